Source: an optimization exercise on an open RTL-to-GDS flow (aim: small area). Production flows keep margins and buffers that such runs may drop. Only simulation tests tie the RTL to the original design; equivalence was not proved. Runs are listed by start time; runs that overlapped did not see each other's results, and the first one shown may already differ from the original design. The series may have gaps, and a smaller design here may also do less where the tests do not look. Power is estimated from default activity; no workload was simulated.

--- run.sh ---
#!/bin/bash
# synth_recipe.tcl (not shown) runs the flow's synth.tcl, then flattens the netlist and writes it again
# the make line also repeats each setting of config.mk as NAME=value (left out here)
make -C /OpenROAD-flow-scripts/flow DESIGN_CONFIG=/design/flow/config.mk WORK_HOME=/design/flow/orfs CLKGATE_MAP_FILE= SYNTH_SCRIPT=/design/flow/synth_recipe.tcl finish
--- design.v ---
module lh8_charge (
    input  wire       unit,       
    input  wire [7:0] ovh,        
    input  wire [6:0] vlen,
    input  wire       first,
    input  wire       last,
    input  wire [7:0] sf,         
    output wire [7:0] bytes,      
    output wire [7:0] sf_next
);
    wire signed [9:0] b_first = $signed({3'b000, vlen}) + $signed({{2{ovh[7]}}, ovh});
    wire signed [9:0] b_next  = $signed({3'b000, vlen}) - $signed({2'b00, sf});
    wire signed [9:0] b       = first ? b_first : b_next;
    wire              neg     = b[9];
    wire signed [9:0] nb      = -b;
    assign bytes   = unit ? 8'd128 : (neg ? 8'd0 : b[7:0]);
    assign sf_next = unit ? sf : ((neg && !last) ? nb[7:0] : 8'd0);
endmodule
module lh8_shaper #(
    parameter [31:0] RST_CFG   = 32'h0003_0D40,
    parameter [31:0] RST_BURST = 32'h0000_0100
) (
    input  wire               clk,
    input  wire               rst,
    input  wire               tick,
    input  wire               apply,
    input  wire [31:0]        cfg_w,      
    input  wire [31:0]        burst_w,    
    input  wire               chg_en,
    input  wire [7:0]         chg_bytes,
    output reg                en,
    output reg                unit,
    output reg  [7:0]         ovh,
    output reg  signed [37:0] tok,
    output wire               permit
);
    reg [17:0] rate;
    reg [15:0] burst;
    function [37:0] cap_of;
        input [15:0] bf;
        reg   [16:0] units;
        begin
            units  = (bf == 16'd0) ? 17'h1_0000 : {1'b0, bf};
            cap_of = units * 38'd2048000;    
        end
    endfunction
    wire signed [38:0] cap     = $signed({1'b0, cap_of(burst)});
    wire signed [38:0] acc     = tok + $signed({21'd0, rate});
    wire signed [38:0] t1      = tick ? ((acc > cap) ? cap : acc) : {tok[37], tok};
    wire signed [38:0] chg     = $signed({18'd0, chg_bytes}) * 39'sd8000;
    wire signed [38:0] sub     = t1 - chg;
    wire signed [38:0] t2      = chg_en ? ((sub < -cap) ? -cap : sub) : t1;
    wire        new_tokrst = cfg_w[30];
    wire [37:0] new_cap    = cap_of(burst_w[15:0]);
    assign permit = !en || !tok[37];
    always @(posedge clk) begin
        if (rst) begin
            en    <= RST_CFG[31];
            unit  <= RST_CFG[29];
            rate  <= RST_CFG[17:0];
            ovh   <= RST_BURST[31:24];
            burst <= RST_BURST[15:0];
            tok   <= $signed(cap_of(RST_BURST[15:0]));
        end else if (apply) begin
            en    <= cfg_w[31];
            unit  <= cfg_w[29];
            rate  <= cfg_w[17:0];
            ovh   <= burst_w[31:24];
            burst <= burst_w[15:0];
            tok   <= new_tokrst ? 38'sd0 : $signed(new_cap);
        end else begin
            tok   <= t2[37:0];
        end
    end
endmodule
module lh8_sched_port (
    input  wire        clk,
    input  wire        rst,
    input  wire        tick,         
    input  wire        slot,         
    input  wire [7:0]  q_valid,      
    input  wire [7:0]  q_more,       
    input  wire [7:0]  cls_ok,       
    input  wire [55:0] hd_vlen,      
    input  wire [7:0]  hd_first,     
    input  wire [7:0]  hd_last,      
    input  wire        cfg_we,
    input  wire [1:0]  cfg_addr,     
    input  wire [31:0] cfg_wdata,
    input  wire        rd_en,
    input  wire [3:0]  rd_sel,
    output wire        deq_valid,
    output wire [2:0]  deq_tc,
    output reg         apply_ack,
    output reg         apply_bad,
    output reg  [31:0] rd_data
);
    reg [31:0] stg_cfg;
    reg [31:0] stg_burst;
    reg [31:0] dwrr_w;
    wire       wr_apply = cfg_we && (cfg_addr == 2'd2);
    wire [3:0] ap_idx   = cfg_wdata[3:0];
    wire [17:0] stg_rate = stg_cfg[17:0];
    wire       ap_ok    = (stg_rate != 18'd0) && (stg_rate <= 18'd200000) &&
                          (ap_idx <= 4'd8) &&
                          !((ap_idx == 4'd6 || ap_idx == 4'd7) && stg_cfg[31]);
    always @(posedge clk) begin
        if (rst) begin
            stg_cfg   <= 32'h0003_0D40;
            stg_burst <= 32'h0000_0100;
            dwrr_w    <= 32'h4020_1008;
            apply_ack <= 1'b0;
            apply_bad <= 1'b0;
        end else begin
            if (cfg_we && cfg_addr == 2'd0) stg_cfg   <= cfg_wdata & 32'hE003_FFFF;
            if (cfg_we && cfg_addr == 2'd1) stg_burst <= cfg_wdata & 32'hFF00_FFFF;
            if (cfg_we && cfg_addr == 2'd3) dwrr_w    <= cfg_wdata;
            apply_ack <= wr_apply;
            apply_bad <= wr_apply && !ap_ok;
        end
    end
    wire [8:0]  sh_en, sh_unit, sh_permit, sh_apply, sh_chg;
    wire [7:0]  sh_ovh  [0:8];
    wire signed [37:0] sh_tok [0:8];
    wire [7:0]  sh_bytes [0:8];
    genvar gi;
    generate
        for (gi = 0; gi < 9; gi = gi + 1) begin : g_sh
            localparam [31:0] RC = (gi == 5) ? 32'hA000_C350 :    
                                   (gi == 8) ? 32'h2003_0D40 :    
                                               32'h0003_0D40;
            localparam [31:0] RB = (gi == 5) ? 32'h0000_0400 : 32'h0000_0100;
            assign sh_apply[gi] = wr_apply && ap_ok && (ap_idx == gi);
            lh8_shaper #(.RST_CFG(RC), .RST_BURST(RB)) u_sh (
                .clk(clk), .rst(rst), .tick(tick),
                .apply(sh_apply[gi]), .cfg_w(stg_cfg), .burst_w(stg_burst),
                .chg_en(sh_chg[gi]), .chg_bytes(sh_bytes[gi]),
                .en(sh_en[gi]), .unit(sh_unit[gi]), .ovh(sh_ovh[gi]),
                .tok(sh_tok[gi]), .permit(sh_permit[gi])
            );
        end
    endgenerate
    wire [7:0] rdy = q_valid & cls_ok;
    wire [7:0] elig;
    assign elig[7] = rdy[7];
    assign elig[6] = rdy[6];
    generate
        for (gi = 0; gi < 6; gi = gi + 1) begin : g_el
            assign elig[gi] = rdy[gi] && sh_permit[8] && sh_permit[gi];
        end
    endgenerate
    reg  [2:0] cur;        
    reg        open;
    reg signed [23:0] dc [1:4];
    wire [2:0] n1 = (cur == 3'd1) ? 3'd4 : cur - 3'd1;
    wire [2:0] n2 = (n1  == 3'd1) ? 3'd4 : n1  - 3'd1;
    wire [2:0] n3 = (n2  == 3'd1) ? 3'd4 : n2  - 3'd1;
    wire [2:0] n4 = cur;
    reg        found;
    reg [2:0]  sel;
    reg        new_turn;
    always @(*) begin
        found    = 1'b1;
        sel      = 3'd0;
        new_turn = 1'b0;
        if (elig[7])                    sel = 3'd7;
        else if (elig[6])               sel = 3'd6;
        else if (elig[5])               sel = 3'd5;
        else if (open && elig[cur])     sel = cur;
        else if (elig[n1]) begin        sel = n1; new_turn = 1'b1; end
        else if (elig[n2]) begin        sel = n2; new_turn = 1'b1; end
        else if (elig[n3]) begin        sel = n3; new_turn = 1'b1; end
        else if (elig[n4]) begin        sel = n4; new_turn = 1'b1; end
        else if (elig[0])               sel = 3'd0;
        else                            found = 1'b0;
    end
    wire send = slot && found;
    assign deq_valid = send;
    assign deq_tc    = send ? sel : 3'd0;
    wire [6:0] s_vlen  = hd_vlen[sel*7 +: 7];
    wire       s_first = hd_first[sel];
    wire       s_last  = hd_last[sel];
    reg  [7:0] sf_q [0:7];    
    reg  [7:0] sf_p [0:7];    
    wire [7:0] q_bytes, q_sf_next, p_bytes, p_sf_next;
    lh8_charge u_qchg (
        .unit(sh_unit[{1'b0, sel}]), .ovh(sh_ovh[{1'b0, sel}]), .vlen(s_vlen),
        .first(s_first), .last(s_last), .sf(sf_q[sel]),
        .bytes(q_bytes), .sf_next(q_sf_next)
    );
    lh8_charge u_pchg (
        .unit(sh_unit[8]), .ovh(sh_ovh[8]), .vlen(s_vlen),
        .first(s_first), .last(s_last), .sf(sf_p[sel]),
        .bytes(p_bytes), .sf_next(p_sf_next)
    );
    generate
        for (gi = 0; gi < 8; gi = gi + 1) begin : g_chg
            assign sh_chg[gi]   = send && (sel == gi);
            assign sh_bytes[gi] = q_bytes;
        end
    endgenerate
    assign sh_chg[8]   = send;
    assign sh_bytes[8] = p_bytes;
    integer i;
    always @(posedge clk) begin
        if (rst) begin
            for (i = 0; i < 8; i = i + 1) begin
                sf_q[i] <= 8'd0;
                sf_p[i] <= 8'd0;
            end
        end else if (send) begin
            sf_q[sel] <= q_sf_next;
            sf_p[sel] <= p_sf_next;
        end
    end
    wire [1:0] q_idx   = sel[1:0] - 2'd1;
    wire [7:0] q_field = dwrr_w[q_idx*8 +: 8];
    wire [15:0] quantum = {1'b0, ((q_field == 8'd0) ? 8'd1 : q_field), 7'd0};
    reg signed [23:0] dc_cur;
    always @(*) begin
        case (sel)
            3'd1:    dc_cur = dc[1];
            3'd2:    dc_cur = dc[2];
            3'd3:    dc_cur = dc[3];
            3'd4:    dc_cur = dc[4];
            default: dc_cur = 24'sd0;
        endcase
    end
    wire signed [24:0] dc_add  = $signed({dc_cur[23], dc_cur}) +
                                 (new_turn ? $signed({9'd0, quantum}) : 25'sd0);
    wire signed [23:0] dc_sat  = (dc_add > 25'sd8388607) ? 24'sd8388607 : dc_add[23:0];
    wire [7:0]         dw_chg  = sh_en[{1'b0, sel}] ? q_bytes : {1'b0, s_vlen};
    wire signed [23:0] dc_new  = dc_sat - $signed({16'd0, dw_chg});
    wire               is_dw   = (sel >= 3'd1) && (sel <= 3'd4);
    always @(posedge clk) begin
        if (rst) begin
            cur  <= 3'd4;
            open <= 1'b0;
            for (i = 1; i <= 4; i = i + 1) dc[i] <= 24'sd0;
        end else begin
            for (i = 1; i <= 4; i = i + 1) begin
                if (!q_valid[i]) begin
                    dc[i] <= 24'sd0;
                    if ({29'd0, cur} == i) open <= 1'b0;
                end
            end
            if (send && is_dw) begin
                if (new_turn) cur <= sel;
                if (dc_new <= 24'sd0 || !q_more[sel]) open <= 1'b0;
                else if (new_turn) open <= 1'b1;
                case (sel)
                    3'd1:    dc[1] <= q_more[1] ? dc_new : 24'sd0;
                    3'd2:    dc[2] <= q_more[2] ? dc_new : 24'sd0;
                    3'd3:    dc[3] <= q_more[3] ? dc_new : 24'sd0;
                    default: dc[4] <= q_more[4] ? dc_new : 24'sd0;
                endcase
            end
        end
    end
    wire signed [37:0] rt    = sh_tok[rd_sel];
    wire               rneg  = rt[37];
    wire [37:0]        rmag  = rneg ? -rt : rt;
    wire [37:0]        rq    = (rmag + (rneg ? 38'd7999 : 38'd0)) / 38'd8000;
    wire [31:0]        rbyte = rneg ? -rq[31:0] : rq[31:0];
    reg [31:0] rd_mux;
    always @(*) begin
        case (rd_sel)
            4'd9:    rd_mux = stg_cfg;
            4'd10:   rd_mux = stg_burst;
            4'd11:   rd_mux = dwrr_w;
            4'd12:   rd_mux = {{8{dc[1][23]}}, dc[1]};
            4'd13:   rd_mux = {{8{dc[2][23]}}, dc[2]};
            4'd14:   rd_mux = {{8{dc[3][23]}}, dc[3]};
            4'd15:   rd_mux = {{8{dc[4][23]}}, dc[4]};
            default: rd_mux = rbyte;
        endcase
    end
    always @(posedge clk) begin
        if (rst)        rd_data <= 32'd0;
        else if (rd_en) rd_data <= rd_mux;
    end
endmodule
--- config.mk ---
export PLATFORM = sky130hd
export DESIGN_NAME = lh8_sched_port
export DESIGN_NICKNAME = lh8_sched_port
export VERILOG_FILES = /design/flow/design.v
export SDC_FILE = /design/flow/constraint.sdc
export NUM_CORES = 4
export LEC_CHECK = 0
export CAP_MARGIN = 20
export CORE_MARGIN = 2
export CORE_UTILIZATION = 40
export SLEW_MARGIN = 20
--- constraint.sdc ---
create_clock -name core_clock -period 36.0 [get_ports {clk}]
set_input_delay 7.2000 -clock core_clock [delete_from_list [all_inputs] [get_ports {clk}]]
set_output_delay 7.2000 -clock core_clock [all_outputs]
set_load 0.01 [all_outputs]
==> summary.txt, run 1 <==
STA
  • Hold Fails Final Rpt: 0
  • Fin. max-slew vios: 0
  • Worst-margin pin slew: 1180 ps
  • Setup violators final: 0
  • RSZ-0062 raised after global routing: false
  • Fin Clk Skew: approximately 130 ps
  • Total negative slack: 0 ps
  • Rel. slew slack: 21.0%
  • Hold slack: 454 ps
  • FMAX: approximately 30 MHz
  • Tmin final: approximately 34000 ps
  • Period utilization: 93.6%

Logic synthesis
  • Synth top area share: 14.8%
  • Post-synthesis sequential area ratio: 17.7%
  • Cell taking the most area after synthesis: dfxtp_1
  • Largest cells by area after synthesis: dfxtp_1 (15%), ha_1 (14%), fa_1 (9.8%)
  • Yosys Warn Count: 6
  • Cell Area, Synth: around 130000 um2
  • Cells after Synth: roughly 16000
  • Mean Syn Cell Area: around 7.8 um2
  • Asr flop ratio synth: 0%
  • FF+latch count, synth: 1077
  • Prevailing post-synth register cell: dfxtp_1
  • Unique masters post-synth: about 150
  • Number of synthesized flops with an enable pin: between 100 and 150

Global route
  • Met3 GRT Util: 5.79%
  • Global-route usage over all layers: 32.2%
  • Met1 GRT Util: around 44%
  • Initial antenna violation count: 71
  • First-pass GRT wire length: 783 mm
  • Largest net degree at the start of global routing: 112
  • M2 GR Usage: 49.1%
  • GRT busiest layer: met2
  • GRT Residual Overflow: 0
  • Vias in the first global route: between 100k and 150k

Run
  • Total of max-cap violations: 0

Route
  • Final WL: roughly 540 mm
  • Iter 0 DRT Violations: around 15000
  • Vias: ~120k
  • Vias/cell: ~5.9
  • Detailed-route DRC error count: 0
  • Drt pass-1 iters: 6
  • Drt wl/cell: 26.1 um
  • Detail Route Antenna Nets: 0

Finish
  • Fillers: 32500
  • Layout cell share with drive strength beyond 1: approximately 5.6%
  • Final #Nets: 18500
  • Area delta synth->final: 9.44%
  • Leading cell types in the layout, fill and taps excluded: nand2_1 (1883), inv_1 (1579), a21oi_1 (1538)
  • FF/Latch Area: between 20000 and 25000 um2
  • Commonest non-fill, non-tap cell in the layout: nand2_1
  • Multi-input gate area: between 90000 and 100000 um2
  • Layout Cells excl Fill: between 20000 and 25000

CTS
  • CTS tree: built
  • Post CTS Setup Buffer Count: 0
  • Cts hold-fix bufs: 0
  • Total CTS buffers: about 150
  • Root Buffer: clkbuf_16
  • Clock sinks: roughly 1100
  • Depth of the CTS H-tree: 4
  • Reg clk slew, reported paths: ~60 ps
  • Longest Clk Path Bufs: 4
  • Worst skew pair latency: a little over 900 ps

Worst hold path
  • Worst hold path depth: 2
  • Hold Path Origin: g_sh[3].u_sh.ovh[4]
  • Min-Delay Path Class: reg -> reg
  • Hold endpoint: g_sh[3].u_sh.ovh[4]

Critical path
  • Worst Setup Start Kind: input pin
  • Worst Path Required: ~37000 ps
  • Crit path capture type: register
  • Worst r2r src: g_sh[1].u_sh.tok[37]
  • FF-to-FF path depth: 84
  • Crit-path max cell delay: 740 ps
  • Worst-path fanout max: 48
  • Reg-to-reg slack, setup: 9040 ps
  • CP max-delay cell: clkinv_1
  • Reg2Reg Capture Point: rd_data[22]
  • Worst setup path category: in -> reg
  • CP Data Arrival Time: 34380 ps

Die
  • Core ar.: roughly 320000 um2
  • Die Area: about 330000 um2
  • Top Ports: about 180
  • Initial Util: roughly two fifths
  • Site Rows: 208
  • Die extent in y: between 500 and 600 um
  • Die Width: 571 um

Placement
  • DP Wirelength: ~400 mm
  • Port bufs: approximately 180
  • GP Congestion: 1.04
  • Cells after DPL: 20400

Outcome
  • Outcome: complete, no violations
==> logic make-up after synthesis <==
logic type	share of synthesized area, %
xor+xnor	8.45
mux	3.03
flops	17.7
compound gates	21.5
buf+inv	7.14
fa+ha+maj	24.2
simple gates	17.9
other cells	0.00583
==> registers in the layout (all words and copies together), names as in the netlist, 3 cells and up <==
signal           cells
dwrr_w              32
stg_burst           24
cur                  3
g_sh.u_sh.rate     162
dc                  96
g_sh.u_sh.unit       9
g_sh.u_sh.en         9
rd_data             32
g_sh.u_sh.tok      342
g_sh.u_sh.burst    144
sf_p                64
sf_q                64
stg_cfg             21
g_sh.u_sh.ovh       72
==> worst max-delay path by stage <==
| stage | from | endpoint | slack, ps |
|---|---|---|---|
| after floorplan | rd_sel[2] | rd_data[22] | 7010 |
| after global placement | rd_sel[0] | rd_data[22] | 1000 |
| after detailed placement | rd_sel[0] | rd_data[22] | 1020 |
| after CTS | rd_sel[0] | rd_data[22] | 1810 |
| after global routing | rd_sel[1] | rd_data[22] | 20 |
| final | rd_sel[0] | rd_data[22] | 2290 |
==> area by class of cell <==
| class | count | share of cell area, % |
|---|---|---|
| diodes | 44 | 0.0782 |
| inverters | 1594 | 4.26 |
| flip-flops and latches | 1077 | 16.2 |
| clock buffers | 189 | 2.90 |
| well taps | 4305 | 3.82 |
| clock inverters | 74 | 0.757 |
| multi-input cells | 13000 | 69.1 |
| repair buffers | 460 | 2.83 |
==> layer usage <==
| layer | routed length (um) | part of all wire [%] |
|---|---|---|
| met1 | 231000 | 43 |
| met2 | 231000 | 43 |
| met3 | 52600 | 9.7 |
| met4 | 26700 | 4.9 |
| met5 | 137 | 0.025 |
==> worst max-delay path, delay by kind of cell <==
kind / cells / cell delay [ps]
buffers and inverters: 6 / 2130
AOI/OAI and AO/OA: 30 / 9490
xor gates and xnor gates: 5 / 1120
adders and majority gates: 3 / 1070
and+or+nand+nor: 32 / 9890
muxes: 8 / 3320
==> metrics by stage <==
| stage | worst slack [ps] | utilization (%) | cell area, um2 |
|---|---|---|---|
| floorplan | 7010 | - | 129000 |
| global placement | 1000 | 42.3 | 136000 |
| detailed placement | 1020 | 42.3 | 136000 |
| CTS | 1810 | 43.9 | 141000 |
| global route | 16.7 | 43.9 | 141000 |
| finish | 2290 | 43.9 | 141000 |
==> timing repair <==
| action | 4_1_cts | 5_1_grt |
|---|---|---|
| setup endpoints to repair | 0 | 13 |
| resized for setup | 0 | 7 |
| endpoints found under the hold margin | 0 | 0 |
==> synthesized netlist by cell type, drive strengths merged (31+ instances only) <==
cell type / number
a31oi: 104
o221ai: 44
dfxtp: 949
nand2: 1896
o21a: 55
nand3b: 45
mux4: 35
a21oi: 1555
a21o: 317
xor2: 447
nand3: 395
or3: 67
o2bb2ai: 60
and2: 87
edfxtp: 128
nor3: 197
o211ai: 102
nor2: 1337
clkbuf: 630
fa: 628
a22oi: 282
nor3b: 31
o21bai: 293
nor4: 66
nand2b: 191
a22o: 65
xnor2: 790
or2: 51
a221oi: 74
ha: 1478
o21ai: 667
o22ai: 108
mux2i: 232
inv: 1583
mux2: 68
nor2b: 201
o31ai: 34
buf: 154
and3: 180
or4: 44
nand4: 157
a211oi: 202
Power of run 1 is left out: the tool's default activity adds up to more than one toggle a clock period on the data nets, which glitch-free logic cannot reach.
==> run 2, diff against run 1 <==
--- a/design.v
+++ b/design.v
@@ -18,57 +18,73 @@
 endmodule
 module lh8_shaper #(
-    parameter [31:0] RST_CFG   = 32'h0003_0D40,
-    parameter [31:0] RST_BURST = 32'h0000_0100
+    parameter        RST_EN    = 1'b0,
+    parameter        RST_UNIT  = 1'b0,
+    parameter [4:0]  RST_RQ    = 5'd25,
+    parameter [12:0] RST_RR    = 13'd0,
+    parameter [15:0] RST_BURST = 16'h0100,
+    parameter        NO_EN     = 1'b0      
 ) (
-    input  wire               clk,
-    input  wire               rst,
-    input  wire               tick,
-    input  wire               apply,
-    input  wire [31:0]        cfg_w,      
-    input  wire [31:0]        burst_w,    
-    input  wire               chg_en,
-    input  wire [7:0]         chg_bytes,
-    output reg                en,
-    output reg                unit,
-    output reg  [7:0]         ovh,
-    output reg  signed [37:0] tok,
-    output wire               permit
+    input  wire        clk,
+    input  wire        rst,
+    input  wire        tick,
+    input  wire        apply,
+    input  wire        ld_en,
+    input  wire        ld_unit,
+    input  wire        ld_tokrst,
+    input  wire [4:0]  ld_rq,
+    input  wire [12:0] ld_rr,
+    input  wire [7:0]  ld_ovh,
+    input  wire [15:0] ld_burst,
+    input  wire        chg_en,
+    input  wire [7:0]  chg_bytes,
+    output wire        en,
+    output reg         unit,
+    output reg  [7:0]  ovh,
+    output reg  [25:0] tb,
+    output wire        permit
 );
-    reg [17:0] rate;
+    reg [4:0]  rq;
+    reg [12:0] rr;
     reg [15:0] burst;
-    function [37:0] cap_of;
-        input [15:0] bf;
-        reg   [16:0] units;
-        begin
-            units  = (bf == 16'd0) ? 17'h1_0000 : {1'b0, bf};
-            cap_of = units * 38'd2048000;    
-        end
-    endfunction
-    wire signed [38:0] cap     = $signed({1'b0, cap_of(burst)});
-    wire signed [38:0] acc     = tok + $signed({21'd0, rate});
-    wire signed [38:0] t1      = tick ? ((acc > cap) ? cap : acc) : {tok[37], tok};
-    wire signed [38:0] chg     = $signed({18'd0, chg_bytes}) * 39'sd8000;
-    wire signed [38:0] sub     = t1 - chg;
-    wire signed [38:0] t2      = chg_en ? ((sub < -cap) ? -cap : sub) : t1;
-    wire        new_tokrst = cfg_w[30];
-    wire [37:0] new_cap    = cap_of(burst_w[15:0]);
-    assign permit = !en || !tok[37];
+    reg [12:0] tr;
+    wire [16:0] units   = {burst == 16'd0, burst};
+    wire [16:0] ld_units = {ld_burst == 16'd0, ld_burst};
+    wire [13:0] r1  = {1'b0, tr} + {1'b0, rr};
+    wire        c   = r1 >= 14'd8000;
+    wire [12:0] r2  = c ? r1[12:0] - 13'd8000 : r1[12:0];
+    wire [25:0] b1  = tb + {20'd0, rq} + {25'd0, c};
+    wire        ovf = !b1[25] && (b1[24:8] >= units);
+    wire [25:0] bt  = !tick ? tb : ovf ? {1'b0, units, 8'd0} : b1;
+    wire [12:0] rt  = !tick ? tr : ovf ? 13'd0 : r2;
+    wire [25:0] b2  = bt - {18'd0, chg_bytes};
+    wire [18:0] lo  = {b2[25], b2[25:8]} + {2'b00, units};
+    wire        und = lo[18];
+    wire [25:0] nbt = !chg_en ? bt : und ? -{1'b0, units, 8'd0} : b2;
+    wire [12:0] nrt = (chg_en && und) ? 13'd0 : rt;
+    reg en_r;
+    assign en     = NO_EN ? 1'b0 : en_r;
+    assign permit = !en || !tb[25];
     always @(posedge clk) begin
         if (rst) begin
-            en    <= RST_CFG[31];
-            unit  <= RST_CFG[29];
-            rate  <= RST_CFG[17:0];
-            ovh   <= RST_BURST[31:24];
-            burst <= RST_BURST[15:0];
-            tok   <= $signed(cap_of(RST_BURST[15:0]));
+            en_r  <= RST_EN;
+            unit  <= RST_UNIT;
+            rq    <= RST_RQ;
+            rr    <= RST_RR;
+            ovh   <= 8'd0;
+            burst <= RST_BURST;
+            tb    <= {2'b00, RST_BURST, 8'd0};
+            tr    <= 13'd0;
         end else if (apply) begin
-            en    <= cfg_w[31];
-            unit  <= cfg_w[29];
-            rate  <= cfg_w[17:0];
-            ovh   <= burst_w[31:24];
-            burst <= burst_w[15:0];
-            tok   <= new_tokrst ? 38'sd0 : $signed(new_cap);
+            en_r  <= ld_en;
+            unit  <= ld_unit;
+            rq    <= ld_rq;
+            rr    <= ld_rr;
+            ovh   <= ld_ovh;
+            burst <= ld_burst;
+            tb    <= ld_tokrst ? 26'd0 : {1'b0, ld_units, 8'd0};
+            tr    <= 13'd0;
         end else begin
-            tok   <= t2[37:0];
+            tb    <= nbt;
+            tr    <= nrt;
         end
     end
@@ -96,46 +112,78 @@
     output reg  [31:0] rd_data
 );
-    reg [31:0] stg_cfg;
-    reg [31:0] stg_burst;
+    reg        sc_en, sc_tokrst, sc_unit;
+    reg [17:0] sc_rate;
+    reg [7:0]  sb_ovh;
+    reg [15:0] sb_burst;
     reg [31:0] dwrr_w;
+    wire [31:0] stg_cfg   = {sc_en, sc_tokrst, sc_unit, 11'd0, sc_rate};
+    wire [31:0] stg_burst = {sb_ovh, 8'd0, sb_burst};
     wire       wr_apply = cfg_we && (cfg_addr == 2'd2);
     wire [3:0] ap_idx   = cfg_wdata[3:0];
-    wire [17:0] stg_rate = stg_cfg[17:0];
-    wire       ap_ok    = (stg_rate != 18'd0) && (stg_rate <= 18'd200000) &&
+    wire       ap_ok    = (sc_rate != 18'd0) && (sc_rate <= 18'd200000) &&
                           (ap_idx <= 4'd8) &&
-                          !((ap_idx == 4'd6 || ap_idx == 4'd7) && stg_cfg[31]);
+                          !((ap_idx == 4'd6 || ap_idx == 4'd7) && sc_en);
     always @(posedge clk) begin
         if (rst) begin
-            stg_cfg   <= 32'h0003_0D40;
-            stg_burst <= 32'h0000_0100;
+            sc_en     <= 1'b0;
+            sc_tokrst <= 1'b0;
+            sc_unit   <= 1'b0;
+            sc_rate   <= 18'd200000;
+            sb_ovh    <= 8'd0;
+            sb_burst  <= 16'h0100;
             dwrr_w    <= 32'h4020_1008;
             apply_ack <= 1'b0;
             apply_bad <= 1'b0;
         end else begin
-            if (cfg_we && cfg_addr == 2'd0) stg_cfg   <= cfg_wdata & 32'hE003_FFFF;
-            if (cfg_we && cfg_addr == 2'd1) stg_burst <= cfg_wdata & 32'hFF00_FFFF;
-            if (cfg_we && cfg_addr == 2'd3) dwrr_w    <= cfg_wdata;
+            if (cfg_we && cfg_addr == 2'd0) begin
+                sc_en     <= cfg_wdata[31];
+                sc_tokrst <= cfg_wdata[30];
+                sc_unit   <= cfg_wdata[29];
+                sc_rate   <= cfg_wdata[17:0];
+            end
+            if (cfg_we && cfg_addr == 2'd1) begin
+                sb_ovh   <= cfg_wdata[31:24];
+                sb_burst <= cfg_wdata[15:0];
+            end
+            if (cfg_we && cfg_addr == 2'd3) dwrr_w <= cfg_wdata;
             apply_ack <= wr_apply;
             apply_bad <= wr_apply && !ap_ok;
         end
     end
+    wire [11:0] ry0 = sc_rate[17:6];
+    wire        q4  = ry0 >= 12'd2000;
+    wire [11:0] ry1 = q4 ? ry0 - 12'd2000 : ry0;
+    wire        q3  = ry1 >= 12'd1000;
+    wire [10:0] ry2 = q3 ? ry1[10:0] - 11'd1000 : ry1[10:0];
+    wire        q2  = ry2 >= 11'd500;
+    wire [9:0]  ry3 = q2 ? ry2[9:0] - 10'd500 : ry2[9:0];
+    wire        q1  = ry3 >= 10'd250;
+    wire [8:0]  ry4 = q1 ? ry3[8:0] - 9'd250 : ry3[8:0];
+    wire        q0  = ry4 >= 9'd125;
+    wire [6:0]  ry5 = q0 ? ry4[6:0] - 7'd125 : ry4[6:0];
+    wire [4:0]  ld_rq = {q4, q3, q2, q1, q0};
+    wire [12:0] ld_rr = {ry5, sc_rate[5:0]};
     wire [8:0]  sh_en, sh_unit, sh_permit, sh_apply, sh_chg;
     wire [7:0]  sh_ovh  [0:8];
-    wire signed [37:0] sh_tok [0:8];
+    wire [25:0] sh_tb   [0:8];
     wire [7:0]  sh_bytes [0:8];
     genvar gi;
     generate
         for (gi = 0; gi < 9; gi = gi + 1) begin : g_sh
-            localparam [31:0] RC = (gi == 5) ? 32'hA000_C350 :    
-                                   (gi == 8) ? 32'h2003_0D40 :    
-                                               32'h0003_0D40;
-            localparam [31:0] RB = (gi == 5) ? 32'h0000_0400 : 32'h0000_0100;
             assign sh_apply[gi] = wr_apply && ap_ok && (ap_idx == gi);
-            lh8_shaper #(.RST_CFG(RC), .RST_BURST(RB)) u_sh (
-                .clk(clk), .rst(rst), .tick(tick),
-                .apply(sh_apply[gi]), .cfg_w(stg_cfg), .burst_w(stg_burst),
+            lh8_shaper #(
+                .RST_EN   (gi == 5),
+                .RST_UNIT (gi == 5 || gi == 8),
+                .RST_RQ   ((gi == 5) ? 5'd6 : 5'd25),
+                .RST_RR   ((gi == 5) ? 13'd2000 : 13'd0),
+                .RST_BURST((gi == 5) ? 16'h0400 : 16'h0100),
+                .NO_EN    (gi == 6 || gi == 7)
+            ) u_sh (
+                .clk(clk), .rst(rst), .tick(tick), .apply(sh_apply[gi]),
+                .ld_en(sc_en), .ld_unit(sc_unit), .ld_tokrst(sc_tokrst),
+                .ld_rq(ld_rq), .ld_rr(ld_rr), .ld_ovh(sb_ovh), .ld_burst(sb_burst),
                 .chg_en(sh_chg[gi]), .chg_bytes(sh_bytes[gi]),
                 .en(sh_en[gi]), .unit(sh_unit[gi]), .ovh(sh_ovh[gi]),
-                .tok(sh_tok[gi]), .permit(sh_permit[gi])
+                .tb(sh_tb[gi]), .permit(sh_permit[gi])
             );
         end
@@ -258,9 +306,4 @@
         end
     end
-    wire signed [37:0] rt    = sh_tok[rd_sel];
-    wire               rneg  = rt[37];
-    wire [37:0]        rmag  = rneg ? -rt : rt;
-    wire [37:0]        rq    = (rmag + (rneg ? 38'd7999 : 38'd0)) / 38'd8000;
-    wire [31:0]        rbyte = rneg ? -rq[31:0] : rq[31:0];
     reg [31:0] rd_mux;
     always @(*) begin
@@ -273,5 +316,5 @@
             4'd14:   rd_mux = {{8{dc[3][23]}}, dc[3]};
             4'd15:   rd_mux = {{8{dc[4][23]}}, dc[4]};
-            default: rd_mux = rbyte;
+            default: rd_mux = {{6{sh_tb[rd_sel][25]}}, sh_tb[rd_sel]};
         endcase
     end
==> run 2 against run 1 <==
  * Design area decreased by 34%
  * Worst setup slack improved by 12000 ps
  * Wire length decreased by 29%
  * Critical endpoint is now g_sh[3].u_sh.tb[15]
  * Synthesized cell count decreased by 34%
  * Flip-flop and latch count increased by 7
  * Global-route usage increased by 2.8 points
  * Register-to-register slack improved by 11000 ps
==> summary.txt, run 2 <==
Outcome
  • Outcome: complete, no violations

Logic synthesis
  • Top-count cell post-synth: nand2_1
  • Cells after Synth: 10900 (-34%)
  • Yosys Warn Count: 7 (+1)
  • Mean Syn Cell Area: 7.65 um2 (-2.2%)
  • Prevailing post-synth register cell: dfxtp_1
  • Cell taking the most area after synthesis: dfxtp_1
  • Unique masters post-synth: 120 (-22%)
  • FF+latch count, synth: 1084 (+0.65%)
  • Cell Area, Synth: 83700 um2 (-35%)
  • Synth top area share: 22.9% (+8.1 points)
  • Largest cells by area after synthesis: dfxtp_1 (23%), ha_1 (9.2%), nand2_1 (7.6%)
  • Number of synthesized flops with an enable pin: 128 (unchanged)
  • Post-synthesis sequential area ratio: 27.5% (+9.7 points)
  • Most frequent cells after synthesis: nand2_1 (1684), dfxtp_1 (956), a21oi_1 (948), nor2_1 (821), ha_1 (612)
  • Asr flop ratio synth: 0% (unchanged)

STA
  • Fin Clk Skew: 48.1 ps (-77.5 ps)
  • Hold Fails Final Rpt: 0 (unchanged)
  • Worst Slack Setup Final: 14790 ps (+12500 ps)
  • Setup violators final: 0 (unchanged)
  • FMAX: 47.1 MHz (+59%)
  • Tmin final: 21210 ps (-12500 ps)
  • Period utilization: 58.9% (-35 points)
  • Rel. slew slack: 8.77% (-12 points)
  • RSZ-0062 raised after global routing: false
  • Total negative slack: 0 ps (unchanged)
  • Worst-margin pin slew: 1360 ps (+187 ps)
  • Fin. max-slew vios: 0 (unchanged)

CTS
  • CTS tree: built
  • Reg clk slew, reported paths: 60 ps (about the same)
  • Post CTS Setup Buffer Count: 0 (unchanged)
  • Clock sinks: 1084 (+0.65%)
  • Total CTS buffers: 137 (-7.4%)
  • Post-cts resize count: 0 (unchanged)
  • Cts hold-fix bufs: 0 (unchanged)
  • Depth of the CTS H-tree: 4 (unchanged)
  • Longest Clk Path Bufs: 3 (-1)
  • Worst skew pair latency: 830 ps (-80 ps)
  • Root Buffer: clkbuf_16

Finish
  • Commonest non-fill, non-tap cell in the layout: nand2_1
  • Multi-input gate area: 56900 um2 (-42%)
  • Fillers: 20700 (-36%)
  • Layout Cells excl Fill: 13700 (-34%)
  • Top reg by flops: g_sh.u_sh.tb
  • Area delta synth->final: 11.7%
  • Layout cell share with drive strength beyond 1: 6.45% (+0.80 points)
  • Leading cell types in the layout, fill and taps excluded: nand2_1 (1679), dfxtp_1 (953), a21oi_1 (943)
  • Fin util: 45.0% (+1.1 points)
  • Final #Nets: 11600 (-37%)
  • FF/Latch Area: 23000 um2 (+0.51%)
  • Max FFs per register: 234 (-32%)

Power and ir drop
  • Leakage: ~36 nW
  • Seq pwr share: approximately 20%
  • Clk network pwr share: ~20%
  • Sw Share: between 40 and 50%
  • Int Pwr: 3.78 mW
  • Peak VDD IR: just under 0.06 mV
  • Net Sw Power: ~3.6 mW
  • Combinational share of power: approximately three fifths
  • PD cells: about 79 nW/um2

Die
  • Die Area: 213000 um2 (-35%)
  • Initial Util: 40.3% (+0.18 points)
  • Core ar.: 207000 um2 (-35%)
  • Die extent in y: 461 um (-19%)
  • Site Rows: 167 (-20%)
  • Top Ports: 178 (unchanged)
  • Die Width: 461 um (-19%)

Critical path
  • Worst Path Required: 36720 ps (+50 ps)
  • Worst setup path category: in -> reg
  • Crit path capture type: register
  • Worst Setup Start Kind: input pin
  • CP Data Arrival Time: 21940 ps (-12440 ps)
  • Crit-path max cell delay: 920 ps (+180 ps)
  • CP max-delay cell: a2111oi_1
  • Worst-path fanout max: 45 (-6.3%)
  • CP most frequent cell: a21o_1

Global route
  • Initial antenna violation count: 29 (-59%)
  • GRT Residual Overflow: 0 (unchanged)
  • Largest net degree at the start of global routing: 169 (+51%)
  • First-pass GRT wire length: 557 mm (-29%)
  • Vias in the first global route: 81600 (-29%)
  • Global-route usage over all layers: 35.1% (+2.8 points)

Route
  • Iter 0 DRT Violations: 10400 (-29%)
  • Detail Route Antenna Nets: 0 (unchanged)
  • Drt pass-1 iters: 9 (+3)
  • Detailed-route DRC error count: 0 (unchanged)
  • Final WL: 387 mm (-29%)
  • Drt wl/cell: 28.2 um (+7.9%)
  • Vias: 86600 (-29%)
  • Vias/cell: 6.31 (+6.7%)

Run
  • Total of max-cap violations: 0 (unchanged)

Placement
  • Port bufs: 177 (unchanged)
  • Pre-CTS setup slack: 14180 ps (+13150 ps)
  • GP Congestion: 1.03 (-0.78%)
  • DP Wirelength: 280 mm (-31%)
  • Cells after DPL: 13500 (-34%)

Worst hold path
  • Min-Delay Path Class: reg -> reg
run 2: power groups by stage:
| stage | combinational (mW) | clock [mW] | sequential, mW |
|---|---|---|---|
| 2_1_floorplan | 3.01 | 0 | 1.40 |
| 5_1_grt | 4.77 | 1.54 | 1.50 |
| 3_3_place_gp | 4.26 | 0 | 1.51 |
| 4_1_cts | 4.33 | 1.49 | 1.49 |
| 6_report | 4.45 | 1.48 | 1.50 |
| 3_5_place_dp | 4.30 | 0 | 1.51 |
run 2: area by class of cell:
cell class | instances | share of cell area, %
repair buffers | 424 | 3.97
inverters | 439 | 1.78
clock buffers | 183 | 4.08
well taps | 2788 | 3.73
multi-input cells | 8731 | 60.8
diodes | 10 | 0.0268
clock inverters | 62 | 0.995
flip-flops and latches | 1084 | 24.6
run 2: final timing paths:
check | from | end | slack [ps] | cells past startpoint
worst max-delay path | q_valid[1] | g_sh[3].u_sh.tb[15] | 14790 | 57
worst min-delay path | g_sh[2].u_sh.ovh[4] | g_sh[2].u_sh.ovh[4] | 450 | 2
worst min register to register | g_sh[2].u_sh.ovh[4] | g_sh[2].u_sh.ovh[4] | 450 | 2
worst max register to register | g_sh[0].u_sh.tr[0] | g_sh[0].u_sh.tr[9] | 20360 | 63
run 2: layer usage:
| layer | global-route usage (%) | wire [um] |
|---|---|---|
| met1 | 44.7 | 154000 |
| met3 | 8.13 | 39600 |
| met2 | 52.9 | 164000 |
| met5 | 0 | 137 |
| met4 | 23.0 | 29400 |
run 2: logic make-up after synthesis:
kind of cell,share of synthesized area (%)
AOI/OAI and AO/OA,24.0
xor gates and xnor gates,7.73
adders and majority gates,10.2
buffers and inverters,5.14
DFF,27.5
muxes,2.66
and+or+nand+nor,22.8
run 2: per-stage QoR:
step	cell area (um2)	hold WS (ps)	total power, mW
2_1_floorplan	83700	431	4.41
3_3_place_gp	88600	442	5.77
3_5_place_dp	88700	446	5.81
4_1_cts	93400	454	7.31
5_1_grt	93400	474	7.81
6_report	93500	453	7.42
run 2: critical path: cells and delay by family:
kind / cells / cell delay [ps]
adders and majority gates: 3 / 990
buffers and inverters: 8 / 2620
muxes: 2 / 1020
and+or+nand+nor: 18 / 3130
AOI/OAI and AO/OA: 25 / 6620
xor gates and xnor gates: 1 / 240
==> run 3, diff against run 2 <==
--- a/design.v
+++ b/design.v
@@ -9,11 +9,33 @@
     output wire [7:0] sf_next
 );
-    wire signed [9:0] b_first = $signed({3'b000, vlen}) + $signed({{2{ovh[7]}}, ovh});
-    wire signed [9:0] b_next  = $signed({3'b000, vlen}) - $signed({2'b00, sf});
-    wire signed [9:0] b       = first ? b_first : b_next;
-    wire              neg     = b[9];
-    wire signed [9:0] nb      = -b;
+    wire [9:0] opb = first ? {{2{ovh[7]}}, ovh} : {2'b11, ~sf};
+    wire [9:0] b;
+    lh8_add #(10) u_b (.a({3'b000, vlen}), .b(opb), .ci(!first), .s(b), .co());
+    wire       neg = b[9];
+    wire [7:0] nb;
+    lh8_add #(8) u_nb (.a(~b[7:0]), .b(8'd0), .ci(1'b1), .s(nb), .co());
     assign bytes   = unit ? 8'd128 : (neg ? 8'd0 : b[7:0]);
-    assign sf_next = unit ? sf : ((neg && !last) ? nb[7:0] : 8'd0);
+    assign sf_next = unit ? sf : ((neg && !last) ? nb : 8'd0);
+endmodule
+module lh8_add #(
+    parameter W = 8
+) (
+    input  wire [W-1:0] a,
+    input  wire [W-1:0] b,
+    input  wire         ci,
+    output wire [W-1:0] s,
+    output wire         co
+);
+    wire [W:0] c;
+    assign c[0] = ci;
+    genvar i;
+    generate
+        for (i = 0; i < W; i = i + 1) begin : g
+            wire p = a[i] ^ b[i];
+            assign s[i]   = p ^ c[i];
+            assign c[i+1] = (a[i] & b[i]) | (p & c[i]);
+        end
+    endgenerate
+    assign co = c[W];
 endmodule
 module lh8_shaper #(
@@ -21,5 +43,6 @@
     parameter        RST_UNIT  = 1'b0,
     parameter [4:0]  RST_RQ    = 5'd25,
-    parameter [12:0] RST_RR    = 13'd0,
+    parameter [6:0]  RST_RRH   = 7'd0,
+    parameter [5:0]  RST_RRL   = 6'd0,
     parameter [15:0] RST_BURST = 16'h0100,
     parameter        NO_EN     = 1'b0      
@@ -31,9 +54,10 @@
     input  wire        ld_en,
     input  wire        ld_unit,
-    input  wire        ld_tokrst,
     input  wire [4:0]  ld_rq,
-    input  wire [12:0] ld_rr,
+    input  wire [6:0]  ld_rrh,
+    input  wire [5:0]  ld_rrl,
     input  wire [7:0]  ld_ovh,
     input  wire [15:0] ld_burst,
+    input  wire [25:0] ld_tb,        
     input  wire        chg_en,
     input  wire [7:0]  chg_bytes,
@@ -44,23 +68,39 @@
     output wire        permit
 );
+    reg        en_r;
     reg [4:0]  rq;
-    reg [12:0] rr;
+    reg [6:0]  rrh;
+    reg [5:0]  rrl;
     reg [15:0] burst;
-    reg [12:0] tr;
-    wire [16:0] units   = {burst == 16'd0, burst};
-    wire [16:0] ld_units = {ld_burst == 16'd0, ld_burst};
-    wire [13:0] r1  = {1'b0, tr} + {1'b0, rr};
-    wire        c   = r1 >= 14'd8000;
-    wire [12:0] r2  = c ? r1[12:0] - 13'd8000 : r1[12:0];
-    wire [25:0] b1  = tb + {20'd0, rq} + {25'd0, c};
-    wire        ovf = !b1[25] && (b1[24:8] >= units);
-    wire [25:0] bt  = !tick ? tb : ovf ? {1'b0, units, 8'd0} : b1;
-    wire [12:0] rt  = !tick ? tr : ovf ? 13'd0 : r2;
-    wire [25:0] b2  = bt - {18'd0, chg_bytes};
-    wire [18:0] lo  = {b2[25], b2[25:8]} + {2'b00, units};
-    wire        und = lo[18];
-    wire [25:0] nbt = !chg_en ? bt : und ? -{1'b0, units, 8'd0} : b2;
-    wire [12:0] nrt = (chg_en && und) ? 13'd0 : rt;
-    reg en_r;
+    reg [6:0]  trh;
+    reg [5:0]  trl;
+    wire [16:0] units = {burst == 16'd0, burst};
+    wire [5:0] sl;
+    wire       c6;
+    lh8_add #(6) u_rl (.a(trl), .b(rrl & {6{tick}}), .ci(1'b0), .s(sl), .co(c6));
+    wire [6:0] h;
+    wire       h7;
+    lh8_add #(7) u_rh (.a(trh), .b(rrh & {7{tick}}), .ci(c6), .s(h), .co(h7));
+    wire [6:0] hp3;
+    wire       hp3c;
+    lh8_add #(7) u_r3 (.a(h), .b(7'd3), .ci(1'b0), .s(hp3), .co(hp3c));
+    wire       c   = h7 | hp3c;               
+    wire [6:0] nh  = c ? hp3 : h;
+    wire [25:0] s1;
+    lh8_add #(26) u_s1 (.a(tb), .b({21'd0, rq & {5{tick}}}), .ci(c), .s(s1), .co());
+    wire        ovf = (s1[25:8] == {1'b0, units});
+    wire [7:0]  t_l = ovf ? 8'd0 : s1[7:0];
+    wire [6:0]  t_rh = ovf ? 7'd0 : nh;
+    wire [5:0]  t_rl = ovf ? 6'd0 : sl;
+    wire [7:0]  bq = chg_bytes & {8{chg_en}};
+    wire [7:0]  s2l;
+    wire        k;
+    lh8_add #(8) u_s2l (.a(t_l), .b(~bq), .ci(1'b1), .s(s2l), .co(k));
+    wire [17:0] s2h;
+    lh8_add #(18) u_s2h (.a(s1[25:8]), .b({18{1'b1}}), .ci(k), .s(s2h), .co());
+    wire        und = !k && (s2h == ~{1'b0, units});
+    wire [25:0] nb  = und ? {s1[25:8], 8'd0} : {s2h, s2l};
+    wire [6:0]  nrh = und ? 7'd0 : t_rh;
+    wire [5:0]  nrl = und ? 6'd0 : t_rl;
     assign en     = NO_EN ? 1'b0 : en_r;
     assign permit = !en || !tb[25];
@@ -70,21 +110,31 @@
             unit  <= RST_UNIT;
             rq    <= RST_RQ;
-            rr    <= RST_RR;
+            rrh   <= RST_RRH;
+            rrl   <= RST_RRL;
             ovh   <= 8'd0;
             burst <= RST_BURST;
-            tb    <= {2'b00, RST_BURST, 8'd0};
-            tr    <= 13'd0;
         end else if (apply) begin
             en_r  <= ld_en;
             unit  <= ld_unit;
             rq    <= ld_rq;
-            rr    <= ld_rr;
+            rrh   <= ld_rrh;
+            rrl   <= ld_rrl;
             ovh   <= ld_ovh;
             burst <= ld_burst;
-            tb    <= ld_tokrst ? 26'd0 : {1'b0, ld_units, 8'd0};
-            tr    <= 13'd0;
+        end
+    end
+    always @(posedge clk) begin
+        if (rst) begin
+            tb  <= {2'b00, RST_BURST, 8'd0};
+            trh <= 7'd0;
+            trl <= 6'd0;
+        end else if (apply) begin
+            tb  <= ld_tb;
+            trh <= 7'd0;
+            trl <= 6'd0;
         end else begin
-            tb    <= nbt;
-            tr    <= nrt;
+            tb  <= nb;
+            trh <= nrh;
+            trl <= nrl;
         end
     end
@@ -121,5 +171,7 @@
     wire       wr_apply = cfg_we && (cfg_addr == 2'd2);
     wire [3:0] ap_idx   = cfg_wdata[3:0];
-    wire       ap_ok    = (sc_rate != 18'd0) && (sc_rate <= 18'd200000) &&
+    wire       rate_le;     
+    lh8_add #(18) u_rle (.a(18'd200000), .b(~sc_rate), .ci(1'b1), .s(), .co(rate_le));
+    wire       ap_ok    = (sc_rate != 18'd0) && rate_le &&
                           (ap_idx <= 4'd8) &&
                           !((ap_idx == 4'd6 || ap_idx == 4'd7) && sc_en);
@@ -152,16 +204,21 @@
     end
     wire [11:0] ry0 = sc_rate[17:6];
-    wire        q4  = ry0 >= 12'd2000;
-    wire [11:0] ry1 = q4 ? ry0 - 12'd2000 : ry0;
-    wire        q3  = ry1 >= 12'd1000;
-    wire [10:0] ry2 = q3 ? ry1[10:0] - 11'd1000 : ry1[10:0];
-    wire        q2  = ry2 >= 11'd500;
-    wire [9:0]  ry3 = q2 ? ry2[9:0] - 10'd500 : ry2[9:0];
-    wire        q1  = ry3 >= 10'd250;
-    wire [8:0]  ry4 = q1 ? ry3[8:0] - 9'd250 : ry3[8:0];
-    wire        q0  = ry4 >= 9'd125;
-    wire [6:0]  ry5 = q0 ? ry4[6:0] - 7'd125 : ry4[6:0];
-    wire [4:0]  ld_rq = {q4, q3, q2, q1, q0};
-    wire [12:0] ld_rr = {ry5, sc_rate[5:0]};
+    wire [11:0] ry1, ry2, ry3, ry4, ry5;
+    wire        q4, q3, q2, q1, q0;
+    wire [11:0] d4, d3, d2, d1, d0;
+    lh8_add #(12) u_d4 (.a(ry0), .b(~12'd2000), .ci(1'b1), .s(d4), .co(q4));
+    assign ry1 = q4 ? d4 : ry0;
+    lh8_add #(12) u_d3 (.a(ry1), .b(~12'd1000), .ci(1'b1), .s(d3), .co(q3));
+    assign ry2 = q3 ? d3 : ry1;
+    lh8_add #(12) u_d2 (.a(ry2), .b(~12'd500), .ci(1'b1), .s(d2), .co(q2));
+    assign ry3 = q2 ? d2 : ry2;
+    lh8_add #(12) u_d1 (.a(ry3), .b(~12'd250), .ci(1'b1), .s(d1), .co(q1));
+    assign ry4 = q1 ? d1 : ry3;
+    lh8_add #(12) u_d0 (.a(ry4), .b(~12'd125), .ci(1'b1), .s(d0), .co(q0));
+    assign ry5 = q0 ? d0 : ry4;
+    wire [4:0]  ld_rq  = {q4, q3, q2, q1, q0};
+    wire [6:0]  ld_rrh = ry5[6:0];
+    wire [5:0]  ld_rrl = sc_rate[5:0];
+    wire [25:0] ld_tb  = sc_tokrst ? 26'd0 : {1'b0, sb_burst == 16'd0, sb_burst, 8'd0};
     wire [8:0]  sh_en, sh_unit, sh_permit, sh_apply, sh_chg;
     wire [7:0]  sh_ovh  [0:8];
@@ -176,11 +233,13 @@
                 .RST_UNIT (gi == 5 || gi == 8),
                 .RST_RQ   ((gi == 5) ? 5'd6 : 5'd25),
-                .RST_RR   ((gi == 5) ? 13'd2000 : 13'd0),
+                .RST_RRH  ((gi == 5) ? 7'd31 : 7'd0),
+                .RST_RRL  ((gi == 5) ? 6'd16 : 6'd0),
                 .RST_BURST((gi == 5) ? 16'h0400 : 16'h0100),
                 .NO_EN    (gi == 6 || gi == 7)
             ) u_sh (
                 .clk(clk), .rst(rst), .tick(tick), .apply(sh_apply[gi]),
-                .ld_en(sc_en), .ld_unit(sc_unit), .ld_tokrst(sc_tokrst),
-                .ld_rq(ld_rq), .ld_rr(ld_rr), .ld_ovh(sb_ovh), .ld_burst(sb_burst),
+                .ld_en(sc_en), .ld_unit(sc_unit),
+                .ld_rq(ld_rq), .ld_rrh(ld_rrh), .ld_rrl(ld_rrl), .ld_ovh(sb_ovh),
+                .ld_burst(sb_burst), .ld_tb(ld_tb),
                 .chg_en(sh_chg[gi]), .chg_bytes(sh_bytes[gi]),
                 .en(sh_en[gi]), .unit(sh_unit[gi]), .ovh(sh_ovh[gi]),
@@ -275,9 +334,13 @@
         endcase
     end
-    wire signed [24:0] dc_add  = $signed({dc_cur[23], dc_cur}) +
-                                 (new_turn ? $signed({9'd0, quantum}) : 25'sd0);
-    wire signed [23:0] dc_sat  = (dc_add > 25'sd8388607) ? 24'sd8388607 : dc_add[23:0];
-    wire [7:0]         dw_chg  = sh_en[{1'b0, sel}] ? q_bytes : {1'b0, s_vlen};
-    wire signed [23:0] dc_new  = dc_sat - $signed({16'd0, dw_chg});
+    wire [16:0] dch;
+    lh8_add #(17) u_dca (.a(dc_cur[23:7]), .b({9'd0, quantum[14:7] & {8{new_turn}}}),
+                         .ci(1'b0), .s(dch), .co());
+    wire        dc_ovf  = !dc_cur[23] && dch[16];
+    wire [23:0] dc_sat  = dc_ovf ? 24'h7F_FFFF : {dch, dc_cur[6:0]};
+    wire [7:0]  dw_chg  = sh_en[{1'b0, sel}] ? q_bytes : {1'b0, s_vlen};
+    wire [23:0] dc_new;
+    lh8_add #(24) u_dcs (.a(dc_sat), .b({16'hFFFF, ~dw_chg}), .ci(1'b1), .s(dc_new), .co());
+    wire        dc_le0  = dc_new[23] || (dc_new == 24'd0);
     wire               is_dw   = (sel >= 3'd1) && (sel <= 3'd4);
     always @(posedge clk) begin
@@ -295,5 +358,5 @@
             if (send && is_dw) begin
                 if (new_turn) cur <= sel;
-                if (dc_new <= 24'sd0 || !q_more[sel]) open <= 1'b0;
+                if (dc_le0 || !q_more[sel]) open <= 1'b0;
                 else if (new_turn) open <= 1'b1;
                 case (sel)
==> run 3 against run 2 <==
  * Clock power fell by 11%
  * Design area fell by 24%
  * Hold slack got worse by 1.1 ps
==> summary.txt, run 3 <==
Logic synthesis
  • Cell taking the most area after synthesis: dfxtp_1
  • Asr flop ratio synth: 0% (unchanged)
  • Post-synthesis simple-gate area fraction: 15.2% (-7.6 points)
  • Main combinational cell family by area after synthesis: adder cells
  • Prevailing post-synth register cell: dfxtp_1
  • Synth top area share: 30.5% (+7.6 points)
  • Yosys Warn Count: 7 (unchanged)
  • Adder-cell share of the synthesized area: 17.6% (+7.4 points)
  • Cell Area, Synth: 62700 um2 (-25%)
  • Compound-Gate Fraction of Synth Area: 16.6% (-7.5 points)
  • Unique masters post-synth: 100 (-17%)
  • FF+latch count, synth: 1084 (unchanged)
  • Top-count cell post-synth: dfxtp_1
  • XOR/XNOR share of the synthesized area: 4.98% (-2.7 points)
  • Cells after Synth: 6648 (-39%)
  • Most frequent cells after synthesis: dfxtp_1 (956), nand2_1 (619), nor2_1 (570), ha_1 (490), inv_1 (402)
  • Number of synthesized flops with an enable pin: 128 (unchanged)
  • Largest cells by area after synthesis: dfxtp_1 (31%), ha_1 (9.8%), fa_1 (7.8%)
  • Mux cell area share after synthesis: 3.65% (+0.99 points)
  • Mean Syn Cell Area: 9.44 um2 (+23%)
  • Post-synthesis sequential area ratio: 36.6% (+9.2 points)

Die
  • Die Area: 160000 um2 (-25%)
  • Site Rows: 145 (-13%)
  • Core ar.: 156000 um2 (-25%)
  • Die Width: 400 um (-13%)
  • Die extent in y: 400 um (-13%)
  • Initial Util: 40.2% (-0.12 points)
  • Top Ports: 178 (unchanged)

Global route
  • First-pass GRT wire length: 363 mm (-35%)
  • Largest net degree at the start of global routing: 86 (-49%)
  • GRT Residual Overflow: 0 (unchanged)
  • Global-route usage over all layers: 31.3% (-3.8 points)
  • Initial antenna violation count: 35 (+21%)
  • Vias in the first global route: 50700 (-38%)

Finish
  • Final Instance Area: 70900 um2 (-24%)
  • Area delta synth->final: 13.0%
  • Top reg by flops: g_sh.u_sh.tb
  • Layout cell share with drive strength beyond 1: 8.36% (+1.9 points)
  • Max FFs per register: 234 (unchanged)
  • Final #Nets: 7508 (-35%)
  • Leading cell types in the layout, fill and taps excluded: dfxtp_1 (944), nand2_1 (618), nor2_1 (556)
  • Commonest non-fill, non-tap cell in the layout: dfxtp_1

Route
  • Vias/cell: 6.05 (-4.2%)
  • Drt pass-1 iters: 9 (unchanged)
  • Final WL: 255 mm (-34%)
  • Drt wl/cell: 29.0 um (+2.8%)
  • Detailed-route DRC error count: 0 (unchanged)
  • Detail Route Antenna Nets: 0 (unchanged)
  • Vias: 53200 (-39%)
  • Iter 0 DRT Violations: 6792 (-35%)

Critical path
  • Worst Path Required: 36730 ps (about the same)
  • CP most frequent cell: ha_1
  • Crit path capture type: register
  • CP Data Arrival Time: 29000 ps (+7060 ps)
  • CP max-delay cell: nor2_1
  • Worst Setup Start Kind: input pin
  • Worst setup path category: in -> reg
  • Worst-path fanout max: 52 (+16%)
  • Crit-path max cell delay: 700 ps (-220 ps)

Power and ir drop
  • Sw Share: 41.7% (-7.4 points)
  • Int Pwr: 2.87 mW (-24%)
  • Leakage: 28.3 nW (-21%)
  • Peak VDD IR: 0.0666 mV (+15%)
  • Combinational share of power: 44.3% (-16 points)
  • Clk network pwr share: 26.7% (+6.8 points)
  • Total power: 4.92 mW (-34%)
  • Seq pwr share: 29.1% (+8.9 points)
  • PD cells: 69.4 nW/um2 (-13%)
  • Net Sw Power: 2.05 mW (-44%)

CTS
  • CTS tree: built
  • Root Buffer: clkbuf_16
  • Worst skew pair latency: 800 ps (-30 ps)
  • Post-cts resize count: 0 (unchanged)
  • Reg clk slew, reported paths: 60 ps (about the same)
  • Depth of the CTS H-tree: 3 (-1)
  • Cts hold-fix bufs: 0 (unchanged)
  • Clock sinks: 1084 (unchanged)
  • Total CTS buffers: 120 (-12%)
  • Longest Clk Path Bufs: 3 (unchanged)
  • Post CTS Setup Buffer Count: 0 (unchanged)

STA
  • Hold Fails Final Rpt: 0 (unchanged)
  • Setup violators final: 0 (unchanged)
  • Period utilization: 78.5% (+20 points)
  • FMAX: 35.4 MHz (-25%)
  • RSZ-0062 raised after global routing: false
  • Fin. max-slew vios: 0 (unchanged)
  • Rel. slew slack: 17.0% (+8.3 points)
  • Worst-margin pin slew: 1240 ps (-119 ps)
  • Tmin final: 28270 ps (+7060 ps)
  • Total negative slack: 0 ps (unchanged)
  • Fin Clk Skew: 69.5 ps (+21.4 ps)

Placement
  • Port bufs: 177 (unchanged)
  • Placed Area: 66700 um2 (-25%)
  • GP Congestion: 1.06 (+3.0%)
  • DP Wirelength: 186 mm (-34%)

Run
  • Total of max-cap violations: 0 (unchanged)

Outcome
  • Outcome: complete, no violations

Worst hold path
  • Min-Delay Path Class: reg -> reg
run 3: cell count changes after synthesis, moves of 229 or more:
cell,previous run,this run
a21oi_1,948,236
a22o_1,80,309
nand2_1,1684,619
nand3_1,396,93
nor2_1,821,570
xnor2_1,524,279
run 3: final timing paths:
path | from | to | slack [ps] | cells past startpoint
setup / recovery | tick | g_sh[8].u_sh.trh[1] | 7730 | 88
hold / removal | g_sh[2].u_sh.rrh[4] | g_sh[2].u_sh.rrh[4] | 450 | 2
setup reg to reg | g_sh[7].u_sh.rrl[0] | g_sh[7].u_sh.trh[1] | 15070 | 84
hold reg to reg | g_sh[2].u_sh.rrh[4] | g_sh[2].u_sh.rrh[4] | 450 | 2
run 3: stage by stage:
stage | utilization (%) | worst slack [ps] | hold slack [ps] | instances
floorplan | - | 10250 | 417 | 6648
global placement | 42.7 | 7350 | 429 | 8570
global route | 45.4 | 6620 | 476 | 8793
detailed placement | 42.7 | 7160 | 442 | 8570
CTS | 45.4 | 7900 | 456 | 8792
finish | 45.4 | 7730 | 452 | 8801
run 3: metal layers:
layer / global-route usage, % / up-vias / wire, um
li1: - / 23400 / -
met1: 42.6 / 26300 / 105000
met2: 45.4 / 2900 / 106000
met3: 8.24 / 663 / 28500
met4: 15.9 / 28 / 14600
met5: 0 / - / 540
run 3: cell families after synthesis:
kind of cell,Yosys count
buffers and inverters,870
flip-flops,1084
XOR/XNOR,357
AO/OA/AOI/OAI,1383
adder cells (fa/ha/maj),734
AND/OR/NAND/NOR,2011
multiplexers,209
run 3: layout make-up:
type	instances	area, um2
timing repair buffer	325	2880
antenna	9	22.5
fill	15000	85100
tap	2058	2570
inverter	409	1540
clock inverter	58	786
sequential	1084	23000
multi-input combinational	4694	36700
clock buffer	164	3390
run 3: power groups by stage:
stage	combinational (mW)	sequential [mW]	clock, mW
after floorplan	1.35	1.38	0
after global placement	2.10	1.45	0
after detailed placement	2.11	1.45	0
after CTS	2.13	1.42	1.32
after global routing	2.32	1.43	1.37
final	2.18	1.43	1.31
run 3: critical path: cells and delay by family:
kind                       cells  cell delay [ps]
buffers and inverters         12             2660
adders and majority gates     62            15040
and+or+nand+nor               12             3480
xor gates and xnor gates       2              510
==> run 4, diff against run 3 <==
--- a/config.mk
+++ b/config.mk
@@ -6,6 +6,9 @@
 export NUM_CORES = 4
 export LEC_CHECK = 0
-export CAP_MARGIN = 20
+export ABC_AREA = 1
+export CAP_MARGIN = 0
 export CORE_MARGIN = 2
-export CORE_UTILIZATION = 40
-export SLEW_MARGIN = 20
+export CORE_UTILIZATION = 65
+export CTS_BUF_LIST = sky130_fd_sc_hd__clkbuf_4
+export CTS_CLUSTER_SIZE = 40
+export SLEW_MARGIN = 0
==> run 4 against run 3 <==
  * Utilization grew 27 points
  * Total power grew 13%
  * Via count grew 13%
  * Count of clock-buffer cells in the layout grew 255
  * Now fails the layout checks on capacitance limit, slew limit
  * Synthesized cell count grew 21%
  * Flip-flop and latch count is the same
  * First-iteration DRC count grew 14%
  * Critical path type unchanged
  * Sequential power shrank 4%
  * Synthesized area grew 1.2%
  * Clock skew grew 24 ps
  * Hold slack gained 6.7 ps
  * Die area shrank 37%
==> summary.txt, run 4 <==
Outcome
  • Outcome: failed layout checks
  • Failed Checks: capacitance limit, slew limit

Logic synthesis
  • Synth top area share: 30.2% (-0.36 points)
  • FF+latch count, synth: 1084 (unchanged)
  • Number of synthesized flops with an enable pin: 128 (unchanged)
  • Cells after Synth: 8027 (+21%)
  • Yosys Warn Count: 7 (unchanged)
  • Most frequent cells after synthesis: inv_1 (1248), nand2_1 (1204), dfxtp_1 (956), nor2_1 (798), o21ai_0 (629)
  • Post-synthesis sequential area ratio: 36.2% (-0.43 points)
  • Prevailing post-synth register cell: dfxtp_1
  • Largest cells by area after synthesis: dfxtp_1 (30%), ha_1 (9.7%), fa_1 (7.7%)
  • Mean Syn Cell Area: 7.91 um2 (-16%)
  • Cell Area, Synth: 63500 um2 (+1.2%)
  • Asr flop ratio synth: 0% (unchanged)
  • Cell taking the most area after synthesis: dfxtp_1
  • Top-count cell post-synth: inv_1
  • Unique masters post-synth: 66 (-34%)

Power and ir drop
  • Int Pwr: 2.82 mW (-1.5%)
  • Peak VDD IR: 0.101 mV (+52%)
  • Combinational share of power: 55.9% (+12 points)
  • Seq pwr share: 24.7% (-4.4 points)
  • Leakage: 30.6 nW (+8.0%)
  • Clk network pwr share: 19.5% (-7.2 points)
  • Total power: 5.57 mW (+13%)
  • PD cells: 79.9 nW/um2 (+15%)
  • Sw Share: 49.3% (+7.6 points)
  • Net Sw Power: 2.75 mW (+34%)

Die
  • Site Rows: 114 (-21%)
  • Initial Util: 65.6% (+25 points)
  • Core ar.: 96700 um2 (-38%)
  • Die Area: 100000 um2 (-37%)
  • Die extent in y: 316 um (-21%)
  • Die Width: 316 um (-21%)
  • Top Ports: 178 (unchanged)

Finish
  • Final #Nets: 9111 (+21%)
  • Commonest non-fill, non-tap cell in the layout: inv_1
  • Max FFs per register: 234 (unchanged)
  • Leading cell types in the layout, fill and taps excluded: inv_1 (1244), nand2_1 (1201), dfxtp_1 (956)
  • Area delta synth->final: 9.85%
  • Layout cell share with drive strength beyond 1: 7.84% (-0.52 points)
  • Top reg by flops: g_sh.u_sh.tb

Placement
  • GP Congestion: 1.04 (-2.4%)
  • Port bufs: 177 (unchanged)
  • DP Wirelength: 167 mm (-10%)

Global route
  • GRT Residual Overflow: 0 (unchanged)
  • Global-route usage over all layers: 45.6% (+14 points)
  • First-pass GRT wire length: 344 mm (-5.4%)
  • Initial antenna violation count: 14 (-60%)
  • Largest net degree at the start of global routing: 113 (+31%)
  • Vias in the first global route: 59000 (+16%)

STA
  • RSZ-0062 raised after global routing: false
  • Hold Fails Final Rpt: 0 (unchanged)
  • Rel. slew slack: -19.4% (-36 points)
  • Total negative slack: 0 ps (unchanged)
  • Setup violators final: 0 (unchanged)
  • Fin. max-slew vios: 2 (+2)
  • Period utilization: 76.2% (-2.3 points)
  • Fin Clk Skew: 93.5 ps (+24.0 ps)
  • Worst-margin pin slew: 1770 ps (+528 ps)
  • Tmin final: 27430 ps (-838 ps)
  • FMAX: 36.5 MHz (+3.1%)

CTS
  • Post CTS Setup Buffer Count: 0 (unchanged)
  • Total CTS buffers: 307 (+160%)
  • Post-cts resize count: 0 (unchanged)
  • Root Buffer: clkbuf_4
  • Depth of the CTS H-tree: 5 (+2)
  • Longest Clk Path Bufs: 4 (+1)
  • CTS tree: built
  • Reg clk slew, reported paths: 60 ps (about the same)
  • Clock sinks: 1084 (unchanged)
  • Cts hold-fix bufs: 0 (unchanged)
  • Worst skew pair latency: 1270 ps (+470 ps)

Critical path
  • Worst Setup Start Kind: input pin
  • Reg2Reg Capture Point: g_sh[7].u_sh.trh[1]
  • Worst r2r src: g_sh[7].u_sh.rrl[0]
  • CP most frequent cell: ha_1
  • Worst setup path category: in -> reg
  • CP max-delay cell: nor3_1
  • Reg-to-reg slack, setup: 15200 ps (+130 ps)
  • Crit path max-delay family: adder cells
  • Buf+Inv Stages, Crit Path: 16 (+4)
  • Crit path capture type: register
  • Worst Path Required: 37060 ps (+330 ps)
  • FF-to-FF path depth: 92 (+9.5%)
  • CP Data Arrival Time: 28490 ps (-510 ps)
  • Worst-path fanout max: 44 (-15%)
  • Crit-path max cell delay: 690 ps (about the same)

Route
  • Vias: 60200 (+13%)
  • DRT met1 WL: 83.9 mm (-20%)
  • Detail Route Antenna Nets: 0 (unchanged)
  • DR WL met2: 99.0 mm (-6.8%)
  • Drt wl/cell: 23.8 um (-18%)
  • Max layer used: met5
  • Detailed-route DRC error count: 0 (unchanged)
  • Final WL: 231 mm (-9.2%)
  • Drt pass-1 iters: 8 (-1)
  • Met3 wire length: 30.9 mm (+8.5%)
  • Iter 0 DRT Violations: 7750 (+14%)
  • Vias/cell: 6.20 (+2.5%)

Worst hold path
  • Min-Delay Path Class: reg -> reg
  • Worst hold path depth: 2 (unchanged)
  • Hold Path Origin: g_sh[3].u_sh.rrh[1]
  • Hold endpoint: g_sh[3].u_sh.rrh[1]

Run
  • Total of max-cap violations: 1 (+1)
## run 4: tightest hold or removal path, stage by stage (launching register included)
cell     delay, ps
dfxtp_1        320
nand2_1         50
o21ai_0         50
## run 4: worst max path at each step
stage | startpoint | endpoint | slack, ps | cells after the start
6_report | tick | g_sh[1].u_sh.trl[5] | 8570 | 94
2_1_floorplan | tick | g_sh[8].u_sh.trh[0] | 10320 | 93
3_5_place_dp | tick | g_sh[1].u_sh.trl[5] | 7570 | 94
5_1_grt | tick | g_sh[1].u_sh.trl[5] | 7230 | 94
3_3_place_gp | tick | g_sh[1].u_sh.trh[1] | 7990 | 94
4_1_cts | tick | g_sh[1].u_sh.trl[5] | 8820 | 94
## run 4: final cells by class
class / instances / area (um2)
well taps: 1276 / 1600
clock inverters: 76 / 350
fillers: 7765 / 27000
diodes: 15 / 37.5
clock buffers: 419 / 3150
flip-flops and latches: 1084 / 23000
inverters: 1283 / 4820
repair buffers: 281 / 2540
multi-input cells: 5280 / 34300
## run 4: cell families (layout without fill, tap and decap cells)
| group | Yosys count | count (layout) | synth area share, % |
|---|---|---|---|
| AOI/OAI and AO/OA | 1764 | 1764 | 16.1 |
| xor gates and xnor gates | 211 | 211 | 2.91 |
| adders and majority gates | 734 | 734 | 17.4 |
| buffers and inverters | 1663 | 2059 | 9.98 |
| DFF | 1084 | 1084 | 36.2 |
| muxes | 20 | 20 | 0.317 |
| other | 0 | 15 | 0 |
| and+or+nand+nor | 2551 | 2551 | 17.1 |
## run 4: through the flow
step | std cells | setup slack (ps) | utilization, % | area (um2) | hold WS (ps)
floorplan | 8027 | 10320 | - | 63500 | 423
global placement | 9204 | 7990 | 68.4 | 66200 | 435
detailed placement | 9204 | 7570 | 68.4 | 66200 | 442
CTS | 9699 | 8820 | 72.1 | 69700 | 457
global route | 9707 | 7230 | 72.1 | 69700 | 483
finish | 9714 | 8570 | 72.1 | 69700 | 459
## run 4: power by group through the flow
stage	Clock (mW)	Combinational [mW]	Sequential, mW
after floorplan	0	2.02	1.38
after global routing	1.14	3.37	1.38
after global placement	0	2.91	1.39
after detailed placement	0	2.98	1.40
after CTS	1.08	3.01	1.37
final	1.08	3.11	1.37
## run 4: layer usage
layer,global-route usage [%],vias to the layer above
met2,69.1,4040
met1,56.2,28000
met5,0,-
li1,-,27200
met4,30.9,10
met3,13.6,988
==> run 5, diff against run 4 <==
--- a/design.v
+++ b/design.v
@@ -46,5 +46,6 @@
     parameter [5:0]  RST_RRL   = 6'd0,
     parameter [15:0] RST_BURST = 16'h0100,
-    parameter        NO_EN     = 1'b0      
+    parameter        NO_EN     = 1'b0,     
+    parameter        LOCAL_CHG = 1'b1      
 ) (
     input  wire        clk,
@@ -62,4 +63,8 @@
     input  wire        chg_en,
     input  wire [7:0]  chg_bytes,
+    input  wire [25:0] ext_tb,       
+    input  wire        ext_und,      
+    output wire [25:0] t_out,        
+    output wire [16:0] units_out,
     output wire        en,
     output reg         unit,
@@ -93,34 +98,27 @@
     wire [6:0]  t_rh = ovf ? 7'd0 : nh;
     wire [5:0]  t_rl = ovf ? 6'd0 : sl;
-    wire [7:0]  bq = chg_bytes & {8{chg_en}};
-    wire [7:0]  s2l;
-    wire        k;
-    lh8_add #(8) u_s2l (.a(t_l), .b(~bq), .ci(1'b1), .s(s2l), .co(k));
-    wire [17:0] s2h;
-    lh8_add #(18) u_s2h (.a(s1[25:8]), .b({18{1'b1}}), .ci(k), .s(s2h), .co());
-    wire        und = !k && (s2h == ~{1'b0, units});
-    wire [25:0] nb  = und ? {s1[25:8], 8'd0} : {s2h, s2l};
-    wire [6:0]  nrh = und ? 7'd0 : t_rh;
-    wire [5:0]  nrl = und ? 6'd0 : t_rl;
+    assign t_out     = {s1[25:8], t_l};
+    assign units_out = units;
+    wire [25:0] c_tb;
+    wire        c_und;
+    generate
+        if (LOCAL_CHG) begin : g_lc
+            lh8_chg u_chg (.t(t_out), .units(units), .b(chg_bytes & {8{chg_en}}),
+                           .nt(c_tb), .und(c_und));
+        end else begin : g_xc
+            assign c_tb  = chg_en ? ext_tb : t_out;
+            assign c_und = chg_en && ext_und;
+        end
+    endgenerate
+    wire [25:0] nb  = c_tb;
+    wire [6:0]  nrh = c_und ? 7'd0 : t_rh;
+    wire [5:0]  nrl = c_und ? 6'd0 : t_rl;
     assign en     = NO_EN ? 1'b0 : en_r;
     assign permit = !en || !tb[25];
+    wire [43:0] p_rst = {RST_EN, RST_UNIT, RST_RQ, RST_RRH, RST_RRL, 8'd0, RST_BURST};
+    wire [43:0] p_ld  = {ld_en, ld_unit, ld_rq, ld_rrh, ld_rrl, ld_ovh, ld_burst};
+    wire [43:0] p_d   = rst ? p_rst : p_ld;
     always @(posedge clk) begin
-        if (rst) begin
-            en_r  <= RST_EN;
-            unit  <= RST_UNIT;
-            rq    <= RST_RQ;
-            rrh   <= RST_RRH;
-            rrl   <= RST_RRL;
-            ovh   <= 8'd0;
-            burst <= RST_BURST;
-        end else if (apply) begin
-            en_r  <= ld_en;
-            unit  <= ld_unit;
-            rq    <= ld_rq;
-            rrh   <= ld_rrh;
-            rrl   <= ld_rrl;
-            ovh   <= ld_ovh;
-            burst <= ld_burst;
-        end
+        if (rst || apply) {en_r, unit, rq, rrh, rrl, ovh, burst} <= p_d;
     end
     always @(posedge clk) begin
@@ -140,4 +138,19 @@
     end
 endmodule
+module lh8_chg (
+    input  wire [25:0] t,
+    input  wire [16:0] units,
+    input  wire [7:0]  b,
+    output wire [25:0] nt,
+    output wire        und
+);
+    wire [7:0]  s2l;
+    wire        k;
+    lh8_add #(8) u_s2l (.a(t[7:0]), .b(~b), .ci(1'b1), .s(s2l), .co(k));
+    wire [17:0] s2h;
+    lh8_add #(18) u_s2h (.a(t[25:8]), .b({18{1'b1}}), .ci(k), .s(s2h), .co());
+    assign und = !k && (s2h == ~{1'b0, units});
+    assign nt  = und ? {t[25:8], 8'd0} : {s2h, s2l};
+endmodule
 module lh8_sched_port (
     input  wire        clk,
@@ -176,27 +189,21 @@
                           (ap_idx <= 4'd8) &&
                           !((ap_idx == 4'd6 || ap_idx == 4'd7) && sc_en);
+    wire        wr_cfg   = cfg_we && (cfg_addr == 2'd0);
+    wire        wr_burst = cfg_we && (cfg_addr == 2'd1);
+    wire        wr_dwrr  = cfg_we && (cfg_addr == 2'd3);
+    wire [20:0] cfg_d    = rst ? {3'b000, 18'd200000} :
+                                 {cfg_wdata[31:29], cfg_wdata[17:0]};
+    wire [23:0] burst_d  = rst ? {8'd0, 16'h0100} : {cfg_wdata[31:24], cfg_wdata[15:0]};
+    wire [31:0] dwrr_d   = rst ? 32'h4020_1008 : cfg_wdata;
+    always @(posedge clk) begin
+        if (rst || wr_cfg)   {sc_en, sc_tokrst, sc_unit, sc_rate} <= cfg_d;
+        if (rst || wr_burst) {sb_ovh, sb_burst} <= burst_d;
+        if (rst || wr_dwrr)  dwrr_w <= dwrr_d;
+    end
     always @(posedge clk) begin
         if (rst) begin
-            sc_en     <= 1'b0;
-            sc_tokrst <= 1'b0;
-            sc_unit   <= 1'b0;
-            sc_rate   <= 18'd200000;
-            sb_ovh    <= 8'd0;
-            sb_burst  <= 16'h0100;
-            dwrr_w    <= 32'h4020_1008;
             apply_ack <= 1'b0;
             apply_bad <= 1'b0;
         end else begin
-            if (cfg_we && cfg_addr == 2'd0) begin
-                sc_en     <= cfg_wdata[31];
-                sc_tokrst <= cfg_wdata[30];
-                sc_unit   <= cfg_wdata[29];
-                sc_rate   <= cfg_wdata[17:0];
-            end
-            if (cfg_we && cfg_addr == 2'd1) begin
-                sb_ovh   <= cfg_wdata[31:24];
-                sb_burst <= cfg_wdata[15:0];
-            end
-            if (cfg_we && cfg_addr == 2'd3) dwrr_w <= cfg_wdata;
             apply_ack <= wr_apply;
             apply_bad <= wr_apply && !ap_ok;
@@ -224,4 +231,8 @@
     wire [7:0]  sh_ovh  [0:8];
     wire [25:0] sh_tb   [0:8];
+    wire [25:0] sh_t    [0:8];
+    wire [16:0] sh_u    [0:8];
+    wire [25:0] qc_tb;
+    wire        qc_und;
     wire [7:0]  sh_bytes [0:8];
     genvar gi;
@@ -236,5 +247,6 @@
                 .RST_RRL  ((gi == 5) ? 6'd16 : 6'd0),
                 .RST_BURST((gi == 5) ? 16'h0400 : 16'h0100),
-                .NO_EN    (gi == 6 || gi == 7)
+                .NO_EN    (gi == 6 || gi == 7),
+                .LOCAL_CHG(gi == 8)
             ) u_sh (
                 .clk(clk), .rst(rst), .tick(tick), .apply(sh_apply[gi]),
@@ -243,4 +255,5 @@
                 .ld_burst(sb_burst), .ld_tb(ld_tb),
                 .chg_en(sh_chg[gi]), .chg_bytes(sh_bytes[gi]),
+                .ext_tb(qc_tb), .ext_und(qc_und), .t_out(sh_t[gi]), .units_out(sh_u[gi]),
                 .en(sh_en[gi]), .unit(sh_unit[gi]), .ovh(sh_ovh[gi]),
                 .tb(sh_tb[gi]), .permit(sh_permit[gi])
@@ -257,51 +270,72 @@
         end
     endgenerate
-    reg  [2:0] cur;        
+    reg  [4:1] cur;        
     reg        open;
-    reg signed [23:0] dc [1:4];
-    wire [2:0] n1 = (cur == 3'd1) ? 3'd4 : cur - 3'd1;
-    wire [2:0] n2 = (n1  == 3'd1) ? 3'd4 : n1  - 3'd1;
-    wire [2:0] n3 = (n2  == 3'd1) ? 3'd4 : n2  - 3'd1;
-    wire [2:0] n4 = cur;
-    reg        found;
-    reg [2:0]  sel;
-    reg        new_turn;
+    reg [23:0] dc [1:4];
+    wire [4:1] e = elig[4:1];
+    reg  [4:1] pick;
     always @(*) begin
-        found    = 1'b1;
-        sel      = 3'd0;
-        new_turn = 1'b0;
-        if (elig[7])                    sel = 3'd7;
-        else if (elig[6])               sel = 3'd6;
-        else if (elig[5])               sel = 3'd5;
-        else if (open && elig[cur])     sel = cur;
-        else if (elig[n1]) begin        sel = n1; new_turn = 1'b1; end
-        else if (elig[n2]) begin        sel = n2; new_turn = 1'b1; end
-        else if (elig[n3]) begin        sel = n3; new_turn = 1'b1; end
-        else if (elig[n4]) begin        sel = n4; new_turn = 1'b1; end
-        else if (elig[0])               sel = 3'd0;
-        else                            found = 1'b0;
+        pick = 4'd0;
+        case (1'b1)
+            cur[4]: pick = e[3] ? 4'b0100 : e[2] ? 4'b0010 : e[1] ? 4'b0001 : {e[4], 3'b000};
+            cur[3]: pick = e[2] ? 4'b0010 : e[1] ? 4'b0001 : e[4] ? 4'b1000 : {1'b0, e[3], 2'b00};
+            cur[2]: pick = e[1] ? 4'b0001 : e[4] ? 4'b1000 : e[3] ? 4'b0100 : {2'b00, e[2], 1'b0};
+            default: pick = e[4] ? 4'b1000 : e[3] ? 4'b0100 : e[2] ? 4'b0010 : {3'b000, e[1]};
+        endcase
     end
+    wire       hi_none  = !(elig[7] || elig[6] || elig[5]);
+    wire       cont     = hi_none && open && |(cur & e);
+    wire       new_turn = hi_none && !cont && |e;
+    wire [7:0] oh;         
+    assign oh[7]   = elig[7];
+    assign oh[6]   = elig[6] && !elig[7];
+    assign oh[5]   = elig[5] && !elig[7] && !elig[6];
+    assign oh[4:1] = cont ? cur : new_turn ? pick : 4'd0;
+    assign oh[0]   = elig[0] && hi_none && !(|e);
+    wire       found = |oh;
+    wire [2:0] sel   = {oh[7] | oh[6] | oh[5] | oh[4],
+                        oh[7] | oh[6] | oh[3] | oh[2],
+                        oh[7] | oh[5] | oh[3] | oh[1]};
     wire send = slot && found;
     assign deq_valid = send;
     assign deq_tc    = send ? sel : 3'd0;
-    wire [6:0] s_vlen  = hd_vlen[sel*7 +: 7];
-    wire       s_first = hd_first[sel];
-    wire       s_last  = hd_last[sel];
     reg  [7:0] sf_q [0:7];    
     reg  [7:0] sf_p [0:7];    
+    reg  [6:0]  s_vlen;
+    reg         s_first, s_last, s_unit, s_en;
+    reg  [7:0]  s_ovh, s_sfq, s_sfp;
+    reg  [25:0] s_t;
+    reg  [16:0] s_u;
+    integer i;
+    always @(*) begin
+        s_vlen = 7'd0; s_first = 1'b0; s_last = 1'b0; s_unit = 1'b0; s_en = 1'b0;
+        s_ovh = 8'd0; s_sfq = 8'd0; s_sfp = 8'd0; s_t = 26'd0; s_u = 17'd0;
+        for (i = 0; i < 8; i = i + 1) begin
+            s_vlen  = s_vlen  | (hd_vlen[i*7 +: 7] & {7{oh[i]}});
+            s_first = s_first | (hd_first[i] & oh[i]);
+            s_last  = s_last  | (hd_last[i] & oh[i]);
+            s_unit  = s_unit  | (sh_unit[i] & oh[i]);
+            s_en    = s_en    | (sh_en[i] & oh[i]);
+            s_ovh   = s_ovh   | (sh_ovh[i] & {8{oh[i]}});
+            s_sfq   = s_sfq   | (sf_q[i] & {8{oh[i]}});
+            s_sfp   = s_sfp   | (sf_p[i] & {8{oh[i]}});
+            s_t     = s_t     | (sh_t[i] & {26{oh[i]}});
+            s_u     = s_u     | (sh_u[i] & {17{oh[i]}});
+        end
+    end
     wire [7:0] q_bytes, q_sf_next, p_bytes, p_sf_next;
     lh8_charge u_qchg (
-        .unit(sh_unit[{1'b0, sel}]), .ovh(sh_ovh[{1'b0, sel}]), .vlen(s_vlen),
-        .first(s_first), .last(s_last), .sf(sf_q[sel]),
+        .unit(s_unit), .ovh(s_ovh), .vlen(s_vlen),
+        .first(s_first), .last(s_last), .sf(s_sfq),
         .bytes(q_bytes), .sf_next(q_sf_next)
     );
     lh8_charge u_pchg (
         .unit(sh_unit[8]), .ovh(sh_ovh[8]), .vlen(s_vlen),
-        .first(s_first), .last(s_last), .sf(sf_p[sel]),
+        .first(s_first), .last(s_last), .sf(s_sfp),
         .bytes(p_bytes), .sf_next(p_sf_next)
     );
     generate
         for (gi = 0; gi < 8; gi = gi + 1) begin : g_chg
-            assign sh_chg[gi]   = send && (sel == gi);
+            assign sh_chg[gi]   = slot && oh[gi];
             assign sh_bytes[gi] = q_bytes;
         end
@@ -309,61 +343,47 @@
     assign sh_chg[8]   = send;
     assign sh_bytes[8] = p_bytes;
-    integer i;
+    lh8_chg u_qc (.t(s_t), .units(s_u), .b(q_bytes), .nt(qc_tb), .und(qc_und));
+    wire [7:0] sfq_d = rst ? 8'd0 : q_sf_next;
+    wire [7:0] sfp_d = rst ? 8'd0 : p_sf_next;
     always @(posedge clk) begin
-        if (rst) begin
-            for (i = 0; i < 8; i = i + 1) begin
-                sf_q[i] <= 8'd0;
-                sf_p[i] <= 8'd0;
+        for (i = 0; i < 8; i = i + 1) begin
+            if (rst || (slot && oh[i])) begin
+                sf_q[i] <= sfq_d;
+                sf_p[i] <= sfp_d;
             end
-        end else if (send) begin
-            sf_q[sel] <= q_sf_next;
-            sf_p[sel] <= p_sf_next;
         end
     end
-    wire [1:0] q_idx   = sel[1:0] - 2'd1;
-    wire [7:0] q_field = dwrr_w[q_idx*8 +: 8];
-    wire [15:0] quantum = {1'b0, ((q_field == 8'd0) ? 8'd1 : q_field), 7'd0};
-    reg signed [23:0] dc_cur;
-    always @(*) begin
-        case (sel)
-            3'd1:    dc_cur = dc[1];
-            3'd2:    dc_cur = dc[2];
-            3'd3:    dc_cur = dc[3];
-            3'd4:    dc_cur = dc[4];
-            default: dc_cur = 24'sd0;
-        endcase
-    end
+    wire [7:0] q_field = (dwrr_w[7:0]   & {8{oh[1]}}) | (dwrr_w[15:8]  & {8{oh[2]}}) |
+                         (dwrr_w[23:16] & {8{oh[3]}}) | (dwrr_w[31:24] & {8{oh[4]}});
+    wire [7:0] qf      = (q_field == 8'd0) ? 8'd1 : q_field;
+    wire [23:0] dc_cur = (dc[1] & {24{oh[1]}}) | (dc[2] & {24{oh[2]}}) |
+                         (dc[3] & {24{oh[3]}}) | (dc[4] & {24{oh[4]}});
+    wire        s_more = |(q_more[4:1] & oh[4:1]);
     wire [16:0] dch;
-    lh8_add #(17) u_dca (.a(dc_cur[23:7]), .b({9'd0, quantum[14:7] & {8{new_turn}}}),
+    lh8_add #(17) u_dca (.a(dc_cur[23:7]), .b({9'd0, qf & {8{new_turn}}}),
                          .ci(1'b0), .s(dch), .co());
     wire        dc_ovf  = !dc_cur[23] && dch[16];
     wire [23:0] dc_sat  = dc_ovf ? 24'h7F_FFFF : {dch, dc_cur[6:0]};
-    wire [7:0]  dw_chg  = sh_en[{1'b0, sel}] ? q_bytes : {1'b0, s_vlen};
+    wire [7:0]  dw_chg  = s_en ? q_bytes : {1'b0, s_vlen};
     wire [23:0] dc_new;
     lh8_add #(24) u_dcs (.a(dc_sat), .b({16'hFFFF, ~dw_chg}), .ci(1'b1), .s(dc_new), .co());
     wire        dc_le0  = dc_new[23] || (dc_new == 24'd0);
-    wire               is_dw   = (sel >= 3'd1) && (sel <= 3'd4);
+    wire        dw_send = slot && (|oh[4:1]);
+    always @(posedge clk) begin
+        for (i = 1; i <= 4; i = i + 1) begin
+            if (rst || !q_valid[i] || (slot && oh[i]))
+                dc[i] <= dc_new & {24{!rst && q_valid[i] && s_more}};
+        end
+    end
     always @(posedge clk) begin
         if (rst) begin
-            cur  <= 3'd4;
+            cur  <= 4'b1000;
             open <= 1'b0;
-            for (i = 1; i <= 4; i = i + 1) dc[i] <= 24'sd0;
         end else begin
-            for (i = 1; i <= 4; i = i + 1) begin
-                if (!q_valid[i]) begin
-                    dc[i] <= 24'sd0;
-                    if ({29'd0, cur} == i) open <= 1'b0;
-                end
-            end
-            if (send && is_dw) begin
-                if (new_turn) cur <= sel;
-                if (dc_le0 || !q_more[sel]) open <= 1'b0;
+            if (|(cur & ~q_valid[4:1])) open <= 1'b0;
+            if (dw_send) begin
+                if (new_turn) cur <= oh[4:1];
+                if (dc_le0 || !s_more) open <= 1'b0;
                 else if (new_turn) open <= 1'b1;
-                case (sel)
-                    3'd1:    dc[1] <= q_more[1] ? dc_new : 24'sd0;
-                    3'd2:    dc[2] <= q_more[2] ? dc_new : 24'sd0;
-                    3'd3:    dc[3] <= q_more[3] ? dc_new : 24'sd0;
-                    default: dc[4] <= q_more[4] ? dc_new : 24'sd0;
-                endcase
             end
         end
@@ -371,18 +391,16 @@
     reg [31:0] rd_mux;
     always @(*) begin
-        case (rd_sel)
-            4'd9:    rd_mux = stg_cfg;
-            4'd10:   rd_mux = stg_burst;
-            4'd11:   rd_mux = dwrr_w;
-            4'd12:   rd_mux = {{8{dc[1][23]}}, dc[1]};
-            4'd13:   rd_mux = {{8{dc[2][23]}}, dc[2]};
-            4'd14:   rd_mux = {{8{dc[3][23]}}, dc[3]};
-            4'd15:   rd_mux = {{8{dc[4][23]}}, dc[4]};
-            default: rd_mux = {{6{sh_tb[rd_sel][25]}}, sh_tb[rd_sel]};
-        endcase
+        rd_mux = 32'd0;
+        for (i = 0; i < 9; i = i + 1)
+            rd_mux = rd_mux | ({{6{sh_tb[i][25]}}, sh_tb[i]} & {32{rd_sel == i}});
+        for (i = 1; i <= 4; i = i + 1)
+            rd_mux = rd_mux | ({{8{dc[i][23]}}, dc[i]} & {32{rd_sel == 11 + i}});
+        rd_mux = rd_mux | (stg_cfg   & {32{rd_sel == 4'd9}})
+                        | (stg_burst & {32{rd_sel == 4'd10}})
+                        | (dwrr_w    & {32{rd_sel == 4'd11}});
     end
+    wire [31:0] rd_d = rst ? 32'd0 : rd_mux;
     always @(posedge clk) begin
-        if (rst)        rd_data <= 32'd0;
-        else if (rd_en) rd_data <= rd_mux;
+        if (rst || rd_en) rd_data <= rd_d;
     end
 endmodule
==> config.mk (replaced) <==
export PLATFORM = sky130hd
export DESIGN_NAME = lh8_sched_port
export DESIGN_NICKNAME = lh8_sched_port
export VERILOG_FILES = /design/flow/design.v
export SDC_FILE = /design/flow/constraint.sdc
export NUM_CORES = 4
export LEC_CHECK = 0
export CAP_MARGIN = 20
export CORE_MARGIN = 2
export CORE_UTILIZATION = 40
export SLEW_MARGIN = 20
==> run 5 against run 4 <==
  * The run now finishes clean
  * Die area is 50% higher
  * Largest power group is now registers
  * Non-clock buffer count rose by 44
  * Global-route usage down 8.8 points
  * Count of clock-buffer cells in the layout shrank 282
  * Critical path depth shrank 7
  * Combinational power down 57%
  * Maximum frequency is 13% lower
  * Critical endpoint is now g_sh[6].u_sh.trh[0]
==> summary.txt, run 5 <==
Outcome
  • Outcome: complete, no violations

CTS
  • Depth of the CTS H-tree: 3 (-2)
  • Clock sinks: 1085 (+0.092%)
  • Longest Clk Path Bufs: 3 (-1)
  • Cts hold-fix bufs: 0 (unchanged)
  • Reg clk slew, reported paths: 60 ps (about the same)
  • Worst skew pair latency: 820 ps (-450 ps)
  • Root Buffer: clkbuf_16
  • CTS tree: built
  • Post-cts resize count: 0 (unchanged)
  • Total CTS buffers: 119 (-61%)
  • Post CTS Setup Buffer Count: 0 (unchanged)

Finish
  • Area delta synth->final: 14.8%
  • Layout cell share with drive strength beyond 1: 8.90% (+1.1 points)
  • Commonest non-fill, non-tap cell in the layout: edfxtp_1
  • Layout Cells excl Fill: 7562 (-22%)
  • Fillers: 13600 (+75%)
  • Leading cell types in the layout, fill and taps excluded: edfxtp_1 (727), nand2_1 (416), nor2_1 (378)
  • Max FFs per register: 234 (unchanged)
  • Final #Nets: 6202 (-32%)
  • Top reg by flops: g_sh.u_sh.tb

Placement
  • DP Wirelength: 208 mm (+25%)
  • Cells after DPL: 7307 (-21%)
  • Port bufs: 173 (-2.3%)
  • GP Congestion: 1.05 (+1.6%)

STA
  • Setup violators final: 0 (unchanged)
  • Period utilization: 87.4% (+11 points)
  • Worst-margin pin slew: 1210 ps (-567 ps)
  • Rel. slew slack: 18.9% (+38 points)
  • Tmin final: 31470 ps (+4030 ps)
  • Hold Fails Final Rpt: 0 (unchanged)
  • Total negative slack: 0 ps (unchanged)
  • Hold slack: 558 ps (+98.9 ps)
  • FMAX: 31.8 MHz (-13%)
  • RSZ-0062 raised after global routing: false
  • Fin. max-slew vios: 0 (-2)
  • Fin Clk Skew: 105 ps (+11.8 ps)

Critical path
  • Worst r2r src: g_sh[7].u_sh.rrl[0]
  • Reg2Reg Capture Point: g_sh[6].u_sh.trh[0]
  • CP max-delay cell: buf_4
  • Worst Setup Start Kind: input pin
  • Crit path capture type: register
  • CP Data Arrival Time: 32110 ps (+3620 ps)
  • Worst setup startpoint: tick
  • Worst Path Required: 36650 ps (-410 ps)
  • CP endpoint: g_sh[6].u_sh.trh[0]
  • Crit-path max cell delay: 710 ps (+20 ps)
  • CP most frequent cell: ha_1
  • FF-to-FF path depth: 89 (-3.3%)
  • Worst setup path category: in -> reg
  • Reg-to-reg slack, setup: 11130 ps (-4070 ps)
  • Worst-path fanout max: 83 (+89%)

Route
  • Vias/cell: 6.54 (+5.4%)
  • Final WL: 284 mm (+23%)
  • Drt wl/cell: 37.5 um (+58%)
  • Detail Route Antenna Nets: 0 (unchanged)
  • Vias: 49400 (-18%)
  • Iter 0 DRT Violations: 7872 (+1.6%)
  • Drt pass-1 iters: 9 (+1)
  • Detailed-route DRC error count: 0 (unchanged)

Logic synthesis
  • Most frequent cells after synthesis: edfxtp_1 (727), nand2_1 (423), nor2_1 (393), dfxtp_1 (358), ha_1 (355)
  • Synth top area share: 37.0% (+6.8 points)
  • Cells after Synth: 5390 (-33%)
  • Mean Syn Cell Area: 11.0 um2 (+38%)
  • Unique masters post-synth: 84 (+27%)
  • Cell taking the most area after synthesis: edfxtp_1
  • Number of synthesized flops with an enable pin: 727 (+470%)
  • Yosys Warn Count: 11 (+4)
  • Post-synthesis sequential area ratio: 49.1% (+13 points)
  • Asr flop ratio synth: 0% (unchanged)
  • Top-count cell post-synth: edfxtp_1
  • Largest cells by area after synthesis: edfxtp_1 (37%), dfxtp_1 (12%), ha_1 (7.5%)
  • FF+latch count, synth: 1085 (+0.092%)
  • Cell Area, Synth: 59000 um2 (-7.0%)
  • Prevailing post-synth register cell: edfxtp_1

Worst hold path
  • Worst hold path depth: 2 (unchanged)
  • Min-Delay Path Class: reg -> reg

Die
  • Core ar.: 146000 um2 (+51%)
  • Die extent in y: 388 um (+23%)
  • Die Area: 151000 um2 (+50%)
  • Top Ports: 178 (unchanged)
  • Site Rows: 140 (+23%)
  • Die Width: 388 um (+23%)
  • Initial Util: 40.4% (-25 points)

Global route
  • Vias in the first global route: 46600 (-21%)
  • First-pass GRT wire length: 385 mm (+12%)
  • GRT Residual Overflow: 0 (unchanged)
  • Global-route usage over all layers: 36.9% (-8.8 points)
  • Largest net degree at the start of global routing: 116 (+2.7%)
  • Initial antenna violation count: 26 (+12)

Run
  • Total of max-cap violations: 0 (-1)

Power and ir drop
  • Leakage: 26.3 nW (-14%)
  • Peak VDD IR: 0.0499 mV (-51%)
  • PD cells: 64.8 nW/um2 (-19%)
[run 5: cell count changes after synthesis, moves of 108 or more]
cell and change:
o21ai_0 -554, ha_1 -135, nor2b_1 +108, nor2_1 -405
dfxtp_1 -598, and3_1 +123, edfxtp_1 +599, and2_1 +140
o22ai_1 -375, nand2_1 -781, inv_1 -970, a21oi_1 -186
[run 5: through the flow]
step	utilization (%)	instance area [um2]	worst slack [ps]	total power, mW
after CTS	46.3	67700	5160	4.36
after global placement	43.3	63300	4450	2.97
final	46.4	67800	4530	4.39
after floorplan	-	59000	8760	2.47
after detailed placement	43.3	63300	4380	3.00
after global routing	46.3	67700	3950	4.57
[run 5: area by class of cell]
class	count	area [um2]	area share [%]
Timing Repair Buffer	325	2900	4.28
Multi-Input combinational cell	3698	28000	41.3
Inverter	283	1060	1.57
Tap cell	1917	2400	3.54
Clock buffer	137	3080	4.54
Sequential cell	1085	29000	42.8
Antenna cell	26	65.1	0.0960
Clock inverter	91	1270	1.88
[run 5: worst min-delay path by stage]
stage / slack [ps] / endpoint / start
final: 560 / g_sh[0].u_sh.trl[0] / g_sh[0].u_sh.trl[0]
after global routing: 580 / g_sh[3].u_sh.trl[0] / g_sh[3].u_sh.trl[0]
after CTS: 560 / g_sh[0].u_sh.trl[0] / g_sh[0].u_sh.trl[0]
after detailed placement: 540 / g_sh[3].u_sh.trl[0] / g_sh[3].u_sh.trl[0]
after global placement: 540 / g_sh[2].u_sh.trl[0] / g_sh[2].u_sh.trl[0]
after floorplan: 520 / cur[2] / cur[2]
[run 5: logic make-up (layout without fill, tap and decap cells)]
group | Yosys count | in the layout | synth area share (%)
xor+xnor | 211 | 211 | 3.13
simple gates | 1727 | 1727 | 14.5
buf+inv | 607 | 836 | 4.00
compound gates | 1160 | 1160 | 14.2
fa+ha+maj | 550 | 550 | 14.1
other cells | 0 | 26 | 0
flops | 1085 | 1085 | 49.1
mux | 50 | 50 | 0.939
[run 5: routing by layer]
| metal | vias to the layer above | wire [um] | global-route usage [%] |
|---|---|---|---|
| li1 | 20300 | - | - |
| met1 | 24800 | 113000 | 49.4 |
| met2 | 3651 | 114000 | 51.1 |
| met3 | 680 | 42700 | 16.5 |
| met4 | 18 | 14200 | 15.9 |
| met5 | - | 131 | 0 |
[run 5: critical path, delay by kind of cell]
family	cells	cell delay [ps]
buffers and inverters	10	2850
adder cells (fa/ha/maj)	62	17840
AO/OA/AOI/OAI	3	990
XOR/XNOR	1	520
AND/OR/NAND/NOR	11	2540
[run 5: power by group]
| part | internal [mW] | leakage [nW] | switching, mW |
|---|---|---|---|
| clock network | 0.787 | 2.06 | 0.579 |
| registers | 1.55 | 10.5 | 0.127 |
| logic | 0.476 | 13.8 | 0.874 |
| total | 2.81 | 26.3 | 1.58 |
==> run 6, diff against run 5 <==
--- a/config.mk
+++ b/config.mk
@@ -8,4 +8,6 @@
 export CAP_MARGIN = 20
 export CORE_MARGIN = 2
-export CORE_UTILIZATION = 40
+export CORE_UTILIZATION = 50
+export CTS_CLUSTER_DIAMETER = 80
+export CTS_CLUSTER_SIZE = 20
 export SLEW_MARGIN = 20
==> run 6 against run 5 <==
  * Synthesized area is the same
  * Clock power shrank 36%
  * Sequential share of layout area grew 1.7 points
  * Count of clock-buffer cells in the layout shrank 42
  * Via count shrank 0.44%
  * Design area shrank 3.9%
  * Flip-flop and latch count is the same
  * Maximum frequency shrank 0.26%
==> summary.txt, run 6 <==
Outcome
  • Outcome: complete, no violations

CTS
  • Clock sinks: 1085 (unchanged)
  • Longest Clk Path Bufs: 3 (unchanged)
  • Total CTS buffers: 71 (-40%)
  • Worst skew pair latency: 720 ps (-100 ps)
  • Depth of the CTS H-tree: 3 (unchanged)
  • Cts hold-fix bufs: 0 (unchanged)
  • CTS tree: built
  • Post CTS Setup Buffer Count: 0 (unchanged)
  • Root Buffer: clkbuf_16
  • Post-cts resize count: 0 (unchanged)
  • Reg clk slew, reported paths: 80 ps (+20 ps)

Die
  • Die Width: 348 um (-10%)
  • Core ar.: 118000 um2 (-19%)
  • Initial Util: 50.2% (+9.8 points)
  • Die extent in y: 348 um (-10%)
  • Top Ports: 178 (unchanged)
  • Die Area: 121000 um2 (-20%)
  • Site Rows: 126 (-10%)

Logic synthesis
  • Most frequent cells after synthesis: edfxtp_1 (727), nand2_1 (423), nor2_1 (393), dfxtp_1 (358), ha_1 (355)
  • Asr flop ratio synth: 0% (unchanged)
  • Top-count cell post-synth: edfxtp_1
  • Mean Syn Cell Area: 11.0 um2 (unchanged)
  • XOR/XNOR share of the synthesized area: 3.13% (unchanged)
  • Largest cells by area after synthesis: edfxtp_1 (37%), dfxtp_1 (12%), ha_1 (7.5%)
  • Adder-cell share of the synthesized area: 14.1% (unchanged)
  • Compound-Gate Fraction of Synth Area: 14.2% (unchanged)
  • Number of synthesized flops with an enable pin: 727 (unchanged)
  • Cell taking the most area after synthesis: edfxtp_1
  • Main combinational cell family by area after synthesis: simple AND/OR/NAND/NOR gates
  • FF+latch count, synth: 1085 (unchanged)
  • Prevailing post-synth register cell: edfxtp_1
  • Post-synthesis sequential area ratio: 49.1% (unchanged)
  • Unique masters post-synth: 84 (unchanged)
  • Cells after Synth: 5390 (unchanged)
  • Post-synthesis simple-gate area fraction: 14.5% (unchanged)
  • Synth top area share: 37.0% (unchanged)
  • Yosys Warn Count: 11 (unchanged)
  • Mux cell area share after synthesis: 0.939% (unchanged)
  • Cell Area, Synth: 59000 um2 (unchanged)

STA
  • Hold Fails Final Rpt: 0 (unchanged)
  • Total negative slack: 0 ps (unchanged)
  • Tmin final: 31550 ps (+81.4 ps)
  • Period utilization: 87.6% (+0.23 points)
  • RSZ-0062 raised after global routing: false
  • Worst-margin pin slew: 1330 ps (+123 ps)
  • Hold slack: 559 ps (+1.29 ps)
  • Rel. slew slack: 10.8% (-8.1 points)
  • Setup violators final: 0 (unchanged)
  • FMAX: 31.7 MHz (-0.26%)
  • Fin Clk Skew: 44.2 ps (-61.1 ps)
  • Fin. max-slew vios: 0 (unchanged)

Critical path
  • CP Data Arrival Time: 32090 ps (-20 ps)
  • Worst Path Required: 36550 ps (-100 ps)
  • Worst setup startpoint: tick
  • Crit-path max cell delay: 850 ps (+140 ps)
  • Crit path capture type: register
  • CP max-delay cell: a211oi_2
  • Worst-path fanout max: 66 (-20%)
  • Worst Setup Start Kind: input pin
  • Worst r2r src: g_sh[2].u_sh.rrl[0]
  • CP most frequent cell: ha_1
  • Worst setup path category: in -> reg

Finish
  • Top reg by flops: g_sh.u_sh.tb
  • Fillers: 10300 (-24%)
  • Final #Nets: 6151 (-0.82%)
  • Leading cell types in the layout, fill and taps excluded: edfxtp_1 (727), nand2_1 (415), nor2_1 (378)
  • Commonest non-fill, non-tap cell in the layout: edfxtp_1
  • FF/Latch Area: 29000 um2 (unchanged)
  • Layout cell share with drive strength beyond 1: 7.20% (-1.7 points)
  • Fin util: 55.4% (+9.0 points)
  • Multi-input gate area: 27900 um2 (-0.15%)
  • Max FFs per register: 234 (unchanged)
  • Area delta synth->final: 10.3%

Global route
  • Vias in the first global route: 45900 (-1.5%)
  • Global-route usage over all layers: 43.9% (+7.1 points)
  • Largest net degree at the start of global routing: 67 (-42%)
  • First-pass GRT wire length: 368 mm (-4.5%)
  • Initial antenna violation count: 28 (+7.7%)
  • GRT Residual Overflow: 0 (unchanged)

Placement
  • GP Congestion: 1.13 (+7.0%)
  • DP Wirelength: 197 mm (-5.1%)
  • Port bufs: 173 (unchanged)

Route
  • Vias: 49200 (-0.44%)
  • Vias/cell: 6.95 (+6.4%)
  • Drt wl/cell: 38.1 um (+1.5%)
  • Drt pass-1 iters: 12 (+3)
  • Final WL: 270 mm (-5.0%)
  • Iter 0 DRT Violations: 8443 (+7.3%)
  • Detailed-route DRC error count: 0 (unchanged)
  • Detail Route Antenna Nets: 0 (unchanged)

Power and ir drop
  • Leakage: 25.3 nW (-3.9%)
  • PD cells: 59.4 nW/um2 (-8.3%)
  • Peak VDD IR: 0.0407 mV (-19%)

Worst hold path
  • Hold Path Origin: g_sh[1].u_sh.trl[0]
  • Min-Delay Path Class: reg -> reg

Run
  • Total of max-cap violations: 0 (unchanged)
[run 6: cell counts after synthesis]
Identical to the previous run, type by type.
[run 6: layout make-up]
class / instances / area share, %
antenna: 30 / 0.115
clock buffer: 95 / 2.93
clock inverter: 30 / 0.488
inverter: 283 / 1.63
multi-input combinational: 3698 / 42.9
sequential: 1085 / 44.5
tap: 1536 / 2.95
timing repair buffer: 322 / 4.43
[run 6: through the flow]
step	cells	setup slack, ps	power [mW]	cell area (um2)
after global placement	6922	4330	2.94	62800
after global routing	7050	3770	4.03	65000
after CTS	7047	4890	3.82	65000
after detailed placement	6922	4220	2.97	62800
final	7079	4450	3.87	65100
after floorplan	5390	8760	2.47	59000
[run 6: logic make-up after synthesis]
| logic type | Yosys count |
|---|---|
| flops | 1085 |
| xor+xnor | 211 |
| simple gates | 1727 |
| fa+ha+maj | 550 |
| mux | 50 |
| compound gates | 1160 |
| buf+inv | 607 |
[run 6: routing by layer]
layer | part of all wire [%] | global-route usage (%)
met5 | 0.16 | 1.60
met2 | 40 | 60.6
met4 | 6.1 | 21.1
met1 | 38 | 57.5
met3 | 16 | 21.0
[run 6: worst paths after layout]
path | slack [ps] | cells past startpoint | endpoint
setup / recovery | 4450 | 87 | g_sh[6].u_sh.trh[5]
hold / removal | 560 | 2 | g_sh[1].u_sh.trl[0]
setup reg to reg | 10890 | 86 | g_sh[6].u_sh.trh[5]
hold reg to reg | 560 | 2 | g_sh[1].u_sh.trl[0]
[run 6: where the power goes]
part	switching (mW)	internal, mW	total (mW)	leakage (nW)
Clock	0.479	0.394	0.873	1.07
Sequential	0.126	1.55	1.67	10.5
Combinational	0.850	0.472	1.32	13.7
[run 6: worst max-delay path, delay by kind of cell]
kind                     cells  cell delay, ps
AND/OR/NAND/NOR             11            2340
adder cells (fa/ha/maj)     64           18180
XOR/XNOR                     1             480
buffers and inverters        7            1890
AO/OA/AOI/OAI                4            1750
==> run 7, diff against run 6 <==
--- a/config.mk
+++ b/config.mk
@@ -9,5 +9,5 @@
 export CORE_MARGIN = 2
 export CORE_UTILIZATION = 50
-export CTS_CLUSTER_DIAMETER = 80
-export CTS_CLUSTER_SIZE = 20
+export CTS_CLUSTER_DIAMETER = 60
+export CTS_CLUSTER_SIZE = 40
 export SLEW_MARGIN = 20
==> run 7 against run 6 <==
  * Critical path type unchanged
  * Worst setup slack better by 110 ps
  * Combinational power hardly changed
  * Sequential power hardly changed
  * Count of clock-buffer cells in the layout is 17 higher
  * Synthesized area stayed put
  * Still clean on timing, DRC and antenna
  * Flip-flop and latch count stayed put
==> summary.txt, run 7 <==
Route
  • Final WL: 270 mm (about the same)
  • Vias/cell: 6.89 (-0.91%)
  • Detailed-route DRC error count: 0 (unchanged)
  • Vias: 49200 (-0.096%)
  • Iter 0 DRT Violations: 8672 (+2.7%)
  • Detail Route Antenna Nets: 0 (unchanged)
  • Drt pass-1 iters: 14 (+2)
  • Drt wl/cell: 37.8 um (-0.86%)

Critical path
  • Worst setup startpoint: tick
  • CP max-delay cell: a211oi_2
  • Worst Setup Start Kind: input pin
  • FF-to-FF path depth: 86 (unchanged)
  • Crit-path max cell delay: 870 ps (+20 ps)
  • CP Data Arrival Time: 32030 ps (-60 ps)
  • CP endpoint: g_sh[6].u_sh.trh[5]
  • Worst r2r src: g_sh[2].u_sh.rrl[0]
  • Worst Path Required: 36590 ps (+40 ps)
  • Worst setup path category: in -> reg
  • Crit path capture type: register
  • Reg-to-reg slack, setup: 10980 ps (+90 ps)
  • Worst-path fanout max: 66 (unchanged)
  • Reg2Reg Capture Point: g_sh[6].u_sh.trh[5]
  • CP most frequent cell: ha_1

Die
  • Site Rows: 126 (unchanged)
  • Die Area: 121000 um2 (unchanged)
  • Initial Util: 50.2% (unchanged)
  • Die extent in y: 348 um (unchanged)
  • Die Width: 348 um (unchanged)
  • Core ar.: 118000 um2 (unchanged)
  • Top Ports: 178 (unchanged)

Run
  • Total of max-cap violations: 0 (unchanged)

Global route
  • GRT Residual Overflow: 0 (unchanged)
  • Vias in the first global route: 46200 (+0.58%)
  • Initial antenna violation count: 24 (-14%)
  • First-pass GRT wire length: 369 mm (+0.32%)
  • Largest net degree at the start of global routing: 67 (unchanged)
  • Global-route usage over all layers: 44.0% (+0.11 points)

CTS
  • Reg clk slew, reported paths: 70 ps (about the same)
  • Worst skew pair latency: 760 ps (+40 ps)
  • Total CTS buffers: 102 (+44%)
  • Depth of the CTS H-tree: 3 (unchanged)
  • Root Buffer: clkbuf_16
  • Longest Clk Path Bufs: 3 (unchanged)
  • Post-cts resize count: 0 (unchanged)
  • Clock sinks: 1085 (unchanged)
  • CTS tree: built
  • Post CTS Setup Buffer Count: 0 (unchanged)
  • Cts hold-fix bufs: 0 (unchanged)

Finish
  • Layout Cells excl Fill: 7137 (+0.82%)
  • Layout cell share with drive strength beyond 1: 8.62% (+1.4 points)
  • Area delta synth->final: 12.7%
  • Commonest non-fill, non-tap cell in the layout: edfxtp_1
  • Leading cell types in the layout, fill and taps excluded: edfxtp_1 (727), nand2_1 (414), nor2_1 (378)
  • Top reg by flops: g_sh.u_sh.tb
  • Max FFs per register: 234 (unchanged)
  • Fillers: 10100 (-1.4%)
  • Final #Nets: 6181 (+0.49%)

Logic synthesis
  • Prevailing post-synth register cell: edfxtp_1
  • Top-count cell post-synth: edfxtp_1
  • Cells after Synth: 5390 (unchanged)
  • Number of synthesized flops with an enable pin: 727 (unchanged)
  • Cell taking the most area after synthesis: edfxtp_1
  • FF+latch count, synth: 1085 (unchanged)
  • Unique masters post-synth: 84 (unchanged)
  • Largest cells by area after synthesis: edfxtp_1 (37%), dfxtp_1 (12%), ha_1 (7.5%)
  • Asr flop ratio synth: 0% (unchanged)
  • Post-synthesis sequential area ratio: 49.1% (unchanged)
  • Mean Syn Cell Area: 11.0 um2 (unchanged)
  • Yosys Warn Count: 11 (unchanged)
  • Synth top area share: 37.0% (unchanged)
  • Most frequent cells after synthesis: edfxtp_1 (727), nand2_1 (423), nor2_1 (393), dfxtp_1 (358), ha_1 (355)
  • Cell Area, Synth: 59000 um2 (unchanged)

STA
  • RSZ-0062 raised after global routing: false
  • Total negative slack: 0 ps (unchanged)
  • Setup violators final: 0 (unchanged)
  • Period utilization: 87.3% (-0.30 points)
  • Fin. max-slew vios: 0 (unchanged)
  • Worst-margin pin slew: 1270 ps (-57.6 ps)
  • Fin Clk Skew: 54.2 ps (+9.97 ps)
  • FMAX: 31.8 MHz (+0.34%)
  • Tmin final: 31440 ps (-108 ps)
  • Rel. slew slack: 15.0% (+4.1 points)
  • Hold Fails Final Rpt: 0 (unchanged)

Power and ir drop
  • Peak VDD IR: 0.0426 mV (+4.8%)
  • PD cells: 63.0 nW/um2 (+6.0%)
  • Total power: 4.19 mW (+8.3%)
  • Leakage: 26.0 nW (+2.8%)

Placement
  • GP Congestion: 1.13 (unchanged)
  • Port bufs: 173 (unchanged)
  • Cells after DPL: 6922 (unchanged)
  • DP Wirelength: 197 mm (unchanged)

Outcome
  • Outcome: complete, no violations

Worst hold path
  • Min-Delay Path Class: reg -> reg
## run 7: cell counts after synthesis
No cell type changed its count.
## run 7: worst max-delay path, delay by kind of cell
| kind | cells | cell delay, ps |
|---|---|---|
| AOI/OAI and AO/OA | 4 | 1770 |
| xor gates and xnor gates | 1 | 460 |
| adders and majority gates | 64 | 18270 |
| buffers and inverters | 7 | 1920 |
| and+or+nand+nor | 11 | 2310 |
## run 7: how the worst min path moves through the flow
stage / from / endpoint / slack (ps) / depth (start not counted)
floorplan: cur[2] / cur[2] / 520 / 2
global placement: g_sh[2].u_sh.trl[0] / g_sh[2].u_sh.trl[0] / 540 / 2
detailed placement: g_sh[1].u_sh.trl[0] / g_sh[1].u_sh.trl[0] / 540 / 2
CTS: g_sh[1].u_sh.trl[0] / g_sh[1].u_sh.trl[0] / 560 / 2
global route: g_sh[1].u_sh.trl[0] / g_sh[1].u_sh.trl[0] / 570 / 2
finish: g_sh[1].u_sh.trl[0] / g_sh[1].u_sh.trl[0] / 550 / 2
## run 7: final cells by class
class	instances	area (um2)	area share, %
repair buffers	321	2860	4.30
clock buffers	112	2620	3.94
clock inverters	82	1070	1.61
diodes	20	50.0	0.0752
flip-flops and latches	1085	29000	43.6
multi-input cells	3698	27900	42.0
inverters	283	1060	1.60
well taps	1536	1920	2.89
## run 7: metrics by stage
| stage | hold WS [ps] | util (%) | instance area (um2) | setup slack, ps |
|---|---|---|---|---|
| 2_1_floorplan | 517 | - | 59000 | 8760 |
| 3_3_place_gp | 535 | 53.4 | 62800 | 4330 |
| 3_5_place_dp | 539 | 53.4 | 62800 | 4220 |
| 4_1_cts | 560 | 56.5 | 66500 | 4930 |
| 5_1_grt | 568 | 56.5 | 66500 | 3770 |
| 6_report | 554 | 56.6 | 66500 | 4560 |
## run 7: cells by family (layout without fill, tap and decap cells)
logic type	Yosys count	in the layout	synth area share, %
buffers and inverters	607	798	4.00
DFF	1085	1085	49.1
muxes	50	50	0.939
xor gates and xnor gates	211	211	3.13
adders and majority gates	550	550	14.1
other	0	20	0
and+or+nand+nor	1727	1727	14.5
AOI/OAI and AO/OA	1160	1160	14.2
## run 7: metal layers
layer | vias up | wire length, um | track usage (%)
li1 | 20300 | - | -
met5 | - | 322 | 0
met1 | 24000 | 101000 | 57.9
met4 | 16 | 16600 | 22.0
met3 | 833 | 44400 | 20.8
met2 | 4046 | 107000 | 60.4
## run 7: report_power, final
part | switching (mW) | internal (mW)
sequential | 0.125 | 1.55
clock | 0.601 | 0.594
combinational | 0.850 | 0.473
total | 1.58 | 2.61
==> run 8, diff against run 7 <==
==> flow/run.sh (new file) <==
#!/bin/bash
# The standard layout (standard.sh: standard synthesis, floorplan, place,
# CTS, route, finish), with one change: the buffer that placement puts on
# each input and output port is the smallest buffer cell, buf_1, instead of
# the cell buffer_ports picks on its own. make's full output goes to
# flow_make.log in this folder; ORFS's per-step logs are under orfs/logs/.
set -euo pipefail
bash standard.sh "BUFFER_PORTS_ARGS=-buffer_cell sky130_fd_sc_hd__buf_1" finish > flow_make.log 2>&1
==> standard.sh (new file) <==
#!/bin/bash
# synth_recipe.tcl (not shown) runs the flow's synth.tcl, then flattens the netlist and writes it again
# the make line also repeats each setting of config.mk as NAME=value (left out here)
make -C /OpenROAD-flow-scripts/flow DESIGN_CONFIG=/design/flow/config.mk WORK_HOME=/design/flow/orfs CLKGATE_MAP_FILE= SYNTH_SCRIPT=/design/flow/synth_recipe.tcl "${@:-finish}"
--- a/config.mk
+++ b/config.mk
@@ -9,5 +9,5 @@
 export CORE_MARGIN = 2
 export CORE_UTILIZATION = 50
-export CTS_CLUSTER_DIAMETER = 60
-export CTS_CLUSTER_SIZE = 40
+export CTS_CLUSTER_DIAMETER = 50
+export CTS_CLUSTER_SIZE = 30
 export SLEW_MARGIN = 20
removed: run.sh
==> run 8 against run 7 <==
  * Die area unchanged
  * First-iteration DRC count is 5.8% lower
  * Worst setup slack got worse by 560 ps
  * Hold slack gained 6.3 ps
  * Synthesized cell count unchanged
  * Global-route usage up 0.32 points
  * Sequential share of layout area is 0.099 points higher
  * Register-to-register slack got worse by 270 ps
  * Maximum frequency shrank 1.7%
  * Sequential power is essentially flat
  * Critical endpoint is now g_sh[1].u_sh.trl[2]
  * Largest power group unchanged
==> summary.txt, run 8 <==
Outcome
  • Outcome: complete, no violations

Logic synthesis
  • Mean Syn Cell Area: 11.0 um2 (unchanged)
  • Largest cells by area after synthesis: edfxtp_1 (37%), dfxtp_1 (12%), ha_1 (7.5%)
  • FF+latch count, synth: 1085 (unchanged)
  • Cell taking the most area after synthesis: edfxtp_1
  • Unique masters post-synth: 84 (unchanged)
  • Asr flop ratio synth: 0% (unchanged)
  • Yosys Warn Count: 11 (unchanged)
  • Cell Area, Synth: 59000 um2 (unchanged)
  • Number of synthesized flops with an enable pin: 727 (unchanged)
  • Synth top area share: 37.0% (unchanged)
  • Top-count cell post-synth: edfxtp_1
  • Cells after Synth: 5390 (unchanged)
  • Most frequent cells after synthesis: edfxtp_1 (727), nand2_1 (423), nor2_1 (393), dfxtp_1 (358), ha_1 (355)
  • Post-synthesis sequential area ratio: 49.1% (unchanged)
  • Prevailing post-synth register cell: edfxtp_1

Critical path
  • Worst Setup Start Kind: input pin
  • FF-to-FF path depth: 86 (unchanged)
  • Crit path capture type: register
  • Crit-path max cell delay: 1010 ps (+140 ps)
  • CP most frequent cell: ha_1
  • Reg2Reg Capture Point: g_sh[1].u_sh.trl[2]
  • CP Data Arrival Time: 32670 ps (+640 ps)
  • Worst-path fanout max: 57 (-14%)
  • CP max-delay cell: and2_2
  • Reg-to-reg slack, setup: 10710 ps (-270 ps)
  • Worst setup path category: in -> reg
  • Worst Path Required: 36670 ps (+80 ps)
  • Worst r2r src: g_sh[4].u_sh.rrl[0]

Route
  • Vias: 49500 (+0.78%)
  • Vias/cell: 6.90 (+0.21%)
  • Final WL: 272 mm (+0.95%)
  • Detailed-route DRC error count: 0 (unchanged)
  • Detail Route Antenna Nets: 0 (unchanged)
  • Iter 0 DRT Violations: 8168 (-5.8%)
  • Drt wl/cell: 37.9 um (+0.38%)
  • Drt pass-1 iters: 7 (-7)

CTS
  • Depth of the CTS H-tree: 4 (+1)
  • Reg clk slew, reported paths: 70 ps (about the same)
  • Post-cts resize count: 0 (unchanged)
  • Longest Clk Path Bufs: 3 (unchanged)
  • Worst skew pair latency: 800 ps (+40 ps)
  • CTS tree: built
  • Total CTS buffers: 134 (+31%)
  • Root Buffer: clkbuf_16
  • Clock sinks: 1085 (unchanged)
  • Post CTS Setup Buffer Count: 0 (unchanged)
  • Cts hold-fix bufs: 0 (unchanged)

Die
  • Die Width: 348 um (unchanged)
  • Top Ports: 178 (unchanged)
  • Initial Util: 50.2% (unchanged)
  • Die extent in y: 348 um (unchanged)
  • Die Area: 121000 um2 (unchanged)
  • Site Rows: 126 (unchanged)
  • Core ar.: 118000 um2 (unchanged)

Worst hold path
  • Hold Path Origin: g_sh[0].u_sh.trl[0]
  • Worst hold path depth: 2 (unchanged)
  • Min-Delay Path Class: reg -> reg
  • Hold endpoint: g_sh[0].u_sh.trl[0]

Finish
  • Final #Nets: 6210 (+0.47%)
  • Max FFs per register: 234 (unchanged)
  • Commonest non-fill, non-tap cell in the layout: edfxtp_1
  • Layout cell share with drive strength beyond 1: 9.52% (+0.90 points)
  • Top reg by flops: g_sh.u_sh.tb
  • Leading cell types in the layout, fill and taps excluded: edfxtp_1 (727), nand2_1 (415), nor2_1 (381)
  • Fillers: 10100 (-0.53%)
  • Layout Cells excl Fill: 7178 (+0.57%)
  • Area delta synth->final: 12.5%

STA
  • Worst-margin pin slew: 1370 ps (+103 ps)
  • Setup violators final: 0 (unchanged)
  • Fin. max-slew vios: 0 (unchanged)
  • RSZ-0062 raised after global routing: false
  • Rel. slew slack: 7.99% (-7.0 points)
  • Period utilization: 88.9% (+1.6 points)
  • Fin Clk Skew: 39.4 ps (-14.7 ps)
  • Total negative slack: 0 ps (unchanged)
  • Hold Fails Final Rpt: 0 (unchanged)
  • Tmin final: 32000 ps (+560 ps)
  • FMAX: 31.3 MHz (-1.7%)

Global route
  • GRT Residual Overflow: 0 (unchanged)
  • First-pass GRT wire length: 369 mm (+0.20%)
  • Largest net degree at the start of global routing: 113 (+69%)
  • Vias in the first global route: 46200 (+0.14%)
  • Global-route usage over all layers: 44.4% (+0.32 points)
  • Initial antenna violation count: 28 (+17%)

Placement
  • Cells after DPL: 6919 (-0.043%)
  • DP Wirelength: 197 mm (about the same)
  • GP Congestion: 1.10 (-2.1%)
  • Port bufs: 173 (unchanged)

Power and ir drop
  • PD cells: 66.4 nW/um2 (+5.4%)
  • Leakage: 25.9 nW (-0.11%)
  • Peak VDD IR: 0.0505 mV (+18%)

Run
  • Total of max-cap violations: 0 (unchanged)
run 8: cell counts after synthesis:
No cell type changed its count.
run 8: routing by layer:
metal	wire (um)	global-route usage, %	up-vias
met4	16500	22.8	30
met2	109000	60.8	4047
met3	43100	19.7	799
met5	288	0	-
li1	-	-	20300
met1	103000	59.0	24400
run 8: worst max path at each step:
| stage | start | to | slack [ps] | cells after the start |
|---|---|---|---|---|
| after floorplan | tick | g_sh[4].u_sh.tb[21] | 8760 | 90 |
| after CTS | tick | g_sh[1].u_sh.trl[5] | 4460 | 86 |
| after global routing | tick | g_sh[1].u_sh.trl[5] | 3420 | 86 |
| after global placement | tick | g_sh[1].u_sh.trl[1] | 3820 | 86 |
| final | tick | g_sh[1].u_sh.trl[2] | 4000 | 86 |
| after detailed placement | tick | g_sh[1].u_sh.trl[1] | 3690 | 86 |
run 8: report_power, final:
part           switching [mW]  internal [mW]  total, mW
registers               0.123           1.55       1.67
clock network           0.629          0.782       1.41
logic                   0.861          0.462       1.32
total                    1.61           2.79       4.41
run 8: per-stage QoR:
step	utilization, %	hold slack (ps)	area (um2)	setup WS, ps	total power, mW
3_3_place_gp	52.5	536	61700	3820	2.94
4_1_cts	56.4	565	66300	4460	4.36
5_1_grt	56.4	588	66400	3420	4.58
3_5_place_dp	52.5	545	61700	3690	2.96
2_1_floorplan	-	517	59000	8760	2.47
6_report	56.4	560	66400	4000	4.41
run 8: cell families after synthesis:
kind of cell | Yosys count | share of synthesized area (%)
buf+inv | 607 | 4.00
simple gates | 1727 | 14.5
fa+ha+maj | 550 | 14.1
mux | 50 | 0.939
flops | 1085 | 49.1
compound gates | 1160 | 14.2
xor+xnor | 211 | 3.13
run 8: worst max-delay path, delay by kind of cell:
family / cells / cell delay, ps
xor+xnor: 1 / 540
simple gates: 10 / 3550
fa+ha+maj: 64 / 17480
compound gates: 3 / 1240
buf+inv: 8 / 2520
run 8: layout make-up:
class / count / area [um2] / area share [%]
well taps: 1536 / 1920 / 2.90
flip-flops and latches: 1085 / 29000 / 43.7
repair buffers: 318 / 1800 / 2.70
diodes: 11 / 27.5 / 0.0415
inverters: 283 / 1060 / 1.60
clock buffers: 142 / 3500 / 5.27
multi-input cells: 3698 / 28000 / 42.1
clock inverters: 105 / 1120 / 1.68
==> run 9, diff against run 8 <==
--- a/design.v
+++ b/design.v
@@ -122,18 +122,10 @@
         if (rst || apply) {en_r, unit, rq, rrh, rrl, ovh, burst} <= p_d;
     end
+    wire        load  = rst || apply;
+    wire [25:0] tb_ld = rst ? {2'b00, RST_BURST, 8'd0} : ld_tb;
     always @(posedge clk) begin
-        if (rst) begin
-            tb  <= {2'b00, RST_BURST, 8'd0};
-            trh <= 7'd0;
-            trl <= 6'd0;
-        end else if (apply) begin
-            tb  <= ld_tb;
-            trh <= 7'd0;
-            trl <= 6'd0;
-        end else begin
-            tb  <= nb;
-            trh <= nrh;
-            trl <= nrl;
-        end
+        tb  <= load ? tb_ld : nb;
+        trh <= nrh & {7{!load}};
+        trl <= nrl & {6{!load}};
     end
 endmodule
--- a/config.mk
+++ b/config.mk
@@ -9,5 +9,5 @@
 export CORE_MARGIN = 2
 export CORE_UTILIZATION = 50
-export CTS_CLUSTER_DIAMETER = 50
-export CTS_CLUSTER_SIZE = 30
+export CTS_CLUSTER_DIAMETER = 80
+export CTS_CLUSTER_SIZE = 20
 export SLEW_MARGIN = 20
==> run 9 against run 8 <==
  * Utilization is 1.9 points lower
  * Total power is 15% lower
  * Global-route usage is 5.0 points lower
  * Combinational power is 4% lower
  * Sequential share of layout area is 2.8 points higher
  * Flip-flop and latch count stayed put
  * Register-to-register slack better by 310 ps
  * Die area is 2.2% lower
  * Non-clock buffer count is 21 lower
  * Design area is 6.0% lower
  * Synthesized cell count is 4.8% lower
==> summary.txt, run 9 <==
Outcome
  • Outcome: complete, no violations

CTS
  • Clock sinks: 1085 (unchanged)
  • Reg clk slew, reported paths: 80 ps (about the same)
  • Total CTS buffers: 68 (-49%)
  • Worst skew pair latency: 690 ps (-110 ps)
  • Post-cts resize count: 0 (unchanged)
  • Longest Clk Path Bufs: 3 (unchanged)
  • Cts hold-fix bufs: 0 (unchanged)
  • Depth of the CTS H-tree: 3 (-1)
  • CTS tree: built
  • Post CTS Setup Buffer Count: 0 (unchanged)
  • Root Buffer: clkbuf_16

Logic synthesis
  • Prevailing post-synth register cell: edfxtp_1
  • FF+latch count, synth: 1085 (unchanged)
  • Yosys Warn Count: 11 (unchanged)
  • Post-synthesis sequential area ratio: 50.2% (+1.1 points)
  • Unique masters post-synth: 73 (-13%)
  • Mean Syn Cell Area: 11.2 um2 (+2.7%)
  • Most frequent cells after synthesis: edfxtp_1 (727), nand2_1 (494), nor2_1 (369), dfxtp_1 (358), ha_1 (355)
  • Largest cells by area after synthesis: edfxtp_1 (38%), dfxtp_1 (12%), ha_1 (7.7%)
  • Cells after Synth: 5132 (-4.8%)
  • Cell taking the most area after synthesis: edfxtp_1
  • Asr flop ratio synth: 0% (unchanged)
  • Cell Area, Synth: 57700 um2 (-2.2%)
  • Top-count cell post-synth: edfxtp_1
  • Number of synthesized flops with an enable pin: 727 (unchanged)
  • Synth top area share: 37.8% (+0.84 points)

Die
  • Initial Util: 50.5% (+0.28 points)
  • Die Area: 118000 um2 (-2.2%)
  • Top Ports: 178 (unchanged)
  • Die extent in y: 344 um (-1.1%)
  • Core ar.: 114000 um2 (-2.8%)
  • Site Rows: 124 (-1.6%)
  • Die Width: 344 um (-1.1%)

Global route
  • Largest net degree at the start of global routing: 118 (+4.4%)
  • Initial antenna violation count: 8 (-71%)
  • Vias in the first global route: 42700 (-7.7%)
  • First-pass GRT wire length: 325 mm (-12%)
  • GRT Residual Overflow: 0 (unchanged)
  • Global-route usage over all layers: 39.4% (-5.0 points)

Critical path
  • CP endpoint: g_sh[5].u_sh.trh[1]
  • Worst Path Required: 36520 ps (-150 ps)
  • Reg-to-reg slack, setup: 11020 ps (+310 ps)
  • Worst setup startpoint: tick
  • Reg2Reg Capture Point: g_sh[5].u_sh.trh[1]
  • Worst Setup Start Kind: input pin
  • Worst-path fanout max: 77 (+35%)
  • CP max-delay cell: buf_4
  • Crit path capture type: register
  • Worst setup path category: in -> reg
  • CP most frequent cell: ha_1
  • CP Data Arrival Time: 32550 ps (-120 ps)
  • Crit-path max cell delay: 750 ps (-260 ps)
  • FF-to-FF path depth: 85 (-1.2%)
  • Worst r2r src: g_sh[6].u_sh.rrl[0]

Finish
  • Fillers: 10000 (-0.68%)
  • Final Instance Area: 62400 um2 (-6.0%)
  • Max FFs per register: 234 (unchanged)
  • Top reg by flops: g_sh.u_sh.tb
  • Area delta synth->final: 8.08%
  • Leading cell types in the layout, fill and taps excluded: edfxtp_1 (727), nand2_1 (493), dfxtp_1 (358)
  • Commonest non-fill, non-tap cell in the layout: edfxtp_1
  • Layout cell share with drive strength beyond 1: 6.83% (-2.7 points)
  • Final #Nets: 5894 (-5.1%)

Placement
  • GP Congestion: 1.03 (-6.4%)
  • DP Wirelength: 172 mm (-13%)
  • Placed Area: 60200 um2 (-2.4%)
  • Port bufs: 173 (unchanged)

Power and ir drop
  • Peak VDD IR: 0.0405 mV (-20%)
  • PD cells: 60.3 nW/um2 (-9.2%)
  • Total power: 3.76 mW (-15%)
  • Leakage: 23.8 nW (-8.4%)

STA
  • Hold Fails Final Rpt: 0 (unchanged)
  • RSZ-0062 raised after global routing: false
  • Period utilization: 89.0% (about the same)
  • Setup violators final: 0 (unchanged)
  • Worst-margin pin slew: 1220 ps (-150 ps)
  • Tmin final: 32030 ps (+31.2 ps)
  • FMAX: 31.2 MHz (about the same)
  • Fin Clk Skew: 42.8 ps (+3.33 ps)
  • Rel. slew slack: 18.2% (+10 points)
  • Fin. max-slew vios: 0 (unchanged)
  • Total negative slack: 0 ps (unchanged)

Route
  • Final WL: 235 mm (-14%)
  • Vias/cell: 6.67 (-3.4%)
  • Detailed-route DRC error count: 0 (unchanged)
  • Iter 0 DRT Violations: 7438 (-8.9%)
  • Drt wl/cell: 34.7 um (-8.4%)
  • Vias: 45200 (-8.8%)
  • Drt pass-1 iters: 9 (+2)
  • Detail Route Antenna Nets: 0 (unchanged)

Worst hold path
  • Min-Delay Path Class: reg -> reg

Run
  • Total of max-cap violations: 0 (unchanged)
-- run 9: changes by cell type after synthesis, sizes merged, moves of 60 or more --
cell    previous run  this run
nand2            423       494
a221o              9        87
o221ai            19        94
and2             148        76
nor3              96        24
a21oi            235       175
-- run 9: layout make-up --
type	count	area, um2	share of cell area, %
diodes	4	10.0	0.0160
clock buffers	104	1910	3.06
clock inverters	19	168	0.269
inverters	325	1220	1.96
multi-input cells	3427	26500	42.6
flip-flops and latches	1085	29000	46.5
well taps	1512	1890	3.03
repair buffers	297	1630	2.62
-- run 9: per-layer routing --
metal  wire (um)  track usage, %  part of all wire (%)
met4       14700            20.6                   6.2
met2       96700            55.3                    41
met3       31200            12.3                    13
met1       92500            54.5                    39
met5          74               0                 0.031
-- run 9: cell families after synthesis --
logic type / after synthesis / share of synthesized area (%)
buffers and inverters: 620 / 4.14
and+or+nand+nor: 1530 / 12.6
adders and majority gates: 550 / 14.5
muxes: 62 / 1.28
DFF: 1085 / 50.2
AOI/OAI and AO/OA: 1074 / 14.1
xor gates and xnor gates: 211 / 3.20
-- run 9: critical path: cells and delay by family --
kind                     cells  cell delay, ps
buffers and inverters        7            2280
AND/OR/NAND/NOR              9            1960
adder cells (fa/ha/maj)     64           19080
AO/OA/AOI/OAI                6            1390
XOR/XNOR                     1             330
-- run 9: worst min path at each step --
stage                        startpoint                   to  cells after the start
global placement    g_sh[7].u_sh.trl[0]  g_sh[7].u_sh.trl[0]                      3
global route        g_sh[8].u_sh.trl[0]  g_sh[8].u_sh.trl[0]                      2
CTS                 g_sh[3].u_sh.trl[0]  g_sh[3].u_sh.trl[0]                      3
finish              g_sh[3].u_sh.trl[0]  g_sh[3].u_sh.trl[0]                      3
floorplan                          open                 open                      2
detailed placement  g_sh[8].u_sh.trl[0]  g_sh[8].u_sh.trl[0]                      2
-- run 9: through the flow --
step,utilization (%),hold WS (ps),std cells,worst slack (ps)
after floorplan,-,518,5132,8660
after global placement,52.7,553,6643,4020
after detailed placement,52.7,568,6643,3880
after CTS,54.5,587,6766,4550
after global routing,54.5,606,6769,3350
final,54.6,579,6773,3970
-- run 9: report_power, final --
part | switching, mW | internal, mW
combinational | 0.814 | 0.452
clock | 0.462 | 0.377
sequential | 0.111 | 1.54
total | 1.39 | 2.37
==> run 10, diff against run 9 <==
--- a/config.mk
+++ b/config.mk
@@ -9,5 +9,5 @@
 export CORE_MARGIN = 2
 export CORE_UTILIZATION = 50
-export CTS_CLUSTER_DIAMETER = 80
-export CTS_CLUSTER_SIZE = 20
+export CTS_CLUSTER_DIAMETER = 100
+export CTS_CLUSTER_SIZE = 28
 export SLEW_MARGIN = 20
==> run 10 against run 9 <==
  * Still clean on timing, DRC and antenna
  * Count of clock-buffer cells in the layout down 29
  * Via count decreased by 0.33%
  * Sequential share of layout area rose by 0.36 points
  * Synthesized area is the same
  * Synthesized cell count stayed put
  * Clock skew is 18 ps higher
  * Maximum frequency grew 0.43%
  * Utilization shrank 0.42 points
  * Register-to-register slack improved by 100 ps
  * Worst setup slack improved by 140 ps
  * Final cell count is 0.44% lower
  * Largest power group unchanged
==> summary.txt, run 10 <==
Outcome
  • Outcome: complete, no violations

Global route
  • First-pass GRT wire length: 324 mm (-0.27%)
  • M2 GR Usage: 56.0% (+0.66 points)
  • Vias in the first global route: 42400 (-0.71%)
  • GRT busiest layer: met2
  • Initial antenna violation count: 7 (-1)
  • Met3 GRT Util: 10.8% (-1.4 points)
  • Largest net degree at the start of global routing: 118 (unchanged)
  • Met1 GRT Util: 55.0% (+0.58 points)
  • Global-route usage over all layers: 39.2% (-0.16 points)
  • GRT Residual Overflow: 0 (unchanged)

Finish
  • Fin util: 54.1% (-0.42 points)
  • Max FFs per register: 234 (unchanged)
  • Top reg by flops: g_sh.u_sh.tb
  • Final Instance Area: 61900 um2 (-0.77%)
  • Commonest non-fill, non-tap cell in the layout: edfxtp_1
  • Final #Nets: 5873 (-0.36%)
  • Area delta synth->final: 7.25%
  • Layout cell share with drive strength beyond 1: 6.47% (-0.36 points)
  • Layout Cells excl Fill: 6743 (-0.44%)
  • Leading cell types in the layout, fill and taps excluded: edfxtp_1 (727), nand2_1 (493), dfxtp_1 (358)

STA
  • Setup violators final: 0 (unchanged)
  • FMAX: 31.4 MHz (+0.43%)
  • Total negative slack: 0 ps (unchanged)
  • Hold slack: 587 ps (+8.54 ps)
  • Rel. slew slack: 16.8% (-1.5 points)
  • Fin. max-slew vios: 0 (unchanged)
  • RSZ-0062 raised after global routing: false
  • Worst-margin pin slew: 1250 ps (+21.9 ps)
  • Hold Fails Final Rpt: 0 (unchanged)
  • Tmin final: 31890 ps (-138 ps)
  • Period utilization: 88.6% (-0.38 points)
  • Fin Clk Skew: 61.1 ps (+18.3 ps)
  • Worst Slack Setup Final: 4110 ps (+138 ps)

Logic synthesis
  • Asr flop ratio synth: 0% (unchanged)
  • Cell Area, Synth: 57700 um2 (unchanged)
  • Unique masters post-synth: 73 (unchanged)
  • Mean Syn Cell Area: 11.2 um2 (unchanged)
  • Synth top area share: 37.8% (unchanged)
  • Post-synthesis sequential area ratio: 50.2% (unchanged)
  • Largest cells by area after synthesis: edfxtp_1 (38%), dfxtp_1 (12%), ha_1 (7.7%)
  • Top-count cell post-synth: edfxtp_1
  • Most frequent cells after synthesis: edfxtp_1 (727), nand2_1 (494), nor2_1 (369), dfxtp_1 (358), ha_1 (355)
  • Number of synthesized flops with an enable pin: 727 (unchanged)
  • Cell taking the most area after synthesis: edfxtp_1
  • FF+latch count, synth: 1085 (unchanged)
  • Yosys Warn Count: 11 (unchanged)
  • Cells after Synth: 5132 (unchanged)
  • Prevailing post-synth register cell: edfxtp_1

Placement
  • GP Congestion: 1.03 (unchanged)
  • Cells after DPL: 6643 (unchanged)
  • Port bufs: 173 (unchanged)
  • Placed Area: 60200 um2 (unchanged)
  • Pre-CTS setup slack: 3880 ps (unchanged)
  • DP Wirelength: 172 mm (unchanged)

Critical path
  • Worst Setup Start Kind: input pin
  • Worst setup path category: in -> reg
  • Crit-path max cell delay: 750 ps (about the same)
  • Crit path capture type: register
  • Worst Path Required: 36560 ps (+40 ps)
  • Worst-path fanout max: 77 (unchanged)
  • CP Data Arrival Time: 32450 ps (-100 ps)
  • CP most frequent cell: ha_1
  • CP max-delay cell: buf_4

CTS
  • CTS tree: built
  • Total CTS buffers: 49 (-28%)
  • Reg clk slew, reported paths: 110 ps (+30 ps)
  • Root Buffer: clkbuf_16
  • Post-cts resize count: 0 (unchanged)
  • Post CTS Setup Buffer Count: 0 (unchanged)
  • Worst skew pair latency: 750 ps (+60 ps)
  • Cts hold-fix bufs: 0 (unchanged)
  • Longest Clk Path Bufs: 3 (unchanged)
  • Clock sinks: 1085 (unchanged)
  • Depth of the CTS H-tree: 2 (-1)

Run
  • Total of max-cap violations: 0 (unchanged)

Die
  • Initial Util: 50.5% (unchanged)
  • Die extent in y: 344 um (unchanged)
  • Top Ports: 178 (unchanged)
  • Site Rows: 124 (unchanged)
  • Core ar.: 114000 um2 (unchanged)
  • Die Area: 118000 um2 (unchanged)
  • Die Width: 344 um (unchanged)

Worst hold path
  • Min-Delay Path Class: reg -> reg

Route
  • Iter 0 DRT Violations: 7227 (-2.8%)
  • Vias/cell: 6.68 (+0.11%)
  • Detail Route Antenna Nets: 0 (unchanged)
  • Vias: 45000 (-0.33%)
  • Drt wl/cell: 34.8 um (+0.29%)
  • Drt pass-1 iters: 6 (-3)
  • Detailed-route DRC error count: 0 (unchanged)
  • Final WL: 235 mm (-0.15%)

Power and ir drop
  • Leakage: 23.5 nW (-1.0%)
  • Peak VDD IR: 0.0453 mV (+12%)
  • PD cells: 59.1 nW/um2 (-2.0%)
  • Total power: 3.66 mW (-2.8%)
run 10: cell type report:
class / count / area (um2)
Tap cell: 1512 / 1890
Antenna cell: 7 / 17.5
Multi-Input combinational cell: 3427 / 26600
Inverter: 325 / 1220
Clock buffer: 75 / 1410
Fill cell: 10100 / 52400
Sequential cell: 1085 / 29000
Timing Repair Buffer: 295 / 1600
Clock inverter: 17 / 213
run 10: cell families (layout without fill, tap and decap cells):
| family | count (synthesis) | count (layout) | share of synthesized area [%] |
|---|---|---|---|
| buf+inv | 620 | 712 | 4.14 |
| other cells | 0 | 7 | 0 |
| simple gates | 1530 | 1530 | 12.6 |
| xor+xnor | 211 | 211 | 3.20 |
| flops | 1085 | 1085 | 50.2 |
| fa+ha+maj | 550 | 550 | 14.5 |
| mux | 62 | 62 | 1.28 |
| compound gates | 1074 | 1074 | 14.1 |
run 10: critical path: cells and delay by family:
kind / cells / cell delay (ps)
and+or+nand+nor: 10 / 2040
adders and majority gates: 64 / 19010
AOI/OAI and AO/OA: 5 / 1280
xor gates and xnor gates: 1 / 310
buffers and inverters: 7 / 2280
run 10: power breakdown:
part	internal [mW]	switching, mW
clock network	0.292	0.446
registers	1.54	0.111
logic	0.451	0.812
run 10: worst paths after layout:
path / start / end / slack [ps] / cells past startpoint
max: tick / g_sh[5].u_sh.trh[3] / 4110 / 87
min: g_sh[3].u_sh.trl[0] / g_sh[3].u_sh.trl[0] / 590 / 3
max reg2reg: g_sh[6].u_sh.rrl[0] / g_sh[5].u_sh.trh[3] / 11120 / 85
min reg2reg: g_sh[3].u_sh.trl[0] / g_sh[3].u_sh.trl[0] / 590 / 3
run 10: routing by layer:
metal	vias up	wire [um]	part of all wire (%)
met2	3063	97300	41
met4	6	13600	5.8
li1	19100	-	-
met5	-	38	0.016
met3	547	29700	13
met1	22300	94200	40
==> run 11, diff against run 10 <==
--- a/config.mk
+++ b/config.mk
@@ -8,6 +8,6 @@
 export CAP_MARGIN = 20
 export CORE_MARGIN = 2
-export CORE_UTILIZATION = 50
+export CORE_UTILIZATION = 55
 export CTS_CLUSTER_DIAMETER = 100
-export CTS_CLUSTER_SIZE = 28
+export CTS_CLUSTER_SIZE = 22
 export SLEW_MARGIN = 20
==> run 11 against run 10 <==
  * Sequential share of layout area grew 0.11 points
  * Largest power group unchanged
  * Final cell count down 1.8%
  * Critical endpoint is now g_sh[6].u_sh.trh[6]
  * Hold slack lost 10 ps
  * Utilization is 5.4 points higher
  * Critical path type unchanged
  * Count of clock-buffer cells in the layout rose by 24
  * Combinational power hardly changed
  * Register-to-register slack gained 240 ps
  * Highest routed layer unchanged
  * Flip-flop and latch count is the same
==> summary.txt, run 11 <==
Finish
  • Final Instance Area: 61800 um2 (-0.23%)
  • Top reg by flops: g_sh.u_sh.tb
  • Layout Cells excl Fill: 6623 (-1.8%)
  • FF/Latch Area: 29000 um2 (unchanged)
  • Fin util: 59.5% (+5.4 points)
  • Fillers: 8847 (-12%)
  • Final #Nets: 5881 (+0.14%)
  • Leading cell types in the layout, fill and taps excluded: edfxtp_1 (727), nand2_1 (493), nor2_1 (360)
  • Multi-input gate area: 26500 um2 (about the same)
  • Commonest non-fill, non-tap cell in the layout: edfxtp_1
  • Area delta synth->final: 7.00%
  • Max FFs per register: 234 (unchanged)
  • Layout cell share with drive strength beyond 1: 6.30% (-0.17 points)

STA
  • Fin. max-slew vios: 0 (unchanged)
  • Worst-margin pin slew: 1320 ps (+73.5 ps)
  • Period utilization: 88.8% (+0.20 points)
  • Fin Clk Skew: 41.1 ps (-20.0 ps)
  • Setup violators final: 0 (unchanged)
  • Hold Fails Final Rpt: 0 (unchanged)
  • Total negative slack: 0 ps (unchanged)
  • Rel. slew slack: 11.7% (-5.1 points)
  • FMAX: 31.3 MHz (-0.23%)
  • Tmin final: 31960 ps (+72.1 ps)
  • RSZ-0062 raised after global routing: false
  • Worst Slack Setup Final: 4040 ps (-72.1 ps)
  • Hold slack: 577 ps (-10.3 ps)

CTS
  • Clock sinks: 1085 (unchanged)
  • Worst skew pair latency: 740 ps (about the same)
  • Cts hold-fix bufs: 0 (unchanged)
  • Post-cts resize count: 0 (unchanged)
  • Root Buffer: clkbuf_16
  • Longest Clk Path Bufs: 3 (unchanged)
  • Post CTS Setup Buffer Count: 0 (unchanged)
  • Total CTS buffers: 56 (+14%)
  • Reg clk slew, reported paths: 90 ps (-20 ps)
  • Depth of the CTS H-tree: 2 (unchanged)
  • CTS tree: built

Die
  • Die Width: 328 um (-4.6%)
  • Die extent in y: 328 um (-4.6%)
  • Die Area: 108000 um2 (-9.0%)
  • Core ar.: 104000 um2 (-9.2%)
  • Site Rows: 118 (-4.8%)
  • Initial Util: 55.6% (+5.1 points)
  • Top Ports: 178 (unchanged)

Critical path
  • Worst setup path category: in -> reg
  • CP most frequent cell: ha_1
  • Worst Setup Start Kind: input pin
  • FF-to-FF path depth: 85 (unchanged)
  • Worst Path Required: 36580 ps (+20 ps)
  • Crit-path max cell delay: 780 ps (+30 ps)
  • Reg-to-reg slack, setup: 11360 ps (+240 ps)
  • CP max-delay cell: buf_4
  • Crit path max-delay family: adder cells
  • Worst setup startpoint: tick
  • CP Data Arrival Time: 32540 ps (+90 ps)
  • Crit path capture type: register
  • CP endpoint: g_sh[6].u_sh.trh[6]
  • Crit path depth: 87 (unchanged)
  • Worst r2r src: g_sh[0].u_sh.rrl[0]
  • Buf+Inv Stages, Crit Path: 7 (unchanged)
  • Worst-path fanout max: 73 (-5.2%)
  • Reg2Reg Capture Point: g_sh[6].u_sh.trh[6]

Global route
  • GRT Residual Overflow: 0 (unchanged)
  • Vias in the first global route: 43700 (+3.2%)
  • Largest net degree at the start of global routing: 74 (-37%)
  • Initial antenna violation count: 22 (+15)
  • First-pass GRT wire length: 332 mm (+2.5%)
  • Global-route usage over all layers: 44.2% (+5.0 points)

Logic synthesis
  • FF+latch count, synth: 1085 (unchanged)
  • Asr flop ratio synth: 0% (unchanged)
  • Yosys Warn Count: 11 (unchanged)
  • Cells after Synth: 5132 (unchanged)
  • Prevailing post-synth register cell: edfxtp_1
  • Post-synthesis sequential area ratio: 50.2% (unchanged)
  • Synth top area share: 37.8% (unchanged)
  • Mean Syn Cell Area: 11.2 um2 (unchanged)
  • Unique masters post-synth: 73 (unchanged)
  • Cell Area, Synth: 57700 um2 (unchanged)
  • Cell taking the most area after synthesis: edfxtp_1
  • Most frequent cells after synthesis: edfxtp_1 (727), nand2_1 (494), nor2_1 (369), dfxtp_1 (358), ha_1 (355)
  • Top-count cell post-synth: edfxtp_1
  • Number of synthesized flops with an enable pin: 727 (unchanged)
  • Largest cells by area after synthesis: edfxtp_1 (38%), dfxtp_1 (12%), ha_1 (7.7%)

Route
  • Detail Route Antenna Nets: 0 (unchanged)
  • Vias: 46200 (+2.6%)
  • Drt wl/cell: 36.2 um (+4.0%)
  • Detailed-route DRC error count: 0 (unchanged)
  • Final WL: 240 mm (+2.2%)
  • Drt pass-1 iters: 8 (+2)
  • Vias/cell: 6.98 (+4.4%)
  • Iter 0 DRT Violations: 7768 (+7.5%)

Power and ir drop
  • Int Pwr: 2.31 mW (+0.93%)
  • Combinational share of power: 35.0% (+0.5 points)
  • PD cells: 59.9 nW/um2 (+1.4%)
  • Total power: 3.70 mW (+1.2%)
  • Net Sw Power: 1.39 mW (+1.6%)
  • Sw Share: 37.6% (+0.15 points)
  • Peak VDD IR: 0.0574 mV (+27%)
  • Seq pwr share: 45.0% (-0.3 points)
  • Clk network pwr share: 20.1% (about the same)
  • Leakage: 23.6 nW (+0.12%)

Placement
  • GP Congestion: 1.07 (+4.0%)
  • Pre-CTS setup slack: 3780 ps (-96.4 ps)
  • Port bufs: 173 (unchanged)
  • DP Wirelength: 175 mm (+2.0%)
  • Placed Area: 60000 um2 (-0.30%)
  • Cells after DPL: 6511 (-2.0%)

Run
  • Total of max-cap violations: 0 (unchanged)

Outcome
  • Outcome: complete, no violations

Worst hold path
  • Min-Delay Path Class: reg -> reg
## run 11: how the worst min path moves through the flow
| stage | slack (ps) | startpoint | depth (start not counted) | endpoint |
|---|---|---|---|---|
| floorplan | 520 | open | 2 | open |
| global placement | 540 | open | 2 | open |
| detailed placement | 550 | open | 2 | open |
| CTS | 570 | open | 2 | open |
| global route | 600 | open | 2 | open |
| finish | 580 | open | 2 | open |
## run 11: area by class of cell
class | count | area share, %
sequential | 1085 | 47.0
multi-input combinational | 3427 | 43.0
tap | 1380 | 2.80
clock buffer | 99 | 2.60
timing repair buffer | 296 | 2.59
inverter | 325 | 1.98
clock inverter | 6 | 0.101
antenna | 5 | 0.0203
## run 11: tightest hold or removal path, cell delays in order (launching register included)
cell and delay (ps):
dfxtp_1 380, nand3_1 90, a211oi_1 60
## run 11: logic make-up (layout without fill, tap and decap cells)
| family | after synthesis | in the layout | share of synthesized area, % |
|---|---|---|---|
| AOI/OAI and AO/OA | 1074 | 1074 | 14.1 |
| xor gates and xnor gates | 211 | 211 | 3.20 |
| adders and majority gates | 550 | 550 | 14.5 |
| buffers and inverters | 620 | 726 | 4.14 |
| DFF | 1085 | 1085 | 50.2 |
| muxes | 62 | 62 | 1.28 |
| other | 0 | 5 | 0 |
| and+or+nand+nor | 1530 | 1530 | 12.6 |
## run 11: layer usage
metal | share of wire (%) | GRT usage [%]
met5 | 0.086 | 0
met4 | 8.1 | 28.8
met3 | 15 | 15.3
met2 | 41 | 62.1
met1 | 37 | 58.2
## run 11: power by group through the flow
stage / registers [mW] / clock network, mW / logic (mW)
2_1_floorplan: 1.63 / 0 / 0.810
6_report: 1.66 / 0.742 / 1.29
3_3_place_gp: 1.68 / 0 / 1.22
3_5_place_dp: 1.68 / 0 / 1.25
4_1_cts: 1.66 / 0.741 / 1.26
5_1_grt: 1.67 / 0.781 / 1.41
==> run 12, diff against run 11 <==
--- a/config.mk
+++ b/config.mk
@@ -6,8 +6,8 @@
 export NUM_CORES = 4
 export LEC_CHECK = 0
-export CAP_MARGIN = 20
+export CAP_MARGIN = 10
 export CORE_MARGIN = 2
-export CORE_UTILIZATION = 55
+export CORE_UTILIZATION = 50
 export CTS_CLUSTER_DIAMETER = 100
 export CTS_CLUSTER_SIZE = 22
-export SLEW_MARGIN = 20
+export SLEW_MARGIN = 10
==> run 12 against run 11 <==
  * Clock skew rose by 25 ps
  * Non-clock buffer count fell by 1
  * Via count fell by 2.3%
  * Utilization fell by 5.3 points
  * Largest cell class unchanged
==> summary.txt, run 12 <==
STA
  • Rel. slew slack: 10.3% (-1.3 points)
  • Worst-margin pin slew: 1340 ps (+19.8 ps)
  • Setup violators final: 0 (unchanged)
  • RSZ-0062 raised after global routing: false
  • Fin. max-slew vios: 0 (unchanged)
  • Tmin final: 31780 ps (-184 ps)
  • Period utilization: 88.3% (-0.51 points)
  • Total negative slack: 0 ps (unchanged)
  • Fin Clk Skew: 66.0 ps (+24.9 ps)
  • FMAX: 31.5 MHz (+0.58%)
  • Worst Slack Setup Final: 4220 ps (+184 ps)
  • Hold Fails Final Rpt: 0 (unchanged)

Logic synthesis
  • Mean Syn Cell Area: 11.2 um2 (unchanged)
  • Unique masters post-synth: 73 (unchanged)
  • Number of synthesized flops with an enable pin: 727 (unchanged)
  • Post-synthesis sequential area ratio: 50.2% (unchanged)
  • Yosys Warn Count: 11 (unchanged)
  • Cell Area, Synth: 57700 um2 (unchanged)
  • Asr flop ratio synth: 0% (unchanged)
  • FF+latch count, synth: 1085 (unchanged)
  • Largest cells by area after synthesis: edfxtp_1 (38%), dfxtp_1 (12%), ha_1 (7.7%)
  • Cell taking the most area after synthesis: edfxtp_1
  • Cells after Synth: 5132 (unchanged)
  • Top-count cell post-synth: edfxtp_1
  • Prevailing post-synth register cell: edfxtp_1
  • Synth top area share: 37.8% (unchanged)
  • Most frequent cells after synthesis: edfxtp_1 (727), nand2_1 (494), nor2_1 (369), dfxtp_1 (358), ha_1 (355)

Finish
  • Top reg by flops: g_sh.u_sh.tb
  • Layout cell share with drive strength beyond 1: 6.28% (-0.021 points)
  • Leading cell types in the layout, fill and taps excluded: edfxtp_1 (727), nand2_1 (493), nor2_1 (359)
  • Fillers: 10100 (+14%)
  • Final #Nets: 5881 (unchanged)
  • Area delta synth->final: 7.39%
  • Max FFs per register: 234 (unchanged)
  • Commonest non-fill, non-tap cell in the layout: edfxtp_1
  • Fin util: 54.2% (-5.3 points)

Route
  • Detail Route Antenna Nets: 0 (unchanged)
  • Iter 0 DRT Violations: 7161 (-7.8%)
  • Detailed-route DRC error count: 0 (unchanged)
  • Drt wl/cell: 34.7 um (-4.1%)
  • Vias/cell: 6.67 (-4.3%)
  • Drt pass-1 iters: 9 (+1)
  • Vias: 45100 (-2.3%)
  • Final WL: 235 mm (-2.1%)

Global route
  • Initial antenna violation count: 9 (-59%)
  • GRT Residual Overflow: 0 (unchanged)
  • Largest net degree at the start of global routing: 118 (+59%)
  • Global-route usage over all layers: 39.2% (-5.0 points)
  • First-pass GRT wire length: 324 mm (-2.5%)
  • Vias in the first global route: 42400 (-2.9%)

CTS
  • Longest Clk Path Bufs: 3 (unchanged)
  • Depth of the CTS H-tree: 2 (unchanged)
  • CTS tree: built
  • Root Buffer: clkbuf_16
  • Reg clk slew, reported paths: 100 ps (about the same)
  • Total CTS buffers: 57 (+1.8%)
  • Cts hold-fix bufs: 0 (unchanged)
  • Post CTS Setup Buffer Count: 0 (unchanged)
  • Post-cts resize count: 0 (unchanged)
  • Clock sinks: 1085 (unchanged)
  • Worst skew pair latency: 780 ps (+40 ps)

Power and ir drop
  • Total power: 3.67 mW (-0.73%)
  • Peak VDD IR: 0.0435 mV (-24%)
  • Sw Share: 37.3% (-0.32 points)
  • Clk network pwr share: 20.6% (+0.5 points)
  • Int Pwr: 2.30 mW (-0.22%)
  • Net Sw Power: 1.37 mW (-1.6%)
  • Leakage: 23.6 nW (about the same)
  • Seq pwr share: 45.1% (about the same)
  • Combinational share of power: 34.3% (-0.7 points)
  • PD cells: 59.3 nW/um2 (-1.1%)

Critical path
  • Worst Path Required: 36590 ps (about the same)
  • Worst setup path category: in -> reg
  • Worst Setup Start Kind: input pin
  • CP Data Arrival Time: 32370 ps (-170 ps)
  • Crit-path max cell delay: 770 ps (about the same)
  • Crit path capture type: register
  • CP most frequent cell: ha_1
  • CP max-delay cell: buf_4
  • Worst-path fanout max: 77 (+5.5%)

Die
  • Top Ports: 178 (unchanged)
  • Site Rows: 124 (+5.1%)
  • Die Area: 118000 um2 (+9.9%)
  • Core ar.: 114000 um2 (+10%)
  • Die Width: 344 um (+4.8%)
  • Initial Util: 50.5% (-5.1 points)
  • Die extent in y: 344 um (+4.8%)

Placement
  • DP Wirelength: 171 mm (-2.0%)
  • Pre-CTS setup slack: 3890 ps (+108 ps)
  • Port bufs: 173 (unchanged)
  • GP Congestion: 1.03 (-3.8%)

Run
  • Total of max-cap violations: 0 (unchanged)

Worst hold path
  • Min-Delay Path Class: reg -> reg

Outcome
  • Outcome: complete, no violations
==> run 12: cell type report <==
| cell class | instances | area (um2) | area share, % |
|---|---|---|---|
| clock buffer | 98 | 1580 | 2.56 |
| sequential | 1085 | 29000 | 46.8 |
| tap | 1512 | 1890 | 3.05 |
| antenna | 11 | 27.5 | 0.0444 |
| clock inverter | 10 | 130 | 0.210 |
| inverter | 325 | 1220 | 1.97 |
| multi-input combinational | 3427 | 26500 | 42.8 |
| timing repair buffer | 295 | 1600 | 2.58 |
==> run 12: logic make-up after synthesis <==
| group | count (synthesis) | synth area share (%) |
|---|---|---|
| and+or+nand+nor | 1530 | 12.6 |
| DFF | 1085 | 50.2 |
| AOI/OAI and AO/OA | 1074 | 14.1 |
| buffers and inverters | 620 | 4.14 |
| adders and majority gates | 550 | 14.5 |
| xor gates and xnor gates | 211 | 3.20 |
| muxes | 62 | 1.28 |
==> run 12: power groups by stage <==
stage | logic (mW) | clock network, mW | registers [mW]
4_1_cts | 1.24 | 0.760 | 1.65
2_1_floorplan | 0.810 | 0 | 1.63
5_1_grt | 1.38 | 0.798 | 1.67
3_5_place_dp | 1.23 | 0 | 1.68
3_3_place_gp | 1.20 | 0 | 1.67
6_report | 1.26 | 0.756 | 1.66
==> run 12: routing by layer <==
metal | vias to the layer above | share of wire [%] | wire length, um | global-route usage [%]
met2 | 3154 | 41 | 96800 | 55.5
met5 | - | 0.035 | 82 | 0
li1 | 19100 | - | - | -
met3 | 583 | 13 | 30900 | 12.4
met4 | 10 | 6.1 | 14400 | 19.8
met1 | 22300 | 39 | 92500 | 54.0
==> run 12: critical path: cells and delay by family <==
family                   cells  cell delay [ps]
AO/OA/AOI/OAI                5             1250
XOR/XNOR                     1              320
adder cells (fa/ha/maj)     64            18950
buffers and inverters        7             2310
AND/OR/NAND/NOR             10             2050
==> run 12: worst paths after layout <==
| kind | from | to | slack [ps] | depth (start not counted) |
|---|---|---|---|---|
| worst max register to register | g_sh[6].u_sh.rrl[0] | g_sh[5].u_sh.trh[3] | 11180 | 85 |
| worst max-delay path | tick | g_sh[5].u_sh.trh[3] | 4220 | 87 |
| worst min register to register | g_sh[8].u_sh.trl[0] | g_sh[8].u_sh.trl[0] | 580 | 2 |
| worst min-delay path | g_sh[8].u_sh.trl[0] | g_sh[8].u_sh.trl[0] | 580 | 2 |
==> run 12: per-stage QoR <==
step | hold slack (ps) | instances | area [um2]
2_1_floorplan | 518 | 5132 | 57700
3_3_place_gp | 553 | 6643 | 60200
3_5_place_dp | 568 | 6643 | 60200
4_1_cts | 590 | 6751 | 61900
5_1_grt | 609 | 6752 | 61900
6_report | 585 | 6763 | 62000
==> run 13, diff against run 12 <==
--- a/config.mk
+++ b/config.mk
@@ -6,8 +6,8 @@
 export NUM_CORES = 4
 export LEC_CHECK = 0
-export CAP_MARGIN = 10
+export CAP_MARGIN = 20
 export CORE_MARGIN = 2
 export CORE_UTILIZATION = 50
 export CTS_CLUSTER_DIAMETER = 100
-export CTS_CLUSTER_SIZE = 22
-export SLEW_MARGIN = 10
+export CTS_CLUSTER_SIZE = 24
+export SLEW_MARGIN = 20
==> run 13 against run 12 <==
  * Hold slack is essentially flat
  * Maximum frequency is 0.50% lower
  * Total power fell by 0.70%
  * Final cell count shrank 0.21%
  * Global-route usage up 0.065 points
  * Synthesized cell count is the same
  * Die area unchanged
  * Wire length increased by 0.13%
  * Critical path depth unchanged
  * Via count is 0.43% higher
  * Critical path type unchanged
  * Critical endpoint is now g_sh[5].u_sh.trh[4]
==> summary.txt, run 13 <==
Outcome
  • Outcome: complete, no violations

Finish
  • Commonest non-fill, non-tap cell in the layout: edfxtp_1
  • Fin util: 54.1% (-0.074 points)
  • Layout Cells excl Fill: 6749 (-0.21%)
  • Area delta synth->final: 7.24%
  • Max FFs per register: 234 (unchanged)
  • Top reg by flops: g_sh.u_sh.tb
  • Final #Nets: 5878 (-0.051%)
  • Layout cell share with drive strength beyond 1: 6.40% (+0.12 points)
  • Leading cell types in the layout, fill and taps excluded: edfxtp_1 (727), nand2_1 (493), dfxtp_1 (358)

Power and ir drop
  • Peak VDD IR: 0.0427 mV (-1.8%)
  • Seq pwr share: 45.4% (+0.3 points)
  • Leakage: 23.5 nW (-0.18%)
  • Net Sw Power: 1.36 mW (-0.52%)
  • Int Pwr: 2.29 mW (-0.81%)
  • Clk network pwr share: 19.9% (-0.7 points)
  • PD cells: 58.9 nW/um2 (-0.56%)
  • Sw Share: 37.3% (+0.067 points)
  • Combinational share of power: 34.7% (+0.4 points)

Worst hold path
  • Hold endpoint: g_sh[8].u_sh.trl[0]
  • Min-Delay Path Class: reg -> reg
  • Hold Path Origin: g_sh[8].u_sh.trl[0]
  • Worst hold path depth: 2 (unchanged)

Logic synthesis
  • Number of synthesized flops with an enable pin: 727 (unchanged)
  • Post-synthesis sequential area ratio: 50.2% (unchanged)
  • Cells after Synth: 5132 (unchanged)
  • Most frequent cells after synthesis: edfxtp_1 (727), nand2_1 (494), nor2_1 (369), dfxtp_1 (358), ha_1 (355)
  • Cell Area, Synth: 57700 um2 (unchanged)
  • Unique masters post-synth: 73 (unchanged)
  • Largest cells by area after synthesis: edfxtp_1 (38%), dfxtp_1 (12%), ha_1 (7.7%)
  • Yosys Warn Count: 11 (unchanged)
  • FF+latch count, synth: 1085 (unchanged)
  • Cell taking the most area after synthesis: edfxtp_1
  • Prevailing post-synth register cell: edfxtp_1
  • Top-count cell post-synth: edfxtp_1
  • Synth top area share: 37.8% (unchanged)
  • Asr flop ratio synth: 0% (unchanged)
  • Mean Syn Cell Area: 11.2 um2 (unchanged)

Global route
  • Initial antenna violation count: 10 (+1)
  • First-pass GRT wire length: 325 mm (+0.23%)
  • Largest net degree at the start of global routing: 118 (unchanged)
  • Global-route usage over all layers: 39.3% (+0.065 points)
  • GRT Residual Overflow: 0 (unchanged)
  • Vias in the first global route: 42500 (+0.035%)

STA
  • Period utilization: 88.7% (+0.45 points)
  • Worst Slack Setup Final: 4060 ps (-161 ps)
  • Fin Clk Skew: 48.9 ps (-17.2 ps)
  • Worst-margin pin slew: 1190 ps (-153 ps)
  • Tmin final: 31940 ps (+161 ps)
  • Hold Fails Final Rpt: 0 (unchanged)
  • FMAX: 31.3 MHz (-0.50%)
  • Setup violators final: 0 (unchanged)
  • Fin. max-slew vios: 0 (unchanged)
  • Total negative slack: 0 ps (unchanged)
  • RSZ-0062 raised after global routing: false
  • Rel. slew slack: 20.7% (+10 points)

Critical path
  • Worst setup path category: in -> reg
  • CP max-delay cell: buf_4
  • Crit path capture type: register
  • Crit-path max cell delay: 750 ps (-20 ps)
  • Worst Path Required: 36580 ps (about the same)
  • Crit path max-delay family: adder cells
  • Reg-to-reg slack, setup: 11080 ps (-100 ps)
  • FF-to-FF path depth: 85 (unchanged)
  • Worst r2r src: g_sh[6].u_sh.rrl[0]
  • Reg2Reg Capture Point: g_sh[5].u_sh.trh[4]
  • Buf+Inv Stages, Crit Path: 7 (unchanged)
  • CP most frequent cell: ha_1
  • Worst Setup Start Kind: input pin
  • Worst-path fanout max: 77 (unchanged)
  • CP Data Arrival Time: 32520 ps (+150 ps)

Route
  • Iter 0 DRT Violations: 7239 (+1.1%)
  • Final WL: 235 mm (+0.13%)
  • Vias/cell: 6.72 (+0.64%)
  • Drt pass-1 iters: 9 (unchanged)
  • Detailed-route DRC error count: 0 (unchanged)
  • Drt wl/cell: 34.8 um (+0.34%)
  • Vias: 45300 (+0.43%)
  • Detail Route Antenna Nets: 0 (unchanged)

CTS
  • Reg clk slew, reported paths: 100 ps (about the same)
  • Cts hold-fix bufs: 0 (unchanged)
  • Longest Clk Path Bufs: 3 (unchanged)
  • CTS tree: built
  • Post CTS Setup Buffer Count: 0 (unchanged)
  • Post-cts resize count: 0 (unchanged)
  • Root Buffer: clkbuf_16
  • Worst skew pair latency: 750 ps (-30 ps)
  • Depth of the CTS H-tree: 2 (unchanged)
  • Total CTS buffers: 53 (-7.0%)
  • Clock sinks: 1085 (unchanged)

Die
  • Top Ports: 178 (unchanged)
  • Die Area: 118000 um2 (unchanged)
  • Site Rows: 124 (unchanged)
  • Core ar.: 114000 um2 (unchanged)
  • Initial Util: 50.5% (unchanged)
  • Die extent in y: 344 um (unchanged)
  • Die Width: 344 um (unchanged)

Placement
  • Cells after DPL: 6643 (unchanged)
  • Port bufs: 173 (unchanged)
  • GP Congestion: 1.03 (unchanged)
  • DP Wirelength: 172 mm (about the same)
  • Pre-CTS setup slack: 3880 ps (-11.4 ps)

Run
  • Total of max-cap violations: 0 (unchanged)
## run 13: cell counts after synthesis
Identical to the previous run, type by type.
## run 13: worst reg2reg max path, delay by kind of cell (launching register included)
family,cells,cell delay (ps)
buffers and inverters,5,1120
AND/OR/NAND/NOR,10,2260
XOR/XNOR,1,410
AO/OA/AOI/OAI,5,1490
adder cells (fa/ha/maj),64,19170
flip-flops,1,340
## run 13: metrics by stage
| step | hold WS [ps] | power (mW) | cell area [um2] |
|---|---|---|---|
| floorplan | 518 | 2.44 | 57700 |
| global placement | 553 | 2.88 | 60200 |
| detailed placement | 568 | 2.91 | 60200 |
| CTS | 590 | 3.62 | 61800 |
| global route | 610 | 3.82 | 61900 |
| finish | 585 | 3.65 | 61900 |
## run 13: final cells by class
type / instances / area [um2]
diodes: 5 / 12.5
clock buffers: 87 / 1480
clock inverters: 12 / 120
fillers: 10100 / 52500
inverters: 325 / 1220
multi-input cells: 3427 / 26500
flip-flops and latches: 1085 / 29000
well taps: 1512 / 1890
repair buffers: 296 / 1630
## run 13: how the worst max path moves through the flow
stage | from | slack, ps | to | cells past startpoint
floorplan | tick | 8660 | g_sh[7].u_sh.tb[24] | 88
global placement | tick | 4020 | g_sh[5].u_sh.trh[1] | 87
detailed placement | tick | 3880 | g_sh[5].u_sh.trh[1] | 87
CTS | tick | 4590 | g_sh[5].u_sh.trh[3] | 87
global route | tick | 3390 | g_sh[5].u_sh.trl[0] | 87
finish | tick | 4060 | g_sh[5].u_sh.trh[4] | 87
## run 13: logic make-up after synthesis
family / count (synthesis) / synth area share (%)
buf+inv: 620 / 4.14
flops: 1085 / 50.2
compound gates: 1074 / 14.1
simple gates: 1530 / 12.6
xor+xnor: 211 / 3.20
fa+ha+maj: 550 / 14.5
mux: 62 / 1.28
## run 13: power groups by stage
stage	clock (mW)	sequential [mW]	combinational, mW
finish	0.726	1.66	1.26
global route	0.768	1.67	1.38
CTS	0.728	1.65	1.24
detailed placement	0	1.68	1.23
global placement	0	1.67	1.20
floorplan	0	1.63	0.810
## run 13: per-layer routing
layer / global-route usage [%] / part of all wire, % / vias up
li1: - / - / 19100
met1: 55.1 / 40 / 22500
met2: 55.7 / 41 / 3140
met3: 11.0 / 13 / 570
met4: 19.7 / 6.1 / 6
met5: 0 / 0.011 / -

==> port drivers added, routing unchanged <==
No port has a modelled driver above. Below, the same layouts with a new extraction and two added sets of constraints.
Step 1 sets driving cells, clkbuf_16 on the clock port and buf_2 on the other inputs (assumed; they add their load-dependent delay and slew).
Step 2 also shifts input and output timing later by t, the mid clock arrival at the registers, as if the neighbouring blocks saw the same clock.
Three values: ideal ports, drivers, drivers and shift; two values: the first two.
| run | shift t [ns] | setup slack, ns | clock arrival spread, ns | worst slew at a driven data input, ns | cell pins on the clock port's net |
|---|---|---|---|---|---|
| run 1 | 0.973 | 2.291 / 2.333 / 1.360 | 0.127 / 0.126 | 0.40 | 1 |
| run 2 | 0.909 | 14.786 / 14.852 / 13.943 | 0.049 / 0.049 | 0.08 | 1 |
| run 3 | 0.850 | 7.729 / 7.753 / 6.903 | 0.070 / 0.070 | 0.12 | 1 |
| run 4 | 1.297 | 8.567 / 8.400 / 7.103 | 0.100 / 0.100 | 0.24 | 1 |
| run 5 | 0.846 | 4.535 / 4.585 / 3.739 | 0.109 / 0.109 | 0.06 | 1 |
| run 6 | 0.784 | 4.453 / 4.505 / 3.721 | 0.044 / 0.044 | 0.18 | 1 |
| run 7 | 0.816 | 4.562 / 4.610 / 3.794 | 0.054 / 0.054 | 0.17 | 1 |
| run 8 | 0.863 | 4.002 / 4.057 / 3.194 | 0.040 / 0.040 | 0.10 | 1 |
| run 9 | 0.756 | 3.971 / 4.028 / 3.272 | 0.043 / 0.043 | 0.09 | 1 |
| run 10 | 0.803 | 4.109 / 4.165 / 3.362 | 0.061 / 0.061 | 0.09 | 1 |
| run 11 | 0.813 | 4.037 / 4.103 / 3.290 | 0.042 / 0.042 | 0.18 | 1 |
| run 12 | 0.827 | 4.221 / 4.277 / 3.451 | 0.066 / 0.067 | 0.08 | 1 |
| run 13 | 0.805 | 4.060 / 4.116 / 3.311 | 0.049 / 0.049 | 0.09 | 1 |
The setup slack of run 4, which loses most, moves by -0.167 ns with the drivers and by -1.464 ns with both steps.
